From an optimization exercise on the open Yosys and OpenROAD flow, aimed at small area, a short achievable clock period and few clock cycles per item; shortcuts taken in it are not production practice. RTL that was checked went through simulation tests only; none was proved equivalent to the original. The runs stand in the order in which they began. Some may have run side by side, so a run need not build on the results above it, and the first need not be the original design. The series may have gaps, and a smaller design here may also do less where the tests do not look. Only the layout flow was run in runs 2 to 7, 9, 11 to 14 and 16 to 18; the RTL was not checked for function there. Power and IR drop assume default switching activity.

### flow/design.v
module div_unit (
    input  wire        clk,
    input  wire        rst,        
    input  wire        trig,       
    input  wire        sgn,        
    input  wire [63:0] a,          
    input  wire [63:0] b,          
    output reg  [63:0] dq,         
    output reg  [63:0] dm,         
    output wire        done,       
    output reg         cpl,        
    output reg         ov,         
    output reg         dz          
);
    localparam LATENCY = 26;
    localparam STEPS   = 22;       
    reg [4:0]  cnt;                
    reg [64:0] rem;                
    reg [65:0] quo;                
    reg [63:0] dvs;                
    reg        neg_q, neg_r;       
    reg        ov_q, dz_q;
    assign done = (cnt == 5'd0);
    wire        a_neg  = sgn && a[63];
    wire        b_neg  = sgn && b[63];
    wire [63:0] a_mag  = a_neg ? (~a + 64'd1) : a;
    wire [63:0] b_mag  = b_neg ? (~b + 64'd1) : b;
    wire        b_zero = (b == 64'd0);
    wire        a_min  = (a == 64'h8000_0000_0000_0000);
    wire        b_m1   = (b == 64'hFFFF_FFFF_FFFF_FFFF);
    function automatic [130:0] div_step(input [64:0] r_in, input [65:0] q_in,
                                        input [63:0] d);
        reg [64:0] r_sh;
        reg [65:0] diff;
        begin
            r_sh = {r_in[63:0], q_in[65]};
            diff = {1'b0, r_sh} - {2'b00, d};
            if (!diff[65])
                div_step = {diff[64:0], q_in[64:0], 1'b1};
            else
                div_step = {r_sh, q_in[64:0], 1'b0};
        end
    endfunction
    wire [130:0] s1 = div_step(rem,          quo,          dvs);
    wire [130:0] s2 = div_step(s1[130:66],   s1[65:0],     dvs);
    wire [130:0] s3 = div_step(s2[130:66],   s2[65:0],     dvs);
    wire [63:0] q_res = dz_q  ? 64'd0 : (neg_q ? (~quo[63:0] + 64'd1) : quo[63:0]);
    wire [63:0] r_res = neg_r ? (~rem[63:0] + 64'd1) : rem[63:0];
    always @(posedge clk) begin
        if (rst) begin
            cnt <= 5'd0;
            dq  <= 64'd0;
            dm  <= 64'd0;
            cpl <= 1'b0;
            ov  <= 1'b0;
            dz  <= 1'b0;
        end else if (trig) begin
            cnt   <= LATENCY - 1;
            rem   <= 65'd0;
            quo   <= {2'b00, a_mag};
            dvs   <= b_mag;
            neg_q <= a_neg ^ b_neg;
            neg_r <= a_neg;
            ov_q  <= sgn && a_min && b_m1;
            dz_q  <= b_zero;
            cpl   <= 1'b0;
        end else if (cnt == 5'd1) begin
            cnt <= 5'd0;
            dq  <= q_res;
            dm  <= r_res;
            ov  <= ov_q;
            dz  <= dz_q;
            cpl <= 1'b1;
        end else begin
            if (cnt > 5'd3) begin
                rem <= s3[130:66];
                quo <= s3[65:0];
            end
            if (cnt != 5'd0)
                cnt <= cnt - 5'd1;
            cpl <= 1'b0;
        end
    end
endmodule
### flow/constraint.sdc
create_clock -name core_clock -period 11.0 [get_ports {clk}]
set_input_delay 2.2000 -clock core_clock [delete_from_list [all_inputs] [get_ports {clk}]]
set_output_delay 2.2000 -clock core_clock [all_outputs]
set_load 0.01 [all_outputs]
### flow/run.sh
#!/bin/bash
# synth_recipe.tcl (not shown) runs the flow's synth.tcl, then flattens the netlist and writes it again
# the make line also repeats each setting of config.mk as NAME=value (left out here)
make -C /OpenROAD-flow-scripts/flow DESIGN_CONFIG=/design/flow/config.mk WORK_HOME=/design/flow/orfs CLKGATE_MAP_FILE= SYNTH_SCRIPT=/design/flow/synth_recipe.tcl finish
### flow/config.mk
export PLATFORM = sky130hd
export DESIGN_NAME = div_unit
export DESIGN_NICKNAME = div_unit
export VERILOG_FILES = /design/flow/design.v
export SDC_FILE = /design/flow/constraint.sdc
export NUM_CORES = 4
export LEC_CHECK = 0
export CAP_MARGIN = 20
export CORE_MARGIN = 2
export CORE_UTILIZATION = 40
export SLEW_MARGIN = 20
==> impl_results.rst, run 1 <==
.. list-table::
   :header-rows: 1

   * - Metric
     - Value
   * - Result of the run
     - no timing/DRC/antenna violations
   * - Post-synth ARST share
     - 0%
   * - Number of distinct library cell variants in the gate-level netlist after synthesis
     - 89
   * - Transition time at the pin with the least slew margin
     - about 1000 ps
   * - Mean routed wirelength per cell
     - 21.21 um
   * - Final #Nets
     - between 4000 and 5000
   * - Most used flip-flop cell after synthesis
     - sky130_fd_sc_hd__edfxtp_1
   * - Max-slew violations
     - 0
   * - Vias
     - 29140
   * - Worst setup path category
     - flip-flop to flip-flop
   * - Post-detailed-route count of antenna-violating nets
     - 0
   * - Worst-path fanout max
     - 19
   * - Commonest non-fill, non-tap cell in the layout
     - sky130_fd_sc_hd__nand2_1
   * - Drt initial violations
     - 2468
   * - Hold slack
     - about 440 ps
   * - Average via count per standard cell
     - 5.748
   * - Setup slack of the most critical reg-to-reg path
     - between 400 and 500 ps
   * - Clk buf depth
     - 3
   * - CORE AREA
     - around 74000 sq um
   * - Total of endpoints with negative setup slack in the final report
     - 0
   * - Slowest cell on the critical path
     - sky130_fd_sc_hd__edfxtp_1
   * - Fin crit period
     - about 11000 ps
   * - Worst EP required
     - ~11000 ps
   * - Endpoint type of the worst setup path
     - flip-flop
   * - Clock latency at the later pin of the worst-skew pair
     - 600 ps
   * - Number of synthesis warnings
     - 1
   * - Cell row count
     - 100
   * - Tot GR Track Use
     - 27.06%
   * - Global-route wire length before repair
     - between 150000 and 200000 um
   * - Layout overhead on the synthesized area
     - 21.86%
   * - Ports placed on the boundary
     - roughly 260
   * - Worst Skew
     - between 20 and 25 ps
   * - Vias in the first global route
     - 27730
   * - Post-synthesis register bit count
     - 334
   * - Sequential share of the synthesized area
     - 28.95%
   * - DRC violation count after routing
     - 0
   * - Fraction of final layout cells with drive strength greater than 1
     - 10.43%
   * - Kind of launch point of the worst setup path
     - flip-flop
   * - Cell count after synthesis
     - around 3700
   * - Count of endpoints failing hold in the final timing report
     - 0
   * - Type of the most critical hold path
     - flip-flop to flip-flop
   * - Maximum clock frequency
     - roughly 95 MHz
   * - Number of sinks handled by clock tree synthesis
     - between 300 and 400
   * - Clock Tree Root
     - sky130_fd_sc_hd__clkbuf_16
   * - First-pass DRT Iterations
     - 6
   * - GP Congestion
     - approximately 0.98
   * - Y dimension of the die
     - 277.6 um
   * - Part of the cycle the worst path needs
     - 95.83%
   * - Crit path top cell by count
     - sky130_fd_sc_hd__buf_4
   * - Worst rel slew slack
     - between 30% and 40%
   * - Initial antenna violation count
     - 16
   * - Most used cells in the layout excluding fill and tap cells
     - 373 x sky130_fd_sc_hd__nand2_1, 361 x sky130_fd_sc_hd__a21oi_1, 346 x sky130_fd_sc_hd__o21ai_0, 284 x sky130_fd_sc_hd__nor2_1, 262 x sky130_fd_sc_hd__clkdlybuf4s50_1
   * - CP max stage delay
     - 500 ps
   * - Width of the die
     - 277.6 um
   * - Maximum number of pins on one net before global-route repair
     - roughly 110
   * - Die area
     - ~77000 sq um
   * - Count of filler cells inserted in the layout
     - 7278
   * - Mean Syn Cell Area
     - between 8 and 9 sq um
   * - Final wirelength
     - between 100000 and 150000 um
   * - Detailed Place HPWL
     - 85720 um
   * - # port buffers
     - 263
   * - Grt total ovfl
     - 0
   * - Number of buffers created by CTS
     - 43
   * - Netlist area before placement
     - roughly 30000 sq um
   * - Data arrival time of the worst path
     - 10850 ps
   * - Initial Utilization
     - 40.28%
   * - Maximum level of the CTS H-tree
     - 2
   * - Clock tree from TritonCTS
     - built
   * - Clock transition at the registers of the reported paths
     - 70 ps
   * - Number of max-cap violations
     - 0
   * - Post-synth EDFFs
     - approximately 200
## sequential cells by signal, indices dropped and copies added (netlist names), 5 cells and up
signal  cells
cnt         5
quo        66
rem        64
dm         64
dq         64
dvs        64
## kinds of logic after synthesis
family / count (synthesis) / share of synthesized area [%]
fa+ha+maj: 204 / 8.601
mux: 123 / 4.393
flops: 334 / 28.95
compound gates: 1134 / 23.22
buf+inv: 309 / 4.138
simple gates: 1158 / 18.43
xor+xnor: 419 / 12.26
## worst paths after layout
path,start,end,depth (start not counted)
worst min register to register,dm[50]$_SDFFE_PP0P_,dm[50]$_SDFFE_PP0P_,2
worst max register to register,rem[23]$_SDFFCE_PP0P_,rem[16]$_SDFFCE_PP0P_,39
worst min-delay path,dm[50]$_SDFFE_PP0P_,dm[50]$_SDFFE_PP0P_,2
worst max-delay path,rem[23]$_SDFFCE_PP0P_,rem[16]$_SDFFCE_PP0P_,39
## Yosys cell counts (7+ instances only)
library cell               instances  area share, %
sky130_fd_sc_hd__o21ai_0         346            5.8
sky130_fd_sc_hd__xor2_1          226            6.6
sky130_fd_sc_hd__o41ai_1          24           0.70
sky130_fd_sc_hd__ha_1            201            8.4
sky130_fd_sc_hd__a211oi_1         21           0.53
sky130_fd_sc_hd__buf_2            21           0.35
sky130_fd_sc_hd__nand2b_1         44           0.92
sky130_fd_sc_hd__a21o_1           88            2.2
sky130_fd_sc_hd__or3_1            45           0.94
sky130_fd_sc_hd__a21boi_0         13           0.33
sky130_fd_sc_hd__o211ai_1         30           0.75
sky130_fd_sc_hd__o31ai_1          61            1.5
sky130_fd_sc_hd__mux2_2           67            2.5
sky130_fd_sc_hd__o31a_1            7           0.20
sky130_fd_sc_hd__and3_1           30           0.63
sky130_fd_sc_hd__xnor2_1         193            5.6
sky130_fd_sc_hd__o21a_1           24           0.60
sky130_fd_sc_hd__or4_1            37           0.93
sky130_fd_sc_hd__nor3_1           92            1.5
sky130_fd_sc_hd__and2_1           24           0.50
sky130_fd_sc_hd__a211o_1           7           0.20
sky130_fd_sc_hd__inv_1           151            1.9
sky130_fd_sc_hd__nor2b_1          36           0.75
sky130_fd_sc_hd__nand3_1          67            1.1
sky130_fd_sc_hd__nand3b_1          8           0.20
sky130_fd_sc_hd__a31o_2            9           0.26
sky130_fd_sc_hd__edfxtp_1        198             20
sky130_fd_sc_hd__nand2_1         373            4.7
sky130_fd_sc_hd__buf_4             8           0.20
sky130_fd_sc_hd__clkbuf_1        123            1.5
sky130_fd_sc_hd__or2_2            14           0.29
sky130_fd_sc_hd__a31oi_1          22           0.46
sky130_fd_sc_hd__nor2_1          284            3.6
sky130_fd_sc_hd__nor4_1           29           0.61
sky130_fd_sc_hd__nand4_1          50            1.0
sky130_fd_sc_hd__dfxtp_1         136            9.1
sky130_fd_sc_hd__a21oi_1         365            6.1
sky130_fd_sc_hd__mux2i_1          56            1.9
sky130_fd_sc_hd__o21bai_1         29           0.73
## layout make-up
class                           count  area, sq um  area share (%)
Multi-Input combinational cell   3038        20120           55.15
Sequential cell                   334         8668           23.76
Timing Repair Buffer              492         4473           12.26
Clock buffer                       60         1232           3.378
Tap cell                          969         1212           3.323
Inverter                          151        566.8           1.554
Clock inverter                     20        192.7          0.5282
Antenna cell                        6        15.01         0.04116
## layer usage
layer | wire [um] | global-route usage (%) | vias up
met1 | 49180 | 38.08 | 13670
met3 | 8867 | 5.475 | 181
met5 | 134 | 0 | -
met4 | 2832 | 7.637 | 22
li1 | - | - | 14200
met2 | 46500 | 41.85 | 1069
## critical path: cells and delay by family, from the launching register on
family / cells / cell delay (ps)
adders and majority gates: 3 / 1170
buffers and inverters: 9 / 1810
and+or+nand+nor: 12 / 2700
muxes: 3 / 1110
DFF: 1 / 500
AOI/OAI and AO/OA: 12 / 2880
## per-stage QoR
| stage | cells | utilization [%] | cell area, sq um | TNS [ps] | setup slack [ps] |
|---|---|---|---|---|---|
| after floorplan | 3681 | - | 29940 | 0 | 1184 |
| after detailed placement | 4983 | 47.10 | 35010 | 0 | 313.6 |
| after global routing | 5067 | 49.08 | 36470 | -146.8 | -74.04 |
| final | 5070 | 49.09 | 36480 | 0 | 458.5 |
| after CTS | 5063 | 49.02 | 36430 | 0 | 262.9 |
| after global placement | 4982 | 47.06 | 34980 | 0 | 421.2 |
## timing repair
item	4_1_cts	5_1_grt
endpoints found under the setup margin	0	61
hold buffers	0	0
resized for setup	0	8
setup buffers	0	1
Testbench counts, summed over its fixed seeds: cycles 83,200, divisions 3,200.
Power of run 1 is not shown: default switching activity piles up to over one toggle a cycle in this logic, so the estimate is an artifact.
==> run 2: changes to the inputs <==
==> flow/design.v (replaced) <==
module div_unit (
    input  wire        clk,
    input  wire        rst,        
    input  wire        trig,       
    input  wire        sgn,        
    input  wire [63:0] a,          
    input  wire [63:0] b,          
    output reg  [63:0] dq,         
    output reg  [63:0] dm,         
    output wire        done,       
    output reg         cpl,        
    output reg         ov,         
    output reg         dz          
);
    reg        busy;               
    reg        align;              
    reg        fix;                
    reg [5:0]  cnt;                
    reg [64:0] rem;                
    reg [63:0] quo;                
    reg [64:0] dvx;                
    reg        cin;                
    reg        neg_a;              
    reg        neg_q;              
    reg        lastq;              
    assign done = !busy;
    function automatic [6:0] width64(input [63:0] v);
        integer i;
        begin
            width64 = 7'd0;
            for (i = 0; i < 64; i = i + 1)
                if (v[i]) width64 = i + 1;
        end
    endfunction
    function automatic [63:0] lower_or(input [63:0] v);
        integer i, l;
        begin
            lower_or = {v[62:0], 1'b0};
            for (l = 1; l < 64; l = l * 2)
                for (i = 0; i < 64; i = i + 1)
                    if ((i / l) % 2 == 1)
                        lower_or[i] = lower_or[i] | lower_or[(i / l) * l - 1];
        end
    endfunction
    wire        a_neg  = sgn && a[63];
    wire        b_neg  = sgn && b[63];
    wire [6:0]  wa_x   = width64(a ^ {64{a_neg}});
    wire [6:0]  wb_x   = width64(b ^ {64{b_neg}});
    wire [6:0]  wa     = wa_x + {6'd0, a_neg};
    wire [6:0]  wb     = (wb_x == 7'd0) ? 7'd1 : wb_x;
    wire        b_zero = (b == 64'd0);
    wire        fast   = b_zero || (wa < wb);    
    wire [6:0]  shamt  = wa - wb;
    wire        inv_t  = (a_neg == b_neg);       
    wire        mp_t   = a_neg && !b_neg;        
    reg [64:0] sh;
    integer k;
    always @* begin
        sh = {neg_q ^ neg_a, quo} ^ {65{!neg_q}};    
        for (k = 0; k < 6; k = k + 1)
            if (cnt[k]) sh = (sh << (1 << k)) | ({65{!neg_q}} & ((65'd1 << (1 << k)) - 65'd1));
    end
    wire [65:0] ra = {rem[64], rem};
    wire [65:0] xa = {dvx[64], dvx};
    reg  [65:0] gg, pp, cc;
    integer i, l;
    always @* begin
        gg = ra & xa;
        pp = ra ^ xa;
        gg[0] = gg[0] | (pp[0] & cin);
        for (l = 1; l < 66; l = l * 2)
            for (i = 0; i < 66; i = i + 1)
                if ((i / l) % 2 == 1) begin
                    gg[i] = gg[i] | (pp[i] & gg[(i / l) * l - 1]);
                    pp[i] = pp[i] & pp[(i / l) * l - 1];
                end
        cc = {gg[64:0], cin};
    end
    wire [65:0] p0   = ra ^ xa;
    wire [65:0] s    = p0 ^ cc;
    wire        allp = &p0;                    
    wire        acc  = neg_a ? (s[65] | (cin & allp)) : !s[65];
    wire [64:0] rsel = acc ? s[64:0] : rem;
    wire        qlsb  = fix ? lastq : acc;
    wire [63:0] qn    = {quo[62:0], qlsb};
    wire [63:0] qlo   = lower_or({quo[62:0], 1'b0}) | {{63{qlsb}}, 1'b0};
    wire [63:0] q_res = qn ^ (qlo & {64{neg_q}});
    wire [63:0] r_res = fix ? s[63:0] : rsel[63:0];
    wire        last  = !align && !fix && (cnt == 6'd0);
    always @(posedge clk) begin
        cpl <= 1'b0;
        if (rst) begin
            busy <= 1'b0;
            dq   <= 64'd0;
            dm   <= 64'd0;
        end else if (trig) begin
            ov    <= a_neg && b_neg && (a == 64'h8000_0000_0000_0000) &&
                     (b == 64'hFFFF_FFFF_FFFF_FFFF);
            dz    <= b_zero;
            neg_a <= a_neg;
            neg_q <= a_neg ^ b_neg;
            if (fast) begin
                busy <= 1'b0;
                cpl  <= 1'b1;
                dq   <= 64'd0;
                dm   <= a;
            end else begin
                busy  <= 1'b1;
                align <= 1'b1;
                fix   <= 1'b0;
                cnt   <= shamt[5:0];
                rem   <= {a_neg, a};
                quo   <= b;
                dvx   <= {65{mp_t}};         
                cin   <= 1'b0;
            end
        end else if (busy) begin
            if (align) begin
                align <= 1'b0;
                rem   <= s[64:0];
                quo   <= 64'd0;
                dvx   <= sh;
                cin   <= !neg_q;
            end else if (fix) begin
                busy <= 1'b0;
                cpl  <= 1'b1;
                dq   <= q_res;
                dm   <= r_res;
            end else begin
                rem <= rsel;
                dvx <= {dvx[64], dvx[64:1]};
                cnt <= cnt - 6'd1;
                if (last) begin
                    if (neg_a && !cin) begin
                        fix   <= 1'b1;
                        lastq <= acc;
                        dvx   <= 65'd0;
                        cin   <= 1'b1;
                    end else begin
                        busy <= 1'b0;
                        cpl  <= 1'b1;
                        dq   <= q_res;
                        dm   <= r_res;
                    end
                end else begin
                    quo <= qn;
                end
            end
        end
    end
endmodule
==> run 2 against run 1 <==
Against the previous run: still clean on timing, DRC and antenna; synthesized area down 9.7%; first-iteration DRC count up 33%; die area down 9.6%; non-clock buffer count down 191; critical path depth down 8; highest routed layer is now met4; via count down 11%; critical path type unchanged; maximum frequency up 0.34%; worst hold slack better by 2.1 ps; core utilization down 2.1 points; cell count down 15%.
==> impl_results.rst, run 2 <==
.. list-table::
   :header-rows: 1

   * - Metric
     - Value
   * - Result of the run
     - no timing/DRC/antenna violations
   * - Fin crit period
     - about 11000 ps
   * - GR Util met3
     - 5.164%
   * - CP max stage delay
     - 980 ps
   * - Data arrival time of the worst path
     - 10940 ps
   * - Clock tree from TritonCTS
     - built
   * - Initial Utilization
     - 40.31%
   * - Total Neg Setup Slack
     - 0 ps
   * - Average via count per standard cell
     - about 6.1
   * - Post-synthesis register bit count
     - 338
   * - Type of the most critical hold path
     - flip-flop to flip-flop
   * - Y dimension of the die
     - 263.9 um
   * - Largest registers in the final layout
     - dvx (65), rem (65)
   * - Detailed Place HPWL
     - 75290 um
   * - CORE AREA
     - between 60000 and 70000 sq um
   * - Layout overhead on the synthesized area
     - 16.61%
   * - Final wirelength
     - about 100000 um
   * - Ports placed on the boundary
     - between 200 and 300
   * - Ranking of synthesized cells by area
     - sky130_fd_sc_hd__edfxtp_1 23%, sky130_fd_sc_hd__dfxtp_1 9.6%, sky130_fd_sc_hd__a21oi_1 5.7%, sky130_fd_sc_hd__nand2_1 5.5%, sky130_fd_sc_hd__nor2_1 4.9%
   * - Worst-path fanout max
     - 7
   * - R2R Path End
     - dq[63]$_SDFFE_PP0P_
   * - Crit path top cell by count
     - sky130_fd_sc_hd__or4_4
   * - Global-route wire length before repair
     - 148600 um
   * - Worst reg2reg startpoint
     - cin$_SDFFCE_PP0P_
   * - Vias
     - 26020
   * - Worst EP required
     - around 11000 ps
   * - Worst reg2reg path depth
     - 31
   * - Worst IR Drop VDD
     - 0.1099 mV
   * - Yosys top cell area share
     - 23.11%
   * - Library cell with the highest instance count after synthesis
     - sky130_fd_sc_hd__nand2_1
   * - Vias in the first global route
     - around 23000
   * - Number of sinks handled by clock tree synthesis
     - around 340
   * - Clock latency at the later pin of the worst-skew pair
     - 600 ps
   * - Number of distinct library cell variants in the gate-level netlist after synthesis
     - 82
   * - Endpoint type of the worst setup path
     - flip-flop
   * - Total power consumption of the routed design
     - 4.146 mW
   * - Number of buffers created by CTS
     - 40
   * - Kind of launch point of the worst setup path
     - flip-flop
   * - # port buffers
     - 263
   * - Sequential share of the synthesized area
     - 32.74%
   * - Max-slew violations
     - 0
   * - Grt total ovfl
     - 0
   * - Clk buf depth
     - 3
   * - Width of the die
     - 263.9 um
   * - RSZ-0062 raised after global routing
     - false
   * - Final #Nets
     - ~3600
   * - Hold buffers post-CTS
     - 0
   * - Worst rel slew slack
     - 22.70%
   * - First-pass DRT Iterations
     - 7
   * - GR Layer Usage met2
     - between 40 and 50%
   * - Clock transition at the registers of the reported paths
     - roughly 60 ps
   * - Maximum level of the CTS H-tree
     - 2
   * - Most used flip-flop cell after synthesis
     - sky130_fd_sc_hd__edfxtp_1
   * - Setup slack of the most critical reg-to-reg path
     - slightly below 500 ps
   * - Part of the cycle the worst path needs
     - 95.50%
   * - Total of endpoints with negative setup slack in the final report
     - 0
   * - Most congested layer reported by global routing
     - met2
   * - Commonest non-fill, non-tap cell in the layout
     - sky130_fd_sc_hd__nand2_1
   * - Post-synth ARST share
     - 0%
   * - Number of max-cap violations
     - 0
   * - Slowest cell on the critical path
     - sky130_fd_sc_hd__a2111oi_0
   * - Worst setup path category
     - flip-flop to flip-flop
   * - Top cell type by total area after synthesis
     - sky130_fd_sc_hd__edfxtp_1
   * - Startpoint of the most critical setup path
     - cin$_SDFFCE_PP0P_
   * - Tot GR Track Use
     - 27.72%
   * - Power density over cell area
     - 131.6 nW/um^2
   * - Fraction of final layout cells with drive strength greater than 1
     - just over 6%
   * - Post-synth EDFFs
     - 208
   * - Initial antenna violation count
     - 4
   * - Clock Tree Root
     - sky130_fd_sc_hd__clkbuf_16
   * - Maximum number of pins on one net before global-route repair
     - 151
   * - DRC violation count after routing
     - 0
   * - Most used cells in the layout excluding fill and tap cells
     - 394 x sky130_fd_sc_hd__nand2_1, 348 x sky130_fd_sc_hd__nor2_1, 307 x sky130_fd_sc_hd__a21oi_1, 261 x sky130_fd_sc_hd__clkdlybuf4s50_1, 254 x sky130_fd_sc_hd__o21ai_0
   * - Mean routed wirelength per cell
     - between 20 and 25 um
   * - Cell row count
     - 95
   * - GP Congestion
     - around 0.96
   * - Netlist area before placement
     - around 27000 sq um
   * - Leakage power total
     - 11.69 nW
   * - Die area
     - roughly 70000 sq um
   * - Post-CTS Setup Repair Bufs
     - 0
   * - Synth cell count leaders
     - 396 x sky130_fd_sc_hd__nand2_1, 350 x sky130_fd_sc_hd__nor2_1, 309 x sky130_fd_sc_hd__a21oi_1
   * - Maximum clock frequency
     - 95.19 MHz
   * - Number of synthesis warnings
     - 1
   * - Worst Skew
     - around 34 ps
   * - Destination of the critical timing path
     - dq[63]$_SDFFE_PP0P_
   * - Drt initial violations
     - between 3000 and 4000
   * - Count of instances resized after the clock tree is built
     - 0
   * - Grt met1 use
     - between 40% and 50%
   * - Transition time at the pin with the least slew margin
     - 1130 ps
   * - Count of endpoints failing hold in the final timing report
     - 0
   * - Cell count after synthesis
     - 3294
   * - Mean Syn Cell Area
     - 8.204 sq um
   * - Hold slack
     - 446.4 ps
   * - Post-detailed-route count of antenna-violating nets
     - 0
==> run 2: layer usage <==
metal  wire length, um  vias up
met5                 0        -
met4              2658        0
met1             44640    12490
met2             43350     1186
met3              9279      133
li1                  -    12210
==> run 2: worst min path at each step <==
stage                              from  slack, ps  depth (start not counted)                   to
finish              dq[52]$_SDFFE_PP0P_        450                          2  dq[52]$_SDFFE_PP0P_
global route        dq[54]$_SDFFE_PP0P_        470                          2  dq[54]$_SDFFE_PP0P_
detailed placement  dq[52]$_SDFFE_PP0P_        440                          2  dq[52]$_SDFFE_PP0P_
floorplan           dm[62]$_SDFFE_PP0P_        470                          2  dm[62]$_SDFFE_PP0P_
global placement    dq[35]$_SDFFE_PP0P_        440                          2  dq[35]$_SDFFE_PP0P_
CTS                 dq[52]$_SDFFE_PP0P_        450                          2  dq[52]$_SDFFE_PP0P_
==> run 2: cell families after synthesis <==
family	synth area share, %
AND/OR/NAND/NOR	19.68
AO/OA/AOI/OAI	22.02
flip-flops	32.74
buffers and inverters	4.588
XOR/XNOR	6.741
multiplexers	9.996
adder cells (fa/ha/maj)	4.232
==> run 2: metrics by stage <==
| stage | instance area, sq um | worst slack (ps) | util [%] | instances |
|---|---|---|---|---|
| 6_report | 31510 | 494.7 | 47.01 | 4287 |
| 5_1_grt | 31500 | 83.40 | 46.99 | 4283 |
| 4_1_cts | 31500 | 654.6 | 46.98 | 4281 |
| 3_5_place_dp | 30150 | 376.6 | 44.97 | 4208 |
| 3_3_place_gp | 30150 | 542.5 | 44.97 | 4208 |
| 2_1_floorplan | 27020 | 173.7 | - | 3294 |
==> run 2: report_power, final <==
group	total (mW)	leakage (nW)	switching (mW)	internal, mW
Combinational	1.21	8.06	0.727	0.487
Sequential	1.54	2.98	0.0933	1.45
Clock	1.39	0.657	0.597	0.792
Total	4.15	11.7	1.42	2.73
==> run 2: cell type report <==
cell class / count / area [sq um]
diodes: 6 / 15.01
multi-input cells: 2626 / 17000
clock buffers: 49 / 1065
fillers: 6656 / 35530
well taps: 873 / 1092
inverters: 70 / 270.3
repair buffers: 301 / 2938
flip-flops and latches: 338 / 8848
clock inverters: 24 / 281.5
==> run 2: worst max-delay path: cells and delay by family, from the launching register on <==
kind,cells,cell delay [ps]
xor gates and xnor gates,1,160
DFF,1,410
AOI/OAI and AO/OA,14,4770
and+or+nand+nor,11,3790
adders and majority gates,3,1000
buffers and inverters,2,210
==> run 3: changes to the inputs <==
--- a/flow/config.mk
+++ b/flow/config.mk
@@ -10,2 +10,3 @@
 export CORE_UTILIZATION = 40
+export SETUP_SLACK_MARGIN = 5
 export SLEW_MARGIN = 20
==> run 3 against run 2 <==
Against the previous run: cell area grew 14%; synthesized cell count is the same; count of clock-buffer cells in the layout shrank 1; critical endpoint unchanged; largest cell class unchanged.
==> impl_results.rst, run 3 <==
.. list-table::
   :header-rows: 1

   * - Metric
     - Value
   * - Result of the run
     - no timing/DRC/antenna violations
   * - Part of the cycle the worst path needs
     - 79.57%
   * - Clock Power Share
     - 30.1%
   * - Data arrival time of the worst path
     - 9210 ps
   * - Total internal power
     - 2.921 mW
   * - CP delay by family, top
     - simple AND/OR/NAND/NOR gates
   * - Initial Utilization
     - 40.31%
   * - Cell count after synthesis
     - 3294
   * - Number of buffers created by CTS
     - 40
   * - Switching pwr
     - 1.578 mW
   * - CORE AREA
     - between 60000 and 70000 sq um
   * - Transition time at the pin with the least slew margin
     - 1235 ps
   * - Layout overhead on the synthesized area
     - 32.98%
   * - Maximum number of pins on one net before global-route repair
     - approximately 150
   * - Total power consumption of the routed design
     - 4.498 mW
   * - Cell row count
     - 95
   * - Logic pwr share
     - between 30% and 40%
   * - Combined buffer and inverter count along the critical path
     - 2
   * - Yosys top cell area share
     - between 20 and 25%
   * - Die area
     - around 70000 sq um
   * - Drt initial violations
     - 3577
   * - Placed cell count
     - 4207
   * - Fin crit period
     - 8753 ps
   * - Post-synth ARST share
     - 0%
   * - CP max stage delay
     - 490 ps
   * - Worst setup path category
     - flip-flop to flip-flop
   * - Crit path top cell by count
     - sky130_fd_sc_hd__or4_4
   * - RSZ-0062 raised after global routing
     - true
   * - GP Congestion
     - 0.9959
   * - Post-synth EDFFs
     - 208
   * - Number of sinks handled by clock tree synthesis
     - between 300 and 400
   * - Max-slew violations
     - 0
   * - Final wirelength
     - ~110000 um
   * - Tot GR Track Use
     - 30.88%
   * - Worst EP required
     - 11460 ps
   * - Number of distinct library cell variants in the gate-level netlist after synthesis
     - 82
   * - Largest registers in the final layout
     - dvx (65), rem (65)
   * - Hold slack
     - roughly 450 ps
   * - Register area
     - 8848 sq um
   * - Hold buffers post-CTS
     - 0
   * - Initial antenna violation count
     - 4
   * - Total of endpoints with negative setup slack in the final report
     - 0
   * - Total Neg Setup Slack
     - 0 ps
   * - Commonest non-fill, non-tap cell in the layout
     - sky130_fd_sc_hd__nand2_1
   * - Worst rel slew slack
     - 17.44%
   * - Most used flip-flop cell after synthesis
     - sky130_fd_sc_hd__edfxtp_1
   * - Grt total ovfl
     - 0
   * - Count of filler cells inserted in the layout
     - 6166
   * - Sequential share of the synthesized area
     - 32.74%
   * - Clock transition at the registers of the reported paths
     - about 60 ps
   * - Ranking of synthesized cells by area
     - sky130_fd_sc_hd__edfxtp_1 23%, sky130_fd_sc_hd__dfxtp_1 9.6%, sky130_fd_sc_hd__a21oi_1 5.7%, sky130_fd_sc_hd__nand2_1 5.5%, sky130_fd_sc_hd__nor2_1 4.9%
   * - Area taken by multi-input logic gates
     - 18570 sq um
   * - Y dimension of the die
     - 263.9 um
   * - Detailed Place HPWL
     - between 70000 and 80000 um
   * - Leakage power total
     - 13.53 nW
   * - Top cell type by total area after synthesis
     - sky130_fd_sc_hd__edfxtp_1
   * - Vias in the first global route
     - around 25000
   * - Global-route wire length before repair
     - about 160000 um
   * - Mean routed wirelength per cell
     - ~25 um
   * - Count of endpoints failing hold in the final timing report
     - 0
   * - Maximum level of the CTS H-tree
     - 2
   * - DRC violation count after routing
     - 0
   * - Netlist area before placement
     - 27020 sq um
   * - Post-detailed-route count of antenna-violating nets
     - 0
   * - Number of synthesis warnings
     - 1
   * - Type of the most critical hold path
     - flip-flop to flip-flop
   * - Average via count per standard cell
     - 6.229
   * - Power density over cell area
     - roughly 130 nW/um^2
   * - Switching Fraction
     - 35.08%
   * - Number of max-cap violations
     - 0
   * - Kind of launch point of the worst setup path
     - flip-flop
   * - Endpoint type of the worst setup path
     - flip-flop
   * - Final #Nets
     - 3769
   * - Worst IR Drop VDD
     - 0.09126 mV
   * - Mean Syn Cell Area
     - between 8 and 9 sq um
   * - Synth cell count leaders
     - 396 x sky130_fd_sc_hd__nand2_1, 350 x sky130_fd_sc_hd__nor2_1, 309 x sky130_fd_sc_hd__a21oi_1
   * - Part of the power in registers
     - 34.5%
   * - # port buffers
     - 263
   * - Fraction of final layout cells with drive strength greater than 1
     - 17.53%
   * - Clock latency at the later pin of the worst-skew pair
     - slightly below 600 ps
   * - First-pass DRT Iterations
     - 8
   * - Library cell with the highest instance count after synthesis
     - sky130_fd_sc_hd__nand2_1
   * - Post-Layout Cell Count
     - 4457
   * - Post-synthesis register bit count
     - 338
   * - Clock tree from TritonCTS
     - built
   * - Slowest cell on the critical path
     - sky130_fd_sc_hd__or4_4
   * - Width of the die
     - 263.9 um
   * - Clk buf depth
     - 3
   * - Worst-path fanout max
     - 3
   * - Final Cell Area
     - 35940 sq um
   * - Worst Skew
     - 29.00 ps
   * - Ports placed on the boundary
     - between 200 and 300
   * - Most used cells in the layout excluding fill and tap cells
     - 361 x sky130_fd_sc_hd__nand2_1, 344 x sky130_fd_sc_hd__nor2_1, 257 x sky130_fd_sc_hd__a21oi_1, 237 x sky130_fd_sc_hd__clkdlybuf4s50_1, 229 x sky130_fd_sc_hd__o21ai_0
   * - Cell Area, Placed
     - between 30000 and 40000 sq um
   * - Clock Tree Root
     - sky130_fd_sc_hd__clkbuf_16
   * - Maximum clock frequency
     - 114.3 MHz
   * - Vias
     - between 20000 and 30000
[run 3: cell counts after synthesis]
Identical to the previous run, type by type.
[run 3: worst register-to-register path, delay by kind of cell, from the launching register on]
family | cells | cell delay (ps)
compound gates | 14 | 3270
xor+xnor | 1 | 210
fa+ha+maj | 3 | 920
buf+inv | 2 | 170
flops | 1 | 430
simple gates | 11 | 3630
[run 3: repair_timing]
action	CTS	global route
setup buffers	90	25
gates cloned	48	12
gates resized for setup	344	175
endpoints found under the hold margin	0	0
pin swaps	133	83
setup endpoints to repair	404	403
[run 3: final cells by class]
| type | instances | area share [%] |
|---|---|---|
| clock inverters | 26 | 0.5396 |
| diodes | 1 | 0.006963 |
| repair buffers | 462 | 16.14 |
| well taps | 873 | 3.039 |
| repair inverters | 2 | 0.03482 |
| multi-input cells | 2637 | 51.68 |
| flip-flops and latches | 338 | 24.62 |
| clock buffers | 48 | 3.074 |
| inverters | 70 | 0.8599 |
[run 3: metal layers]
| metal | global-route usage [%] | vias to the layer above | share of wire [%] |
|---|---|---|---|
| li1 | - | 12610 | - |
| met5 | 0 | - | 0 |
| met1 | 44.46 | 13430 | 42 |
| met4 | 10.96 | 0 | 3.9 |
| met2 | 45.63 | 1496 | 43 |
| met3 | 6.339 | 224 | 11 |
[run 3: metrics by stage]
step / utilization (%) / setup slack, ps
2_1_floorplan: - / 2167
3_3_place_gp: 45.18 / 852.0
3_5_place_dp: 45.18 / 696.3
4_1_cts: 51.79 / 2420
5_1_grt: 53.60 / 2144
6_report: 53.61 / 2247
[run 3: path summary, 6_finish.rpt]
check | start | end | slack, ps | cells past startpoint
hold / removal | dq[56]$_SDFFE_PP0P_ | dq[56]$_SDFFE_PP0P_ | 450 | 2
hold reg to reg | dq[56]$_SDFFE_PP0P_ | dq[56]$_SDFFE_PP0P_ | 450 | 2
setup / recovery | cin$_SDFFCE_PP0P_ | dq[63]$_SDFFE_PP0P_ | 2250 | 31
setup reg to reg | cin$_SDFFCE_PP0P_ | dq[63]$_SDFFE_PP0P_ | 2250 | 31
[run 3: power groups by stage]
stage	clock network, mW	registers (mW)	logic [mW]
6_report	1.35	1.55	1.59
4_1_cts	1.37	1.54	1.47
3_5_place_dp	0	1.57	1.20
3_3_place_gp	0	1.57	1.20
5_1_grt	1.41	1.56	1.69
2_1_floorplan	0	1.54	0.795
[run 3: cell families after synthesis]
| logic type | Yosys count | synth area share [%] |
|---|---|---|
| simple gates | 1159 | 19.68 |
| compound gates | 976 | 22.02 |
| flops | 338 | 32.74 |
| buf+inv | 330 | 4.588 |
| xor+xnor | 208 | 6.741 |
| mux | 197 | 9.996 |
| fa+ha+maj | 86 | 4.232 |
==> run 4: changes to the inputs <==
--- a/flow/design.v
+++ b/flow/design.v
@@ -24,3 +24,3 @@
     reg        neg_q;              
-    reg        lastq;              
+    reg [1:0]  lastq;              
     assign done = !busy;
@@ -44,2 +44,18 @@
     endfunction
+    function automatic [66:0] add67(input [66:0] x, input [66:0] y, input c);
+        reg [66:0] g, p;
+        integer i, l;
+        begin
+            g = x & y;
+            p = x ^ y;
+            g[0] = g[0] | (p[0] & c);
+            for (l = 1; l < 67; l = l * 2)
+                for (i = 0; i < 67; i = i + 1)
+                    if ((i / l) % 2 == 1) begin
+                        g[i] = g[i] | (p[i] & g[(i / l) * l - 1]);
+                        p[i] = p[i] & p[(i / l) * l - 1];
+                    end
+            add67 = x ^ y ^ {g[65:0], c};
+        end
+    endfunction
     wire        a_neg  = sgn && a[63];
@@ -52,5 +68,5 @@
     wire        fast   = b_zero || (wa < wb);    
-    wire [6:0]  shamt  = wa - wb;
-    wire        inv_t  = (a_neg == b_neg);       
+    wire [6:0]  shamt  = wa - wb;                
     wire        mp_t   = a_neg && !b_neg;        
+    wire       inv = !neg_q;
     reg [64:0] sh;
@@ -58,33 +74,28 @@
     always @* begin
-        sh = {neg_q ^ neg_a, quo} ^ {65{!neg_q}};    
-        for (k = 0; k < 6; k = k + 1)
-            if (cnt[k]) sh = (sh << (1 << k)) | ({65{!neg_q}} & ((65'd1 << (1 << k)) - 65'd1));
+        sh = {neg_q ^ neg_a, quo} ^ {65{inv}};    
+        for (k = 1; k < 6; k = k + 1)
+            if (cnt[k]) sh = (sh << (1 << k)) | ({65{inv}} & ((65'd1 << (1 << k)) - 65'd1));
     end
-    wire [65:0] ra = {rem[64], rem};
-    wire [65:0] xa = {dvx[64], dvx};
-    reg  [65:0] gg, pp, cc;
-    integer i, l;
-    always @* begin
-        gg = ra & xa;
-        pp = ra ^ xa;
-        gg[0] = gg[0] | (pp[0] & cin);
-        for (l = 1; l < 66; l = l * 2)
-            for (i = 0; i < 66; i = i + 1)
-                if ((i / l) % 2 == 1) begin
-                    gg[i] = gg[i] | (pp[i] & gg[(i / l) * l - 1]);
-                    pp[i] = pp[i] & pp[(i / l) * l - 1];
-                end
-        cc = {gg[64:0], cin};
-    end
-    wire [65:0] p0   = ra ^ xa;
-    wire [65:0] s    = p0 ^ cc;
-    wire        allp = &p0;                    
-    wire        acc  = neg_a ? (s[65] | (cin & allp)) : !s[65];
-    wire [64:0] rsel = acc ? s[64:0] : rem;
-    wire        qlsb  = fix ? lastq : acc;
-    wire [63:0] qn    = {quo[62:0], qlsb};
-    wire [63:0] qlo   = lower_or({quo[62:0], 1'b0}) | {{63{qlsb}}, 1'b0};
+    wire [66:0] r67 = {{2{rem[64]}}, rem};
+    wire [66:0] x1  = {{2{dvx[64]}}, dvx};
+    wire [66:0] x2  = {dvx[64], dvx, cin};        
+    wire [66:0] cs  = r67 ^ x1 ^ x2;
+    wire [66:0] cc  = {(r67[65:0] & x1[65:0]) | (r67[65:0] & x2[65:0]) | (x1[65:0] & x2[65:0]), cin};
+    wire [66:0] s1  = add67(r67, x1, cin);
+    wire [66:0] s2  = add67(r67, x2, cin);
+    wire [66:0] s3  = add67(cs, cc, cin);
+    wire        z1  = &(r67 ^ x1);
+    wire        z2  = &(r67 ^ x2);
+    wire        z3  = &(cs ^ cc);
+    wire        acc1 = neg_a ? (s1[66] | (cin & z1)) : !s1[66];
+    wire        acc2 = neg_a ? (s2[66] | (cin & z2)) : !s2[66];
+    wire        acc3 = neg_a ? (s3[66] | (cin & z3)) : !s3[66];
+    wire [64:0] rsel = acc3 ? s3[64:0] : acc2 ? s2[64:0] : acc1 ? s1[64:0] : rem;
+    wire [1:0]  dig  = {acc2, acc3 | (acc1 & !acc2)};
+    wire [1:0]  qlsb  = fix ? lastq : dig;
+    wire [63:0] qn    = {quo[61:0], qlsb};
+    wire [63:0] qlo   = lower_or({quo[61:0], 2'b00}) | {{62{qlsb[1] | qlsb[0]}}, qlsb[0], 1'b0};
     wire [63:0] q_res = qn ^ (qlo & {64{neg_q}});
-    wire [63:0] r_res = fix ? s[63:0] : rsel[63:0];
-    wire        last  = !align && !fix && (cnt == 6'd0);
+    wire [63:0] r_res = fix ? s1[63:0] : rsel[63:0];
+    wire        last  = (cnt == 6'd0);
     always @(posedge clk) begin
@@ -119,6 +130,7 @@
                 align <= 1'b0;
-                rem   <= s[64:0];
+                rem   <= s1[64:0];
                 quo   <= 64'd0;
                 dvx   <= sh;
-                cin   <= !neg_q;
+                cin   <= inv;
+                cnt   <= {1'b0, cnt[5:1]};
             end else if (fix) begin
@@ -130,3 +142,3 @@
                 rem <= rsel;
-                dvx <= {dvx[64], dvx[64:1]};
+                dvx <= {{2{dvx[64]}}, dvx[64:2]};
                 cnt <= cnt - 6'd1;
@@ -135,3 +147,3 @@
                         fix   <= 1'b1;
-                        lastq <= acc;
+                        lastq <= dig;
                         dvx   <= 65'd0;
==> run 4 against run 3 <==
Against the previous run: critical path depth decreased by 2; register-to-register slack improved by 2100 ps; power increased by 52%; sequential share of layout area decreased by 4.6 points; cell area increased by 24%; maximum frequency increased by 17%; critical path type is now primary input to flip-flop; largest cell class unchanged.
==> impl_results.rst, run 4 <==
.. list-table::
   :header-rows: 1

   * - Metric
     - Value
   * - Worst Hold End
     - dq[35]$_SDFFE_PP0P_
   * - Endpoint type of the worst setup path
     - flip-flop
   * - Drt initial violations
     - 4894
   * - Hold buffers post-CTS
     - 0
   * - Maximum clock frequency
     - 133.4 MHz
   * - Tot GR Track Use
     - 34.57%
   * - Count of endpoints failing hold in the final timing report
     - 0
   * - Mean Syn Cell Area
     - 8.043 sq um
   * - Number of max-cap violations
     - 0
   * - Setup slack of the most critical reg-to-reg path
     - approximately 4300 ps
   * - Transition time at the pin with the least slew margin
     - 1063 ps
   * - Final wirelength
     - 165500 um
   * - Worst Skew
     - 53.18 ps
   * - Initial Utilization
     - between 40 and 50%
   * - Logic pwr share
     - 51.6%
   * - Cell row count
     - approximately 110
   * - Power density over cell area
     - 153.7 nW/um^2
   * - Sequential share of the synthesized area
     - about a quarter
   * - Data arrival time of the worst path
     - roughly 7900 ps
   * - Placed cell count
     - 5541
   * - Ranking of synthesized cells by area
     - sky130_fd_sc_hd__edfxtp_1 18%, sky130_fd_sc_hd__ha_1 7.4%, sky130_fd_sc_hd__dfxtp_1 7.4%, sky130_fd_sc_hd__nand2_1 5.7%, sky130_fd_sc_hd__o21ai_0 5.7%
   * - Yosys top cell area share
     - approximately 18%
   * - Cell count after synthesis
     - 4392
   * - Library cell with the highest instance count after synthesis
     - sky130_fd_sc_hd__nand2_1
   * - Largest registers in the final layout
     - dvx (65), rem (65)
   * - Part of the cycle the worst path needs
     - 68.17%
   * - Maximum level of the CTS H-tree
     - 2
   * - Startpoint of the lowest-slack hold path
     - dq[35]$_SDFFE_PP0P_
   * - Part of the power in registers
     - 24.2%
   * - Post-synth EDFFs
     - 209
   * - Total of endpoints with negative setup slack in the final report
     - 0
   * - Leakage power total
     - roughly 17 nW
   * - Switching Fraction
     - between 40% and 50%
   * - Mean routed wirelength per cell
     - around 29 um
   * - Clock transition at the registers of the reported paths
     - 60 ps
   * - Post-Layout Cell Count
     - 5802
   * - Vias in the first global route
     - 34350
   * - Width of the die
     - 301.2 um
   * - Final #Nets
     - 5031
   * - Kind of launch point of the worst setup path
     - primary input
   * - Layout overhead on the synthesized area
     - 25.77%
   * - Post-synthesis register bit count
     - 339
   * - Average via count per standard cell
     - 6.561
   * - Post-synth ARST share
     - 0%
   * - Clock tree from TritonCTS
     - built
   * - Clock Tree Root
     - sky130_fd_sc_hd__clkbuf_16
   * - Result of the run
     - no timing/DRC/antenna violations
   * - Worst IR Drop VDD
     - ~0.13 mV
   * - Top cell type by total area after synthesis
     - sky130_fd_sc_hd__edfxtp_1
   * - CP max stage delay
     - 640 ps
   * - Total internal power
     - 3.818 mW
   * - Clock Power Share
     - 24.2%
   * - Total Neg Setup Slack
     - 0 ps
   * - Worst reg2reg startpoint
     - quo[5]$_DFFE_PP_
   * - Maximum number of pins on one net before global-route repair
     - around 160
   * - Combined buffer and inverter count along the critical path
     - 5
   * - Netlist area before placement
     - 35330 sq um
   * - Worst EP required
     - around 11000 ps
   * - Commonest non-fill, non-tap cell in the layout
     - sky130_fd_sc_hd__nand2_1
   * - Worst rel slew slack
     - 29.14%
   * - Synth cell count leaders
     - 541 x sky130_fd_sc_hd__nand2_1, 402 x sky130_fd_sc_hd__o21ai_0, 378 x sky130_fd_sc_hd__a21oi_1
   * - Initial antenna violation count
     - 5
   * - Die area
     - 90710 sq um
   * - Fraction of final layout cells with drive strength greater than 1
     - between 10% and 20%
   * - Cell depth of the worst min-delay path
     - 2
   * - Detailed Place HPWL
     - between 100000 and 150000 um
   * - CP delay by family, top
     - compound AO/OA/AOI/OAI gates
   * - Clock latency at the later pin of the worst-skew pair
     - 670 ps
   * - Switching pwr
     - 3.011 mW
   * - Worst reg2reg path depth
     - 15
   * - Ports placed on the boundary
     - between 200 and 300
   * - Worst setup path category
     - primary input to flip-flop
   * - Grt total ovfl
     - 0
   * - Max-slew violations
     - 0
   * - CORE AREA
     - between 80000 and 90000 sq um
   * - Number of buffers created by CTS
     - 45
   * - Global-route wire length before repair
     - 233000 um
   * - R2R Path End
     - dq[58]$_SDFFE_PP0P_
   * - Fin crit period
     - 7498 ps
   * - Number of distinct library cell variants in the gate-level netlist after synthesis
     - 85
   * - DRC violation count after routing
     - 0
   * - Y dimension of the die
     - 301.2 um
   * - # port buffers
     - 263
   * - Most used cells in the layout excluding fill and tap cells
     - 513 x sky130_fd_sc_hd__nand2_1, 333 x sky130_fd_sc_hd__o21ai_0, 301 x sky130_fd_sc_hd__a21oi_1, 280 x sky130_fd_sc_hd__nor2_1, 213 x sky130_fd_sc_hd__clkdlybuf4s50_1
   * - Number of sinks handled by clock tree synthesis
     - 339
   * - Number of synthesis warnings
     - 1
   * - Slowest cell on the critical path
     - sky130_fd_sc_hd__clkdlybuf4s50_1
   * - First-pass DRT Iterations
     - 6
   * - Post-detailed-route count of antenna-violating nets
     - 0
   * - Most used flip-flop cell after synthesis
     - sky130_fd_sc_hd__edfxtp_1
   * - GP Congestion
     - 0.9963
   * - Type of the most critical hold path
     - flip-flop to flip-flop
   * - RSZ-0062 raised after global routing
     - true
   * - Clk buf depth
     - 3
   * - Vias
     - 38070
   * - Worst-path fanout max
     - 8
[run 4: cell count changes in the layout (fill, tap and decap cells not counted), moves of 64 or more]
cell,delta
sky130_fd_sc_hd__fa_1,+77
sky130_fd_sc_hd__ha_1,+131
sky130_fd_sc_hd__nor2_1,-64
sky130_fd_sc_hd__xor2_1,+66
sky130_fd_sc_hd__nand2_1,+152
sky130_fd_sc_hd__o21ai_0,+104
[run 4: stage by stage]
step	hold WS, ps	worst slack (ps)	power [mW]	util [%]	instance area, sq um
2_1_floorplan	472.0	1738	3.581	-	35450
3_3_place_gp	436.9	1445	4.508	44.48	38770
3_5_place_dp	444.4	1363	4.516	44.48	38770
4_1_cts	459.3	3604	6.474	49.41	43070
5_1_grt	482.2	3327	7.077	50.96	44420
6_report	454.7	3502	6.829	50.98	44430
[run 4: logic make-up after synthesis]
kind of cell	Yosys count	synth area share (%)
adders and majority gates	295	12.28
xor gates and xnor gates	315	7.810
and+or+nand+nor	1433	18.89
AOI/OAI and AO/OA	1446	25.98
DFF	339	25.13
buffers and inverters	420	4.505
muxes	144	5.409
[run 4: worst max path at each step]
| stage | startpoint | to | slack, ps | cells past startpoint |
|---|---|---|---|---|
| 2_1_floorplan | a[63] | cnt[0]$_DFFE_PP_ | 1740 | 31 |
| 3_3_place_gp | sgn | rem[12]$_DFFE_PP_ | 1450 | 31 |
| 3_5_place_dp | sgn | rem[12]$_DFFE_PP_ | 1360 | 31 |
| 4_1_cts | a[4] | dvx[10]$_DFFE_PP_ | 3600 | 32 |
| 5_1_grt | a[63] | dvx[19]$_DFFE_PP_ | 3330 | 32 |
| 6_report | a[17] | dvx[19]$_DFFE_PP_ | 3500 | 29 |
[run 4: layer usage]
layer	vias up	track usage, %	routed length (um)
met5	-	0	41
met4	6	17.20	9884
met3	493	9.877	22320
met2	2604	50.04	68070
met1	18240	46.86	65220
li1	16720	-	-
[run 4: cell type report]
| type | count | area (sq um) |
|---|---|---|
| diodes | 6 | 15.01 |
| clock buffers | 54 | 1264 |
| clock inverters | 30 | 374.1 |
| fillers | 8189 | 42730 |
| inverters | 99 | 401.6 |
| multi-input cells | 3637 | 26430 |
| flip-flops and latches | 339 | 8879 |
| well taps | 1155 | 1445 |
| repair buffers | 482 | 5627 |
[run 4: what timing repair did]
action / in CTS / in global routing
endpoints found under the setup margin: 406 / 399
setup buffers: 80 / 44
gates resized for setup: 431 / 227
pin swaps: 97 / 100
cloned: 34 / 12
[run 4: power by group through the flow]
stage	clock [mW]	combinational, mW	sequential [mW]
floorplan	0	1.99	1.59
global placement	0	2.84	1.66
detailed placement	0	2.85	1.66
CTS	1.65	3.18	1.64
global route	1.70	3.73	1.65
finish	1.65	3.53	1.65
[run 4: tightest hold or removal path, stage by stage (launching register included)]
cell and delay, ps:
sky130_fd_sc_hd__dfxtp_1 320, sky130_fd_sc_hd__nand2_1 40, sky130_fd_sc_hd__o21ai_0 50
==> run 5: changes to the inputs <==
--- a/flow/config.mk
+++ b/flow/config.mk
@@ -10,3 +10,2 @@
 export CORE_UTILIZATION = 40
-export SETUP_SLACK_MARGIN = 5
 export SLEW_MARGIN = 20
==> run 5 against run 4 <==
Against the previous run: synthesized area unchanged; critical path type unchanged; global-route usage decreased by 1.9 points; via count is 5.5% lower; cell count fell by 2.8%; register-to-register slack lost 1900 ps; critical endpoint is now rem[15]$_DFFE_PP_; worst setup slack worse by 2000 ps.
==> impl_results.rst, run 5 <==
.. list-table::
   :header-rows: 1

   * - Metric
     - Value
   * - Placed cell count
     - 5551
   * - Cell row count
     - 108
   * - Number of synthesis warnings
     - 1
   * - Worst rel slew slack
     - 26.22%
   * - Clock tree from TritonCTS
     - built
   * - Fin crit period
     - between 9000 and 10000 ps
   * - Drt initial violations
     - 4714
   * - Max-slew violations
     - 0
   * - Worst setup path category
     - primary input to flip-flop
   * - Cell depth of the worst min-delay path
     - 2
   * - Most congested layer reported by global routing
     - met2
   * - Result of the run
     - no timing/DRC/antenna violations
   * - Maximum level of the CTS H-tree
     - 2
   * - Grt met1 use
     - 45.82%
   * - Count of instances resized after the clock tree is built
     - 0
   * - Final #Nets
     - 4871
   * - CORE AREA
     - 87160 sq um
   * - Post-Layout Cell Count
     - around 5600
   * - Type of the most critical hold path
     - flip-flop to flip-flop
   * - Cell count after synthesis
     - 4392
   * - Sequential share of the synthesized area
     - 25.13%
   * - Most used flip-flop cell after synthesis
     - sky130_fd_sc_hd__edfxtp_1
   * - Post-synth EDFFs
     - 209
   * - Fraction of final layout cells with drive strength greater than 1
     - 5.914%
   * - Vias in the first global route
     - 33360
   * - Number of buffers created by CTS
     - 46
   * - Post-detailed-route count of antenna-violating nets
     - 0
   * - Die area
     - 90710 sq um
   * - Total power consumption of the routed design
     - 6.200 mW
   * - Grt total ovfl
     - 0
   * - RSZ-0062 raised after global routing
     - false
   * - DRC violation count after routing
     - 0
   * - Maximum number of pins on one net before global-route repair
     - 135
   * - Final wirelength
     - approximately 150000 um
   * - Commonest non-fill, non-tap cell in the layout
     - sky130_fd_sc_hd__nand2_1
   * - Count of filler cells inserted in the layout
     - 8611
   * - Ranking of synthesized cells by area
     - sky130_fd_sc_hd__edfxtp_1 18%, sky130_fd_sc_hd__ha_1 7.4%, sky130_fd_sc_hd__dfxtp_1 7.4%, sky130_fd_sc_hd__nand2_1 5.7%, sky130_fd_sc_hd__o21ai_0 5.7%
   * - Yosys top cell area share
     - 17.77%
   * - GR Util met3
     - 9.084%
   * - Number of sinks handled by clock tree synthesis
     - 339
   * - Cell Area, Placed
     - 38790 sq um
   * - Hold buffers post-CTS
     - 0
   * - Worst reg2reg path depth
     - 25
   * - Kind of launch point of the worst setup path
     - primary input
   * - Worst-path fanout max
     - 58
   * - Endpoint type of the worst setup path
     - flip-flop
   * - Clock transition at the registers of the reported paths
     - 60 ps
   * - Worst Skew
     - 60.88 ps
   * - Data arrival time of the worst path
     - 9710 ps
   * - GP Congestion
     - 0.9840
   * - First-pass DRT Iterations
     - 7
   * - Leakage power total
     - 15.33 nW
   * - Top cell type by total area after synthesis
     - sky130_fd_sc_hd__edfxtp_1
   * - Average via count per standard cell
     - 6.380
   * - Total Neg Setup Slack
     - 0 ps
   * - Number of distinct library cell variants in the gate-level netlist after synthesis
     - 85
   * - Post-synth ARST share
     - 0%
   * - Ports placed on the boundary
     - approximately 260
   * - Tot GR Track Use
     - 32.69%
   * - Synth cell count leaders
     - 541 x sky130_fd_sc_hd__nand2_1, 402 x sky130_fd_sc_hd__o21ai_0, 378 x sky130_fd_sc_hd__a21oi_1
   * - Clock latency at the later pin of the worst-skew pair
     - 640 ps
   * - Layout overhead on the synthesized area
     - 14.20%
   * - Place WS
     - 1075 ps
   * - Most used cells in the layout excluding fill and tap cells
     - 541 x sky130_fd_sc_hd__nand2_1, 402 x sky130_fd_sc_hd__o21ai_0, 377 x sky130_fd_sc_hd__a21oi_1, 321 x sky130_fd_sc_hd__nor2_1, 261 x sky130_fd_sc_hd__clkdlybuf4s50_1
   * - Post-CTS Setup Repair Bufs
     - 0
   * - Count of endpoints failing hold in the final timing report
     - 0
   * - Final core area utilization
     - 46.28%
   * - Power density over cell area
     - about 150 nW/um^2
   * - Initial Utilization
     - 40.53%
   * - Y dimension of the die
     - 301.2 um
   * - Part of the cycle the worst path needs
     - 85.94%
   * - Width of the die
     - ~300 um
   * - Mean routed wirelength per cell
     - 26.98 um
   * - Largest registers in the final layout
     - dvx (65), rem (65)
   * - Post-synthesis register bit count
     - 339
   * - Clk buf depth
     - 3
   * - Transition time at the pin with the least slew margin
     - between 1000 and 1500 ps
   * - Worst IR Drop VDD
     - 0.1173 mV
   * - Total of endpoints with negative setup slack in the final report
     - 0
   * - Worst EP required
     - 11260 ps
   * - Initial antenna violation count
     - 6
   * - # port buffers
     - around 260
   * - GR Layer Usage met2
     - 47.69%
   * - CP max stage delay
     - 640 ps
   * - Hold slack
     - 455.3 ps
   * - Library cell with the highest instance count after synthesis
     - sky130_fd_sc_hd__nand2_1
   * - Final Cell Area
     - 40340 sq um
   * - Setup ws final
     - 1547 ps
   * - Slowest cell on the critical path
     - sky130_fd_sc_hd__clkdlybuf4s50_1
   * - Detailed Place HPWL
     - 116300 um
   * - Maximum clock frequency
     - approximately 110 MHz
   * - Number of max-cap violations
     - 0
   * - Vias
     - approximately 36000
   * - Mean Syn Cell Area
     - 8.043 sq um
   * - Global-route wire length before repair
     - roughly 220000 um
   * - Clock Tree Root
     - sky130_fd_sc_hd__clkbuf_16
   * - Netlist area before placement
     - 35330 sq um
[run 5: final timing paths]
| kind | start | endpoint | slack, ps |
|---|---|---|---|
| max | a[63] | rem[15]$_DFFE_PP_ | 1550 |
| min | dq[2]$_SDFFE_PP0P_ | dq[2]$_SDFFE_PP0P_ | 460 |
| max reg2reg | dvx[0]$_DFFE_PP_ | rem[26]$_DFFE_PP_ | 2470 |
| min reg2reg | dq[2]$_SDFFE_PP0P_ | dq[2]$_SDFFE_PP0P_ | 460 |
[run 5: worst max-delay path: cells and delay by family]
kind / cells / cell delay (ps)
fa+ha+maj: 2 / 580
simple gates: 5 / 1100
compound gates: 18 / 3240
buf+inv: 6 / 2320
xor+xnor: 1 / 180
[run 5: layout make-up]
type / count / area [sq um] / share of cell area [%]
flip-flops and latches: 339 / 8879 / 22.01
inverters: 99 / 376.6 / 0.9336
clock inverters: 22 / 211.5 / 0.5242
multi-input cells: 3633 / 24960 / 61.87
repair buffers: 325 / 3127 / 7.751
well taps: 1155 / 1445 / 3.582
clock buffers: 63 / 1340 / 3.322
diodes: 1 / 2.502 / 0.006203
[run 5: power breakdown]
| part | switching [mW] | internal, mW |
|---|---|---|
| registers | 0.167 | 1.47 |
| clock network | 0.682 | 0.870 |
| logic | 1.91 | 1.10 |
| total | 2.76 | 3.44 |
[run 5: cells by family after synthesis]
kind of cell | share of synthesized area (%)
mux | 5.409
xor+xnor | 7.810
buf+inv | 4.505
simple gates | 18.89
fa+ha+maj | 12.28
flops | 25.13
compound gates | 25.98
[run 5: per-layer routing]
metal  share of wire, %  routed length (um)
met5              0.022                  34
met2                 42               63330
met3                 12               18070
met4                4.0                6155
met1                 42               64520
==> run 6: changes to the inputs <==
==> flow/design.v (replaced) <==
module div_pg (
    input  wire x,
    input  wire y,
    output wire g,
    output wire p
);
    assign g = x & y;
    assign p = x ^ y;
endmodule
module div_pre (
    input  wire gh,
    input  wire ph,
    input  wire gl,
    input  wire pl,
    output wire go,
    output wire po
);
    assign go = gh | (ph & gl);
    assign po = ph & pl;
endmodule
module div_csa (
    input  wire x,
    input  wire y,
    input  wire z,
    output wire s,
    output wire c
);
    assign s = x ^ y ^ z;
    assign c = (x & y) | (x & z) | (y & z);
endmodule
module div_add #(parameter W = 67) (
    input  wire [W-1:0] x,
    input  wire [W-1:0] y,
    input  wire         ci,
    output wire [W-1:0] s,
    output wire         z
);
    localparam L = $clog2(W);
    wire [W-1:0] g [0:L];
    wire [W-1:0] p [0:L];
    wire [W-1:0] p0;
    genvar l, i;
    generate
        for (i = 0; i < W; i = i + 1) begin : bit_pg
            if (i == 0) begin : b0
                wire g0, pp;
                div_pg u (.x(x[0]), .y(y[0]), .g(g0), .p(pp));
                assign p0[0] = pp;
                assign g[0][0] = g0 | (pp & ci);
                assign p[0][0] = pp;
            end else begin : bn
                div_pg u (.x(x[i]), .y(y[i]), .g(g[0][i]), .p(p0[i]));
                assign p[0][i] = p0[i];
            end
        end
        for (l = 0; l < L; l = l + 1) begin : lvl
            for (i = 0; i < W; i = i + 1) begin : col
                if (((i >> l) & 1) == 1) begin : n
                    div_pre u (.gh(g[l][i]), .ph(p[l][i]),
                               .gl(g[l][((i >> l) << l) - 1]), .pl(p[l][((i >> l) << l) - 1]),
                               .go(g[l+1][i]), .po(p[l+1][i]));
                end else begin : w
                    assign g[l+1][i] = g[l][i];
                    assign p[l+1][i] = p[l][i];
                end
            end
        end
    endgenerate
    assign s = p0 ^ {g[L][W-2:0], ci};
    assign z = &p0;
endmodule
module div_width (
    input  wire [63:0] v,
    output reg  [6:0]  w
);
    integer i;
    always @* begin
        w = 7'd0;
        for (i = 0; i < 64; i = i + 1)
            if (v[i]) w = i + 1;
    end
endmodule
module div_zq (
    input  wire [63:0] a_x,
    input  wire [63:0] b_x,
    input  wire        a_neg,
    output wire        zq
);
    reg [63:0] top;                
    integer i, l;
    always @* begin
        top = a_x;
        for (l = 1; l < 64; l = l * 2)
            for (i = 0; i < 64; i = i + 1)
                if ((i / l) % 2 == 0 && (i / l) * l + l < 64)
                    top[i] = top[i] | top[(i / l) * l + l];
    end
    wire [63:0] lim = a_neg ? {top[62:0], 1'b1} : top;
    assign zq = |(b_x & ~lim);
endmodule
module div_align (
    input  wire [64:0] v,
    input  wire [4:0]  n,
    input  wire        f,
    output reg  [64:0] s
);
    integer k;
    always @* begin
        s = v;
        for (k = 0; k < 5; k = k + 1)
            if (n[k]) s = (s << (2 << k)) | ({65{f}} & ((65'd1 << (2 << k)) - 65'd1));
    end
endmodule
module div_neg (
    input  wire [61:0] v,
    output wire [61:0] n
);
    reg [61:0] lo;
    integer i, l;
    always @* begin
        lo = {v[60:0], 1'b0};
        for (l = 1; l < 62; l = l * 2)
            for (i = 0; i < 62; i = i + 1)
                if ((i / l) % 2 == 1)
                    lo[i] = lo[i] | lo[(i / l) * l - 1];
    end
    assign n = v ^ lo;
endmodule
module div_unit (
    input  wire        clk,
    input  wire        rst,        
    input  wire        trig,       
    input  wire        sgn,        
    input  wire [63:0] a,          
    input  wire [63:0] b,          
    output reg  [63:0] dq,         
    output reg  [63:0] dm,         
    output wire        done,       
    output reg         cpl,        
    output reg         ov,         
    output reg         dz          
);
    reg        busy;               
    reg        align;              
    reg        fix;                
    reg [6:0]  cnt;                
    reg [6:0]  wbr;                
    reg [64:0] rem;                
    reg [63:0] quo;                
    reg [64:0] dvx;                
    reg        cin;                
    reg        neg_a;              
    reg        neg_q;              
    reg [1:0]  lastq;              
    assign done = !busy;
    wire        a_neg  = sgn && a[63];
    wire        b_neg  = sgn && b[63];
    wire [63:0] a_x    = a ^ {64{a_neg}};
    wire [63:0] b_x    = (b ^ {64{b_neg}}) | 64'd1;
    wire [6:0]  wa_x, wb;
    wire        zq;
    div_width wid_a (.v(a_x), .w(wa_x));
    div_width wid_b (.v(b_x), .w(wb));
    div_zq    zqt   (.a_x(a_x), .b_x(b_x), .a_neg(a_neg), .zq(zq));
    wire        b_zero = (b == 64'd0);
    wire        fast   = b_zero || zq;           
    wire        mp_t   = a_neg && !b_neg;        
    wire        inv   = !neg_q;
    wire [6:0]  shamt = cnt + {6'd0, neg_a} - wbr;    
    wire [64:0] sh;
    div_align aln (.v({neg_q ^ neg_a, quo} ^ {65{inv}}), .n(shamt[5:1]), .f(inv), .s(sh));
    wire [66:0] r67 = {{2{rem[64]}}, rem};
    wire [66:0] x1  = {{2{dvx[64]}}, dvx};
    wire [66:0] x2  = {dvx[64], dvx, cin};        
    wire [66:0] cs, cc0;
    genvar gi;
    generate
        for (gi = 0; gi < 67; gi = gi + 1) begin : csa
            div_csa u (.x(r67[gi]), .y(x1[gi]), .z(x2[gi]), .s(cs[gi]), .c(cc0[gi]));
        end
    endgenerate
    wire [66:0] cc = {cc0[65:0], cin};
    wire [66:0] s1, s2, s3;
    wire        z1, z2, z3;
    div_add #(.W(67)) add1 (.x(r67), .y(x1), .ci(cin), .s(s1), .z(z1));
    div_add #(.W(67)) add2 (.x(r67), .y(x2), .ci(cin), .s(s2), .z(z2));
    div_add #(.W(67)) add3 (.x(cs),  .y(cc), .ci(cin), .s(s3), .z(z3));
    wire        acc1 = neg_a ? (s1[66] | (cin & z1)) : !s1[66];
    wire        acc2 = neg_a ? (s2[66] | (cin & z2)) : !s2[66];
    wire        acc3 = neg_a ? (s3[66] | (cin & z3)) : !s3[66];
    wire [64:0] rsel = acc3 ? s3[64:0] : acc2 ? s2[64:0] : acc1 ? s1[64:0] : rem;
    wire [1:0]  dig  = {acc2, acc3 | (acc1 & !acc2)};
    wire [61:0] quo_n;
    div_neg qneg (.v(quo[61:0]), .n(quo_n));
    wire [61:0] q_hi_nz = neg_q ? ~quo[61:0] : quo[61:0];    
    wire [61:0] q_hi_z  = neg_q ? quo_n : quo[61:0];         
    wire [1:0]  qd      = fix ? lastq : dig;
    wire        qd_z    = fix ? (lastq == 2'b00) : !acc1;
    wire [63:0] q_res   = {qd_z ? q_hi_z : q_hi_nz, neg_q ? 2'b00 - qd : qd};
    wire [63:0] r_res   = fix ? s1[63:0] : rsel[63:0];
    wire        last    = (cnt == 7'd0);
    wire        wr      = busy && !align && (fix || (last && !(neg_a && !cin)));
    always @(posedge clk) begin
        cpl <= 1'b0;
        if (rst) begin
            busy <= 1'b0;
            dq   <= 64'd0;
            dm   <= 64'd0;
        end else if (trig) begin
            ov    <= a_neg && b_neg && (a == 64'h8000_0000_0000_0000) &&
                     (b == 64'hFFFF_FFFF_FFFF_FFFF);
            dz    <= b_zero;
            neg_a <= a_neg;
            neg_q <= a_neg ^ b_neg;
            busy  <= !fast;
            align <= 1'b1;
            fix   <= 1'b0;
            cnt   <= wa_x;
            wbr   <= wb;
            rem   <= {a_neg, a};
            quo   <= b;
            dvx   <= {65{mp_t}};         
            cin   <= 1'b0;
            if (fast) begin
                cpl  <= 1'b1;
                dq   <= 64'd0;
                dm   <= a;
            end
        end else if (busy) begin
            if (align) begin
                align <= 1'b0;
                rem   <= s1[64:0];
                quo   <= 64'd0;
                dvx   <= sh;
                cin   <= inv;
                cnt   <= {2'b0, shamt[5:1]};
            end else if (fix) begin
                busy <= 1'b0;
                cpl  <= 1'b1;
            end else begin
                rem <= rsel;
                dvx <= {{2{dvx[64]}}, dvx[64:2]};
                cnt <= cnt - 7'd1;
                quo <= {quo[61:0], dig};
                if (last) begin
                    if (neg_a && !cin) begin
                        fix   <= 1'b1;
                        lastq <= dig;
                        quo   <= quo;
                        dvx   <= 65'd0;
                        cin   <= 1'b1;
                    end else begin
                        busy <= 1'b0;
                        cpl  <= 1'b1;
                    end
                end
            end
            if (wr) begin
                dq <= q_res;
                dm <= r_res;
            end
        end
    end
endmodule
--- a/flow/config.mk
+++ b/flow/config.mk
@@ -10,2 +10,5 @@
 export CORE_UTILIZATION = 40
+export SETUP_SLACK_MARGIN = 5
 export SLEW_MARGIN = 20
+export SYNTH_HIERARCHICAL = 1
+export SYNTH_MINIMUM_KEEP_SIZE = 0
==> run 6 against run 5 <==
Against the previous run: still clean on timing, DRC and antenna; power is 78% higher; clock skew is 37 ps lower; global-route usage is 0.82 points lower; via count is 16% higher; sequential share of layout area is 3.4 points lower; register-to-register slack better by 2600 ps; sequential cell count is 7 higher; cell count is 15% higher; core utilization is 0.41 points lower; sequential power is 12% higher; synthesized cell count is 12% higher; largest cell class unchanged; highest routed layer unchanged.
==> impl_results.rst, run 6 <==
.. list-table::
   :header-rows: 1

   * - Metric
     - Value
   * - Combined buffer and inverter count along the critical path
     - 3
   * - Routed wl met3
     - roughly 18000 um
   * - Number of buffers created by CTS
     - 45
   * - Cells traversed along the worst timing path
     - clkdlybuf4s50_1 -> xnor2_1 -> or4_4 -> nor2_2 -> nand4b_1 -> nor3b_1 -> a211oi_2 -> o211ai_2 -> o21ba_2 -> buf_12 -> nor3_4 -> buf_6 -> a221o_1
   * - Transition time at the pin with the least slew margin
     - approximately 1000 ps
   * - Clock latency at the later pin of the worst-skew pair
     - 640 ps
   * - Vias in the first global route
     - 38640
   * - Final #Nets
     - 5451
   * - Clock transition at the registers of the reported paths
     - 60 ps
   * - Worst setup path category
     - primary input to flip-flop
   * - Placed cell count
     - about 6400
   * - Kind of launch point of the worst setup path
     - primary input
   * - Worst EP required
     - between 10000 and 15000 ps
   * - Drt initial violations
     - 4621
   * - Global-route wire length before repair
     - approximately 260000 um
   * - Number of max-cap violations
     - 0
   * - Total Neg Setup Slack
     - 0 ps
   * - Worst rel slew slack
     - 31.17%
   * - Worst Skew
     - 24.14 ps
   * - Result of the run
     - no timing/DRC/antenna violations
   * - Final core area utilization
     - 45.88%
   * - CORE AREA
     - 106600 sq um
   * - Vias
     - 41740
   * - Power density over cell area
     - 225.5 nW/um^2
   * - Y dimension of the die
     - 331.1 um
   * - Cell row count
     - 120
   * - Met2 WL
     - 79880 um
   * - Clock tree from TritonCTS
     - built
   * - Register area
     - 9089 sq um
   * - Slowest cell on the critical path
     - sky130_fd_sc_hd__clkdlybuf4s50_1
   * - Type of the most critical hold path
     - flip-flop to flip-flop
   * - Worst-path fanout max
     - between 60 and 70
   * - Count of filler cells inserted in the layout
     - 10370
   * - Initial antenna violation count
     - 6
   * - Worst reg2reg path depth
     - 22
   * - Clk buf depth
     - 3
   * - Fraction of final layout cells with drive strength greater than 1
     - 8.350%
   * - Endpoint type of the worst setup path
     - flip-flop
   * - Max-slew violations
     - 0
   * - Cell depth of the worst min-delay path
     - 1
   * - Tot GR Track Use
     - roughly a third
   * - CP max stage delay
     - 960 ps
   * - Worst IR Drop VDD
     - 0.1718 mV
   * - Layout overhead on the synthesized area
     - 14.24%
   * - GP Congestion
     - ~1.0
   * - Fin crit period
     - around 6000 ps
   * - Commonest non-fill, non-tap cell in the layout
     - sky130_fd_sc_hd__a21o_1
   * - Initial Utilization
     - 40.16%
   * - First-pass DRT Iterations
     - 6
   * - Detailed Place HPWL
     - 133900 um
   * - Leakage power total
     - 21.52 nW
   * - Data arrival time of the worst path
     - 6530 ps
   * - Maximum clock frequency
     - 167.5 MHz
   * - Routed met1 length
     - about 77000 um
   * - Part of the cycle the worst path needs
     - 54.26%
   * - Clock Tree Root
     - sky130_fd_sc_hd__clkbuf_16
   * - Mean Syn Cell Area
     - 8.668 sq um
   * - Highest metal layer with signal wires
     - met5
   * - Final wirelength
     - between 150000 and 200000 um
   * - Grt total ovfl
     - 0
   * - Largest registers in the final layout
     - dvx (65), rem (65)
   * - # port buffers
     - 263
   * - DRC violation count after routing
     - 0
   * - Hold buffers post-CTS
     - 0
   * - Post-Layout Cell Count
     - 6473
   * - Area taken by multi-input logic gates
     - 32480 sq um
   * - Cell count after synthesis
     - 4939
   * - Netlist area before placement
     - 42810 sq um
   * - Number of synthesis warnings
     - 12
   * - Maximum number of pins on one net before global-route repair
     - 124
   * - Die area
     - 109700 sq um
   * - CP delay by family, top
     - buffers and inverters
   * - Width of the die
     - 331.1 um
   * - Number of sinks handled by clock tree synthesis
     - between 300 and 400
   * - RSZ-0062 raised after global routing
     - false
   * - Post-detailed-route count of antenna-violating nets
     - 0
   * - Ports placed on the boundary
     - 264
   * - Most used cells in the layout excluding fill and tap cells
     - 582 x sky130_fd_sc_hd__a21o_1, 400 x sky130_fd_sc_hd__and2_1, 340 x sky130_fd_sc_hd__nand2_1, 292 x sky130_fd_sc_hd__o21ai_0, 258 x sky130_fd_sc_hd__clkdlybuf4s50_1
   * - Crit. path cell count
     - 13
   * - Maximum level of the CTS H-tree
     - 2
   * - Mean routed wirelength per cell
     - 28.12 um
   * - Total of endpoints with negative setup slack in the final report
     - 0
   * - Average via count per standard cell
     - 6.448
   * - Count of endpoints failing hold in the final timing report
     - 0
-- run 6: worst reg2reg max path, delay by kind of cell (launching register included) --
| kind | cells | cell delay (ps) |
|---|---|---|
| and+or+nand+nor | 1 | 310 |
| muxes | 1 | 330 |
| DFF | 1 | 380 |
| xor gates and xnor gates | 1 | 210 |
| adders and majority gates | 2 | 520 |
| buffers and inverters | 6 | 1230 |
| AOI/OAI and AO/OA | 11 | 2850 |
-- run 6: cell type report --
cell class	instances	area share, %
clock inverter	34	0.8392
multi-input combinational	4216	66.42
sequential	346	18.58
inverter	73	0.6422
antenna	4	0.02047
timing repair buffer	347	7.499
clock buffer	50	2.405
tap	1403	3.590
-- run 6: through the flow --
step	area, sq um	hold slack (ps)	total power [mW]	worst slack (ps)
CTS	48570	489.0	10.61	5002
detailed placement	46460	473.7	8.660	2737
floorplan	42820	512.6	6.635	5361
global placement	46460	471.5	8.632	2735
finish	48900	485.7	11.03	5031
global route	48890	500.7	11.57	4989
-- run 6: power breakdown --
part | switching (mW) | internal (mW)
registers | 0.255 | 1.57
clock network | 0.702 | 0.929
logic | 4.58 | 2.99
total | 5.53 | 5.49
-- run 6: path summary, 6_finish.rpt --
kind                        from             endpoint  slack [ps]
min          dm[14]$_SDFFE_PP0P_  dm[14]$_SDFFE_PP0P_         490
max reg2reg    cin$_SDFFCE_PP0P_  dm[16]$_SDFFE_PP0P_        5060
max                        a[31]  dm[21]$_SDFFE_PP0P_        5030
min reg2reg  dm[14]$_SDFFE_PP0P_  dm[14]$_SDFFE_PP0P_         490
-- run 6: per-layer routing --
layer / up-vias / global-route usage [%]
li1: 18830 / -
met2: 2036 / 49.02
met1: 20520 / 43.71
met4: 8 / 11.35
met3: 343 / 7.191
met5: - / 0
-- run 6: what timing repair did --
| item | in CTS | in global routing |
|---|---|---|
| resized for setup | 75 | 33 |
| cloned | 9 | 4 |
| endpoints found under the setup margin | 199 | 194 |
| setup buffers | 3 | 10 |
| pin swaps | 4 | 6 |
==> run 7: changes to the inputs <==
--- a/flow/design.v
+++ b/flow/design.v
@@ -37,35 +37,17 @@
 );
-    localparam L = $clog2(W);
-    wire [W-1:0] g [0:L];
-    wire [W-1:0] p [0:L];
-    wire [W-1:0] p0;
-    genvar l, i;
-    generate
-        for (i = 0; i < W; i = i + 1) begin : bit_pg
-            if (i == 0) begin : b0
-                wire g0, pp;
-                div_pg u (.x(x[0]), .y(y[0]), .g(g0), .p(pp));
-                assign p0[0] = pp;
-                assign g[0][0] = g0 | (pp & ci);
-                assign p[0][0] = pp;
-            end else begin : bn
-                div_pg u (.x(x[i]), .y(y[i]), .g(g[0][i]), .p(p0[i]));
-                assign p[0][i] = p0[i];
-            end
-        end
-        for (l = 0; l < L; l = l + 1) begin : lvl
-            for (i = 0; i < W; i = i + 1) begin : col
-                if (((i >> l) & 1) == 1) begin : n
-                    div_pre u (.gh(g[l][i]), .ph(p[l][i]),
-                               .gl(g[l][((i >> l) << l) - 1]), .pl(p[l][((i >> l) << l) - 1]),
-                               .go(g[l+1][i]), .po(p[l+1][i]));
-                end else begin : w
-                    assign g[l+1][i] = g[l][i];
-                    assign p[l+1][i] = p[l][i];
+    reg [W-1:0] g, p;
+    integer i, l;
+    always @* begin
+        g = x & y;
+        p = x ^ y;
+        g[0] = g[0] | (p[0] & ci);
+        for (l = 1; l < W; l = l * 2)
+            for (i = 0; i < W; i = i + 1)
+                if ((i / l) % 2 == 1) begin
+                    g[i] = g[i] | (p[i] & g[(i / l) * l - 1]);
+                    p[i] = p[i] & p[(i / l) * l - 1];
                 end
-            end
-        end
-    endgenerate
-    assign s = p0 ^ {g[L][W-2:0], ci};
-    assign z = &p0;
+    end
+    assign s = x ^ y ^ {g[W-2:0], ci};
+    assign z = &(x ^ y);
 endmodule
==> run 7 against run 6 <==
Against the previous run: still clean on timing, DRC and antenna; sequential share of layout area increased by 1.2 points; worst setup slack gained 110 ps; register-to-register slack better by 130 ps; wire length fell by 8.0%; clock power down 7%; core utilization fell by 0.055 points; clock skew increased by 12 ps; combinational power fell by 15%; cell area decreased by 5.9%; highest routed layer unchanged.
==> impl_results.rst, run 7 <==
.. list-table::
   :header-rows: 1

   * - Metric
     - Value
   * - Result of the run
     - no timing/DRC/antenna violations
   * - Clock Power Share
     - 15.5%
   * - # port buffers
     - 263
   * - Leakage power total
     - 17.16 nW
   * - Final Cell Area
     - 46020 sq um
   * - Switching Fraction
     - 50.18%
   * - Detailed Place HPWL
     - 124700 um
   * - Setup ws final
     - between 5000 and 6000 ps
   * - Maximum level of the CTS H-tree
     - 2
   * - Total power consumption of the routed design
     - 9.738 mW
   * - Clock tree from TritonCTS
     - built
   * - Slowest cell on the critical path
     - sky130_fd_sc_hd__xnor2_1
   * - Number of max-cap violations
     - 0
   * - Layout overhead on the synthesized area
     - 13.14%
   * - Place WS
     - between 2000 and 3000 ps
   * - Fin crit period
     - 5855 ps
   * - Logic pwr share
     - 66.0%
   * - Largest registers in the final layout
     - dvx (65), rem (65)
   * - Maximum number of pins on one net before global-route repair
     - 117
   * - Die area
     - 104300 sq um
   * - Worst IR Drop VDD
     - 0.1473 mV
   * - Mean routed wirelength per cell
     - approximately 27 um
   * - Initial Utilization
     - 40.50%
   * - DRC violation count after routing
     - 0
   * - Power density over cell area
     - around 210 nW/um^2
   * - Tot GR Track Use
     - a little under a third
   * - Commonest non-fill, non-tap cell in the layout
     - sky130_fd_sc_hd__nand2_1
   * - Most used cells in the layout excluding fill and tap cells
     - 415 x sky130_fd_sc_hd__nand2_1, 348 x sky130_fd_sc_hd__o21ai_0, 284 x sky130_fd_sc_hd__xnor2_1, 282 x sky130_fd_sc_hd__a21oi_1, 267 x sky130_fd_sc_hd__nor2_1
   * - Worst rel slew slack
     - 18.18%
   * - Combined buffer and inverter count along the critical path
     - 3
   * - Cells traversed along the worst timing path
     - clkdlybuf4s15_2 -> nand2_8 -> buf_6 -> xnor2_1 -> nor4_1 -> a211oi_1 -> a21oi_1 -> a21oi_1 -> nor2_1 -> a211oi_2 -> o211ai_2 -> o21bai_4 -> a211oi_4 -> buf_12 -> a221o_1
   * - CORE AREA
     - 100400 sq um
   * - Total Neg Setup Slack
     - 0 ps
   * - Total of endpoints with negative setup slack in the final report
     - 0
   * - Grt total ovfl
     - 0
   * - Ports placed on the boundary
     - 264
   * - Final wirelength
     - 167500 um
   * - Count of endpoints failing hold in the final timing report
     - 0
   * - Worst setup path category
     - primary input to flip-flop
   * - Part of the cycle the worst path needs
     - 53.23%
   * - Clock Tree Root
     - sky130_fd_sc_hd__clkbuf_16
   * - Kind of launch point of the worst setup path
     - primary input
   * - Y dimension of the die
     - 322.9 um
   * - Initial antenna violation count
     - 9
   * - Worst Skew
     - 35.66 ps
   * - Data arrival time of the worst path
     - 6400 ps
   * - Clk buf depth
     - 3
   * - Maximum clock frequency
     - 170.8 MHz
   * - Clock transition at the registers of the reported paths
     - roughly 60 ps
   * - Number of sinks handled by clock tree synthesis
     - 346
   * - Total internal power
     - 4.852 mW
   * - First-pass DRT Iterations
     - 6
   * - Crit path top cell by count
     - sky130_fd_sc_hd__a21oi_1
   * - Transition time at the pin with the least slew margin
     - 1224 ps
   * - Mean Syn Cell Area
     - between 8 and 9 sq um
   * - Vias
     - 40250
   * - Hold buffers post-CTS
     - 0
   * - Max-slew violations
     - 0
   * - Count of filler cells inserted in the layout
     - 9878
   * - Vias in the first global route
     - 37770
   * - Cell Area, Placed
     - ~44000 sq um
   * - Global-route wire length before repair
     - 246400 um
   * - Worst-path fanout max
     - 52
   * - Post-detailed-route count of antenna-violating nets
     - 0
   * - Clock latency at the later pin of the worst-skew pair
     - roughly 620 ps
   * - Cell count after synthesis
     - 4765
   * - Endpoint type of the worst setup path
     - flip-flop
   * - Drt initial violations
     - 4202
   * - Cell row count
     - 116
   * - Part of the power in registers
     - 18.6%
   * - Switching pwr
     - 4.886 mW
   * - Width of the die
     - 322.9 um
   * - Final #Nets
     - between 5000 and 6000
   * - Number of buffers created by CTS
     - between 40 and 50
   * - CP delay by family, top
     - compound AO/OA/AOI/OAI gates
   * - Average via count per standard cell
     - between 6 and 7
   * - GP Congestion
     - 1.032
   * - Fraction of final layout cells with drive strength greater than 1
     - 8.376%
   * - CP max stage delay
     - between 500 and 600 ps
   * - Type of the most critical hold path
     - flip-flop to flip-flop
   * - RSZ-0062 raised after global routing
     - false
   * - Netlist area before placement
     - 40670 sq um
   * - Worst EP required
     - 11540 ps
   * - Number of synthesis warnings
     - 12
[run 7: cell types whose count changed in the layout (fill, tap and decap cells not counted), sizes merged, moves of 48 or more]
cell	delta
a21o	-528
a21oi	+132
and2	-378
inv	+88
nand2	+74
nor2	+123
nor3	+48
o21ai	+51
xnor2	+81
xor2	-162
[run 7: through the flow]
stage                     utilization [%]  hold WS [ps]  std cells
final                               45.82         486.6       6233
after global placement              44.04         471.0       6132
after CTS                           45.64         487.6       6220
after detailed placement            44.05         471.9       6132
after global routing                45.81         497.7       6230
after floorplan                         -         512.6       4766
[run 7: repair_timing]
action | CTS | global route
pin swaps | 2 | 3
gates cloned | 3 | 3
setup buffers | 2 | 5
resized for setup | 26 | 28
endpoints found under the setup margin | 181 | 168
[run 7: final timing paths]
path / start / slack, ps / depth (start not counted) / to
worst min register to register: dm[11]$_SDFFE_PP0P_ / 490 / 1 / dm[11]$_SDFFE_PP0P_
worst min-delay path: dm[11]$_SDFFE_PP0P_ / 490 / 1 / dm[11]$_SDFFE_PP0P_
worst max-delay path: sgn / 5140 / 15 / dm[19]$_SDFFE_PP0P_
worst max register to register: dvx[4]$_DFFE_PP_ / 5190 / 16 / dm[16]$_SDFFE_PP0P_
[run 7: final cells by class]
class | instances | area (sq um) | share of cell area (%)
flip-flops and latches | 346 | 9089 | 19.75
well taps | 1357 | 1698 | 3.689
clock buffers | 56 | 1219 | 2.648
clock inverters | 27 | 234.0 | 0.5084
diodes | 5 | 12.51 | 0.02719
multi-input cells | 3956 | 29950 | 65.09
inverters | 160 | 619.3 | 1.346
repair inverters | 1 | 5.005 | 0.01088
repair buffers | 325 | 3191 | 6.933
[run 7: metal layers]
layer / GRT usage (%) / up-vias / routed length [um]
li1: - / 18300 / -
met1: 41.36 / 19720 / 69350
met2: 48.01 / 1839 / 73950
met3: 6.793 / 376 / 15440
met4: 14.38 / 8 / 8660
met5: 0 / - / 103
[run 7: power by group through the flow]
stage | clock network (mW) | registers, mW | logic (mW)
2_1_floorplan | 0 | 1.75 | 4.45
3_3_place_gp | 0 | 1.83 | 6.07
3_5_place_dp | 0 | 1.83 | 6.12
4_1_cts | 1.52 | 1.80 | 6.20
5_1_grt | 1.57 | 1.82 | 6.92
6_report | 1.51 | 1.81 | 6.42
[run 7: worst reg2reg max path, cell delays in order, from the launching register on]
cell                       delay, ps
sky130_fd_sc_hd__edfxtp_1        600
sky130_fd_sc_hd__ha_1            460
sky130_fd_sc_hd__nand4_1         390
sky130_fd_sc_hd__a21o_1          380
sky130_fd_sc_hd__a211o_2         400
sky130_fd_sc_hd__a21oi_4         340
sky130_fd_sc_hd__nor3_1          160
sky130_fd_sc_hd__o21ai_0         260
sky130_fd_sc_hd__a211oi_1        100
sky130_fd_sc_hd__a311oi_1        470
sky130_fd_sc_hd__mux2i_4         370
sky130_fd_sc_hd__clkinv_4        310
sky130_fd_sc_hd__buf_6           370
sky130_fd_sc_hd__a221oi_2        380
sky130_fd_sc_hd__o21ai_1         140
sky130_fd_sc_hd__o211a_1         290
sky130_fd_sc_hd__a221o_1         270
==> run 8: changes to the inputs <==
--- a/flow/design.v
+++ b/flow/design.v
@@ -37,17 +37,35 @@
 );
-    reg [W-1:0] g, p;
-    integer i, l;
-    always @* begin
-        g = x & y;
-        p = x ^ y;
-        g[0] = g[0] | (p[0] & ci);
-        for (l = 1; l < W; l = l * 2)
-            for (i = 0; i < W; i = i + 1)
-                if ((i / l) % 2 == 1) begin
-                    g[i] = g[i] | (p[i] & g[(i / l) * l - 1]);
-                    p[i] = p[i] & p[(i / l) * l - 1];
+    localparam L = (W > 64) ? 7 : (W > 32) ? 6 : (W > 16) ? 5 : (W > 8) ? 4 : (W > 4) ? 3 : 2;
+    wire [W-1:0] g [0:L];
+    wire [W-1:0] p [0:L];
+    wire [W-1:0] p0;
+    genvar l, i;
+    generate
+        for (i = 0; i < W; i = i + 1) begin : bit_pg
+            if (i == 0) begin : b0
+                wire g0, pp;
+                div_pg u (.x(x[0]), .y(y[0]), .g(g0), .p(pp));
+                assign p0[0] = pp;
+                assign g[0][0] = g0 | (pp & ci);
+                assign p[0][0] = pp;
+            end else begin : bn
+                div_pg u (.x(x[i]), .y(y[i]), .g(g[0][i]), .p(p0[i]));
+                assign p[0][i] = p0[i];
+            end
+        end
+        for (l = 0; l < L; l = l + 1) begin : lvl
+            for (i = 0; i < W; i = i + 1) begin : col
+                if (((i >> l) & 1) == 1) begin : n
+                    div_pre u (.gh(g[l][i]), .ph(p[l][i]),
+                               .gl(g[l][((i >> l) << l) - 1]), .pl(p[l][((i >> l) << l) - 1]),
+                               .go(g[l+1][i]), .po(p[l+1][i]));
+                end else begin : w
+                    assign g[l+1][i] = g[l][i];
+                    assign p[l+1][i] = p[l][i];
                 end
-    end
-    assign s = x ^ y ^ {g[W-2:0], ci};
-    assign z = &(x ^ y);
+            end
+        end
+    endgenerate
+    assign s = p0 ^ {g[L][W-2:0], ci};
+    assign z = &p0;
 endmodule
==> run 8 against run 7 <==
Against the previous run: sequential cell count stayed put; non-clock buffer count grew 22; first-iteration DRC count is 10% higher; worst hold slack worse by 0.95 ps; critical path depth decreased by 2; synthesized area is 5.3% higher; critical path type unchanged; critical endpoint is now dm[21]$_SDFFE_PP0P_; largest cell class unchanged; highest routed layer unchanged.
==> impl_results.rst, run 8 <==
.. list-table::
   :header-rows: 1

   * - Metric
     - Value
   * - Result of the run
     - no timing/DRC/antenna violations
   * - Mean routed wirelength per cell
     - ~28 um
   * - Initial antenna violation count
     - 6
   * - Power density over cell area
     - ~230 nW/um^2
   * - Worst reg2reg startpoint
     - cin$_SDFFCE_PP0P_
   * - Largest registers in the final layout
     - dvx (65), rem (65)
   * - Cell count after synthesis
     - around 4900
   * - Setup slack of the most critical reg-to-reg path
     - 5060 ps
   * - Initial Utilization
     - between 40% and 50%
   * - Worst reg2reg path depth
     - 22
   * - Clock Tree Root
     - sky130_fd_sc_hd__clkbuf_16
   * - Type of the most critical hold path
     - flip-flop to flip-flop
   * - Post-detailed-route count of antenna-violating nets
     - 0
   * - First-pass DRT Iterations
     - 6
   * - Final core area utilization
     - 45.88%
   * - CP max stage delay
     - 960 ps
   * - Data arrival time of the worst path
     - 6530 ps
   * - Tot GR Track Use
     - 31.87%
   * - Worst Hold End
     - dm[14]$_SDFFE_PP0P_
   * - Final Cell Area
     - 48900 sq um
   * - Final wirelength
     - about 180000 um
   * - Ports placed on the boundary
     - ~260
   * - Maximum number of pins on one net before global-route repair
     - 124
   * - Maximum clock frequency
     - 167.5 MHz
   * - Cell Area, Placed
     - 46460 sq um
   * - Drt initial violations
     - 4621
   * - Number of max-cap violations
     - 0
   * - Clock transition at the registers of the reported paths
     - 60 ps
   * - Kind of launch point of the worst setup path
     - primary input
   * - Total Neg Setup Slack
     - 0 ps
   * - Width of the die
     - 331.1 um
   * - Fraction of final layout cells with drive strength greater than 1
     - 8.350%
   * - Worst EP required
     - 11570 ps
   * - Endpoint type of the worst setup path
     - flip-flop
   * - Clock tree from TritonCTS
     - built
   * - Most used cells in the layout excluding fill and tap cells
     - 582 x sky130_fd_sc_hd__a21o_1, 400 x sky130_fd_sc_hd__and2_1, 340 x sky130_fd_sc_hd__nand2_1, 292 x sky130_fd_sc_hd__o21ai_0, 258 x sky130_fd_sc_hd__clkdlybuf4s50_1
   * - Commonest non-fill, non-tap cell in the layout
     - sky130_fd_sc_hd__a21o_1
   * - Mean Syn Cell Area
     - 8.668 sq um
   * - Y dimension of the die
     - roughly 330 um
   * - Crit. path cell count
     - 13
   * - Placed cell count
     - 6357
   * - Worst Skew
     - 24.14 ps
   * - Leakage power total
     - between 20 and 25 nW
   * - Average via count per standard cell
     - around 6.4
   * - RSZ-0062 raised after global routing
     - false
   * - Startpoint of the lowest-slack hold path
     - dm[14]$_SDFFE_PP0P_
   * - Combined buffer and inverter count along the critical path
     - 3
   * - R2R Path End
     - dm[16]$_SDFFE_PP0P_
   * - Slowest cell on the critical path
     - sky130_fd_sc_hd__clkdlybuf4s50_1
   * - Layout overhead on the synthesized area
     - 14.24%
   * - Total of endpoints with negative setup slack in the final report
     - 0
   * - Grt total ovfl
     - 0
   * - Cell row count
     - between 100 and 150
   * - # port buffers
     - between 200 and 300
   * - Maximum level of the CTS H-tree
     - 2
   * - Die area
     - between 100000 and 150000 sq um
   * - Number of synthesis warnings
     - 12
   * - Hold slack
     - 485.7 ps
   * - Worst setup path category
     - primary input to flip-flop
   * - Vias
     - 41740
   * - Global-route wire length before repair
     - approximately 260000 um
   * - Worst-path fanout max
     - 64
   * - Number of buffers created by CTS
     - 45
   * - Worst rel slew slack
     - a little over 30%
   * - Number of sinks handled by clock tree synthesis
     - approximately 350
   * - GP Congestion
     - 1.041
   * - Vias in the first global route
     - 38640
   * - Clk buf depth
     - 3
   * - CP delay by family, top
     - buffers and inverters
   * - Transition time at the pin with the least slew margin
     - 1029 ps
   * - Final #Nets
     - 5451
   * - Clock latency at the later pin of the worst-skew pair
     - 640 ps
   * - Fin crit period
     - slightly below 6000 ps
   * - DRC violation count after routing
     - 0
   * - Cell depth of the worst min-delay path
     - 1
   * - Max-slew violations
     - 0
   * - Worst IR Drop VDD
     - approximately 0.17 mV
   * - Part of the cycle the worst path needs
     - between 50% and 60%
   * - Detailed Place HPWL
     - 133900 um
   * - Post-Layout Cell Count
     - between 6000 and 7000
   * - Count of endpoints failing hold in the final timing report
     - 0
   * - Netlist area before placement
     - 42810 sq um
   * - Cells traversed along the worst timing path
     - clkdlybuf4s50_1 -> xnor2_1 -> or4_4 -> nor2_2 -> nand4b_1 -> nor3b_1 -> a211oi_2 -> o211ai_2 -> o21ba_2 -> buf_12 -> nor3_4 -> buf_6 -> a221o_1
   * - CORE AREA
     - 106600 sq um
==> run 8: repair_timing <==
action	4_1_cts	5_1_grt
gates cloned	9	4
gates resized for setup	75	33
setup buffers	3	10
setup endpoints to repair	199	194
pin swaps	4	6
hold buffers	0	0
==> run 8: worst reg2reg max path: cells and delay by family (launching register included) <==
kind,cells,cell delay (ps)
compound gates,11,2850
xor+xnor,1,210
fa+ha+maj,2,520
buf+inv,6,1230
flops,1,380
mux,1,330
simple gates,1,310
==> run 8: how the worst max path moves through the flow <==
stage,slack (ps),startpoint,endpoint
CTS,5000,sgn,dm[21]$_SDFFE_PP0P_
finish,5030,a[31],dm[21]$_SDFFE_PP0P_
floorplan,5360,sgn,dm[23]$_SDFFE_PP0P_
detailed placement,2740,a[63],dm[29]$_SDFFE_PP0P_
global route,4990,dvx[0]$_DFFE_PP_,dq[63]$_SDFFE_PP0P_
global placement,2730,a[63],dm[12]$_SDFFE_PP0P_
==> run 8: area by class of cell <==
type	instances	area [sq um]
flip-flops and latches	346	9089
multi-input cells	4216	32480
diodes	4	10.01
repair buffers	347	3667
inverters	73	314.1
clock buffers	50	1176
fillers	10370	57700
clock inverters	34	410.4
well taps	1403	1755
==> run 8: metrics by stage <==
step | setup slack [ps] | total power [mW]
2_1_floorplan | 5361 | 6.635
3_3_place_gp | 2735 | 8.632
3_5_place_dp | 2737 | 8.660
4_1_cts | 5002 | 10.61
5_1_grt | 4989 | 11.57
6_report | 5031 | 11.03
==> run 8: power by group <==
group	switching (mW)	total (mW)	internal, mW
Clock	0.702	1.63	0.929
Combinational	4.58	7.57	2.99
Sequential	0.255	1.83	1.57
Total	5.53	11.0	5.49
==> run 8: layer usage <==
layer	vias up	GRT usage, %	share of wire (%)
met5	-	0	0.036
met4	8	11.35	3.9
met3	343	7.191	10
met2	2036	49.02	44
met1	20520	43.71	42
li1	18830	-	-
Testbench counts for the RTL of run 8, summed over its fixed seeds: cycles 24,567, divisions 3,200.
==> run 9: changes to the inputs <==
--- a/flow/design.v
+++ b/flow/design.v
@@ -37,35 +37,17 @@
 );
-    localparam L = (W > 64) ? 7 : (W > 32) ? 6 : (W > 16) ? 5 : (W > 8) ? 4 : (W > 4) ? 3 : 2;
-    wire [W-1:0] g [0:L];
-    wire [W-1:0] p [0:L];
-    wire [W-1:0] p0;
-    genvar l, i;
-    generate
-        for (i = 0; i < W; i = i + 1) begin : bit_pg
-            if (i == 0) begin : b0
-                wire g0, pp;
-                div_pg u (.x(x[0]), .y(y[0]), .g(g0), .p(pp));
-                assign p0[0] = pp;
-                assign g[0][0] = g0 | (pp & ci);
-                assign p[0][0] = pp;
-            end else begin : bn
-                div_pg u (.x(x[i]), .y(y[i]), .g(g[0][i]), .p(p0[i]));
-                assign p[0][i] = p0[i];
-            end
-        end
-        for (l = 0; l < L; l = l + 1) begin : lvl
-            for (i = 0; i < W; i = i + 1) begin : col
-                if (((i >> l) & 1) == 1) begin : n
-                    div_pre u (.gh(g[l][i]), .ph(p[l][i]),
-                               .gl(g[l][((i >> l) << l) - 1]), .pl(p[l][((i >> l) << l) - 1]),
-                               .go(g[l+1][i]), .po(p[l+1][i]));
-                end else begin : w
-                    assign g[l+1][i] = g[l][i];
-                    assign p[l+1][i] = p[l][i];
+    reg [W-1:0] g, p;
+    integer i, l;
+    always @* begin
+        g = x & y;
+        p = x ^ y;
+        g[0] = g[0] | (p[0] & ci);
+        for (l = 1; l < W; l = l * 2)
+            for (i = 0; i < W; i = i + 1)
+                if ((i / l) % 2 == 1) begin
+                    g[i] = g[i] | (p[i] & g[(i / l) * l - 1]);
+                    p[i] = p[i] & p[(i / l) * l - 1];
                 end
-            end
-        end
-    endgenerate
-    assign s = p0 ^ {g[L][W-2:0], ci};
-    assign z = &p0;
+    end
+    assign s = x ^ y ^ {g[W-2:0], ci};
+    assign z = &(x ^ y);
 endmodule
==> flow/flow/run.sh (new file) <==
#!/bin/bash
# Standard layout, with the timing repair aimed at a tighter setup margin.
cp standard.sh standard_copy.txt
export SETUP_SLACK_MARGIN=6.5
bash standard.sh > standard.log 2>&1
==> flow/standard.sh (new file) <==
#!/bin/bash
# synth_recipe.tcl (not shown) runs the flow's synth.tcl, then flattens the netlist and writes it again
# the make line also repeats each setting of config.mk as NAME=value (left out here)
make -C /OpenROAD-flow-scripts/flow DESIGN_CONFIG=/design/flow/config.mk WORK_HOME=/design/flow/orfs CLKGATE_MAP_FILE= SYNTH_SCRIPT=/design/flow/synth_recipe.tcl "${@:-finish}"
--- a/flow/config.mk
+++ b/flow/config.mk
@@ -10,3 +10,2 @@
 export CORE_UTILIZATION = 40
-export SETUP_SLACK_MARGIN = 5
 export SLEW_MARGIN = 20
removed: flow/run.sh
==> run 9 against run 8 <==
Against the previous run: global-route usage increased by 2.6 points; sequential share of layout area decreased by 0.68 points; worst setup slack improved by 750 ps; count of clock-buffer cells in the layout increased by 13; still clean on timing, DRC and antenna; sequential cell count unchanged; largest power group unchanged; synthesized cell count decreased by 3.5%; largest cell class unchanged.
==> impl_results.rst, run 9 <==
.. list-table::
   :header-rows: 1

   * - Metric
     - Value
   * - Worst EP required
     - between 10000 and 15000 ps
   * - Ports placed on the boundary
     - 264
   * - Setup slack of the most critical reg-to-reg path
     - around 6000 ps
   * - RSZ-0062 raised after global routing
     - true
   * - CP delay by family, top
     - compound AO/OA/AOI/OAI gates
   * - Maximum clock frequency
     - 191.5 MHz
   * - Initial antenna violation count
     - 12
   * - Total of endpoints with negative setup slack in the final report
     - 0
   * - Endpoint type of the worst setup path
     - flip-flop
   * - Worst IR Drop VDD
     - 0.1636 mV
   * - Netlist area before placement
     - 40670 sq um
   * - Largest registers in the final layout
     - dvx (65), rem (65)
   * - Worst Hold End
     - dm[13]$_SDFFE_PP0P_
   * - Die area
     - 104300 sq um
   * - Average via count per standard cell
     - 6.628
   * - Kind of launch point of the worst setup path
     - primary input
   * - Worst Skew
     - 27.63 ps
   * - Layout overhead on the synthesized area
     - 24.79%
   * - CORE AREA
     - 100400 sq um
   * - Cells traversed along the worst timing path
     - dlygate4sd2_1 -> xnor2_2 -> nand2_1 -> a22o_1 -> a222oi_1 -> a21boi_1 -> o211ai_1 -> a21oi_1 -> o211ai_4 -> buf_4 -> o21ba_4 -> nor3_4 -> buf_12 -> clkbuf_16 -> a221o_1
   * - Number of synthesis warnings
     - 12
   * - Grt total ovfl
     - 0
   * - Fin crit period
     - 5222 ps
   * - Leakage power total
     - slightly below 20 nW
   * - Clock tree from TritonCTS
     - built
   * - Maximum number of pins on one net before global-route repair
     - 142
   * - Clock latency at the later pin of the worst-skew pair
     - 650 ps
   * - Combined buffer and inverter count along the critical path
     - 4
   * - Transition time at the pin with the least slew margin
     - approximately 1200 ps
   * - Vias
     - ~43000
   * - Hold slack
     - 487.4 ps
   * - Number of sinks handled by clock tree synthesis
     - 346
   * - Max-slew violations
     - 0
   * - Hold buffers post-CTS
     - 0
   * - Power density over cell area
     - 227.8 nW/um^2
   * - Startpoint of the lowest-slack hold path
     - dm[13]$_SDFFE_PP0P_
   * - GP Congestion
     - 1.016
   * - Mean routed wirelength per cell
     - 29.34 um
   * - Initial Utilization
     - 40.50%
   * - Cell depth of the worst min-delay path
     - 1
   * - Count of endpoints failing hold in the final timing report
     - 0
   * - Mean Syn Cell Area
     - between 8 and 9 sq um
   * - DRC violation count after routing
     - 0
   * - Worst reg2reg path depth
     - 24
   * - Maximum level of the CTS H-tree
     - 2
   * - Final wirelength
     - 189800 um
   * - Worst rel slew slack
     - a little under a quarter
   * - First-pass DRT Iterations
     - 10
   * - Vias in the first global route
     - ~40000
   * - Post-detailed-route count of antenna-violating nets
     - 0
   * - Cell row count
     - 116
   * - Data arrival time of the worst path
     - 5740 ps
   * - Y dimension of the die
     - 322.9 um
   * - Cell count after synthesis
     - 4765
   * - Type of the most critical hold path
     - flip-flop to flip-flop
   * - Worst reg2reg startpoint
     - dvx[0]$_DFFE_PP_
   * - Worst-path fanout max
     - 26
   * - Clk buf depth
     - 3
   * - Area taken by multi-input logic gates
     - 31590 sq um
   * - Number of buffers created by CTS
     - 45
   * - Register area
     - ~9000 sq um
   * - Number of max-cap violations
     - 0
   * - CP max stage delay
     - 630 ps
   * - Global-route wire length before repair
     - 269300 um
   * - Tot GR Track Use
     - 34.47%
   * - Detailed Place HPWL
     - between 100000 and 150000 um
   * - Worst setup path category
     - primary input to flip-flop
   * - Final #Nets
     - 5508
   * - Drt initial violations
     - 5163
   * - Total Neg Setup Slack
     - 0 ps
   * - Part of the cycle the worst path needs
     - between 40% and 50%
   * - Slowest cell on the critical path
     - sky130_fd_sc_hd__dlygate4sd2_1
   * - Result of the run
     - no timing/DRC/antenna violations
   * - Count of filler cells inserted in the layout
     - 9543
   * - Most used cells in the layout excluding fill and tap cells
     - 395 x sky130_fd_sc_hd__nand2_1, 276 x sky130_fd_sc_hd__a21oi_1, 266 x sky130_fd_sc_hd__nor2_1, 266 x sky130_fd_sc_hd__o21ai_0, 243 x sky130_fd_sc_hd__xnor2_1
   * - Commonest non-fill, non-tap cell in the layout
     - sky130_fd_sc_hd__nand2_1
   * - Clock transition at the registers of the reported paths
     - about 50 ps
   * - Clock Tree Root
     - sky130_fd_sc_hd__clkbuf_16
   * - R2R Path End
     - dm[40]$_SDFFE_PP0P_
   * - # port buffers
     - 263
   * - Fraction of final layout cells with drive strength greater than 1
     - 16.90%
   * - Width of the die
     - 322.9 um
-- run 9: stage by stage --
| step | setup WS [ps] | total power [mW] | utilization (%) | std cells | cell area, sq um |
|---|---|---|---|---|---|
| 2_1_floorplan | 5875 | 6.237 | - | 4766 | 41230 |
| 3_3_place_gp | 3006 | 7.947 | 44.29 | 6130 | 44480 |
| 3_5_place_dp | 3040 | 7.983 | 44.29 | 6130 | 44490 |
| 4_1_cts | 5936 | 10.86 | 49.03 | 6387 | 49250 |
| 5_1_grt | 5784 | 12.05 | 50.52 | 6465 | 50740 |
| 6_report | 5778 | 11.56 | 50.54 | 6470 | 50760 |
-- run 9: how the worst max path moves through the flow --
stage / start / end / slack (ps) / depth (start not counted)
after global routing: a[63] / dm[63]$_SDFFE_PP0P_ / 5780 / 18
after detailed placement: a[63] / dm[0]$_SDFFE_PP0P_ / 3040 / 14
final: a[51] / dm[40]$_SDFFE_PP0P_ / 5780 / 15
after floorplan: trig / cnt[0]$_DFFE_PP_ / 5870 / 6
after global placement: a[63] / dm[63]$_SDFFE_PP0P_ / 3010 / 14
after CTS: a[63] / dm[22]$_SDFFE_PP0P_ / 5940 / 18
-- run 9: worst register-to-register path: cells and delay by family (launching register included) --
kind	cells	cell delay (ps)
AOI/OAI and AO/OA	11	2080
adders and majority gates	3	1170
buffers and inverters	7	890
DFF	1	490
and+or+nand+nor	3	260
-- run 9: what timing repair did --
action                     CTS  global route
gates resized for setup    391           162
pin swaps                  128            82
setup buffers              131            59
gates cloned                42            16
setup endpoints to repair  389           253
-- run 9: power by group --
part | switching (mW) | internal [mW]
combinational | 4.83 | 3.34
clock | 0.696 | 0.897
sequential | 0.224 | 1.57
-- run 9: layer usage --
layer	part of all wire [%]	vias up	wire (um)	global-route usage, %
li1	-	18870	-	-
met1	40	20990	75200	45.47
met2	42	2461	80320	51.19
met3	12	554	22250	9.348
met4	6.3	10	11980	18.52
met5	0.036	-	69	0
-- run 9: area by class of cell --
type	instances	area share (%)
Antenna cell	8	0.03944
Clock buffer	63	2.598
Clock inverter	21	0.4560
Inverter	160	1.279
Multi-Input combinational cell	3969	62.23
Sequential cell	346	17.91
Tap cell	1357	3.345
Timing Repair Buffer	544	12.10
Timing Repair inverter	2	0.03698
==> run 10: changes to the inputs <==
--- a/flow/design.v
+++ b/flow/design.v
@@ -169,5 +169,5 @@
     div_add #(.W(67)) add3 (.x(cs),  .y(cc), .ci(cin), .s(s3), .z(z3));
-    wire        acc1 = neg_a ? (s1[66] | (cin & z1)) : !s1[66];
-    wire        acc2 = neg_a ? (s2[66] | (cin & z2)) : !s2[66];
-    wire        acc3 = neg_a ? (s3[66] | (cin & z3)) : !s3[66];
+    wire        acc1 = align || (neg_a ? (s1[66] | (cin & z1)) : !s1[66]);
+    wire        acc2 = !align && (neg_a ? (s2[66] | (cin & z2)) : !s2[66]);
+    wire        acc3 = !align && (neg_a ? (s3[66] | (cin & z3)) : !s3[66]);
     wire [64:0] rsel = acc3 ? s3[64:0] : acc2 ? s2[64:0] : acc1 ? s1[64:0] : rem;
@@ -184,2 +184,19 @@
     wire        wr      = busy && !align && (fix || (last && !(neg_a && !cin)));
+    always @(posedge clk) begin
+        wbr <= wb;
+        if (trig) begin
+            cnt <= wa_x;
+            rem <= {a_neg, a};
+            dvx <= {65{mp_t}};           
+        end else begin
+            rem <= rsel;
+            if (align) begin
+                cnt <= {2'b0, shamt[5:1]};
+                dvx <= sh;
+            end else begin
+                cnt <= cnt - 7'd1;
+                dvx <= (last && neg_a && !cin) ? 65'd0 : {{2{dvx[64]}}, dvx[64:2]};
+            end
+        end
+    end
     always @(posedge clk) begin
@@ -199,7 +216,3 @@
             fix   <= 1'b0;
-            cnt   <= wa_x;
-            wbr   <= wb;
-            rem   <= {a_neg, a};
             quo   <= b;
-            dvx   <= {65{mp_t}};         
             cin   <= 1'b0;
@@ -213,7 +226,4 @@
                 align <= 1'b0;
-                rem   <= s1[64:0];
                 quo   <= 64'd0;
-                dvx   <= sh;
                 cin   <= inv;
-                cnt   <= {2'b0, shamt[5:1]};
             end else if (fix) begin
@@ -222,5 +232,2 @@
             end else begin
-                rem <= rsel;
-                dvx <= {{2{dvx[64]}}, dvx[64:2]};
-                cnt <= cnt - 7'd1;
                 quo <= {quo[61:0], dig};
@@ -231,3 +238,2 @@
                         quo   <= quo;
-                        dvx   <= 65'd0;
                         cin   <= 1'b1;
==> flow/run.sh (new file) <==
#!/bin/bash
# synth_recipe.tcl (not shown) runs the flow's synth.tcl, then flattens the netlist and writes it again
# the make line also repeats each setting of config.mk as NAME=value (left out here)
make -C /OpenROAD-flow-scripts/flow DESIGN_CONFIG=/design/flow/config.mk WORK_HOME=/design/flow/orfs CLKGATE_MAP_FILE= SYNTH_SCRIPT=/design/flow/synth_recipe.tcl finish
--- a/flow/config.mk
+++ b/flow/config.mk
@@ -10,2 +10,3 @@
 export CORE_UTILIZATION = 40
+export SETUP_SLACK_MARGIN = 5
 export SLEW_MARGIN = 20
removed: flow/flow/run.sh
removed: flow/standard.sh
==> run 10 against run 9 <==
Against the previous run: cell count is 8.0% lower; first-iteration DRC count is 22% lower; wire length is 18% lower; cell area is 14% lower; still clean on timing, DRC and antenna; synthesized area is 6.1% lower.
==> impl_results.rst, run 10 <==
.. list-table::
   :header-rows: 1

   * - Metric
     - Value
   * - Clock tree from TritonCTS
     - built
   * - Tot GR Track Use
     - 30.48%
   * - Type of the most critical hold path
     - flip-flop to flip-flop
   * - GP Congestion
     - 1.009
   * - Global-route wire length before repair
     - 230500 um
   * - Maximum number of pins on one net before global-route repair
     - 189
   * - # port buffers
     - 263
   * - Fin crit period
     - approximately 6000 ps
   * - Average via count per standard cell
     - about 6.4
   * - Ports placed on the boundary
     - around 260
   * - Worst rel slew slack
     - 22.13%
   * - DRC violation count after routing
     - 0
   * - Fraction of final layout cells with drive strength greater than 1
     - 10.29%
   * - Width of the die
     - between 300 and 400 um
   * - Number of synthesis warnings
     - 12
   * - Mean routed wirelength per cell
     - 26.10 um
   * - R2R Path End
     - dm[54]$_SDFFE_PP0P_
   * - Vias
     - approximately 38000
   * - Placed cell count
     - ~5900
   * - Grt met1 use
     - 42.21%
   * - Maximum level of the CTS H-tree
     - 2
   * - Layout overhead on the synthesized area
     - 14.62%
   * - Mean Syn Cell Area
     - roughly 8.3 sq um
   * - RSZ-0062 raised after global routing
     - true
   * - Number of buffers created by CTS
     - 46
   * - Cells traversed along the worst timing path
     - fa_1 -> inv_1 -> fa_1 -> inv_1 -> fa_1 -> nand3_1 -> a21oi_1 -> o31ai_1 -> nand2_1 -> a221o_2 -> o21bai_2 -> a31o_2 -> a21oi_1 -> xnor2_1 -> nor2b_4 -> a211oi_4 -> or4_2 -> buf_6 -> o221ai_1 -> mux2i_1
   * - Clk buf depth
     - 3
   * - Most used cells in the layout excluding fill and tap cells
     - 399 x sky130_fd_sc_hd__a21oi_1, 315 x sky130_fd_sc_hd__nor2_1, 313 x sky130_fd_sc_hd__nand2_1, 284 x sky130_fd_sc_hd__xnor2_1, 271 x sky130_fd_sc_hd__dfxtp_1
   * - Worst Skew
     - 43.85 ps
   * - Drt initial violations
     - 4037
   * - Number of max-cap violations
     - 0
   * - Final core area utilization
     - 46.20%
   * - Vias in the first global route
     - 35500
   * - First-pass DRT Iterations
     - 6
   * - Y dimension of the die
     - between 300 and 400 um
   * - Netlist area before placement
     - around 38000 sq um
   * - Destination of the critical timing path
     - dm[54]$_SDFFE_PP0P_
   * - Post-Layout Cell Count
     - about 6000
   * - Final #Nets
     - ~5000
   * - Clock transition at the registers of the reported paths
     - 60 ps
   * - Total Neg Setup Slack
     - 0 ps
   * - CORE AREA
     - 94730 sq um
   * - Crit path top cell by count
     - sky130_fd_sc_hd__fa_1
   * - Worst reg2reg path depth
     - 20
   * - Worst setup path category
     - flip-flop to flip-flop
   * - Post-detailed-route count of antenna-violating nets
     - 0
   * - Max-slew violations
     - 0
   * - Initial Utilization
     - 40.31%
   * - Die area
     - 97940 sq um
   * - Slowest cell on the critical path
     - sky130_fd_sc_hd__or4_2
   * - Count of endpoints failing hold in the final timing report
     - 0
   * - Startpoint of the most critical setup path
     - cin$_SDFFCE_PP0P_
   * - Number of sinks handled by clock tree synthesis
     - around 350
   * - Worst EP required
     - 11480 ps
   * - Final wirelength
     - around 160000 um
   * - CP max stage delay
     - 580 ps
   * - Clock latency at the later pin of the worst-skew pair
     - between 600 and 700 ps
   * - Data arrival time of the worst path
     - between 6000 and 7000 ps
   * - Total of endpoints with negative setup slack in the final report
     - 0
   * - Largest registers in the final layout
     - dvx (65), rem (65)
   * - Maximum clock frequency
     - between 150 and 200 MHz
   * - Worst reg2reg startpoint
     - cin$_SDFFCE_PP0P_
   * - GR Util met3
     - 5.915%
   * - Grt total ovfl
     - 0
   * - Detailed Place HPWL
     - 115700 um
   * - Transition time at the pin with the least slew margin
     - 1166 ps
   * - Part of the cycle the worst path needs
     - 53.70%
   * - Hold buffers post-CTS
     - 0
   * - GR Layer Usage met2
     - 46.18%
   * - Commonest non-fill, non-tap cell in the layout
     - sky130_fd_sc_hd__a21oi_1
   * - Initial antenna violation count
     - 10
   * - Clock Tree Root
     - sky130_fd_sc_hd__clkbuf_16
   * - Worst-path fanout max
     - 64
   * - Cell row count
     - ~110
   * - Kind of launch point of the worst setup path
     - flip-flop
   * - Result of the run
     - no timing/DRC/antenna violations
   * - Cell depth of the worst min-delay path
     - 2
   * - Endpoint type of the worst setup path
     - flip-flop
   * - Most congested layer reported by global routing
     - met2
   * - Setup slack of the most critical reg-to-reg path
     - 5090 ps
   * - Cell count after synthesis
     - approximately 4600
-- run 10: area by class of cell --
cell class                      count  area, sq um
Antenna cell                        2        5.005
Clock buffer                       65         1344
Clock inverter                     19        249.0
Fill cell                        9360        50960
Inverter                          126        479.2
Multi-Input combinational cell   3812        29200
Sequential cell                   346         7677
Tap cell                         1265         1583
Timing Repair Buffer              317         3224
Timing Repair inverter              1        5.005
-- run 10: worst max-delay path: cells and delay by family (launching register included) --
family / cells / cell delay, ps
flops: 1 / 500
buf+inv: 3 / 500
simple gates: 4 / 1250
fa+ha+maj: 3 / 1080
compound gates: 8 / 1970
mux: 1 / 110
xor+xnor: 1 / 310
-- run 10: per-stage QoR --
stage / setup WS [ps] / instance area (sq um) / hold slack (ps)
finish: 5093 / 43760 / 450.3
global route: 4962 / 43760 / 472.3
CTS: 5009 / 43460 / 453.3
detailed placement: 3586 / 41670 / 443.6
global placement: 3685 / 41670 / 438.4
floorplan: 5150 / 38190 / 476.2
-- run 10: metal layers --
metal	vias up	routed length, um
met5	-	46
met4	8	7411
met3	320	14030
met2	1744	67150
met1	18550	66740
li1	17380	-
-- run 10: worst min-delay path by stage --
stage,endpoint,slack (ps),start
6_report,dq[42]$_SDFFE_PP0P_,450,dq[42]$_SDFFE_PP0P_
4_1_cts,dq[49]$_SDFFE_PP0P_,450,dq[49]$_SDFFE_PP0P_
3_5_place_dp,dq[7]$_SDFFE_PP0P_,440,dq[7]$_SDFFE_PP0P_
2_1_floorplan,dq[10]$_SDFFE_PP0P_,480,dq[10]$_SDFFE_PP0P_
3_3_place_gp,dq[42]$_SDFFE_PP0P_,440,dq[42]$_SDFFE_PP0P_
5_1_grt,dq[53]$_SDFFE_PP0P_,470,dq[53]$_SDFFE_PP0P_
-- run 10: timing repair --
item | in CTS | in global routing
pin swaps | 1 | 5
resized for setup | 35 | 40
cloned | 3 | 4
setup endpoints to repair | 195 | 167
setup buffers | 1 | 7
Testbench counts for the RTL of run 10, summed over its fixed seeds: cycles 24,567, divisions 3,200.
Power of run 10 is not shown: the default activity estimate is doubtful for this run.
==> run 11: changes to the inputs <==
--- a/flow/design.v
+++ b/flow/design.v
@@ -65,18 +65,29 @@
 module div_zq (
-    input  wire [63:0] a_x,
+    input  wire [63:0] a,
     input  wire [63:0] b_x,
     input  wire        a_neg,
-    output wire        zq
-);
-    reg [63:0] top;                
+    output wire        zq,
+    output reg  [6:0]  wa           
+);
+    reg [63:0] ro, ra;             
     integer i, l;
     always @* begin
-        top = a_x;
+        ro = a;
+        ra = a;
         for (l = 1; l < 64; l = l * 2)
             for (i = 0; i < 64; i = i + 1)
-                if ((i / l) % 2 == 0 && (i / l) * l + l < 64)
-                    top[i] = top[i] | top[(i / l) * l + l];
-    end
-    wire [63:0] lim = a_neg ? {top[62:0], 1'b1} : top;
+                if ((i / l) % 2 == 0 && (i / l) * l + l < 64) begin
+                    ro[i] = ro[i] | ro[(i / l) * l + l];
+                    ra[i] = ra[i] & ra[(i / l) * l + l];
+                end
+    end
+    wire [63:0] lim = a_neg ? {~ra[62:0], 1'b1} : ro;
     assign zq = |(b_x & ~lim);
+    integer k, j;
+    always @* begin
+        wa = {lim[63], 6'd0};
+        for (k = 0; k < 6; k = k + 1)
+            for (j = (1 << k) - 1; j + (1 << k) < 64; j = j + (2 << k))
+                wa[k] = wa[k] | (lim[j] & ~lim[j + (1 << k)]);
+    end
 endmodule
@@ -95,7 +106,6 @@
 endmodule
-module div_neg (
+module div_lo (
     input  wire [61:0] v,
-    output wire [61:0] n
-);
-    reg [61:0] lo;
+    output reg  [61:0] lo
+);
     integer i, l;
@@ -108,3 +118,2 @@
     end
-    assign n = v ^ lo;
 endmodule
@@ -127,2 +136,3 @@
     reg        fix;                
+    reg        zero;               
     reg [6:0]  cnt;                
@@ -139,3 +149,2 @@
     wire        b_neg  = sgn && b[63];
-    wire [63:0] a_x    = a ^ {64{a_neg}};
     wire [63:0] b_x    = (b ^ {64{b_neg}}) | 64'd1;
@@ -143,5 +152,4 @@
     wire        zq;
-    div_width wid_a (.v(a_x), .w(wa_x));
     div_width wid_b (.v(b_x), .w(wb));
-    div_zq    zqt   (.a_x(a_x), .b_x(b_x), .a_neg(a_neg), .zq(zq));
+    div_zq    zqt   (.a(a), .b_x(b_x), .a_neg(a_neg), .zq(zq), .wa(wa_x));
     wire        b_zero = (b == 64'd0);
@@ -150,3 +158,3 @@
     wire        inv   = !neg_q;
-    wire [6:0]  shamt = cnt + {6'd0, neg_a} - wbr;    
+    wire [6:0]  shamt = cnt - wbr;                    
     wire [64:0] sh;
@@ -174,9 +182,8 @@
     wire [1:0]  dig  = {acc2, acc3 | (acc1 & !acc2)};
-    wire [61:0] quo_n;
-    div_neg qneg (.v(quo[61:0]), .n(quo_n));
-    wire [61:0] q_hi_nz = neg_q ? ~quo[61:0] : quo[61:0];    
-    wire [61:0] q_hi_z  = neg_q ? quo_n : quo[61:0];         
+    wire [61:0] quo_lo;
+    div_lo qlo (.v(quo[61:0]), .lo(quo_lo));
+    wire [61:0] q_flip  = quo_lo & {62{neg_q}};               
     wire [1:0]  qd      = fix ? lastq : dig;
     wire        qd_z    = fix ? (lastq == 2'b00) : !acc1;
-    wire [63:0] q_res   = {qd_z ? q_hi_z : q_hi_nz, neg_q ? 2'b00 - qd : qd};
+    wire [63:0] q_res   = {quo[61:0] ^ (qd_z ? q_flip : {62{neg_q}}), neg_q ? 2'b00 - qd : qd};
     wire [63:0] r_res   = fix ? s1[63:0] : rsel[63:0];
@@ -184,2 +191,3 @@
     wire        wr      = busy && !align && (fix || (last && !(neg_a && !cin)));
+    wire        wr0     = busy && align && zero;
     always @(posedge clk) begin
@@ -213,3 +221,4 @@
             neg_q <= a_neg ^ b_neg;
-            busy  <= !fast;
+            zero  <= fast;
+            busy  <= 1'b1;
             align <= 1'b1;
@@ -218,7 +227,2 @@
             cin   <= 1'b0;
-            if (fast) begin
-                cpl  <= 1'b1;
-                dq   <= 64'd0;
-                dm   <= a;
-            end
         end else if (busy) begin
@@ -228,2 +232,6 @@
                 cin   <= inv;
+                if (zero) begin
+                    busy <= 1'b0;
+                    cpl  <= 1'b1;
+                end
             end else if (fix) begin
@@ -245,3 +253,6 @@
             end
-            if (wr) begin
+            if (wr0) begin
+                dq <= 64'd0;
+                dm <= rem[63:0];
+            end else if (wr) begin
                 dq <= q_res;
==> flow/flow/run.sh (new file) <==
#!/bin/bash
# The standard layout (standard.sh, unchanged synthesis), with two changes
# to how the layout is made:
#  - the port buffers that ORFS inserts are plain buf_2 cells instead of
#    the delay cell buffer_ports picks by default;
#  - timing repair aims at a tighter setup margin.
export BUFFER_PORTS_ARGS="-buffer_cell sky130_fd_sc_hd__buf_2"
export SETUP_SLACK_MARGIN=6.5
bash standard.sh > standard.log 2>&1
==> flow/standard.sh (new file) <==
#!/bin/bash
# synth_recipe.tcl (not shown) runs the flow's synth.tcl, then flattens the netlist and writes it again
# the make line also repeats each setting of config.mk as NAME=value (left out here)
make -C /OpenROAD-flow-scripts/flow DESIGN_CONFIG=/design/flow/config.mk WORK_HOME=/design/flow/orfs CLKGATE_MAP_FILE= SYNTH_SCRIPT=/design/flow/synth_recipe.tcl "${@:-finish}"
--- a/flow/config.mk
+++ b/flow/config.mk
@@ -10,3 +10,2 @@
 export CORE_UTILIZATION = 40
-export SETUP_SLACK_MARGIN = 5
 export SLEW_MARGIN = 20
removed: flow/run.sh
==> run 11 against run 10 <==
Against the previous run: sequential share of layout area is 0.74 points lower; worst hold slack gained 28 ps; synthesized area increased by 1.6%; global-route usage rose by 3.1 points; non-clock buffer count grew 139; count of clock-buffer cells in the layout fell by 11; register-to-register slack better by 730 ps; critical path type unchanged.
==> impl_results.rst, run 11 <==
.. list-table::
   :header-rows: 1

   * - Metric
     - Value
   * - Clock latency at the later pin of the worst-skew pair
     - 660 ps
   * - Result of the run
     - no timing/DRC/antenna violations
   * - Clock Tree Root
     - sky130_fd_sc_hd__clkbuf_16
   * - Hold slack
     - around 480 ps
   * - Fraction of final layout cells with drive strength greater than 1
     - between 20% and 30%
   * - Combined buffer and inverter count along the critical path
     - 5
   * - Y dimension of the die
     - 315.4 um
   * - Area taken by multi-input logic gates
     - approximately 30000 sq um
   * - Clock tree from TritonCTS
     - built
   * - Cell row count
     - 114
   * - Cell depth of the worst min-delay path
     - 1
   * - Total of endpoints with negative setup slack in the final report
     - 0
   * - Count of endpoints failing hold in the final timing report
     - 0
   * - Initial Utilization
     - 40.22%
   * - Width of the die
     - roughly 320 um
   * - Met2 WL
     - 74750 um
   * - Type of the most critical hold path
     - flip-flop to flip-flop
   * - Tot GR Track Use
     - between 30% and 40%
   * - Clk buf depth
     - 3
   * - Routed wl met3
     - ~19000 um
   * - Routed met1 length
     - about 70000 um
   * - Endpoint type of the worst setup path
     - flip-flop
   * - Mean Syn Cell Area
     - 8.673 sq um
   * - Crit. path cell count
     - 21
   * - # port buffers
     - 263
   * - Cell Area, Placed
     - 40980 sq um
   * - Transition time at the pin with the least slew margin
     - 1349 ps
   * - Maximum clock frequency
     - approximately 190 MHz
   * - Total Neg Setup Slack
     - 0 ps
   * - Hold buffers post-CTS
     - 0
   * - Final Cell Area
     - 45900 sq um
   * - Vias
     - around 40000
   * - Initial antenna violation count
     - 9
   * - CP delay by family, top
     - compound AO/OA/AOI/OAI gates
   * - Most used cells in the layout excluding fill and tap cells
     - 356 x sky130_fd_sc_hd__nand2_1, 326 x sky130_fd_sc_hd__nor2_1, 271 x sky130_fd_sc_hd__xnor2_1, 266 x sky130_fd_sc_hd__dfxtp_1, 262 x sky130_fd_sc_hd__inv_1
   * - Average via count per standard cell
     - 6.640
   * - Kind of launch point of the worst setup path
     - flip-flop
   * - Ports placed on the boundary
     - 264
   * - Maximum number of pins on one net before global-route repair
     - 91
   * - GP Congestion
     - 1.021
   * - Layout overhead on the synthesized area
     - 18.33%
   * - Crit path top cell by count
     - sky130_fd_sc_hd__fa_2
   * - Data arrival time of the worst path
     - between 5000 and 6000 ps
   * - Final wirelength
     - ~170000 um
   * - Worst reg2reg path depth
     - 21
   * - Cell count after synthesis
     - 4472
   * - Number of max-cap violations
     - 0
   * - Clock transition at the registers of the reported paths
     - ~70 ps
   * - Mean routed wirelength per cell
     - 28.88 um
   * - Netlist area before placement
     - a little under 40000 sq um
   * - Number of synthesis warnings
     - 12
   * - Detailed Place HPWL
     - approximately 130000 um
   * - Part of the cycle the worst path needs
     - 47.05%
   * - Worst setup path category
     - flip-flop to flip-flop
   * - Number of sinks handled by clock tree synthesis
     - 347
   * - Final #Nets
     - 5139
   * - Register area
     - 7714 sq um
   * - Grt total ovfl
     - 0
   * - RSZ-0062 raised after global routing
     - true
   * - Worst Skew
     - about 37 ps
   * - Final core area utilization
     - 47.60%
   * - First-pass DRT Iterations
     - 9
   * - Vias in the first global route
     - 37200
   * - Worst EP required
     - 11490 ps
   * - Count of filler cells inserted in the layout
     - 9284
   * - CP max stage delay
     - 540 ps
   * - Max-slew violations
     - 0
   * - Post-detailed-route count of antenna-violating nets
     - 0
   * - Number of buffers created by CTS
     - 45
   * - Largest registers in the final layout
     - dvx (65), rem (65)
   * - Worst-path fanout max
     - 9
   * - Commonest non-fill, non-tap cell in the layout
     - sky130_fd_sc_hd__nand2_1
   * - CORE AREA
     - 96420 sq um
   * - Die area
     - 99470 sq um
   * - Drt initial violations
     - 5114
   * - Fin crit period
     - 5175 ps
   * - Global-route wire length before repair
     - 251100 um
   * - Maximum level of the CTS H-tree
     - 2
   * - Worst rel slew slack
     - between 10% and 20%
   * - DRC violation count after routing
     - 0
   * - Cells traversed along the worst timing path
     - fa_1 -> inv_1 -> fa_2 -> inv_2 -> fa_2 -> nand3_2 -> a21o_4 -> a211o_4 -> a21oi_4 -> nor3_2 -> o21ai_2 -> a211oi_2 -> a311oi_2 -> nor2b_4 -> a211oi_4 -> buf_6 -> or4b_4 -> a21boi_4 -> buf_12 -> bufbuf_16 -> a221oi_2
   * - Slowest cell on the critical path
     - sky130_fd_sc_hd__fa_1
   * - Highest metal layer with signal wires
     - met4
run 11: cell types whose count changed in the layout (fill, tap and decap cells not counted), moves of 59 or more:
| cell | delta |
|---|---|
| sky130_fd_sc_hd__a22o_1 | +62 |
| sky130_fd_sc_hd__o211ai_1 | -139 |
| sky130_fd_sc_hd__clkdlybuf4s50_1 | -260 |
| sky130_fd_sc_hd__a21oi_1 | -239 |
| sky130_fd_sc_hd__a221oi_2 | +66 |
| sky130_fd_sc_hd__inv_1 | +143 |
| sky130_fd_sc_hd__nand2b_1 | -60 |
| sky130_fd_sc_hd__a31oi_1 | +59 |
| sky130_fd_sc_hd__buf_4 | +92 |
| sky130_fd_sc_hd__buf_2 | +226 |
| sky130_fd_sc_hd__xor2_1 | -75 |
run 11: worst paths after layout:
check / start / to / slack (ps)
max: cin$_SDFFCE_PP0P_ / dm[35]$_SDFFE_PP0P_ / 5830
min: dq[61]$_SDFFE_PP0P_ / dq[61]$_SDFFE_PP0P_ / 480
max reg2reg: cin$_SDFFCE_PP0P_ / dm[35]$_SDFFE_PP0P_ / 5830
min reg2reg: dq[61]$_SDFFE_PP0P_ / dq[61]$_SDFFE_PP0P_ / 480
run 11: layer usage:
metal | global-route usage (%) | vias up
li1 | - | 17610
met1 | 45.38 | 19460
met2 | 50.88 | 2419
met3 | 6.861 | 527
met4 | 16.34 | 0
met5 | 0 | -
run 11: timing repair:
item,CTS,global route
gates resized for setup,195,137
endpoints found under the setup margin,236,208
gates cloned,29,3
pin swaps,42,44
setup buffers,74,47
run 11: worst reg2reg max path, delay by kind of cell (launching register included):
kind                     cells  cell delay (ps)
AND/OR/NAND/NOR              4              960
flip-flops                   1              450
adder cells (fa/ha/maj)      3             1080
AO/OA/AOI/OAI                9             1740
buffers and inverters        5              810
run 11: area by class of cell:
type	instances	share of cell area, %
multi-input combinational	3590	65.37
sequential	347	16.81
timing repair buffer	456	8.618
tap	1276	3.479
clock buffer	54	2.685
inverter	270	2.225
clock inverter	30	0.7933
antenna	4	0.02181
run 11: per-stage QoR:
step           worst slack [ps]  instances
3_3_place_gp               4555       5786
5_1_grt                    5760       6024
4_1_cts                    5937       5973
3_5_place_dp               4420       5786
6_report                   5825       6027
2_1_floorplan              6447       4473
Power of run 11 is not shown: the default activity estimate is doubtful for this run.
==> run 12: changes to the inputs <==
--- a/flow/design.v
+++ b/flow/design.v
@@ -136,3 +136,2 @@
     reg        fix;                
-    reg        zero;               
     reg [6:0]  cnt;                
@@ -191,3 +190,2 @@
     wire        wr      = busy && !align && (fix || (last && !(neg_a && !cin)));
-    wire        wr0     = busy && align && zero;
     always @(posedge clk) begin
@@ -221,4 +219,3 @@
             neg_q <= a_neg ^ b_neg;
-            zero  <= fast;
-            busy  <= 1'b1;
+            busy  <= !fast;
             align <= 1'b1;
@@ -227,2 +224,7 @@
             cin   <= 1'b0;
+            if (fast) begin
+                cpl  <= 1'b1;
+                dq   <= 64'd0;
+                dm   <= a;
+            end
         end else if (busy) begin
@@ -232,6 +234,2 @@
                 cin   <= inv;
-                if (zero) begin
-                    busy <= 1'b0;
-                    cpl  <= 1'b1;
-                end
             end else if (fix) begin
@@ -253,6 +251,3 @@
             end
-            if (wr0) begin
-                dq <= 64'd0;
-                dm <= rem[63:0];
-            end else if (wr) begin
+            if (wr) begin
                 dq <= q_res;
--- a/flow/flow/run.sh
+++ b/flow/flow/run.sh
@@ -7,3 +7,3 @@
 export BUFFER_PORTS_ARGS="-buffer_cell sky130_fd_sc_hd__buf_2"
-export SETUP_SLACK_MARGIN=6.5
+export SETUP_SLACK_MARGIN=6
 bash standard.sh > standard.log 2>&1
==> run 12 against run 11 <==
Against the previous run: critical path depth down 1; worst setup slack improved by 3.2 ps; wire length is 5.6% higher; first-iteration DRC count increased by 6.0%; via count is 3.3% higher; non-clock buffer count down 6; synthesized cell count grew 4.4%; register-to-register slack barely moved; cell count increased by 3.0%; core utilization shrank 0.65 points; critical endpoint is now dm[3]$_SDFFE_PP0P_.
==> impl_results.rst, run 12 <==
.. list-table::
   :header-rows: 1

   * - Metric
     - Value
   * - Largest registers in the final layout
     - dvx (65), rem (65)
   * - Average via count per standard cell
     - 6.659
   * - Clock Tree Root
     - sky130_fd_sc_hd__clkbuf_16
   * - CP max stage delay
     - 590 ps
   * - Maximum clock frequency
     - about 190 MHz
   * - Transition time at the pin with the least slew margin
     - 1241 ps
   * - Hold slack
     - 454.0 ps
   * - Cell row count
     - about 110
   * - Fin crit period
     - 5172 ps
   * - # port buffers
     - 263
   * - DRC violation count after routing
     - 0
   * - Worst rel slew slack
     - 17.29%
   * - Ports placed on the boundary
     - 264
   * - Initial Utilization
     - 40.23%
   * - Endpoint type of the worst setup path
     - flip-flop
   * - Clock latency at the later pin of the worst-skew pair
     - ~660 ps
   * - Netlist area before placement
     - 38790 sq um
   * - Global-route wire length before repair
     - 258200 um
   * - Data arrival time of the worst path
     - between 5000 and 6000 ps
   * - Vias in the first global route
     - 38130
   * - Slowest cell on the critical path
     - sky130_fd_sc_hd__or4_4
   * - Clk buf depth
     - 3
   * - CORE AREA
     - approximately 96000 sq um
   * - Fraction of final layout cells with drive strength greater than 1
     - 19.58%
   * - Mean routed wirelength per cell
     - about 30 um
   * - Maximum number of pins on one net before global-route repair
     - 97
   * - Drt initial violations
     - 5421
   * - Final #Nets
     - 5318
   * - Part of the cycle the worst path needs
     - 47.02%
   * - Type of the most critical hold path
     - flip-flop to flip-flop
   * - Cell depth of the worst min-delay path
     - 2
   * - Worst setup path category
     - flip-flop to flip-flop
   * - Worst Skew
     - 38.48 ps
   * - Tot GR Track Use
     - 34.57%
   * - Count of endpoints failing hold in the final timing report
     - 0
   * - Kind of launch point of the worst setup path
     - flip-flop
   * - Number of max-cap violations
     - 0
   * - Grt total ovfl
     - 0
   * - Y dimension of the die
     - about 320 um
   * - Die area
     - 99480 sq um
   * - Number of buffers created by CTS
     - 44
   * - Worst reg2reg path depth
     - 20
   * - Result of the run
     - no timing/DRC/antenna violations
   * - Commonest non-fill, non-tap cell in the layout
     - sky130_fd_sc_hd__nor2_1
   * - Cell count after synthesis
     - 4669
   * - Initial antenna violation count
     - 7
   * - Vias
     - 41320
   * - Clock transition at the registers of the reported paths
     - 60 ps
   * - Number of sinks handled by clock tree synthesis
     - 346
   * - Final core area utilization
     - 46.95%
   * - Total of endpoints with negative setup slack in the final report
     - 0
   * - Final wirelength
     - approximately 180000 um
   * - Layout overhead on the synthesized area
     - 16.70%
   * - Number of synthesis warnings
     - 12
   * - Worst EP required
     - 11510 ps
   * - Maximum level of the CTS H-tree
     - 2
   * - Register area
     - 7685 sq um
   * - Width of the die
     - 315.4 um
   * - Cell Area, Placed
     - 41050 sq um
   * - Post-detailed-route count of antenna-violating nets
     - 0
   * - RSZ-0062 raised after global routing
     - true
   * - Most used cells in the layout excluding fill and tap cells
     - 391 x sky130_fd_sc_hd__nor2_1, 359 x sky130_fd_sc_hd__nand2_1, 293 x sky130_fd_sc_hd__a21oi_1, 273 x sky130_fd_sc_hd__xnor2_1, 265 x sky130_fd_sc_hd__dfxtp_1
   * - Total Neg Setup Slack
     - 0 ps
   * - Count of filler cells inserted in the layout
     - between 9000 and 10000
   * - Worst-path fanout max
     - 43
   * - Clock tree from TritonCTS
     - built
   * - Area taken by multi-input logic gates
     - 30350 sq um
   * - Cells traversed along the worst timing path
     - fa_1 -> inv_2 -> fa_2 -> inv_2 -> fa_2 -> nand3_2 -> a21o_1 -> a211o_4 -> a21oi_4 -> nor3_4 -> o21ai_2 -> buf_4 -> a21o_1 -> a311oi_2 -> a21oi_2 -> a211oi_4 -> or4_4 -> buf_12 -> o221ai_1 -> mux2i_1
   * - Detailed Place HPWL
     - 129000 um
   * - GP Congestion
     - ~1.0
   * - First-pass DRT Iterations
     - 6
   * - Mean Syn Cell Area
     - 8.308 sq um
   * - Final Cell Area
     - 45270 sq um
   * - Max-slew violations
     - 0
[run 12: per-layer routing]
| metal | part of all wire [%] | track usage [%] | routed length (um) |
|---|---|---|---|
| met1 | 40 | 45.93 | 73350 |
| met2 | 43 | 53.20 | 79890 |
| met3 | 10 | 6.703 | 19000 |
| met4 | 6.2 | 18.01 | 11470 |
| met5 | 0.014 | 0 | 26 |
[run 12: repair_timing]
action,in CTS,in global routing
gates cloned,19,19
hold buffers,0,0
pin swaps,39,89
resized for setup,131,115
setup endpoints to repair,202,198
hold endpoints to repair,0,0
setup buffers,65,37
[run 12: final timing paths]
check	startpoint	to	slack, ps
worst max-delay path	cin$_SDFFCE_PP0P_	dm[3]$_SDFFE_PP0P_	5830
worst min-delay path	dm[63]$_SDFFE_PP0P_	dm[63]$_SDFFE_PP0P_	450
worst max register to register	cin$_SDFFCE_PP0P_	dm[3]$_SDFFE_PP0P_	5830
worst min register to register	dm[63]$_SDFFE_PP0P_	dm[63]$_SDFFE_PP0P_	450
[run 12: layout make-up]
cell class | instances | area share, %
multi-input cells | 3906 | 67.05
flip-flops and latches | 346 | 16.98
repair buffers | 450 | 7.930
well taps | 1276 | 3.527
clock buffers | 55 | 2.634
inverters | 140 | 1.200
clock inverters | 27 | 0.6523
diodes | 5 | 0.02764
[run 12: stage by stage]
stage	worst slack [ps]	cells
2_1_floorplan	5931	4670
3_3_place_gp	3365	5978
3_5_place_dp	3299	5978
4_1_cts	5929	6144
5_1_grt	5755	6201
6_report	5828	6205
[run 12: critical path, delay by kind of cell, from the launching register on]
family                     cells  cell delay [ps]
AOI/OAI and AO/OA              9             2030
adders and majority gates      3             1130
and+or+nand+nor                3              740
DFF                            1              500
buffers and inverters          4              480
muxes                          1              110
Power of run 12 is not shown: the default activity estimate is doubtful for this run.
==> run 13: changes to the inputs <==
--- a/flow/design.v
+++ b/flow/design.v
@@ -118,2 +118,18 @@
     end
+endmodule
+module div_sel (
+    input  wire neg_a,
+    input  wire zc,                
+    input  wire force1,
+    input  wire n1, n2, n3,        
+    input  wire z1, z2, z3,        
+    output wire sel3, sel2, sel1, sel0
+);
+    wire acc1 = force1 | (neg_a ? (n1 | (zc & z1)) : !n1);
+    wire acc2 = !force1 & (neg_a ? (n2 | (zc & z2)) : !n2);
+    wire acc3 = !force1 & (neg_a ? (n3 | (zc & z3)) : !n3);
+    assign sel3 = acc3;
+    assign sel2 = acc2 & !acc3;
+    assign sel1 = acc1 & !acc2;
+    assign sel0 = !acc1;
 endmodule
@@ -176,6 +192,22 @@
     div_add #(.W(67)) add3 (.x(cs),  .y(cc), .ci(cin), .s(s3), .z(z3));
-    wire        acc1 = align || (neg_a ? (s1[66] | (cin & z1)) : !s1[66]);
-    wire        acc2 = !align && (neg_a ? (s2[66] | (cin & z2)) : !s2[66]);
-    wire        acc3 = !align && (neg_a ? (s3[66] | (cin & z3)) : !s3[66]);
-    wire [64:0] rsel = acc3 ? s3[64:0] : acc2 ? s2[64:0] : acc1 ? s1[64:0] : rem;
+    localparam NG = 8;             
+    wire [NG-1:0] g3, g2, g1, g0;
+    genvar gs;
+    generate
+        for (gs = 0; gs < NG; gs = gs + 1) begin : sg
+            div_sel u (.neg_a(neg_a), .zc(cin), .force1(align | fix),
+                       .n1(s1[66]), .n2(s2[66]), .n3(s3[66]), .z1(z1), .z2(z2), .z3(z3),
+                       .sel3(g3[gs]), .sel2(g2[gs]), .sel1(g1[gs]), .sel0(g0[gs]));
+        end
+    endgenerate
+    reg [64:0] rsel;
+    integer ib;
+    always @* begin
+        for (ib = 0; ib < 65; ib = ib + 1)
+            rsel[ib] = (g3[ib % NG] & s3[ib]) | (g2[ib % NG] & s2[ib]) |
+                       (g1[ib % NG] & s1[ib]) | (g0[ib % NG] & rem[ib]);
+    end
+    wire        acc1 = !g0[0];
+    wire        acc2 = g2[0] | g3[0];
+    wire        acc3 = g3[0];
     wire [1:0]  dig  = {acc2, acc3 | (acc1 & !acc2)};
@@ -185,5 +217,5 @@
     wire [1:0]  qd      = fix ? lastq : dig;
-    wire        qd_z    = fix ? (lastq == 2'b00) : !acc1;
+    wire        qd_z    = fix ? (lastq == 2'b00) : g0[1];
     wire [63:0] q_res   = {quo[61:0] ^ (qd_z ? q_flip : {62{neg_q}}), neg_q ? 2'b00 - qd : qd};
-    wire [63:0] r_res   = fix ? s1[63:0] : rsel[63:0];
+    wire [63:0] r_res   = rsel[63:0];
     wire        last    = (cnt == 7'd0);
==> run 13 against run 12 <==
Against the previous run: still clean; clock skew grew 5.9 ps; maximum frequency shrank 1.8%; synthesized area shrank 3.3%; sequential share of layout area grew 0.46 points; wire length shrank 3.4%; cell area shrank 2.7%; register-to-register slack lost 97 ps; critical endpoint is now dm[4]$_SDFFE_PP0P_; largest cell class unchanged.
==> impl_results.rst, run 13 <==
.. list-table::
   :header-rows: 1

   * - Metric
     - Value
   * - Result of the run
     - no timing/DRC/antenna violations
   * - GR Layer Usage met2
     - between 50% and 60%
   * - Maximum clock frequency
     - 189.8 MHz
   * - Worst setup path category
     - flip-flop to flip-flop
   * - Cell Area, Placed
     - 39810 sq um
   * - Combined buffer and inverter count along the critical path
     - 4
   * - Ports placed on the boundary
     - 264
   * - Drt initial violations
     - about 5400
   * - Worst EP required
     - 11470 ps
   * - Number of sinks handled by clock tree synthesis
     - 346
   * - R2R Path End
     - dm[4]$_SDFFE_PP0P_
   * - Most congested layer reported by global routing
     - met2
   * - Worst Skew
     - approximately 44 ps
   * - Clock tree from TritonCTS
     - built
   * - Largest registers in the final layout
     - dvx (65), rem (65)
   * - Worst Hold End
     - dm[52]$_SDFFE_PP0P_
   * - Fraction of final layout cells with drive strength greater than 1
     - 21.47%
   * - Grt met1 use
     - 47.41%
   * - Slowest cell on the critical path
     - sky130_fd_sc_hd__dfxtp_1
   * - Fin crit period
     - 5269 ps
   * - Width of the die
     - 310.1 um
   * - Setup slack of the most critical reg-to-reg path
     - 5730 ps
   * - Final Cell Area
     - 44050 sq um
   * - Commonest non-fill, non-tap cell in the layout
     - sky130_fd_sc_hd__nand2_1
   * - Number of max-cap violations
     - 0
   * - Hold buffers post-CTS
     - 0
   * - GP Congestion
     - ~1.1
   * - Global-route wire length before repair
     - 251600 um
   * - Placed cell count
     - 5721
   * - Y dimension of the die
     - 310.1 um
   * - Worst-path fanout max
     - 7
   * - Most used cells in the layout excluding fill and tap cells
     - 369 x sky130_fd_sc_hd__nand2_1, 298 x sky130_fd_sc_hd__a21oi_1, 271 x sky130_fd_sc_hd__xnor2_1, 267 x sky130_fd_sc_hd__nor2_1, 259 x sky130_fd_sc_hd__dfxtp_1
   * - Post-detailed-route count of antenna-violating nets
     - 0
   * - Maximum number of pins on one net before global-route repair
     - 95
   * - Count of endpoints failing hold in the final timing report
     - 0
   * - Total Neg Setup Slack
     - 0 ps
   * - Startpoint of the lowest-slack hold path
     - dm[52]$_SDFFE_PP0P_
   * - Grt total ovfl
     - 0
   * - Tot GR Track Use
     - 35.37%
   * - Vias
     - 39490
   * - Part of the cycle the worst path needs
     - between 40% and 50%
   * - Type of the most critical hold path
     - flip-flop to flip-flop
   * - Number of synthesis warnings
     - 12
   * - Post-Layout Cell Count
     - 5924
   * - Detailed Place HPWL
     - ~130000 um
   * - Initial antenna violation count
     - 15
   * - Cells traversed along the worst timing path
     - fa_1 -> ha_1 -> a211o_1 -> a21oi_2 -> a211o_1 -> a21oi_4 -> nor3_4 -> buf_6 -> o21ai_4 -> or2_4 -> o311a_4 -> buf_6 -> nor2b_4 -> a211oi_4 -> buf_12 -> nor3_4 -> buf_12 -> a22oi_2 -> nand2_1 -> mux2_4 -> nand3_4 -> a21oi_2
   * - Endpoint type of the worst setup path
     - flip-flop
   * - Max-slew violations
     - 0
   * - Maximum level of the CTS H-tree
     - 2
   * - Layout overhead on the synthesized area
     - 17.51%
   * - CP max stage delay
     - approximately 640 ps
   * - Cell depth of the worst min-delay path
     - 2
   * - # port buffers
     - 263
   * - Worst reg2reg startpoint
     - dvx[4]$_DFF_P_
   * - Average via count per standard cell
     - 6.666
   * - RSZ-0062 raised after global routing
     - true
   * - Worst rel slew slack
     - 27.66%
   * - Clock Tree Root
     - sky130_fd_sc_hd__clkbuf_16
   * - Die area
     - just under 100000 sq um
   * - Number of buffers created by CTS
     - 45
   * - Total of endpoints with negative setup slack in the final report
     - 0
   * - Clock transition at the registers of the reported paths
     - around 60 ps
   * - Cell row count
     - 112
   * - GR Util met3
     - 7.826%
   * - Final #Nets
     - between 5000 and 6000
   * - Clock latency at the later pin of the worst-skew pair
     - 670 ps
   * - Vias in the first global route
     - around 36000
   * - Hold slack
     - 560.5 ps
   * - CP delay by family, top
     - compound AO/OA/AOI/OAI gates
   * - Mean routed wirelength per cell
     - ~30 um
   * - Mean Syn Cell Area
     - about 8.5 sq um
   * - Initial Utilization
     - 40.29%
   * - Count of filler cells inserted in the layout
     - 9070
   * - CORE AREA
     - approximately 93000 sq um
   * - Netlist area before placement
     - 37490 sq um
   * - Cell count after synthesis
     - 4405
   * - Transition time at the pin with the least slew margin
     - 1082 ps
   * - First-pass DRT Iterations
     - 7
   * - Data arrival time of the worst path
     - 5740 ps
   * - DRC violation count after routing
     - 0
   * - Clk buf depth
     - 3
   * - Final wirelength
     - between 150000 and 200000 um
   * - Worst reg2reg path depth
     - 22
   * - Kind of launch point of the worst setup path
     - flip-flop
==> run 13: repair_timing <==
item	4_1_cts	5_1_grt
setup buffers	49	43
gates resized for setup	202	167
pin swaps	50	42
endpoints found under the setup margin	203	199
cloned	17	6
==> run 13: metal layers <==
metal | vias up | part of all wire [%]
li1 | 17260 | -
met1 | 19150 | 40
met2 | 2502 | 42
met3 | 576 | 11
met4 | 10 | 7.0
met5 | - | 0.034
==> run 13: final cells by class <==
type | count | area (sq um) | area share, %
Multi-Input combinational cell | 3677 | 29770 | 67.58
Sequential cell | 346 | 7684 | 17.44
Antenna cell | 4 | 10.01 | 0.02272
Inverter | 143 | 536.8 | 1.218
Clock buffer | 58 | 1225 | 2.780
Timing Repair Buffer | 416 | 2935 | 6.663
Tap cell | 1254 | 1569 | 3.561
Clock inverter | 26 | 322.8 | 0.7327
==> run 13: worst min-delay path: cells and delay by family (launching register included) <==
family	cells	cell delay, ps
AO/OA/AOI/OAI	2	220
flip-flops	1	300
==> run 13: worst max path at each step <==
stage / from / to / slack [ps] / cells past startpoint
after global routing: dvx[57]$_DFF_P_ / dq[18]$_SDFFE_PP0P_ / 5590 / 18
after CTS: cin$_SDFFCE_PP0P_ / dm[8]$_SDFFE_PP0P_ / 5730 / 26
after floorplan: b[63] / dq[17]$_SDFFE_PP0P_ / 5980 / 16
after global placement: a[63] / dm[61]$_SDFFE_PP0P_ / 4050 / 14
after detailed placement: b[63] / dm[61]$_SDFFE_PP0P_ / 4050 / 15
final: dvx[4]$_DFF_P_ / dm[4]$_SDFFE_PP0P_ / 5730 / 22
==> run 13: stage by stage <==
stage,util [%],worst slack [ps]
final,47.35,5731
after global routing,47.34,5591
after CTS,46.05,5732
after detailed placement,42.79,4048
after global placement,42.78,4049
after floorplan,-,5983
Power of run 13 is not shown: the default activity estimate is doubtful for this run.
==> run 14: changes to the inputs <==
--- a/flow/config.mk
+++ b/flow/config.mk
@@ -9,3 +9,3 @@
 export CORE_MARGIN = 2
-export CORE_UTILIZATION = 40
+export CORE_UTILIZATION = 60
 export SLEW_MARGIN = 20
==> run 14 against run 13 <==
Against the previous run: worst hold slack gained 1.5 ps; wire length fell by 3.1%; critical endpoint is now dm[49]$_SDFFE_PP0P_; worst setup slack improved by 7.3 ps; via count grew 3.6%; synthesized area unchanged; largest cell class unchanged; cell area decreased by 0.15%.
==> impl_results.rst, run 14 <==
.. list-table::
   :header-rows: 1

   * - Metric
     - Value
   * - Layout overhead on the synthesized area
     - 17.34%
   * - Setup slack of the most critical reg-to-reg path
     - ~5700 ps
   * - Place WS
     - 4171 ps
   * - Width of the die
     - 254.0 um
   * - Worst EP required
     - 11480 ps
   * - Clock Tree Root
     - sky130_fd_sc_hd__clkbuf_16
   * - Worst Hold End
     - dq[33]$_SDFFE_PP0P_
   * - Final #Nets
     - roughly 5100
   * - Final wirelength
     - 172000 um
   * - Cells traversed along the worst timing path
     - fa_1 -> ha_1 -> nand4_1 -> nor2_1 -> nand4_1 -> a21oi_4 -> nor3_4 -> o21ai_2 -> o2111ai_2 -> o311a_4 -> nor2b_1 -> a211oi_4 -> buf_4 -> a22oi_1 -> nand2_4 -> mux2_4 -> nand3_2 -> a21oi_2
   * - Global-route wire length before repair
     - between 200000 and 250000 um
   * - Initial antenna violation count
     - 16
   * - Clock latency at the later pin of the worst-skew pair
     - 630 ps
   * - CP max stage delay
     - ~620 ps
   * - Register area
     - 7689 sq um
   * - Initial Utilization
     - 60.75%
   * - RSZ-0062 raised after global routing
     - true
   * - Grt total ovfl
     - 0
   * - Vias
     - 40920
   * - Final core area utilization
     - 71.28%
   * - Die area
     - between 60000 and 70000 sq um
   * - Worst rel slew slack
     - 24.73%
   * - Maximum number of pins on one net before global-route repair
     - 92
   * - GR Util met3
     - 17.70%
   * - Slowest cell on the critical path
     - sky130_fd_sc_hd__dfxtp_1
   * - Grt met1 use
     - 63.40%
   * - Number of synthesis warnings
     - 12
   * - Part of the cycle the worst path needs
     - a little under half
   * - Area taken by multi-input logic gates
     - 29900 sq um
   * - Most used cells in the layout excluding fill and tap cells
     - 361 x sky130_fd_sc_hd__nand2_1, 285 x sky130_fd_sc_hd__a21oi_1, 271 x sky130_fd_sc_hd__xnor2_1, 266 x sky130_fd_sc_hd__nor2_1, 255 x sky130_fd_sc_hd__dfxtp_1
   * - GR Layer Usage met2
     - 68.95%
   * - Average via count per standard cell
     - about 7.4
   * - Number of buffers created by CTS
     - 41
   * - Fraction of final layout cells with drive strength greater than 1
     - approximately 23%
   * - First-pass DRT Iterations
     - 11
   * - Clock tree from TritonCTS
     - built
   * - Commonest non-fill, non-tap cell in the layout
     - sky130_fd_sc_hd__nand2_1
   * - R2R Path End
     - dm[49]$_SDFFE_PP0P_
   * - Total of endpoints with negative setup slack in the final report
     - 0
   * - Worst-path fanout max
     - 8
   * - Kind of launch point of the worst setup path
     - flip-flop
   * - GP Congestion
     - about 1.1
   * - Cell depth of the worst min-delay path
     - 2
   * - Mean routed wirelength per cell
     - roughly 31 um
   * - Cell row count
     - between 90 and 100
   * - Post-detailed-route count of antenna-violating nets
     - 0
   * - Largest registers in the final layout
     - dvx (65), rem (65)
   * - Data arrival time of the worst path
     - 5740 ps
   * - Setup ws final
     - 5738 ps
   * - Worst reg2reg startpoint
     - dvx[21]$_DFF_P_
   * - Vias in the first global route
     - around 37000
   * - Startpoint of the lowest-slack hold path
     - dq[33]$_SDFFE_PP0P_
   * - Crit path top cell by count
     - sky130_fd_sc_hd__nand4_1
   * - Most congested layer reported by global routing
     - met2
   * - Drt initial violations
     - 6697
   * - Clk buf depth
     - 3
   * - Worst setup path category
     - flip-flop to flip-flop
   * - Count of endpoints failing hold in the final timing report
     - 0
   * - CORE AREA
     - between 60000 and 70000 sq um
   * - Worst Skew
     - between 30 and 40 ps
   * - Number of max-cap violations
     - 0
   * - Fin crit period
     - 5262 ps
   * - Maximum clock frequency
     - approximately 190 MHz
   * - Mean Syn Cell Area
     - approximately 8.5 sq um
   * - Transition time at the pin with the least slew margin
     - between 1000 and 1500 ps
   * - Max-slew violations
     - 0
   * - Cell count after synthesis
     - 4405
   * - Number of sinks handled by clock tree synthesis
     - 346
   * - Netlist area before placement
     - 37490 sq um
   * - Cell Area, Placed
     - about 39000 sq um
   * - Total Neg Setup Slack
     - 0 ps
   * - Endpoint type of the worst setup path
     - flip-flop
   * - Result of the run
     - no timing/DRC/antenna violations
   * - Y dimension of the die
     - 254.0 um
   * - Ports placed on the boundary
     - 264
   * - Worst reg2reg path depth
     - 18
   * - DRC violation count after routing
     - 0
   * - Type of the most critical hold path
     - flip-flop to flip-flop
   * - Final Cell Area
     - around 44000 sq um
   * - Count of filler cells inserted in the layout
     - 4965
   * - Maximum level of the CTS H-tree
     - 2
   * - Tot GR Track Use
     - between 50 and 60%
   * - Hold buffers post-CTS
     - 0
   * - # port buffers
     - 263
   * - Clock transition at the registers of the reported paths
     - 60 ps
   * - Detailed Place HPWL
     - approximately 120000 um
[run 14: layer usage]
layer / vias to the layer above / routed length [um]
met2: 3337 / 67220
li1: 17290 / -
met4: 10 / 16530
met1: 19310 / 61470
met3: 977 / 26700
met5: - / 65
[run 14: what timing repair did]
action,CTS,global route
setup endpoints to repair,202,190
cloned,12,7
setup buffers,69,60
gates resized for setup,138,304
pin swaps,44,81
[run 14: stage by stage]
stage	hold slack (ps)	cells
4_1_cts	564.4	5457
2_1_floorplan	520.4	4406
3_5_place_dp	548.2	5302
6_report	561.9	5539
3_3_place_gp	538.9	5302
5_1_grt	579.9	5531
[run 14: how the worst max path moves through the flow]
stage,startpoint,end
global placement,a[63],dm[61]$_SDFFE_PP0P_
global route,cin$_SDFFCE_PP0P_,dm[49]$_SDFFE_PP0P_
CTS,cin$_SDFFCE_PP0P_,dq[1]$_SDFFE_PP0P_
floorplan,b[63],dq[17]$_SDFFE_PP0P_
detailed placement,a[63],dm[58]$_SDFFE_PP0P_
finish,dvx[21]$_DFF_P_,dm[49]$_SDFFE_PP0P_
[run 14: worst max-delay path: cells and delay by family, from the launching register on]
family / cells / cell delay, ps
muxes: 1 / 360
buffers and inverters: 1 / 280
and+or+nand+nor: 7 / 1410
DFF: 1 / 620
adders and majority gates: 2 / 890
AOI/OAI and AO/OA: 7 / 1530
[run 14: area by class of cell]
type                    instances  area share (%)
clock buffers                  51           2.440
inverters                     143           1.220
well taps                     837           2.381
flip-flops and latches        346           17.48
repair buffers                459           7.796
multi-input cells            3669           67.97
diodes                         11         0.06257
clock inverters                23          0.6485
Power of run 14 is not shown: the default activity estimate is doubtful for this run.
==> run 15: changes to the inputs <==
==> flow/design.v: back to that of run 10 <==
--- a/flow/config.mk
+++ b/flow/config.mk
@@ -9,3 +9,3 @@
 export CORE_MARGIN = 2
-export CORE_UTILIZATION = 60
+export CORE_UTILIZATION = 40
 export SLEW_MARGIN = 20
==> run 15 against run 14 <==
Against the previous run: worst setup slack gained 95 ps; register-to-register slack gained 95 ps; synthesized area grew 1.8%; worst hold slack lost 120 ps; global-route usage fell by 18 points; still clean; core utilization decreased by 24 points; sequential share of layout area is 0.23 points lower; wire length decreased by 2.7%; critical path depth increased by 6; non-clock buffer count is 60 lower; critical path type unchanged; sequential cell count stayed put.
==> impl_results.rst, run 15 <==
.. list-table::
   :header-rows: 1

   * - Metric
     - Value
   * - Clock latency at the later pin of the worst-skew pair
     - 660 ps
   * - Grt met1 use
     - approximately 45%
   * - Maximum number of pins on one net before global-route repair
     - 194
   * - Cells traversed along the worst timing path
     - buf_6 -> fa_1 -> inv_2 -> fa_2 -> inv_2 -> fa_2 -> nand3_4 -> a21oi_4 -> o31ai_4 -> nand2_2 -> a221o_2 -> o21bai_4 -> a31o_4 -> a21oi_4 -> xnor2_2 -> nor2b_4 -> a211oi_4 -> buf_4 -> buf_6 -> buf_6 -> or4_4 -> buf_12 -> o221ai_1 -> mux2i_1
   * - Number of buffers created by CTS
     - 45
   * - Layout overhead on the synthesized area
     - 17.03%
   * - Count of filler cells inserted in the layout
     - 9208
   * - GR Util met3
     - 7.338%
   * - Final Cell Area
     - 44680 sq um
   * - Cell row count
     - 113
   * - Combined buffer and inverter count along the critical path
     - 7
   * - Kind of launch point of the worst setup path
     - flip-flop
   * - Number of sinks handled by clock tree synthesis
     - 346
   * - Worst-path fanout max
     - 9
   * - Number of synthesis warnings
     - 12
   * - Width of the die
     - 313.0 um
   * - Commonest non-fill, non-tap cell in the layout
     - sky130_fd_sc_hd__a21oi_1
   * - Endpoint type of the worst setup path
     - flip-flop
   * - Data arrival time of the worst path
     - 5690 ps
   * - Clock tree from TritonCTS
     - built
   * - Largest registers in the final layout
     - dvx (65), rem (65)
   * - Average via count per standard cell
     - 6.518
   * - GP Congestion
     - approximately 1.0
   * - Result of the run
     - no timing/DRC/antenna violations
   * - Slowest cell on the critical path
     - sky130_fd_sc_hd__fa_1
   * - Vias
     - 39330
   * - Global-route wire length before repair
     - 242800 um
   * - Crit path top cell by count
     - sky130_fd_sc_hd__buf_6
   * - GR Layer Usage met2
     - 48.82%
   * - CP max stage delay
     - 480 ps
   * - Fin crit period
     - a little over 5000 ps
   * - Transition time at the pin with the least slew margin
     - around 1200 ps
   * - Fraction of final layout cells with drive strength greater than 1
     - around a fifth
   * - Mean routed wirelength per cell
     - 27.74 um
   * - Total of endpoints with negative setup slack in the final report
     - 0
   * - Clock transition at the registers of the reported paths
     - ~70 ps
   * - Maximum level of the CTS H-tree
     - 2
   * - # port buffers
     - around 260
   * - Setup slack of the most critical reg-to-reg path
     - between 5000 and 6000 ps
   * - Most used cells in the layout excluding fill and tap cells
     - 396 x sky130_fd_sc_hd__a21oi_1, 312 x sky130_fd_sc_hd__nor2_1, 310 x sky130_fd_sc_hd__nand2_1, 265 x sky130_fd_sc_hd__xnor2_1, 259 x sky130_fd_sc_hd__buf_2
   * - Final #Nets
     - roughly 5200
   * - Mean Syn Cell Area
     - 8.331 sq um
   * - Worst Skew
     - 47.19 ps
   * - Type of the most critical hold path
     - flip-flop to flip-flop
   * - Clk buf depth
     - 3
   * - Vias in the first global route
     - between 30000 and 40000
   * - DRC violation count after routing
     - 0
   * - CORE AREA
     - about 95000 sq um
   * - Tot GR Track Use
     - 32.49%
   * - Most congested layer reported by global routing
     - met2
   * - Cell Area, Placed
     - 40470 sq um
   * - Count of endpoints failing hold in the final timing report
     - 0
   * - Total Neg Setup Slack
     - 0 ps
   * - RSZ-0062 raised after global routing
     - true
   * - Post-detailed-route count of antenna-violating nets
     - 0
   * - Cell count after synthesis
     - between 4000 and 5000
   * - Maximum clock frequency
     - 193.6 MHz
   * - Part of the cycle the worst path needs
     - a little under half
   * - Grt total ovfl
     - 0
   * - Worst rel slew slack
     - 17.59%
   * - Die area
     - 97940 sq um
   * - Final wirelength
     - 167400 um
   * - Netlist area before placement
     - 38180 sq um
   * - Drt initial violations
     - roughly 4900
   * - Worst EP required
     - 11520 ps
   * - Antenna fix cells
     - 0
   * - Final core area utilization
     - 47.17%
   * - Clock Tree Root
     - sky130_fd_sc_hd__clkbuf_16
   * - First-pass DRT Iterations
     - 6
   * - Number of max-cap violations
     - 0
   * - Register area
     - between 7000 and 8000 sq um
   * - Area taken by multi-input logic gates
     - 29950 sq um
   * - Y dimension of the die
     - about 310 um
   * - Worst setup path category
     - flip-flop to flip-flop
   * - CP delay by family, top
     - compound AO/OA/AOI/OAI gates
   * - Ports placed on the boundary
     - 264
   * - Initial Utilization
     - approximately two fifths
   * - Initial antenna violation count
     - 4
   * - Max-slew violations
     - 0
   * - Detailed Place HPWL
     - 115100 um
run 15: cell types whose count changed in the layout (fill, tap and decap cells not counted), moves of 58 or more:
cell / delta
sky130_fd_sc_hd__xor2_1: +78
sky130_fd_sc_hd__a21oi_1: +111
sky130_fd_sc_hd__a22oi_1: -66
sky130_fd_sc_hd__nand2b_1: +58
sky130_fd_sc_hd__buf_4: -80
sky130_fd_sc_hd__o211ai_1: +203
sky130_fd_sc_hd__o21ai_1: -66
sky130_fd_sc_hd__a21bo_1: -133
sky130_fd_sc_hd__a22oi_2: -66
run 15: final timing paths:
path	start	to	cells past startpoint
setup / recovery	cin$_SDFFCE_PP0P_	dm[2]$_SDFFE_PP0P_	24
hold / removal	dq[53]$_SDFFE_PP0P_	dq[53]$_SDFFE_PP0P_	2
setup reg to reg	cin$_SDFFCE_PP0P_	dm[2]$_SDFFE_PP0P_	24
hold reg to reg	dq[53]$_SDFFE_PP0P_	dq[53]$_SDFFE_PP0P_	2
run 15: metal layers:
layer | share of wire, % | vias up
li1 | - | 17570
met1 | 41 | 19160
met2 | 43 | 2148
met3 | 11 | 449
met4 | 5.1 | 4
met5 | 0.013 | -
run 15: timing repair:
action                                  CTS  global route
pin swaps                                28            30
endpoints found under the setup margin  230           200
endpoints found under the hold margin     0             0
gates resized for setup                 167            83
cloned                                   27             7
setup buffers                            41            24
hold buffers                              0             0
run 15: per-stage QoR:
step	cells	setup slack, ps	hold slack (ps)
global placement	5853	4119	435.3
global route	6035	5656	470.4
CTS	6004	5901	448.4
detailed placement	5853	4037	439.7
floorplan	4584	6000	476.2
finish	6035	5834	444.1
run 15: cell type report:
type	instances	area share (%)
tap	1265	3.542
inverter	126	1.084
timing repair buffer	399	7.468
timing repair inverter	1	0.01120
sequential	346	17.25
clock buffer	52	2.719
clock inverter	31	0.9129
multi-input combinational	3815	67.02
run 15: tightest hold or removal path: cells and delay by family, from the launching register on:
family	cells	cell delay [ps]
compound gates	1	50
flops	1	300
simple gates	1	50
Testbench counts for the RTL of run 15, summed over its fixed seeds: cycles 24,567, divisions 3,200.
Power of run 15 is not shown: the default activity estimate is doubtful for this run.
==> run 16: changes to the inputs <==
--- a/flow/design.v
+++ b/flow/design.v
@@ -65,18 +65,29 @@
 module div_zq (
-    input  wire [63:0] a_x,
+    input  wire [63:0] a,
     input  wire [63:0] b_x,
     input  wire        a_neg,
-    output wire        zq
-);
-    reg [63:0] top;                
+    output wire        zq,
+    output reg  [6:0]  wa           
+);
+    reg [63:0] ro, ra;             
     integer i, l;
     always @* begin
-        top = a_x;
+        ro = a;
+        ra = a;
         for (l = 1; l < 64; l = l * 2)
             for (i = 0; i < 64; i = i + 1)
-                if ((i / l) % 2 == 0 && (i / l) * l + l < 64)
-                    top[i] = top[i] | top[(i / l) * l + l];
-    end
-    wire [63:0] lim = a_neg ? {top[62:0], 1'b1} : top;
+                if ((i / l) % 2 == 0 && (i / l) * l + l < 64) begin
+                    ro[i] = ro[i] | ro[(i / l) * l + l];
+                    ra[i] = ra[i] & ra[(i / l) * l + l];
+                end
+    end
+    wire [63:0] lim = a_neg ? {~ra[62:0], 1'b1} : ro;
     assign zq = |(b_x & ~lim);
+    integer k, j;
+    always @* begin
+        wa = {lim[63], 6'd0};
+        for (k = 0; k < 6; k = k + 1)
+            for (j = (1 << k) - 1; j + (1 << k) < 64; j = j + (2 << k))
+                wa[k] = wa[k] | (lim[j] & ~lim[j + (1 << k)]);
+    end
 endmodule
@@ -95,7 +106,6 @@
 endmodule
-module div_neg (
+module div_lo (
     input  wire [61:0] v,
-    output wire [61:0] n
-);
-    reg [61:0] lo;
+    output reg  [61:0] lo
+);
     integer i, l;
@@ -108,3 +118,22 @@
     end
-    assign n = v ^ lo;
+endmodule
+module div_sel (
+    input  wire neg_a,
+    input  wire zc,                
+    input  wire force1,
+    input  wire n1, n2, n3,        
+    input  wire z1, z2, z3,        
+    input  wire fix,               
+    input  wire lz,                
+    output wire sel3, sel2, sel1, sel0,
+    output wire qz                 
+);
+    wire acc1 = force1 | (neg_a ? (n1 | (zc & z1)) : !n1);
+    wire acc2 = !force1 & (neg_a ? (n2 | (zc & z2)) : !n2);
+    wire acc3 = !force1 & (neg_a ? (n3 | (zc & z3)) : !n3);
+    assign sel3 = acc3;
+    assign sel2 = acc2 & !acc3;
+    assign sel1 = acc1 & !acc2;
+    assign sel0 = !acc1;
+    assign qz   = fix ? lz : !acc1;
 endmodule
@@ -139,3 +168,2 @@
     wire        b_neg  = sgn && b[63];
-    wire [63:0] a_x    = a ^ {64{a_neg}};
     wire [63:0] b_x    = (b ^ {64{b_neg}}) | 64'd1;
@@ -143,5 +171,4 @@
     wire        zq;
-    div_width wid_a (.v(a_x), .w(wa_x));
     div_width wid_b (.v(b_x), .w(wb));
-    div_zq    zqt   (.a_x(a_x), .b_x(b_x), .a_neg(a_neg), .zq(zq));
+    div_zq    zqt   (.a(a), .b_x(b_x), .a_neg(a_neg), .zq(zq), .wa(wa_x));
     wire        b_zero = (b == 64'd0);
@@ -150,3 +177,3 @@
     wire        inv   = !neg_q;
-    wire [6:0]  shamt = cnt + {6'd0, neg_a} - wbr;    
+    wire [6:0]  shamt = cnt - wbr;                    
     wire [64:0] sh;
@@ -169,15 +196,36 @@
     div_add #(.W(67)) add3 (.x(cs),  .y(cc), .ci(cin), .s(s3), .z(z3));
-    wire        acc1 = align || (neg_a ? (s1[66] | (cin & z1)) : !s1[66]);
-    wire        acc2 = !align && (neg_a ? (s2[66] | (cin & z2)) : !s2[66]);
-    wire        acc3 = !align && (neg_a ? (s3[66] | (cin & z3)) : !s3[66]);
-    wire [64:0] rsel = acc3 ? s3[64:0] : acc2 ? s2[64:0] : acc1 ? s1[64:0] : rem;
+    localparam NG = 8;             
+    wire [NG-1:0] g3, g2, g1, g0, gz;
+    genvar gs;
+    generate
+        for (gs = 0; gs < NG; gs = gs + 1) begin : sg
+            div_sel u (.neg_a(neg_a), .zc(cin), .force1(align | fix),
+                       .n1(s1[66]), .n2(s2[66]), .n3(s3[66]), .z1(z1), .z2(z2), .z3(z3),
+                       .fix(fix), .lz(lastq == 2'b00),
+                       .sel3(g3[gs]), .sel2(g2[gs]), .sel1(g1[gs]), .sel0(g0[gs]), .qz(gz[gs]));
+        end
+    endgenerate
+    reg [64:0] rsel;
+    integer ib;
+    always @* begin
+        for (ib = 0; ib < 65; ib = ib + 1)
+            rsel[ib] = (g3[ib % NG] & s3[ib]) | (g2[ib % NG] & s2[ib]) |
+                       (g1[ib % NG] & s1[ib]) | (g0[ib % NG] & rem[ib]);
+    end
+    wire        acc1 = !g0[0];
+    wire        acc2 = g2[0] | g3[0];
+    wire        acc3 = g3[0];
     wire [1:0]  dig  = {acc2, acc3 | (acc1 & !acc2)};
-    wire [61:0] quo_n;
-    div_neg qneg (.v(quo[61:0]), .n(quo_n));
-    wire [61:0] q_hi_nz = neg_q ? ~quo[61:0] : quo[61:0];    
-    wire [61:0] q_hi_z  = neg_q ? quo_n : quo[61:0];         
+    wire [61:0] quo_lo;
+    div_lo qlo (.v(quo[61:0]), .lo(quo_lo));
+    wire [61:0] q_flip  = quo_lo & {62{neg_q}};               
     wire [1:0]  qd      = fix ? lastq : dig;
-    wire        qd_z    = fix ? (lastq == 2'b00) : !acc1;
-    wire [63:0] q_res   = {qd_z ? q_hi_z : q_hi_nz, neg_q ? 2'b00 - qd : qd};
-    wire [63:0] r_res   = fix ? s1[63:0] : rsel[63:0];
+    reg  [61:0] q_hi;
+    integer iq;
+    always @* begin
+        for (iq = 0; iq < 62; iq = iq + 1)
+            q_hi[iq] = quo[iq] ^ (gz[(iq + 2) % NG] ? q_flip[iq] : neg_q);
+    end
+    wire [63:0] q_res   = {q_hi, neg_q ? 2'b00 - qd : qd};
+    wire [63:0] r_res   = rsel[63:0];
     wire        last    = (cnt == 7'd0);
--- a/flow/config.mk
+++ b/flow/config.mk
@@ -9,3 +9,3 @@
 export CORE_MARGIN = 2
-export CORE_UTILIZATION = 40
+export CORE_UTILIZATION = 50
 export SLEW_MARGIN = 20
==> run 16 against run 15 <==
Against the previous run: still clean on timing, DRC and antenna; core utilization grew 13 points; global-route usage is 14 points higher; wire length increased by 12%; worst hold slack better by 27 ps; clock skew rose by 25 ps; maximum frequency decreased by 2.3%; count of clock-buffer cells in the layout grew 6; die area down 22%; sequential cell count unchanged; critical endpoint is now dm[33]$_SDFFE_PP0P_; highest routed layer unchanged.
==> impl_results.rst, run 16 <==
.. list-table::
   :header-rows: 1

   * - Metric
     - Value
   * - Startpoint of the lowest-slack hold path
     - dq[0]$_SDFFE_PP0P_
   * - Maximum level of the CTS H-tree
     - 2
   * - Maximum clock frequency
     - 189.2 MHz
   * - Global-route wire length before repair
     - 261700 um
   * - Transition time at the pin with the least slew margin
     - approximately 1400 ps
   * - Initial Utilization
     - 50.30%
   * - Grt total ovfl
     - 0
   * - First-pass DRT Iterations
     - 8
   * - Clk buf depth
     - 3
   * - Setup slack of the most critical reg-to-reg path
     - 5710 ps
   * - Detailed Place HPWL
     - 135900 um
   * - Initial antenna violation count
     - 12
   * - Most used cells in the layout excluding fill and tap cells
     - 295 x sky130_fd_sc_hd__nand2_1, 292 x sky130_fd_sc_hd__nor2_1, 247 x sky130_fd_sc_hd__xnor2_1, 240 x sky130_fd_sc_hd__buf_2, 237 x sky130_fd_sc_hd__dfxtp_1
   * - Count of endpoints failing hold in the final timing report
     - 0
   * - Endpoint type of the worst setup path
     - flip-flop
   * - Mean Syn Cell Area
     - between 8 and 9 sq um
   * - # port buffers
     - ~260
   * - Number of synthesis warnings
     - 12
   * - Layout overhead on the synthesized area
     - 19.38%
   * - Final #Nets
     - ~5100
   * - Worst reg2reg startpoint
     - cin$_SDFFCE_PP0P_
   * - Vias in the first global route
     - 37740
   * - Final core area utilization
     - roughly 60%
   * - Worst Skew
     - 71.75 ps
   * - Commonest non-fill, non-tap cell in the layout
     - sky130_fd_sc_hd__nand2_1
   * - Clock Tree Root
     - sky130_fd_sc_hd__clkbuf_16
   * - Part of the cycle the worst path needs
     - 48.05%
   * - Cell row count
     - 100
   * - Fin crit period
     - 5286 ps
   * - Worst EP required
     - between 10000 and 15000 ps
   * - Worst-path fanout max
     - 8
   * - Mean routed wirelength per cell
     - 33.08 um
   * - Total Neg Setup Slack
     - 0 ps
   * - Data arrival time of the worst path
     - 5730 ps
   * - Clock transition at the registers of the reported paths
     - 60 ps
   * - Maximum number of pins on one net before global-route repair
     - 130
   * - CP max stage delay
     - between 600 and 700 ps
   * - GP Congestion
     - ~1.0
   * - Number of sinks handled by clock tree synthesis
     - 346
   * - Max-slew violations
     - 0
   * - Average via count per standard cell
     - around 7.2
   * - Result of the run
     - no timing/DRC/antenna violations
   * - Final wirelength
     - around 190000 um
   * - Clock latency at the later pin of the worst-skew pair
     - 640 ps
   * - Ports placed on the boundary
     - about 260
   * - Type of the most critical hold path
     - flip-flop to flip-flop
   * - Count of filler cells inserted in the layout
     - 6662
   * - Cell depth of the worst min-delay path
     - 2
   * - DRC violation count after routing
     - 0
   * - Cells traversed along the worst timing path
     - fa_1 -> inv_1 -> fa_2 -> inv_2 -> fa_2 -> nand3_2 -> a21o_1 -> a211o_4 -> a21oi_4 -> nor3_4 -> o21ai_2 -> or2_4 -> o311a_4 -> buf_6 -> nor2b_4 -> a211oi_2 -> buf_6 -> and3b_4 -> buf_12 -> a22oi_2 -> nand3_2 -> o21ai_4 -> o31ai_2
   * - Clock tree from TritonCTS
     - built
   * - Worst setup path category
     - flip-flop to flip-flop
   * - Netlist area before placement
     - 37320 sq um
   * - Worst rel slew slack
     - 9.653%
   * - R2R Path End
     - dm[33]$_SDFFE_PP0P_
   * - Total of endpoints with negative setup slack in the final report
     - 0
   * - RSZ-0062 raised after global routing
     - true
   * - Vias
     - 41020
   * - Post-detailed-route count of antenna-violating nets
     - 0
   * - CORE AREA
     - 74200 sq um
   * - Worst Hold End
     - dq[0]$_SDFFE_PP0P_
   * - Die area
     - 76850 sq um
   * - Number of buffers created by CTS
     - 42
   * - Fraction of final layout cells with drive strength greater than 1
     - 24.24%
   * - Drt initial violations
     - 5923
   * - Kind of launch point of the worst setup path
     - flip-flop
   * - CP delay by family, top
     - compound AO/OA/AOI/OAI gates
   * - Worst reg2reg path depth
     - 23
   * - Slowest cell on the critical path
     - sky130_fd_sc_hd__fa_1
   * - Width of the die
     - 277.2 um
   * - Combined buffer and inverter count along the critical path
     - 5
   * - Largest registers in the final layout
     - dvx (65), rem (65)
   * - Cell count after synthesis
     - 4433
   * - Tot GR Track Use
     - 46.00%
   * - Number of max-cap violations
     - 0
   * - Y dimension of the die
     - 277.2 um
   * - Hold buffers post-CTS
     - 0
==> run 16: repair_timing <==
action,4_1_cts,5_1_grt
pin swaps,44,77
setup buffers,81,37
endpoints found under the setup margin,203,196
gates cloned,11,4
hold endpoints to repair,0,0
gates resized for setup,278,242
==> run 16: worst min-delay path, delay by kind of cell (launching register included) <==
| kind | cells | cell delay, ps |
|---|---|---|
| AO/OA/AOI/OAI | 1 | 50 |
| AND/OR/NAND/NOR | 1 | 50 |
| flip-flops | 1 | 320 |
==> run 16: worst max-delay path by stage <==
stage / startpoint / to / depth (start not counted) / slack [ps]
after floorplan: a[63] / dm[15]$_SDFFE_PP0P_ / 18 / 6000
after global placement: a[49] / dq[28]$_SDFFE_PP0P_ / 13 / 4160
after detailed placement: b[63] / dm[10]$_SDFFE_PP0P_ / 16 / 4050
after CTS: cin$_SDFFCE_PP0P_ / dm[11]$_SDFFE_PP0P_ / 21 / 5920
after global routing: cin$_SDFFCE_PP0P_ / dm[35]$_SDFFE_PP0P_ / 22 / 5670
final: cin$_SDFFCE_PP0P_ / dm[33]$_SDFFE_PP0P_ / 23 / 5710
==> run 16: layout make-up <==
cell class	instances	area, sq um	area share (%)
inverters	226	857.1	1.924
flip-flops and latches	346	7716	17.32
well taps	969	1212	2.721
clock buffers	58	1164	2.612
repair buffers	447	3548	7.964
diodes	9	22.52	0.05055
multi-input cells	3603	29780	66.84
clock inverters	18	256.5	0.5757
==> run 16: layer usage <==
layer  wire, um  GRT usage (%)
met5         29              0
met4      13660          28.05
met3      24180          13.35
met2      79320          67.68
met1      70550          59.42
==> run 16: metrics by stage <==
step                      cells  cell area, sq um  hold WS [ps]  setup WS, ps
final                      5676             44560         471.0          5714
after detailed placement   5457             39630         463.6          4052
after global placement     5457             39620         458.0          4159
after CTS                  5625             43020         471.3          5923
after global routing       5673             44550         477.4          5667
after floorplan            4434             37790         480.5          6000
Power of run 16 is not shown: the default activity estimate is doubtful for this run.
==> run 17: changes to the inputs <==
--- a/flow/flow/run.sh
+++ b/flow/flow/run.sh
@@ -7,3 +7,3 @@
 export BUFFER_PORTS_ARGS="-buffer_cell sky130_fd_sc_hd__buf_2"
-export SETUP_SLACK_MARGIN=6
+export SETUP_SLACK_MARGIN=6.4
 bash standard.sh > standard.log 2>&1
==> run 17 against run 16 <==
Against the previous run: sequential cell count unchanged; via count increased by 1.1%; synthesized cell count unchanged; wire length increased by 0.52%; critical path depth unchanged; critical endpoint is now rem[35]$_DFF_P_; worst hold slack improved by 6.2 ps; sequential share of layout area decreased by 0.78 points; core utilization increased by 3.2 points; cell area increased by 5.2%.
==> impl_results.rst, run 17 <==
.. list-table::
   :header-rows: 1

   * - Metric
     - Value
   * - Result of the run
     - no timing/DRC/antenna violations
   * - Highest metal layer with signal wires
     - met5
   * - Clock transition at the registers of the reported paths
     - around 60 ps
   * - Average via count per standard cell
     - 7.199
   * - Global-route wire length before repair
     - 265600 um
   * - Final wirelength
     - 188700 um
   * - Clk buf depth
     - 3
   * - Total of endpoints with negative setup slack in the final report
     - 0
   * - Width of the die
     - 277.2 um
   * - Routed met1 length
     - 71800 um
   * - Mean Syn Cell Area
     - 8.419 sq um
   * - CORE AREA
     - 74200 sq um
   * - Worst rel slew slack
     - a little over a tenth
   * - Cell row count
     - 100
   * - Clock tree from TritonCTS
     - built
   * - Total Neg Setup Slack
     - 0 ps
   * - Tot GR Track Use
     - 46.80%
   * - Final #Nets
     - 5189
   * - Number of max-cap violations
     - 0
   * - Count of endpoints failing hold in the final timing report
     - 0
   * - Place WS
     - between 3000 and 4000 ps
   * - Number of buffers created by CTS
     - 41
   * - Routed wl met3
     - 25140 um
   * - Mean routed wirelength per cell
     - 32.76 um
   * - Clock Tree Root
     - sky130_fd_sc_hd__clkbuf_16
   * - Cell count after synthesis
     - ~4400
   * - Setup ws final
     - 5842 ps
   * - Y dimension of the die
     - between 200 and 300 um
   * - Maximum clock frequency
     - 193.9 MHz
   * - Endpoint type of the worst setup path
     - flip-flop
   * - Transition time at the pin with the least slew margin
     - 1341 ps
   * - Met2 WL
     - around 76000 um
   * - Die area
     - 76850 sq um
   * - Largest registers in the final layout
     - dvx (65), rem (65)
   * - Ports placed on the boundary
     - 264
   * - Maximum number of pins on one net before global-route repair
     - 118
   * - Vias in the first global route
     - around 38000
   * - GP Congestion
     - 1.059
   * - Max-slew violations
     - 0
   * - Vias
     - 41470
   * - Type of the most critical hold path
     - flip-flop to flip-flop
   * - Worst setup path category
     - flip-flop to flip-flop
   * - Part of the cycle the worst path needs
     - a little under half
   * - Most used cells in the layout excluding fill and tap cells
     - 293 x sky130_fd_sc_hd__nand2_1, 290 x sky130_fd_sc_hd__nor2_1, 248 x sky130_fd_sc_hd__xnor2_1, 233 x sky130_fd_sc_hd__buf_2, 225 x sky130_fd_sc_hd__dfxtp_1
   * - Grt total ovfl
     - 0
   * - Layout overhead on the synthesized area
     - 25.64%
   * - Kind of launch point of the worst setup path
     - flip-flop
   * - Maximum level of the CTS H-tree
     - 2
   * - Worst-path fanout max
     - 8
   * - Commonest non-fill, non-tap cell in the layout
     - sky130_fd_sc_hd__nand2_1
   * - First-pass DRT Iterations
     - 8
   * - # port buffers
     - 263
   * - Detailed Place HPWL
     - 136600 um
   * - DRC violation count after routing
     - 0
   * - Initial antenna violation count
     - 4
   * - Number of synthesis warnings
     - 12
   * - Fin crit period
     - 5158 ps
   * - Initial Utilization
     - 50.30%
   * - Number of sinks handled by clock tree synthesis
     - 346
   * - Drt initial violations
     - 5776
   * - Netlist area before placement
     - between 30000 and 40000 sq um
   * - Post-detailed-route count of antenna-violating nets
     - 0
   * - Clock latency at the later pin of the worst-skew pair
     - 630 ps
   * - Data arrival time of the worst path
     - about 5600 ps
   * - Hold buffers post-CTS
     - 0
   * - RSZ-0062 raised after global routing
     - true
   * - Worst EP required
     - 11460 ps
   * - Fraction of final layout cells with drive strength greater than 1
     - 29.36%
   * - Worst Skew
     - 53.23 ps
[run 17: repair_timing]
action | in CTS | in global routing
setup buffers | 147 | 59
endpoints found under the setup margin | 205 | 207
resized for setup | 393 | 184
gates cloned | 18 | 7
pin swaps | 94 | 66
[run 17: metal layers]
layer | vias up | track usage, %
met3 | 761 | 13.41
met2 | 3086 | 66.89
li1 | 17680 | -
met5 | - | 0
met4 | 2 | 30.62
met1 | 19940 | 61.39
[run 17: path summary, 6_finish.rpt]
kind	start	end	slack, ps	cells past startpoint
setup / recovery	cin$_SDFFCE_PP0P_	rem[35]$_DFF_P_	5840	23
hold / removal	dq[0]$_SDFFE_PP0P_	dq[0]$_SDFFE_PP0P_	480	2
setup reg to reg	cin$_SDFFCE_PP0P_	rem[35]$_DFF_P_	5840	23
hold reg to reg	dq[0]$_SDFFE_PP0P_	dq[0]$_SDFFE_PP0P_	480	2
[run 17: cell type report]
class                      instances  area, sq um
multi-input combinational       3605        31040
fill                            6306        27300
sequential                       346         7754
timing repair buffer             539         4616
tap                              969         1212
clock buffer                      60         1204
inverter                         226        858.3
clock inverter                    13        202.7
antenna                            3        7.507
[run 17: worst max-delay path, stage by stage, from the launching register on]
cell and delay, ps:
sky130_fd_sc_hd__edfxtp_1 460, sky130_fd_sc_hd__fa_1 500, sky130_fd_sc_hd__inv_1 90, sky130_fd_sc_hd__fa_2 200, sky130_fd_sc_hd__inv_2 40, sky130_fd_sc_hd__fa_2 370, sky130_fd_sc_hd__nand3_2 90, sky130_fd_sc_hd__a21o_1 170
sky130_fd_sc_hd__a211o_1 210, sky130_fd_sc_hd__a21oi_4 110, sky130_fd_sc_hd__nor3_4 250, sky130_fd_sc_hd__o21ai_4 130, sky130_fd_sc_hd__or2_4 270, sky130_fd_sc_hd__buf_12 130, sky130_fd_sc_hd__o311a_4 360, sky130_fd_sc_hd__buf_4 160
sky130_fd_sc_hd__nor2b_4 100, sky130_fd_sc_hd__a211oi_2 70, sky130_fd_sc_hd__buf_6 130, sky130_fd_sc_hd__buf_4 210, sky130_fd_sc_hd__a22oi_1 290, sky130_fd_sc_hd__nand3_1 290, sky130_fd_sc_hd__o21ai_2 230, sky130_fd_sc_hd__inv_1 140
[run 17: through the flow]
| step | instance area [sq um] | cells | hold WS, ps | utilization, % |
|---|---|---|---|---|
| final | 46890 | 5761 | 477.2 | 63.20 |
| after global placement | 40390 | 5452 | 469.8 | 54.44 |
| after floorplan | 38760 | 4434 | 492.4 | - |
| after detailed placement | 40390 | 5452 | 469.4 | 54.44 |
| after CTS | 45340 | 5690 | 479.3 | 61.11 |
| after global routing | 46890 | 5760 | 499.8 | 63.20 |
Power of run 17 is not shown: the default activity estimate is doubtful for this run.
==> run 18: changes to the inputs <==
--- a/flow/design.v
+++ b/flow/design.v
@@ -65,3 +65,3 @@
 module div_zq (
-    input  wire [63:0] a,
+    input  wire [63:0] a_x,
     input  wire [63:0] b_x,
@@ -71,15 +71,12 @@
 );
-    reg [63:0] ro, ra;             
+    reg [63:0] top;                
     integer i, l;
     always @* begin
-        ro = a;
-        ra = a;
+        top = a_x;
         for (l = 1; l < 64; l = l * 2)
             for (i = 0; i < 64; i = i + 1)
-                if ((i / l) % 2 == 0 && (i / l) * l + l < 64) begin
-                    ro[i] = ro[i] | ro[(i / l) * l + l];
-                    ra[i] = ra[i] & ra[(i / l) * l + l];
-                end
-    end
-    wire [63:0] lim = a_neg ? {~ra[62:0], 1'b1} : ro;
+                if ((i / l) % 2 == 0 && (i / l) * l + l < 64)
+                    top[i] = top[i] | top[(i / l) * l + l];
+    end
+    wire [63:0] lim = a_neg ? {top[62:0], 1'b1} : top;
     assign zq = |(b_x & ~lim);
@@ -172,3 +169,4 @@
     div_width wid_b (.v(b_x), .w(wb));
-    div_zq    zqt   (.a(a), .b_x(b_x), .a_neg(a_neg), .zq(zq), .wa(wa_x));
+    wire [63:0] a_x    = a ^ {64{a_neg}};
+    div_zq    zqt   (.a_x(a_x), .b_x(b_x), .a_neg(a_neg), .zq(zq), .wa(wa_x));
     wire        b_zero = (b == 64'd0);
--- a/flow/flow/run.sh
+++ b/flow/flow/run.sh
@@ -7,3 +7,3 @@
 export BUFFER_PORTS_ARGS="-buffer_cell sky130_fd_sc_hd__buf_2"
-export SETUP_SLACK_MARGIN=6.4
+export SETUP_SLACK_MARGIN=6
 bash standard.sh > standard.log 2>&1
==> run 18 against run 17 <==
Against the previous run: synthesized cell count down 1.4%; synthesized area down 1.1%; global-route usage down 2.6 points; clock skew down 27 ps; cell area down 3.8%; worst setup slack better by 69 ps; register-to-register slack better by 110 ps; via count down 4.5%; wire length down 7.0%; first-iteration DRC count down 12%; count of clock-buffer cells in the layout down 2; sequential share of layout area up 0.47 points; highest routed layer unchanged.
==> impl_results.rst, run 18 <==
.. list-table::
   :header-rows: 1

   * - Metric
     - Value
   * - Cell row count
     - 99
   * - Vias in the first global route
     - 35780
   * - Number of buffers created by CTS
     - 44
   * - Setup slack of the most critical reg-to-reg path
     - about 6000 ps
   * - Kind of launch point of the worst setup path
     - primary input
   * - Tot GR Track Use
     - 44.20%
   * - DRC violation count after routing
     - 0
   * - Final #Nets
     - 5066
   * - Largest registers in the final layout
     - dvx (65), rem (65)
   * - CORE AREA
     - 73080 sq um
   * - Startpoint of the most critical setup path
     - a[49]
   * - Vias
     - 39600
   * - Result of the run
     - no timing/DRC/antenna violations
   * - Worst reg2reg path depth
     - 18
   * - Mean Syn Cell Area
     - 8.446 sq um
   * - Part of the cycle the worst path needs
     - 46.27%
   * - Clock transition at the registers of the reported paths
     - 70 ps
   * - Worst Skew
     - ~26 ps
   * - Worst setup path category
     - primary input to flip-flop
   * - Die area
     - ~76000 sq um
   * - First-pass DRT Iterations
     - 28
   * - Y dimension of the die
     - 275.8 um
   * - Type of the most critical hold path
     - flip-flop to flip-flop
   * - Clock latency at the later pin of the worst-skew pair
     - 620 ps
   * - Mean routed wirelength per cell
     - around 31 um
   * - Worst reg2reg startpoint
     - dvx[26]$_DFF_P_
   * - Final wirelength
     - between 150000 and 200000 um
   * - Destination of the critical timing path
     - dm[61]$_SDFFE_PP0P_
   * - Clock tree from TritonCTS
     - built
   * - Worst-path fanout max
     - 7
   * - Number of max-cap violations
     - 0
   * - Clock Tree Root
     - sky130_fd_sc_hd__clkbuf_16
   * - Drt initial violations
     - 5061
   * - Grt total ovfl
     - 0
   * - Transition time at the pin with the least slew margin
     - 1061 ps
   * - Worst rel slew slack
     - 28.63%
   * - Maximum number of pins on one net before global-route repair
     - 107
   * - Maximum level of the CTS H-tree
     - 2
   * - Fin crit period
     - 5089 ps
   * - Cell count after synthesis
     - between 4000 and 5000
   * - Netlist area before placement
     - 36930 sq um
   * - RSZ-0062 raised after global routing
     - true
   * - Ports placed on the boundary
     - 264
   * - Global-route wire length before repair
     - 246700 um
   * - Most used cells in the layout excluding fill and tap cells
     - 299 x sky130_fd_sc_hd__nor2_1, 271 x sky130_fd_sc_hd__nand2_1, 267 x sky130_fd_sc_hd__dfxtp_1, 261 x sky130_fd_sc_hd__xnor2_1, 258 x sky130_fd_sc_hd__buf_2
   * - R2R Path End
     - dm[63]$_SDFFE_PP0P_
   * - Hold slack
     - 484.9 ps
   * - Endpoint type of the worst setup path
     - flip-flop
   * - Total Neg Setup Slack
     - 0 ps
   * - Average via count per standard cell
     - roughly 7
   * - Max-slew violations
     - 0
   * - Layout overhead on the synthesized area
     - 22.18%
   * - Commonest non-fill, non-tap cell in the layout
     - sky130_fd_sc_hd__nor2_1
   * - Detailed Place HPWL
     - around 130000 um
   * - Initial Utilization
     - 50.53%
   * - GP Congestion
     - 1.022
   * - # port buffers
     - 263
   * - Total of endpoints with negative setup slack in the final report
     - 0
   * - Fraction of final layout cells with drive strength greater than 1
     - 24.76%
   * - Initial antenna violation count
     - 5
   * - Number of synthesis warnings
     - 12
   * - Count of endpoints failing hold in the final timing report
     - 0
   * - Data arrival time of the worst path
     - 5600 ps
   * - Number of sinks handled by clock tree synthesis
     - 346
   * - Worst EP required
     - 11510 ps
   * - Maximum clock frequency
     - 196.5 MHz
   * - Clk buf depth
     - 3
   * - Width of the die
     - 275.8 um
   * - Post-detailed-route count of antenna-violating nets
     - 0
==> run 18: worst min-delay path by stage <==
stage | from | to | slack (ps) | depth (start not counted)
global route | dm[47]$_SDFFE_PP0P_ | dm[47]$_SDFFE_PP0P_ | 510 | 2
CTS | dq[0]$_SDFFE_PP0P_ | dq[0]$_SDFFE_PP0P_ | 470 | 2
floorplan | dq[0]$_SDFFE_PP0P_ | dq[0]$_SDFFE_PP0P_ | 480 | 2
global placement | dq[0]$_SDFFE_PP0P_ | dq[0]$_SDFFE_PP0P_ | 440 | 2
detailed placement | dq[0]$_SDFFE_PP0P_ | dq[0]$_SDFFE_PP0P_ | 460 | 2
finish | dq[0]$_SDFFE_PP0P_ | dq[0]$_SDFFE_PP0P_ | 480 | 2
==> run 18: timing repair <==
action,CTS,global route
endpoints found under the setup margin,205,198
hold endpoints to repair,0,0
gates cloned,20,8
setup buffers,92,40
resized for setup,343,185
pin swaps,92,83
hold buffers,0,0
==> run 18: per-stage QoR <==
step                worst slack (ps)  instance area (sq um)  util (%)  std cells
finish                          5911                  45120     61.73       5637
global route                    5843                  45100     61.71       5631
CTS                             5895                  43510     59.53       5582
detailed placement              3259                  39350     53.85       5388
global placement                3261                  39330     53.81       5388
floorplan                       5767                  37460         -       4373
==> run 18: cell type report <==
cell class	instances	area [sq um]
diodes	6	15.01
clock buffers	58	1276
clock inverters	24	247.7
fillers	6427	27970
inverters	228	890.9
multi-input cells	3553	30010
flip-flops and latches	346	7674
well taps	959	1200
repair buffers	463	3800
==> run 18: critical path, stage by stage <==
cell and delay, ps:
sky130_fd_sc_hd__buf_2 360, sky130_fd_sc_hd__xnor2_1 240, sky130_fd_sc_hd__or4_4 620, sky130_fd_sc_hd__or3_1 330, sky130_fd_sc_hd__nor3_1 160, sky130_fd_sc_hd__o21ai_0 110, sky130_fd_sc_hd__o2111ai_1 140, sky130_fd_sc_hd__a211oi_2 70
sky130_fd_sc_hd__nand4_1 190, sky130_fd_sc_hd__inv_1 90, sky130_fd_sc_hd__o41a_4 130, sky130_fd_sc_hd__buf_12 160, sky130_fd_sc_hd__o21a_4 290, sky130_fd_sc_hd__buf_6 170, sky130_fd_sc_hd__buf_16 140, sky130_fd_sc_hd__o31ai_2 160
==> run 18: layer usage <==
metal | vias to the layer above | routed length [um] | GRT usage (%)
met5 | - | 13 | 0
met2 | 2554 | 73430 | 65.51
met1 | 19110 | 67050 | 57.76
met4 | 2 | 13770 | 26.78
li1 | 17260 | - | -
met3 | 673 | 21330 | 11.23
Power of run 18 is not shown: the default activity estimate is doubtful for this run.
==> run 19: changes to the inputs <==
==> flow/design.v: back to that of run 10 <==
--- a/flow/flow/run.sh
+++ b/flow/flow/run.sh
@@ -7,3 +7,3 @@
 export BUFFER_PORTS_ARGS="-buffer_cell sky130_fd_sc_hd__buf_2"
-export SETUP_SLACK_MARGIN=6
+export SETUP_SLACK_MARGIN=6.3
 bash standard.sh > standard.log 2>&1
--- a/flow/config.mk
+++ b/flow/config.mk
@@ -9,3 +9,3 @@
 export CORE_MARGIN = 2
-export CORE_UTILIZATION = 50
+export CORE_UTILIZATION = 45
 export SLEW_MARGIN = 20
==> run 19 against run 18 <==
Against the previous run: still clean on timing, DRC and antenna; largest cell class unchanged; die area rose by 15%; first-iteration DRC count shrank 6.6%; via count up 0.96%; highest routed layer unchanged; non-clock buffer count up 1.
==> impl_results.rst, run 19 <==
.. list-table::
   :header-rows: 1

   * - Metric
     - Value
   * - Worst EP required
     - 11510 ps
   * - Grt total ovfl
     - 0
   * - First-pass DRT Iterations
     - 6
   * - Slowest cell on the critical path
     - sky130_fd_sc_hd__or4_4
   * - Cell row count
     - 106
   * - Final Cell Area
     - 46680 sq um
   * - Worst Skew
     - 34.16 ps
   * - Post-detailed-route count of antenna-violating nets
     - 0
   * - Most used cells in the layout excluding fill and tap cells
     - 329 x sky130_fd_sc_hd__a21oi_1, 312 x sky130_fd_sc_hd__nor2_1, 310 x sky130_fd_sc_hd__nand2_1, 258 x sky130_fd_sc_hd__buf_2, 240 x sky130_fd_sc_hd__xnor2_1
   * - Maximum level of the CTS H-tree
     - 2
   * - Width of the die
     - 295.3 um
   * - Max-slew violations
     - 0
   * - DRC violation count after routing
     - 0
   * - Layout overhead on the synthesized area
     - 22.26%
   * - Type of the most critical hold path
     - flip-flop to flip-flop
   * - Initial antenna violation count
     - 8
   * - Netlist area before placement
     - 38180 sq um
   * - Worst Hold End
     - dq[50]$_SDFFE_PP0P_
   * - Hold buffers post-CTS
     - 0
   * - Total Neg Setup Slack
     - 0 ps
   * - Total of endpoints with negative setup slack in the final report
     - 0
   * - Global-route wire length before repair
     - 244800 um
   * - Endpoint type of the worst setup path
     - flip-flop
   * - Result of the run
     - no timing/DRC/antenna violations
   * - Count of filler cells inserted in the layout
     - 7696
   * - Clock Tree Root
     - sky130_fd_sc_hd__clkbuf_16
   * - Data arrival time of the worst path
     - around 5500 ps
   * - Register area
     - 7744 sq um
   * - Fin crit period
     - 5030 ps
   * - CP delay by family, top
     - compound AO/OA/AOI/OAI gates
   * - Clock tree from TritonCTS
     - built
   * - Final core area utilization
     - 55.69%
   * - Transition time at the pin with the least slew margin
     - about 1300 ps
   * - Detailed Place HPWL
     - 114300 um
   * - Cell Area, Placed
     - 40660 sq um
   * - Average via count per standard cell
     - 6.687
   * - GP Congestion
     - approximately 1.0
   * - Y dimension of the die
     - roughly 300 um
   * - RSZ-0062 raised after global routing
     - true
   * - Kind of launch point of the worst setup path
     - flip-flop
   * - Vias in the first global route
     - 36650
   * - Number of buffers created by CTS
     - 47
   * - Part of the cycle the worst path needs
     - roughly 46%
   * - Tot GR Track Use
     - 37.37%
   * - Worst-path fanout max
     - 8
   * - Maximum number of pins on one net before global-route repair
     - 194
   * - Clk buf depth
     - 3
   * - Crit path top cell by count
     - sky130_fd_sc_hd__buf_6
   * - # port buffers
     - about 260
   * - Number of synthesis warnings
     - 12
   * - Number of max-cap violations
     - 0
   * - Cell depth of the worst min-delay path
     - 2
   * - Die area
     - 87190 sq um
   * - Cell count after synthesis
     - 4583
   * - Clock latency at the later pin of the worst-skew pair
     - around 640 ps
   * - Combined buffer and inverter count along the critical path
     - 9
   * - Mean routed wirelength per cell
     - 29.21 um
   * - Ports placed on the boundary
     - 264
   * - Worst rel slew slack
     - between 10% and 20%
   * - Area taken by multi-input logic gates
     - 31050 sq um
   * - Worst reg2reg path depth
     - 24
   * - Startpoint of the lowest-slack hold path
     - dq[50]$_SDFFE_PP0P_
   * - Count of endpoints failing hold in the final timing report
     - 0
   * - Setup slack of the most critical reg-to-reg path
     - 5970 ps
   * - Commonest non-fill, non-tap cell in the layout
     - sky130_fd_sc_hd__a21oi_1
   * - Final wirelength
     - 174600 um
   * - R2R Path End
     - dm[59]$_SDFFE_PP0P_
   * - Final #Nets
     - 5243
   * - Mean Syn Cell Area
     - 8.331 sq um
   * - Cells traversed along the worst timing path
     - buf_4 -> buf_6 -> buf_6 -> inv_2 -> fa_2 -> inv_1 -> fa_2 -> nand3_4 -> a21oi_4 -> o31ai_4 -> nand2_2 -> a221o_2 -> o21bai_4 -> a31o_4 -> a21oi_2 -> xnor2_2 -> buf_4 -> o211ai_4 -> inv_4 -> or4_4 -> buf_6 -> buf_16 -> o221ai_4 -> mux2i_1
   * - Worst setup path category
     - flip-flop to flip-flop
   * - Largest registers in the final layout
     - dvx (65), rem (65)
   * - Clock transition at the registers of the reported paths
     - 70 ps
   * - CP max stage delay
     - 550 ps
   * - Vias
     - 39980
   * - Worst reg2reg startpoint
     - cin$_SDFFCE_PP0P_
   * - Initial Utilization
     - 45.55%
   * - Number of sinks handled by clock tree synthesis
     - 346
   * - CORE AREA
     - 83820 sq um
   * - Drt initial violations
     - 4728
   * - Maximum clock frequency
     - 198.8 MHz
   * - Fraction of final layout cells with drive strength greater than 1
     - between 20% and 30%
[run 19: worst max path at each step]
stage,from,end,slack [ps],depth (start not counted)
after floorplan,sgn,dm[14]$_SDFFE_PP0P_,6160,16
after global placement,sgn,dm[24]$_SDFFE_PP0P_,3480,16
after detailed placement,sgn,dm[17]$_SDFFE_PP0P_,3570,16
after CTS,cin$_SDFFCE_PP0P_,dm[31]$_SDFFE_PP0P_,5950,22
after global routing,cin$_SDFFCE_PP0P_,dm[17]$_SDFFE_PP0P_,5870,25
final,cin$_SDFFCE_PP0P_,dm[59]$_SDFFE_PP0P_,5970,24
[run 19: metal layers]
layer | vias to the layer above | track usage [%] | share of wire, %
li1 | 17750 | - | -
met1 | 19340 | 49.67 | 40
met2 | 2374 | 56.48 | 43
met3 | 511 | 10.11 | 12
met4 | 6 | 16.91 | 5.7
met5 | - | 0 | 0.022
[run 19: layout make-up]
cell class	count	share of cell area [%]
Sequential cell	346	16.59
Clock buffer	59	2.723
Inverter	126	1.035
Tap cell	1134	3.039
Timing Repair Buffer	464	9.491
Antenna cell	3	0.01608
Clock inverter	28	0.5924
Multi-Input combinational cell	3818	66.51
[run 19: through the flow]
| step | worst slack, ps | hold slack (ps) | cells |
|---|---|---|---|
| 4_1_cts | 5952 | 457.5 | 5894 |
| 6_report | 5970 | 454.7 | 5978 |
| 3_3_place_gp | 3477 | 437.7 | 5725 |
| 5_1_grt | 5871 | 478.9 | 5975 |
| 2_1_floorplan | 6162 | 474.0 | 4584 |
| 3_5_place_dp | 3571 | 448.0 | 5725 |
[run 19: repair_timing]
action | CTS | global route
setup endpoints to repair | 248 | 208
gates cloned | 33 | 34
pin swaps | 35 | 66
setup buffers | 49 | 47
gates resized for setup | 257 | 172
[run 19: worst register-to-register path, stage by stage (launching register included)]
cell                       delay (ps)
sky130_fd_sc_hd__edfxtp_1         500
sky130_fd_sc_hd__buf_4            180
sky130_fd_sc_hd__buf_6            110
sky130_fd_sc_hd__buf_6            120
sky130_fd_sc_hd__inv_2             60
sky130_fd_sc_hd__fa_2             190
sky130_fd_sc_hd__inv_1             50
sky130_fd_sc_hd__fa_2             370
sky130_fd_sc_hd__nand3_4          100
sky130_fd_sc_hd__a21oi_4           80
sky130_fd_sc_hd__o31ai_4          280
sky130_fd_sc_hd__nand2_2          160
sky130_fd_sc_hd__a221o_2          450
sky130_fd_sc_hd__o21bai_4         200
sky130_fd_sc_hd__a31o_4           180
sky130_fd_sc_hd__a21oi_2           60
sky130_fd_sc_hd__xnor2_2          150
sky130_fd_sc_hd__buf_4            150
sky130_fd_sc_hd__o211ai_4         220
sky130_fd_sc_hd__inv_4             70
sky130_fd_sc_hd__or4_4            550
sky130_fd_sc_hd__buf_6            180
sky130_fd_sc_hd__buf_16           170
sky130_fd_sc_hd__o221ai_4         210
sky130_fd_sc_hd__mux2i_1          110
Testbench counts for the RTL of run 19, summed over its fixed seeds: cycles 24,567, divisions 3,200.
Power of run 19 is not shown: the default activity estimate is doubtful for this run.

==> afterwards: timing with drivers on the ports <==
No port has a modelled driver above. Below, the same layouts with a new extraction and two added sets of constraints.
Step 1 (the two cells are an assumption about what drives the block):
set clk [get_ports {clk}]
set_driving_cell -lib_cell sky130_fd_sc_hd__clkbuf_16 $clk
set_driving_cell -lib_cell sky130_fd_sc_hd__buf_2 [delete_from_list [all_inputs] $clk]
Step 2 also shifts input and output timing later by t, the mid clock arrival at the registers, as if the neighbouring blocks saw the same clock.
Slacks: ideal ports / drivers / drivers and shift; pairs: ideal ports / drivers.
run | t (ns) | slack for setup (ns) | worst setup path at the end | cell pins on the clock port's net
run 1 | 0.657 | 0.458 / 0.458 / 0.458 | register to register | 1
run 2 | 0.641 | 0.495 / 0.495 / 0.495 | register to register | 1
run 3 | 0.637 | 2.247 / 2.247 / 2.247 | register to register | 1
run 4 | 0.718 | 3.502 / 3.527 / 2.809 | input to register | 1
run 5 | 0.681 | 1.547 / 1.595 / 0.914 | input to register | 1
run 6 | 0.696 | 5.031 / 5.064 / 4.377 | input to register | 1
run 7 | 0.670 | 5.145 / 5.103 / 4.432 | input to register | 1
run 8 | 0.696 | 5.031 / 5.064 / 4.377 | input to register | 1
run 9 | 0.713 | 5.778 / 5.836 / 5.123 | input to register | 1
run 10 | 0.706 | 5.093 / 5.093 / 4.501 | input to register | 1
run 11 | 0.714 | 5.825 / 5.825 / 5.692 | input to register | 1
run 12 | 0.720 | 5.828 / 5.828 / 5.116 | input to register | 1
run 13 | 0.713 | 5.731 / 5.731 / 5.149 | input to register | 1
run 14 | 0.687 | 5.738 / 5.738 / 5.185 | input to register | 1
run 15 | 0.714 | 5.834 / 5.834 / 5.216 | input to register | 1
run 16 | 0.673 | 5.714 / 5.714 / 5.230 | input to register | 1
run 17 | 0.678 | 5.842 / 5.842 / 5.220 | input to register | 1
run 18 | 0.677 | 5.911 / 5.811 / 5.134 | input to register | 1
run 19 | 0.700 | 5.970 / 5.970 / 5.447 | input to register | 1
After both steps every run listed still meets setup and hold. The setup slack of run 18, which loses most, moves by -0.100 ns with the drivers and by -0.777 ns with both steps.
